Background: an optimization exercise with open tools, aiming at small area. Do not read the settings as production practice. The RTL was checked by simulation tests, not by an equivalence proof against the original design. The runs stand in the order in which they began. Some may have run side by side, so a run need not build on the results above it, and the first need not be the original design. Some runs may be left out. An edit can pass the tests and still lose a function that they never use. Power and IR drop assume default switching activity.

`config.mk`:
```
export PLATFORM = sky130hd
export DESIGN_NAME = needle_core
export DESIGN_NICKNAME = needle_core
export VERILOG_FILES = /design/flow/design.v
export SDC_FILE = /design/flow/constraint.sdc
export NUM_CORES = 4
export LEC_CHECK = 0
export CAP_MARGIN = 30
export CELL_PAD_IN_SITES_DETAIL_PLACEMENT = 2
export CELL_PAD_IN_SITES_GLOBAL_PLACEMENT = 2
export CORE_MARGIN = 2
export CORE_UTILIZATION = 30
export SLEW_MARGIN = 30
export SYNTH_MEMORY_MAX_BITS = 16384
```
`constraint.sdc`:
```
create_clock -name core_clock -period 12.0 [get_ports {clk}]
set_input_delay 2.4000 -clock core_clock [delete_from_list [all_inputs] [get_ports {clk}]]
set_output_delay 2.4000 -clock core_clock [all_outputs]
set_load 0.01 [all_outputs]
```
`design.v`:
```
module needle_core (
    input  wire         clk,
    input  wire         rst,           
    input  wire         start,         
    input  wire [12:0]  entry_pc,
    input  wire [7:0]   pages,         
    input  wire [15:0]  budget,        
    input  wire [8:0]   vlen,          
    output wire         busy,
    output wire [12:0]  imem_addr,
    input  wire [63:0]  imem_data,
    output wire [7:0]   win_addr,
    input  wire [255:0] win_data,
    output reg          done,
    output reg  [2:0]   reason,
    output reg  [23:0]  fwd,
    output reg  [7:0]   drop,
    output reg  [7:0]   copy,
    output reg  [2:0]   tc,
    output wire [639:0] key            
);
    localparam [2:0] R_END = 3'd0, R_BUDGET = 3'd1, R_WINDOW = 3'd2, R_ILLEGAL = 3'd3;
    localparam [1:0] S_IDLE = 2'd0, S_LOAD = 2'd1, S_RUN = 2'd2, S_STALL = 2'd3;
    reg  [1:0]   state;
    reg  [15:0]  cnt;         
    reg  [15:0]  budget_r;
    reg  [7:0]   pages_r;
    reg  [8:0]   vlen_r;
    reg  [13:0]  pc;
    reg  [511:0] gfile;       
    reg          fz, fn, fc;
    reg  [639:0] kbuf;
    reg  [23:0]  a_fwd;
    reg  [7:0]   a_drop, a_copy;
    reg  [2:0]   a_tc;
    assign busy = (state != S_IDLE);
    assign key  = kbuf;
    assign imem_addr = pc[12:0];
    wire [7:0]  op  = imem_data[63:56];
    wire [3:0]  rd  = imem_data[55:52];
    wire [3:0]  ra  = imem_data[51:48];
    wire [3:0]  rb  = imem_data[47:44];
    wire [3:0]  cc  = imem_data[43:40];
    wire [7:0]  x   = imem_data[39:32];
    wire [31:0] imm = imem_data[31:0];
    wire [31:0] va  = gfile[32*ra +: 32];
    wire [31:0] vb  = gfile[32*rb +: 32];
    wire [31:0] vd  = gfile[32*rd +: 32];
    reg         known;
    reg  [4:0]  used;
    reg  [31:0] imask;
    always @* begin
        known = 1'b1;
        used  = 5'b00000;
        imask = 32'h0;
        case (op)
            8'h00: begin used = 5'b00000; imask = 32'h0;        end  
            8'h01: begin used = 5'b10000; imask = 32'hFFFFFFFF; end  
            8'h02: begin used = 5'b11000; imask = 32'h0;        end  
            8'h03, 8'h05, 8'h07, 8'h09, 8'h0B:
                   begin used = 5'b11100; imask = 32'h0;        end  
            8'h04, 8'h06, 8'h08, 8'h0A, 8'h0C:
                   begin used = 5'b11000; imask = 32'hFFFFFFFF; end  
            8'h0D, 8'h0E:
                   begin used = 5'b11000; imask = 32'h0000001F; end  
            8'h0F, 8'h10:
                   begin used = 5'b11000; imask = 32'h00001F1F; end  
            8'h11: begin used = 5'b01100; imask = 32'h0;        end  
            8'h12, 8'h13:
                   begin used = 5'b01000; imask = 32'hFFFFFFFF; end  
            8'h20: begin used = 5'b11010; imask = 32'h0000FFFF; end  
            8'h23: begin used = 5'b01010; imask = 32'h0000007F; end  
            8'h24: begin used = 5'b01011; imask = 32'h007F00FF; end  
            8'h25: begin used = 5'b00001; imask = 32'h0000007F; end  
            8'h40: begin used = 5'b01010; imask = 32'h00FFFFFF; end  
            8'h41, 8'h42:
                   begin used = 5'b00001; imask = 32'h0;        end  
            8'h45: begin used = 5'b01010; imask = 32'h00000007; end  
            8'h50: begin used = 5'b00000; imask = 32'h00001FFF; end  
            8'h51: begin used = 5'b00010; imask = 32'h00001FFF; end  
            8'h52: begin used = 5'b10000; imask = 32'h00001FFF; end  
            8'h53: begin used = 5'b01000; imask = 32'h0;        end  
            8'h5E: begin used = 5'b00001; imask = 32'h0;        end  
            8'h5F: begin used = 5'b00000; imask = 32'h0;        end  
            default: known = 1'b0;
        endcase
    end
    wire field_bad = (!used[4] && rd != 4'd0) || (!used[3] && ra != 4'd0) ||
                     (!used[2] && rb != 4'd0) || (!used[1] && cc != 4'd0) ||
                     (!used[0] && x != 8'd0)  || ((imm & ~imask) != 32'd0);
    wire        sized    = (op == 8'h20) || (op == 8'h23);
    wire [2:0]  sz       = (cc[1:0] == 2'd0) ? 3'd1 : (cc[1:0] == 2'd1) ? 3'd2 : 3'd4;
    reg cond;
    always @* begin
        case (cc)
            4'd0: cond = 1'b1;
            4'd1: cond = fz;
            4'd2: cond = !fz;
            4'd3: cond = fc;
            4'd4: cond = !fc;
            4'd5: cond = fc || fz;
            4'd6: cond = !fc && !fz;
            4'd7: cond = fn;
            4'd8: cond = !fn;
            default: cond = 1'b0;
        endcase
    end
    wire [7:0] kput_end = {1'b0, imm[6:0]} + {5'd0, sz};
    wire [7:0] kcpy_end = {1'b0, imm[22:16]} + x;
    wire [7:0] kclr_end = {1'b0, imm[6:0]} + x;
    reg  illegal;
    always @* begin
        illegal = !known || field_bad;
        if (sized && cc[1:0] == 2'd3) illegal = 1'b1;
        case (op)
            8'h23: if (kput_end > 8'd80) illegal = 1'b1;
            8'h24: if (x < 8'd1 || x > 8'd32 || kcpy_end > 8'd80) illegal = 1'b1;
            8'h25: if (x < 8'd1 || x > 8'd80 || kclr_end > 8'd80) illegal = 1'b1;
            8'h40: if ((cc[3] ? imm[23:20] : va[23:20]) >= 4'd7) illegal = 1'b1;
            8'h41, 8'h42: if (x == 8'd0) illegal = 1'b1;
            8'h51: if (cc > 4'd8) illegal = 1'b1;
            8'h5E: if (x != 8'd4 && x != 8'd5) illegal = 1'b1;
            default: ;
        endcase
    end
    wire [32:0] ldh_eff  = (cc[3] ? {1'b0, va} : 33'd0) + {17'd0, imm[15:0]};
    wire [32:0] kcpy_eff = (cc[3] ? {1'b0, va} : 33'd0) + {25'd0, imm[7:0]};
    wire [32:0] eff      = (op == 8'h24) ? kcpy_eff : ldh_eff;
    wire [8:0]  acc_len  = (op == 8'h24) ? {1'b0, x} : {6'd0, sz};
    wire        win_bad  = (eff >= 33'd256) || ({24'd0, eff[8:0]} + {24'd0, acc_len} > {24'd0, vlen_r});
    assign win_addr = eff[7:0];
    reg [31:0] ldh_val;
    always @* begin
        case (cc[1:0])
            2'd0:    ldh_val = {24'd0, win_data[255:248]};
            2'd1:    ldh_val = {16'd0, win_data[255:240]};
            default: ldh_val = win_data[255:224];
        endcase
    end
    reg  [31:0] alu_r;
    reg         alu_c;
    reg         alu_wr;      
    reg         alu_fl;      
    wire [4:0]  pos    = imm[4:0];
    wire [5:0]  flen   = {1'b0, imm[12:8]} + 6'd1;
    wire [31:0] lmask  = (flen == 6'd32) ? 32'hFFFFFFFF : ((32'd1 << flen) - 32'd1);
    wire [31:0] dmask  = lmask << pos;
    wire [32:0] sum_rr = {1'b0, va} + {1'b0, vb};
    wire [32:0] sum_ri = {1'b0, va} + {1'b0, imm};
    always @* begin
        alu_r  = 32'd0;
        alu_c  = 1'b0;
        alu_wr = 1'b0;
        alu_fl = 1'b0;
        case (op)
            8'h01: begin alu_r = imm; alu_wr = 1'b1; end
            8'h02: begin alu_r = va;  alu_wr = 1'b1; end
            8'h03: begin alu_r = sum_rr[31:0]; alu_c = sum_rr[32]; alu_wr = 1'b1; alu_fl = 1'b1; end
            8'h04: begin alu_r = sum_ri[31:0]; alu_c = sum_ri[32]; alu_wr = 1'b1; alu_fl = 1'b1; end
            8'h05: begin alu_r = va - vb;  alu_c = (va < vb);  alu_wr = 1'b1; alu_fl = 1'b1; end
            8'h06: begin alu_r = va - imm; alu_c = (va < imm); alu_wr = 1'b1; alu_fl = 1'b1; end
            8'h07: begin alu_r = va & vb;  alu_wr = 1'b1; alu_fl = 1'b1; end
            8'h08: begin alu_r = va & imm; alu_wr = 1'b1; alu_fl = 1'b1; end
            8'h09: begin alu_r = va | vb;  alu_wr = 1'b1; alu_fl = 1'b1; end
            8'h0A: begin alu_r = va | imm; alu_wr = 1'b1; alu_fl = 1'b1; end
            8'h0B: begin alu_r = va ^ vb;  alu_wr = 1'b1; alu_fl = 1'b1; end
            8'h0C: begin alu_r = va ^ imm; alu_wr = 1'b1; alu_fl = 1'b1; end
            8'h0D: begin alu_r = va << pos; alu_wr = 1'b1; alu_fl = 1'b1; end
            8'h0E: begin alu_r = va >> pos; alu_wr = 1'b1; alu_fl = 1'b1; end
            8'h0F: begin alu_r = (va >> pos) & lmask; alu_wr = 1'b1; alu_fl = 1'b1; end
            8'h10: begin alu_r = (vd & ~dmask) | ((va << pos) & dmask); alu_wr = 1'b1; alu_fl = 1'b1; end
            8'h11: begin alu_r = va - vb;  alu_c = (va < vb);  alu_fl = 1'b1; end
            8'h12: begin alu_r = va - imm; alu_c = (va < imm); alu_fl = 1'b1; end
            8'h13: begin alu_r = va & imm; alu_fl = 1'b1; end
            8'h20: begin alu_r = ldh_val; alu_wr = 1'b1; end
            8'h52: begin alu_r = {18'd0, pc + 14'd1}; alu_wr = 1'b1; end
            default: ;
        endcase
    end
    reg [31:0] kput_bytes;    
    always @* begin
        case (cc[1:0])
            2'd0:    kput_bytes = {24'd0, va[7:0]};
            2'd1:    kput_bytes = {16'd0, va[7:0], va[15:8]};
            default: kput_bytes = {va[7:0], va[15:8], va[23:16], va[31:24]};
        endcase
    end
    reg [255:0] win_le;       
    integer j;
    always @* begin
        for (j = 0; j < 32; j = j + 1)
            win_le[8*j +: 8] = win_data[255 - 8*j -: 8];
    end
    reg  [639:0] kdata;
    reg  [79:0]  kmask;
    always @* begin
        kdata = 640'd0;
        kmask = 80'd0;
        case (op)
            8'h23: begin
                kdata = {608'd0, kput_bytes} << {imm[6:0], 3'b000};
                kmask = ({80{1'b0}} | ((80'd1 << sz) - 80'd1)) << imm[6:0];
            end
            8'h24: begin
                kdata = {384'd0, win_le} << {imm[22:16], 3'b000};
                kmask = ((80'd1 << x) - 80'd1) << imm[22:16];
            end
            8'h25: begin
                kdata = 640'd0;
                kmask = ((80'd1 << x) - 80'd1) << imm[6:0];
            end
            default: ;
        endcase
    end
    reg [639:0] kbuf_next;
    integer i;
    always @* begin
        for (i = 0; i < 80; i = i + 1)
            kbuf_next[8*i +: 8] = kmask[i] ? kdata[8*i +: 8] : kbuf[8*i +: 8];
    end
    wire fetch_bad = pc[13] || !pages_r[pc[12:10]];
    wire win_op    = (op == 8'h20) || (op == 8'h24);
    wire abort     = busy && (cnt == budget_r);
    reg        ends;
    reg [2:0]  end_reason;
    reg        two_cycle;
    reg [13:0] pc_next;
    always @* begin
        ends       = 1'b0;
        end_reason = R_END;
        two_cycle  = 1'b0;
        pc_next    = pc + 14'd1;
        if (fetch_bad || illegal) begin
            ends = 1'b1; end_reason = R_ILLEGAL;
        end else if (win_op && win_bad) begin
            ends = 1'b1; end_reason = R_WINDOW;
        end else begin
            case (op)
                8'h24: two_cycle = 1'b1;
                8'h50: begin two_cycle = 1'b1; pc_next = {1'b0, imm[12:0]}; end
                8'h51: if (cond) begin two_cycle = 1'b1; pc_next = {1'b0, imm[12:0]}; end
                8'h52: begin two_cycle = 1'b1; pc_next = {1'b0, imm[12:0]}; end
                8'h53: begin two_cycle = 1'b1; pc_next = {1'b0, va[12:0]}; end
                8'h5E: begin ends = 1'b1; end_reason = x[2:0]; end
                8'h5F: begin ends = 1'b1; end_reason = R_END; end
                default: ;
            endcase
        end
    end
    wire issue = (state == S_RUN) && !abort;
    wire exec  = issue && !ends;
    always @(posedge clk) begin
        if (rst) begin
            state <= S_IDLE;
            done  <= 1'b0;
        end else begin
            done <= 1'b0;
            case (state)
                S_IDLE: if (start) state <= S_LOAD;
                S_LOAD: if (abort) state <= S_IDLE;
                        else if (cnt == 16'd3) state <= S_RUN;
                S_RUN:  if (abort || ends) state <= S_IDLE;
                        else if (two_cycle) state <= S_STALL;
                S_STALL: if (abort) state <= S_IDLE;
                         else state <= S_RUN;
            endcase
            if (abort || (issue && ends)) begin
                done <= 1'b1;
                reason <= abort ? R_BUDGET : end_reason;
                if (!abort && end_reason == R_END) begin
                    fwd  <= a_fwd;
                    drop <= a_drop;
                    copy <= a_copy;
                    tc   <= a_tc;
                end else begin
                    fwd  <= 24'd0;
                    drop <= 8'd0;
                    copy <= 8'd0;
                    tc   <= 3'd0;
                end
            end
        end
    end
    always @(posedge clk) begin
        if (state == S_IDLE && start) begin
            cnt      <= 16'd1;
            budget_r <= budget;
            pages_r  <= pages;
            vlen_r   <= vlen;
            pc       <= {1'b0, entry_pc};
            gfile    <= 512'd0;
            fz <= 1'b0; fn <= 1'b0; fc <= 1'b0;
            kbuf  <= 640'd0;
            a_fwd <= 24'd0; a_drop <= 8'd0; a_copy <= 8'd0; a_tc <= 3'd0;
        end else begin
            if (busy) cnt <= cnt + 16'd1;
            if (exec) begin
                pc <= pc_next;
                if (alu_wr) gfile[32*rd +: 32] <= alu_r;
                if (alu_fl) begin
                    fz <= (alu_r == 32'd0);
                    fn <= alu_r[31];
                    fc <= alu_c;
                end
                kbuf <= kbuf_next;
                case (op)
                    8'h40: a_fwd  <= cc[3] ? imm[23:0] : va[23:0];
                    8'h41: a_drop <= x;
                    8'h42: a_copy <= x;
                    8'h45: a_tc   <= cc[3] ? imm[2:0] : va[2:0];
                    default: ;
                endcase
            end
        end
    end
endmodule
```
`run.sh`:
```
#!/bin/bash
# synth_recipe.tcl (not shown) runs the flow's synth.tcl, then flattens the netlist and writes it again
# the make line also repeats each setting of config.mk as NAME=value (left out here)
make -C /OpenROAD-flow-scripts/flow DESIGN_CONFIG=/design/flow/config.mk WORK_HOME=/design/flow/orfs CLKGATE_MAP_FILE= SYNTH_SCRIPT=/design/flow/synth_recipe.tcl finish
```
==> metrics.md, run 1 <==
| Metric | Value |
|---|---|
| Clk Latency, worst-skew pair | 980 ps |
| Worst min-delay path category | register to register |
| Leak | ~0.052 µW |
| Status | finished clean |
| Routed wl met3 | 167000 µm |
| Post-CTS sizing | 0 |
| CTS Hold Bufs | 0 |
| Fin area | 0.144 mm² |
| Drt pass-1 iters | 9 |
| Startpoint Class | input port |
| TNS Setup | 0 ps |
| Std cell rows | 229 |
| Post-Syn Area | 0.117 mm² |
| Top sig layer | met5 |
| Post-Synthesis Cells | roughly 15000 |
| WL met2 | 420000 µm |
| DR iter-0 viols | roughly 25000 |
| Die X | 630 µm |
| WL/cell | 51.1 µm |
| Ys flop type | dfxtp_1 |
| Min Tclk post-route | 11320 ps |
| Grt total ovfl | 0 |
| Initial antenna violation count | 164 |
| Vias in the first global route | 148707 |
| Crit path max fanout | 57 |
| TritonCTS buffer count | 171 |
| CP Capture Type | register |
| Worst Path Arrival | 12070 ps |
| H-tree depth | 4 |
| Area of the die | 0.397 mm² |
| CTS tree | done |
| Avg Inst Size Synth | roughly 7.6 µm² |
| Crit-path leading delay family | simple AND/OR/NAND/NOR gates |
| Post-CTS Setup Bufs | 0 |
| CTS clock-pin slew for the worst setup and hold paths | 60 ps |
| Asr flop ratio synth | 0 |
| Nets | ~17000 |
| Bufs and invs on worst path | 4 |
| Clock tree buffer depth | 4 |
| Die H | 630 µm |
| Synth cell types | 117 |
| Largest net degree at the start of global routing | about 180 |
| GRT Resource Usage Total | 0.529 |
| Layout Cells excl Fill | 21477 |
| Starting Density | 0.302 |
| Number of synthesized flops with an enable pin | 92 |
| Worst-Margin Slew | 1310 ps |
| Post-Route WL | 1100000 µm |
| WHS | 457 ps |
| Worst slew margin | 0.121 |
| Core area | roughly 0.39 mm² |
| Slew Limit Fails | 0 |
| Max incr delay on CP | 790 ps |
| Fillers | between 40000 and 50000 |
| Total I/O pin count | between 1000 and 1500 |
| Highest clock rate | 0.0884 GHz |
| IO Port Bufs | about 1100 |
| WS Path Type | input port to register |
| Dpl hpwl | 855000 µm |
| Flops & latches, synth | 1310 |
| Area occupied by multi-input gates | 0.0849 mm² |
| Routed Antenna Nets | 0 |
| Hold Fails Final Rpt | 0 |
| First-pass GRT wire length | 1430000 µm |
| Drt drc | 0 |
| Peak VDD IR | 0.000107 V |
| Most used cell, CP | ha_1 |
| Total power per unit cell area | 106 mW/mm² |
| Fin crit share | 0.943 |
| M1 wire length | 420000 µm |
| Setup violators final | 0 |
| Clock root buffer | clkbuf_16 |
| Placed cells | between 20000 and 25000 |
| Maxcap violations | 0 |
| Area grow syn2layout | 22.3% |
| Routed vias | 154073 |
| Clock Skews | 105 ps |
| Sinks on the clock net | 1310 |
| Post-DP Area | 0.137 mm² |
| GP Congestion | 1.14 |
| Worst Path Required | 12750 ps |
| Slowest cell on crit path | nor2_4 |
| Yosys warns | 1 |
| Share of layout cells above drive strength 1 | 0.147 |
| Register area share after synthesis | 0.231 |
| Via density | ~7.2 |
| RSZ-0062 raised after global routing | false |
| Register area | 0.0271 mm² |
-- power breakdown --
part	internal [µW]	switching, µW	total [µW]
registers	4430	29.8	4460
clock network	3370	2490	5860
logic	1180	3730	4910
total	8980	6250	15200
-- worst min-delay path: stages, from the launching register on --
cell and delay (ps):
dfxtp_1 310, nand2_1 50, a21oi_1 50
-- per-stage QoR --
| stage | total power [µW] | setup slack (ps) | utilization |
|---|---|---|---|
| 2_1_floorplan | 6580 | 1090 | - |
| 5_1_grt | 15200 | 850 | 0.368 |
| 3_5_place_dp | 9000 | 329 | 0.352 |
| 6_report | 15200 | 683 | 0.369 |
| 4_1_cts | 14800 | 1170 | 0.367 |
| 3_3_place_gp | 8890 | 281 | 0.350 |
-- registers in the layout (all words and copies together), names as in the netlist, 2 cells and up --
| signal | flops |
|---|---|
| gfile | 512 |
| a_fwd | 24 |
| budget_r | 16 |
| a_copy | 8 |
| vlen_r | 9 |
| tc | 3 |
| copy | 8 |
| a_tc | 3 |
| fwd | 24 |
| state | 2 |
| pages_r | 8 |
| pc | 14 |
| a_drop | 8 |
| reason | 3 |
| kbuf | 640 |
| drop | 8 |
| cnt | 16 |
-- cell usage after synthesis, types with 102 or more instances --
| master | n | share of area |
|---|---|---|
| a22oi_1 | 237 | 0.015 |
| nand2b_1 | 131 | 0.0070 |
| mux2_2 | 180 | 0.017 |
| o22a_1 | 114 | 0.0085 |
| mux2i_1 | 1143 | 0.097 |
| clkbuf_1 | 1099 | 0.035 |
| o22ai_1 | 588 | 0.031 |
| inv_1 | 169 | 0.0054 |
| mux4_2 | 519 | 0.10 |
| a211oi_1 | 257 | 0.016 |
| buf_2 | 154 | 0.0066 |
| a21oi_1 | 1358 | 0.058 |
| o21ai_0 | 719 | 0.031 |
| nand2_1 | 2388 | 0.076 |
| ha_1 | 195 | 0.021 |
| o221ai_1 | 149 | 0.011 |
| o211ai_1 | 136 | 0.0087 |
| nor3_1 | 219 | 0.0093 |
| and2_1 | 102 | 0.0054 |
| a31oi_1 | 128 | 0.0068 |
| dfxtp_1 | 1218 | 0.21 |
| nor2_1 | 1872 | 0.060 |
| nand3_1 | 212 | 0.0090 |
| buf_1 | 170 | 0.0054 |
-- layout by cell type (no fill, tap or decap), types with 59 or more instances in the layout --
cell type / synthesis / layout
o22a_1: 114 / 111
dfxtp_1: 1218 / 1218
a31oi_1: 128 / 125
xnor2_1: 95 / 94
o22ai_1: 588 / 580
ha_1: 195 / 194
edfxtp_1: 92 / 92
nand2_1: 2388 / 2370
clkbuf_16: 0 / 176
nand3_1: 212 / 209
clkdlybuf4s50_1: 0 / 1037
nor3_1: 219 / 201
a22o_1: 59 / 59
nand4_1: 68 / 68
diode_2: 0 / 107
inv_1: 169 / 165
nor2b_1: 91 / 89
or2_2: 71 / 70
o211a_1: 79 / 79
o221ai_1: 149 / 148
a211oi_1: 257 / 250
a221oi_1: 85 / 84
mux2_2: 180 / 180
buf_4: 44 / 857
o21ai_0: 719 / 661
nor2_1: 1872 / 1826
a22oi_1: 237 / 232
o211ai_1: 136 / 136
nand2b_1: 131 / 128
a21o_1: 85 / 83
or3_1: 67 / 67
o21bai_1: 62 / 62
mux2i_1: 1143 / 1109
o21ai_1: 36 / 72
mux4_2: 519 / 519
a21oi_1: 1358 / 1319
and2_1: 102 / 103
-- layout make-up --
class | instances | area share
sequential | 1310 | 0.189
clock buffer | 230 | 0.0339
clock inverter | 77 | 0.00833
antenna | 107 | 0.00186
tap | 5197 | 0.0453
inverter | 202 | 0.00555
multi-input combinational | 12374 | 0.591
timing repair buffer | 1980 | 0.125
-- metal layers --
metal  track usage  vias to the layer above
met2         0.711                    12850
met3         0.264                     3267
li1              -                    58261
met1         0.654                    79609
met5             0                        -
met4         0.352                       86
-- final timing paths --
kind	startpoint	to	slack (ps)	depth (start not counted)
worst min register to register	a_fwd[5]$_SDFFE_PP0P_	a_fwd[5]$_SDFFE_PP0P_	460	2
worst max-delay path	imem_data[50]	kbuf[130]$_SDFFE_PP0P_	680	29
worst max register to register	gfile[132]$_SDFFE_PP0P_	kbuf[130]$_SDFFE_PP0P_	3020	27
worst min-delay path	a_fwd[5]$_SDFFE_PP0P_	a_fwd[5]$_SDFFE_PP0P_	460	2
-- kinds of logic (layout without fill, tap and decap cells) --
group,count (synthesis),count (layout),share of synthesized area
AOI/OAI and AO/OA,4666,4666,0.259
and+or+nand+nor,5516,5516,0.204
xor gates and xnor gates,135,135,0.0101
other,2,110,0.0000639
muxes,1849,1849,0.215
DFF,1310,1310,0.231
adders and majority gates,205,205,0.0224
buffers and inverters,1690,2489,0.0584
==> run 2: changes to the inputs <==
==> design.v (replaced) <==
module needle_core (
    input  wire         clk,
    input  wire         rst,           
    input  wire         start,         
    input  wire [12:0]  entry_pc,
    input  wire [7:0]   pages,         
    input  wire [15:0]  budget,        
    input  wire [8:0]   vlen,          
    output wire         busy,
    output wire [12:0]  imem_addr,
    input  wire [63:0]  imem_data,
    output wire [7:0]   win_addr,
    input  wire [255:0] win_data,
    output reg          done,
    output reg  [2:0]   reason,
    output reg  [23:0]  fwd,
    output reg  [7:0]   drop,
    output reg  [7:0]   copy,
    output reg  [2:0]   tc,
    output wire [639:0] key            
);
    localparam [2:0] R_END = 3'd0, R_BUDGET = 3'd1, R_WINDOW = 3'd2, R_ILLEGAL = 3'd3;
    reg  [2:0]   state;
    reg  [15:0]  rem;         
    reg  [7:0]   pages_r;
    reg  [8:0]   vlen_r;
    reg  [13:0]  pc;
    reg  [511:0] gfile;       
    reg          fz, fn, fc;
    reg  [639:0] kbuf;
    wire idle = (state == 3'd0);
    wire run  = state[2] & ~state[0];
    assign busy = ~idle;
    assign key  = kbuf;
    assign imem_addr = pc[12:0];
    wire [7:0]  op  = imem_data[63:56];
    wire [3:0]  rd  = imem_data[55:52];
    wire [3:0]  ra  = imem_data[51:48];
    wire [3:0]  rb  = imem_data[47:44];
    wire [3:0]  cc  = imem_data[43:40];
    wire [7:0]  x   = imem_data[39:32];
    wire [31:0] imm = imem_data[31:0];
    wire is_dep  = (op == 8'h10);
    wire is_ldh  = (op == 8'h20);
    wire is_kput = (op == 8'h23);
    wire is_kcpy = (op == 8'h24);
    wire is_kclr = (op == 8'h25);
    wire win_op  = is_ldh | is_kcpy;
    wire [3:0]  rb_sel = is_dep ? rd : rb;
    wire [31:0] va  = gfile[32*ra +: 32];
    wire [31:0] vb  = gfile[32*rb_sel +: 32];
    reg         known;
    reg  [4:0]  used;
    reg  [31:0] imask;
    always @* begin
        known = 1'b1;
        used  = 5'b00000;
        imask = 32'h0;
        case (op)
            8'h00: begin used = 5'b00000; imask = 32'h0;        end  
            8'h01: begin used = 5'b10000; imask = 32'hFFFFFFFF; end  
            8'h02: begin used = 5'b11000; imask = 32'h0;        end  
            8'h03, 8'h05, 8'h07, 8'h09, 8'h0B:
                   begin used = 5'b11100; imask = 32'h0;        end  
            8'h04, 8'h06, 8'h08, 8'h0A, 8'h0C:
                   begin used = 5'b11000; imask = 32'hFFFFFFFF; end  
            8'h0D, 8'h0E:
                   begin used = 5'b11000; imask = 32'h0000001F; end  
            8'h0F, 8'h10:
                   begin used = 5'b11000; imask = 32'h00001F1F; end  
            8'h11: begin used = 5'b01100; imask = 32'h0;        end  
            8'h12, 8'h13:
                   begin used = 5'b01000; imask = 32'hFFFFFFFF; end  
            8'h20: begin used = 5'b11010; imask = 32'h0000FFFF; end  
            8'h23: begin used = 5'b01010; imask = 32'h0000007F; end  
            8'h24: begin used = 5'b01011; imask = 32'h007F00FF; end  
            8'h25: begin used = 5'b00001; imask = 32'h0000007F; end  
            8'h40: begin used = 5'b01010; imask = 32'h00FFFFFF; end  
            8'h41, 8'h42:
                   begin used = 5'b00001; imask = 32'h0;        end  
            8'h45: begin used = 5'b01010; imask = 32'h00000007; end  
            8'h50: begin used = 5'b00000; imask = 32'h00001FFF; end  
            8'h51: begin used = 5'b00010; imask = 32'h00001FFF; end  
            8'h52: begin used = 5'b10000; imask = 32'h00001FFF; end  
            8'h53: begin used = 5'b01000; imask = 32'h0;        end  
            8'h5E: begin used = 5'b00001; imask = 32'h0;        end  
            8'h5F: begin used = 5'b00000; imask = 32'h0;        end  
            default: known = 1'b0;
        endcase
    end
    wire field_bad = (!used[4] && rd != 4'd0) || (!used[3] && ra != 4'd0) ||
                     (!used[2] && rb != 4'd0) || (!used[1] && cc != 4'd0) ||
                     (!used[0] && x != 8'd0)  || ((imm & ~imask) != 32'd0);
    wire [2:0]  sz = (cc[1:0] == 2'd0) ? 3'd1 : (cc[1:0] == 2'd1) ? 3'd2 : 3'd4;
    reg cond;
    always @* begin
        case (cc)
            4'd0: cond = 1'b1;
            4'd1: cond = fz;
            4'd2: cond = !fz;
            4'd3: cond = fc;
            4'd4: cond = !fc;
            4'd5: cond = fc || fz;
            4'd6: cond = !fc && !fz;
            4'd7: cond = fn;
            4'd8: cond = !fn;
            default: cond = 1'b0;
        endcase
    end
    wire [6:0] ko   = is_kcpy ? imm[22:16] : imm[6:0];
    wire [7:0] klen = is_kput ? {5'd0, sz} : x;
    wire [8:0] khi  = {2'd0, ko} + {1'b0, klen};
    reg  illegal;
    always @* begin
        illegal = !known || field_bad;
        if ((is_ldh || is_kput) && cc[1:0] == 2'd3) illegal = 1'b1;
        case (op)
            8'h23: if (khi > 9'd80) illegal = 1'b1;
            8'h24: if (x < 8'd1 || x > 8'd32 || khi > 9'd80) illegal = 1'b1;
            8'h25: if (x < 8'd1 || x > 8'd80 || khi > 9'd80) illegal = 1'b1;
            8'h40: if ((cc[3] ? imm[23:20] : va[23:20]) >= 4'd7) illegal = 1'b1;
            8'h41, 8'h42: if (x == 8'd0) illegal = 1'b1;
            8'h51: if (cc > 4'd8) illegal = 1'b1;
            8'h5E: if (x != 8'd4 && x != 8'd5) illegal = 1'b1;
            default: ;
        endcase
    end
    wire is_rr   = (op == 8'h03) || (op == 8'h05) || (op == 8'h07) ||
                   (op == 8'h09) || (op == 8'h0B) || (op == 8'h11);
    wire is_sub  = (op == 8'h05) || (op == 8'h06) || (op == 8'h11) || (op == 8'h12);
    wire a_zero  = (op == 8'h01) || (win_op && !cc[3]);
    wire [31:0] opa  = a_zero ? 32'd0 : va;
    wire [31:0] opb  = is_rr ? vb : is_kcpy ? {24'd0, imm[7:0]} : imm;
    wire [33:0] sum_w = {1'b0, opa, 1'b1} + {1'b0, opb ^ {32{is_sub}}, is_sub};
    wire [31:0] sum  = sum_w[32:1];
    wire        cout = sum_w[33];
    wire [8:0]  acc_len = is_kcpy ? {3'd0, x[5:0]} : {6'd0, sz};
    wire        win_bad = cout || (sum[31:8] != 24'd0) ||
                          ({1'b0, sum[7:0]} + acc_len > vlen_r);
    assign win_addr = sum[7:0];
    reg [31:0] ldh_val;
    always @* begin
        case (cc[1:0])
            2'd0:    ldh_val = {24'd0, win_data[255:248]};
            2'd1:    ldh_val = {16'd0, win_data[255:240]};
            default: ldh_val = win_data[255:224];
        endcase
    end
    wire [4:0]  pos   = imm[4:0];
    wire [4:0]  lenm1 = imm[12:8];
    wire [5:0]  topb  = {1'b0, pos} + {1'b0, lenm1};
    wire        sh_left = (op == 8'h0D) || is_dep;
    reg  [31:0] va_rev;
    integer k;
    always @* for (k = 0; k < 32; k = k + 1) va_rev[k] = va[31-k];
    wire [31:0] sh_in = sh_left ? va_rev : va;
    wire [31:0] sh_r  = sh_in >> pos;
    reg  [31:0] sh_l, lmask, dmask;
    always @* begin
        for (k = 0; k < 32; k = k + 1) begin
            sh_l[k]  = sh_r[31-k];
            lmask[k] = (op == 8'h0E) || (k <= lenm1);
            dmask[k] = (op == 8'h0D) || ((k >= pos) && (k <= topb));
        end
    end
    wire [31:0] right_r = sh_r & lmask;                         
    wire [31:0] left_r  = (vb & ~dmask) | (sh_l & dmask);       
    wire [13:0] pc_inc = pc + 14'd1;
    reg  [31:0] alu_r;
    reg         alu_wr;      
    reg         alu_fl;      
    reg         alu_ar;      
    always @* begin
        alu_r  = 32'd0;
        alu_wr = 1'b0;
        alu_fl = 1'b0;
        alu_ar = 1'b0;
        case (op)
            8'h01: begin alu_r = sum; alu_wr = 1'b1; end
            8'h02: begin alu_r = va | opb; alu_wr = 1'b1; end        
            8'h03, 8'h04, 8'h05, 8'h06:
                   begin alu_r = sum; alu_wr = 1'b1; alu_fl = 1'b1; alu_ar = 1'b1; end
            8'h07, 8'h08: begin alu_r = va & opb; alu_wr = 1'b1; alu_fl = 1'b1; end
            8'h09, 8'h0A: begin alu_r = va | opb; alu_wr = 1'b1; alu_fl = 1'b1; end
            8'h0B, 8'h0C: begin alu_r = va ^ opb; alu_wr = 1'b1; alu_fl = 1'b1; end
            8'h0D, 8'h10: begin alu_r = left_r;  alu_wr = 1'b1; alu_fl = 1'b1; end
            8'h0E, 8'h0F: begin alu_r = right_r; alu_wr = 1'b1; alu_fl = 1'b1; end
            8'h11, 8'h12: begin alu_r = sum; alu_fl = 1'b1; alu_ar = 1'b1; end
            8'h13: begin alu_r = va & opb; alu_fl = 1'b1; end
            8'h20: begin alu_r = ldh_val; alu_wr = 1'b1; end
            8'h52: begin alu_r = {18'd0, pc_inc}; alu_wr = 1'b1; end
            default: ;
        endcase
    end
    wire alu_c = alu_ar & (cout ^ is_sub);
    reg [7:0] rin [0:31];
    integer p;
    always @* begin
        for (p = 0; p < 32; p = p + 1)
            rin[p] = win_data[255 - 8*p -: 8];
        if (is_kput) begin
            case (cc[1:0])
                2'd0:    rin[0] = va[7:0];
                2'd1:    begin rin[0] = va[15:8]; rin[1] = va[7:0]; end
                default: begin rin[0] = va[31:24]; rin[1] = va[23:16];
                               rin[2] = va[15:8];  rin[3] = va[7:0]; end
            endcase
        end
        if (idle || is_kclr)
            for (p = 0; p < 32; p = p + 1) rin[p] = 8'd0;
    end
    reg [255:0] r0, r1, r2, r3, r4, r5;
    always @* begin
        for (p = 0; p < 32; p = p + 1) r0[8*p +: 8] = rin[p];
        r1 = ko[0] ? {r0[247:0], r0[255:248]} : r0;
        r2 = ko[1] ? {r1[239:0], r1[255:240]} : r1;
        r3 = ko[2] ? {r2[223:0], r2[255:224]} : r2;
        r4 = ko[3] ? {r3[191:0], r3[255:192]} : r3;
        r5 = ko[4] ? {r4[127:0], r4[255:128]} : r4;
    end
    wire key_op = is_kput | is_kcpy | is_kclr;
    reg [79:0] kwe;
    integer i;
    always @* begin
        for (i = 0; i < 80; i = i + 1)
            kwe[i] = idle || (run && key_op && (i >= ko) && (i < khi));
    end
    always @(posedge clk) begin
        for (i = 0; i < 80; i = i + 1)
            if (kwe[i]) kbuf[8*i +: 8] <= r5[8*(i % 32) +: 8];
    end
    wire fetch_bad = pc[13] || !pages_r[pc[12:10]];
    wire abort     = busy && (rem == 16'd0);
    reg        ends;
    reg [2:0]  end_reason;
    always @* begin
        ends       = 1'b0;
        end_reason = R_END;
        if (fetch_bad || illegal) begin
            ends = 1'b1; end_reason = R_ILLEGAL;
        end else if (win_op && win_bad) begin
            ends = 1'b1; end_reason = R_WINDOW;
        end else if (op == 8'h5E) begin
            ends = 1'b1; end_reason = x[2:0];
        end else if (op == 8'h5F) begin
            ends = 1'b1;
        end
    end
    wire taken     = (op == 8'h50) || (op == 8'h52) || (op == 8'h53) || (op == 8'h51 && cond);
    wire two_cycle = taken || is_kcpy;
    wire [13:0] pc_next = !taken ? pc_inc : {1'b0, (op == 8'h53) ? va[12:0] : imm[12:0]};
    wire fin = abort || (run && ends);
    wire [2:0] reason_n = abort ? R_BUDGET : end_reason;
    wire act_clr = idle || (fin && reason_n != R_END);
    always @(posedge clk) begin
        if (rst) begin
            state <= 3'd0;
            done  <= 1'b0;
        end else begin
            done <= fin;
            if (idle)           state <= start ? 3'd1 : 3'd0;
            else if (fin)       state <= 3'd0;
            else if (!state[2]) state <= state + 3'd1;
            else if (run)       state <= two_cycle ? 3'd5 : 3'd4;
            else                state <= 3'd4;
        end
    end
    integer r;
    always @(posedge clk) begin
        reason <= reason_n;
        rem    <= (idle ? budget : rem) - 16'd1;
        if (idle) begin
            pages_r <= pages;
            vlen_r  <= vlen;
            pc      <= {1'b0, entry_pc};
        end else if (run) begin
            pc <= pc_next;
        end
        for (r = 0; r < 16; r = r + 1)
            if (idle || (run && alu_wr && rd == r))
                gfile[32*r +: 32] <= idle ? 32'd0 : alu_r;
        if (idle) begin
            fz <= 1'b0; fn <= 1'b0; fc <= 1'b0;
        end else if (run && alu_fl) begin
            fz <= (alu_r == 32'd0);
            fn <= alu_r[31];
            fc <= alu_c;
        end
        if (act_clr) begin
            fwd <= 24'd0; drop <= 8'd0; copy <= 8'd0; tc <= 3'd0;
        end else if (run) begin
            case (op)
                8'h40: fwd  <= cc[3] ? imm[23:0] : va[23:0];
                8'h41: drop <= x;
                8'h42: copy <= x;
                8'h45: tc   <= cc[3] ? imm[2:0] : va[2:0];
                default: ;
            endcase
        end
    end
endmodule
==> run 2 against run 1 <==
Largest power group is now combinational logic; critical path depth down 5; still clean on timing, DRC and antenna; sequential power is 53% higher; power increased by 26%; synthesized area shrank 33%; routed wire length down 53%; combinational power up 59%; sequential cell count fell by 58.
==> metrics.md, run 2 <==
| Metric | Value |
|---|---|
| Hold Fails Final Rpt | 0 (unchanged) |
| Crit path max fanout | 12 (was 57) |
| Sinks on the clock net | 1252 (was 1310) |
| Worst Path Required | 9600 ps (was 12750 ps) |
| First-pass GRT wire length | 688000 µm (was 1430000 µm) |
| Die X | 515 µm (was 630 µm) |
| Vias in the first global route | 74652 (was 148707) |
| Routed vias | 74395 (was 154073) |
| Biggest register | kbuf (unchanged) |
| Avg Inst Size Synth | 10.7 µm² (was 7.64 µm²) |
| Post-CTS Setup Bufs | 0 (unchanged) |
| Slowest cell on crit path | or3b_1 (was nor2_4) |
| Post-synth top area cell | edfxtp_1 (was dfxtp_1) |
| Clock Skews | 68.1 ps (was 105 ps) |
| Slew Limit Fails | 0 (unchanged) |
| Fin crit share | 0.968 (was 0.943) |
| Area of the die | 0.265 mm² (was 0.397 mm²) |
| Max FFs per register | 640 (unchanged) |
| Flops & latches, synth | 1252 (was 1310) |
| Routed Antenna Nets | 0 (unchanged) |
| Worst-path cell chain | clkdlybuf4s50_1, inv_1, ha_1, or3b_1, o21ai_0, buf_4, and2_2, nand2_1, and3_1, a311oi_1, a31o_2, nor2_1, o21ai_0, buf_4, o21ai_0, buf_4, xnor2_1, ha_1, o21ai_0, nor2_1, nor3_1, xnor2_1, buf_4, clkdlybuf4s50_1 |
| Post-Syn Area | 0.0784 mm² (was 0.117 mm²) |
| Largest registers | kbuf: 640 flops, gfile: 512 flops, fwd: 24 flops (was kbuf: 640 flops, gfile: 512 flops) |
| CTS clock-pin slew for the worst setup and hold paths | 60 ps (about the same) |
| Total power | 19100 µW (was 15200 µW) |
| Nets | 9028 (was 16612) |
| RSZ-0062 raised after global routing | false (unchanged) |
| Asr flop ratio synth | 0 (unchanged) |
| H-tree depth | 4 (unchanged) |
| Max incr delay on CP | 660 ps (was 790 ps) |
| TritonCTS buffer count | 148 (was 171) |
| TNS Setup | 0 ps (unchanged) |
| Routed wl met3 | 33800 µm (was 167000 µm) |
| Synth top cells by count | edfxtp_1, nand2_1, mux2i_1 (was nand2_1, nor2_1, a21oi_1) |
| Drt drc | 0 (unchanged) |
| Clock tree buffer depth | 3 (was 4) |
| Top sig layer | met5 (unchanged) |
| Total power per unit cell area | 189 mW/mm² (was 106 mW/mm²) |
| CP Capture Type | output port (was register) |
| Worst slew margin | 0.214 (was 0.121) |
| Crit-path leading delay family | buffers and inverters (was simple AND/OR/NAND/NOR gates) |
| Worst-Margin Slew | 1180 ps (was 1310 ps) |
| Synth cell types | 101 (was 117) |
| Count leader, synth | edfxtp_1 (was nand2_1) |
| Ys flop type | edfxtp_1 (was dfxtp_1) |
| Synth top area share | 0.453 (was 0.208) |
| Leak | 0.0385 µW (was 0.0522 µW) |
| Status | finished clean (unchanged) |
| Post-Synthesis Cells | 7334 (was 15373) |
| Peak VDD IR | 0.000226 V (was 0.000107 V) |
| Drt pass-1 iters | 6 (was 9) |
| CTS tree | done (unchanged) |
| Grt total ovfl | 0 (unchanged) |
| Worst min-delay path category | register to register (unchanged) |
| Maxcap violations | 0 (unchanged) |
| M1 wire length | 200000 µm (was 420000 µm) |
| Most frequent cells in the layout | edfxtp_1, clkdlybuf4s50_1, nand2_1, mux2i_1, buf_4 (was nand2_1, nor2_1, a21oi_1, dfxtp_1, mux2i_1) |
| Min Tclk post-route | 11620 ps (was 11320 ps) |
| Via density | 6.14 (was 7.17) |
| Initial antenna violation count | 114 (was 164) |
| Largest net degree at the start of global routing | 149 (was 182) |
| Share of layout cells above drive strength 1 | 0.152 (was 0.147) |
| WL/cell | 43.0 µm (was 51.1 µm) |
| WL met2 | 253000 µm (was 420000 µm) |
| Die H | 515 µm (was 630 µm) |
| Startpoint Class | input port (unchanged) |
| Yosys warns | 2 (was 1) |
| Top cells by area, synth | edfxtp_1, mux2i_1, mux4_2, nand2_1, o21ai_0 (was dfxtp_1, mux4_2, mux2i_1, nand2_1, nor2_1) |
| Clk Latency, worst-skew pair | 870 ps (was 980 ps) |
| Bufs and invs on worst path | 7 (was 4) |
| Starting Density | 0.302 (about the same) |
| DR iter-0 viols | 7594 (was 24877) |
| Area grow syn2layout | 29.1% (was 22.3%) |
| Register area share after synthesis | 0.471 (was 0.231) |
| Std cell rows | 187 (was 229) |
| Dpl hpwl | 417000 µm (was 855000 µm) |
| Total I/O pin count | 1078 (unchanged) |
| Post-CTS sizing | 0 (unchanged) |
| Clock root buffer | clkbuf_16 (unchanged) |
| GP Congestion | 0.979 (was 1.14) |
| Number of synthesized flops with an enable pin | 1182 (was 92) |
| Worst Path Arrival | 9220 ps (was 12070 ps) |
| Core area | 0.260 mm² (was 0.389 mm²) |
| Highest clock rate | 0.0861 GHz (was 0.0884 GHz) |
| Commonest non-fill, non-tap cell in the layout | edfxtp_1 (was nand2_1) |
| Post-Route WL | 521000 µm (was 1100000 µm) |
| GRT Resource Usage Total | 0.380 (was 0.529) |
| WS Path Type | input port to output port (was input port to register) |
| Setup violators final | 0 (unchanged) |
| CTS Hold Bufs | 0 (unchanged) |
| IO Port Bufs | 1077 (unchanged) |
-- run 2: cells by family (layout without fill, tap and decap cells) --
| group | count (synthesis) | after routing | synth area share |
|---|---|---|---|
| multiplexers | 1067 | 1067 | 0.189 |
| buffers and inverters | 743 | 2055 | 0.0381 |
| adder cells (fa/ha/maj) | 136 | 136 | 0.0220 |
| AO/OA/AOI/OAI | 1627 | 1627 | 0.132 |
| flip-flops | 1252 | 1252 | 0.471 |
| AND/OR/NAND/NOR | 2403 | 2403 | 0.136 |
| other | 0 | 76 | 0 |
| XOR/XNOR | 106 | 106 | 0.0118 |
-- run 2: per-layer routing --
layer,GRT usage,vias up
met2,0.642,3379
met5,0,-
met3,0.0651,857
met4,0.221,26
met1,0.453,39708
li1,-,30425
-- run 2: report_power, final --
part           switching (µW)  internal, µW
logic                    4960          2830
clock network            2050          2490
registers                 582          6230
total                    7590         11500
-- run 2: worst register-to-register path, cell delays in order (launching register included) --
cell,delay [ps]
edfxtp_1,400
mux4_2,540
mux4_2,740
inv_1,450
nor2_1,150
ha_1,380
o21ai_0,310
nor2_1,110
nor3_1,370
xnor2_1,290
ha_1,360
a21oi_1,200
buf_4,140
xnor2_1,120
ha_1,270
o21a_1,110
o21a_1,160
o21bai_1,150
a21o_1,310
nand4_1,140
nor4b_1,300
a31o_2,350
a21oi_4,120
buf_12,170
a2111oi_0,390
-- run 2: area by class of cell --
cell class                      instances  area (µm²)
Multi-Input combinational cell       5339       39100
Timing Repair Buffer                 1653       15400
Clock inverter                         84         867
Antenna cell                           76         190
Fill cell                           27187      159000
Tap cell                             3402        4260
Inverter                              129         527
Sequential cell                      1252       36900
Clock buffer                          189        3930
-- run 2: through the flow --
stage	utilization	hold slack, ps	area [µm²]	std cells	setup WS [ps]
5_1_grt	0.389	541	101000	12097	169
6_report	0.389	513	101000	12124	380
3_3_place_gp	0.369	495	95900	11767	663
3_5_place_dp	0.370	511	96100	11771	405
2_1_floorplan	-	460	78400	7334	2340
4_1_cts	0.388	519	101000	12044	526
-- run 2: final timing paths --
check | to | start | slack, ps | depth (start not counted)
worst min-delay path | tc[0]$_SDFFE_PP0P_ | tc[0]$_SDFFE_PP0P_ | 510 | 2
worst max-delay path | win_addr[4] | imem_data[57] | 380 | 24
worst max register to register | tc[2]$_SDFFE_PP0P_ | gfile[226]$_DFFE_PP_ | 4840 | 24
worst min register to register | tc[0]$_SDFFE_PP0P_ | tc[0]$_SDFFE_PP0P_ | 510 | 2
==> run 3: changes to the inputs <==
--- a/design.v
+++ b/design.v
@@ -28,8 +28,10 @@
     reg  [511:0] gfile;       
     reg          fz, fn, fc;
     reg  [639:0] kbuf;
-    wire idle = (state == 3'd0);
-    wire run  = state[2] & ~state[0];
+    wire idle   = (state == 3'd0);
+    wire load   = !state[2] && !idle;
+    wire run    = (state == 3'd4);
+    wire kstall = (state == 3'd6);
     assign busy = ~idle;
     assign key  = kbuf;
     assign imem_addr = pc[12:0];
@@ -110,6 +112,7 @@
     wire [6:0] ko   = is_kcpy ? imm[22:16] : imm[6:0];
     wire [7:0] klen = is_kput ? {5'd0, sz} : x;
     wire [8:0] khi  = {2'd0, ko} + {1'b0, klen};
+    wire [1:0] ku   = {ko[1] ^ ko[0], ko[0]};           
     reg  illegal;
     always @* begin
         illegal = !known || field_bad;
@@ -137,7 +140,9 @@
     wire [8:0]  acc_len = is_kcpy ? {3'd0, x[5:0]} : {6'd0, sz};
     wire        win_bad = cout || (sum[31:8] != 24'd0) ||
                           ({1'b0, sum[7:0]} + acc_len > vlen_r);
-    assign win_addr = sum[7:0];
+    wire [7:0] wimm = imm[7:0] + {6'd0, kstall ? ku : 2'd0};
+    wire [7:0] weff = (cc[3] ? va[7:0] : 8'd0) + wimm;
+    assign win_addr = (load || is_kclr) ? 8'hFF : weff;
     reg [31:0] ldh_val;
     always @* begin
         case (cc[1:0])
@@ -193,37 +198,53 @@
         endcase
     end
     wire alu_c = alu_ar & (cout ^ is_sub);
-    reg [7:0] rin [0:31];
+    wire       zero_k = load || is_kclr;
+    reg  [7:0] fetch [0:31];
+    reg  [7:0] fsrc  [0:3];
+    reg  [7:0] fin1  [0:4];
+    reg  [7:0] fine  [0:6];
+    reg  [7:0] rin   [0:31];
     integer p;
     always @* begin
         for (p = 0; p < 32; p = p + 1)
-            rin[p] = win_data[255 - 8*p -: 8];
+            fetch[p] = win_data[255 - 8*p -: 8];
+        for (p = 0; p < 4; p = p + 1)
+            fsrc[p] = fetch[p];
+        if (zero_k) fsrc[0] = 8'd0;
         if (is_kput) begin
             case (cc[1:0])
-                2'd0:    rin[0] = va[7:0];
-                2'd1:    begin rin[0] = va[15:8]; rin[1] = va[7:0]; end
-                default: begin rin[0] = va[31:24]; rin[1] = va[23:16];
-                               rin[2] = va[15:8];  rin[3] = va[7:0]; end
+                2'd0:    fsrc[0] = va[7:0];
+                2'd1:    begin fsrc[0] = va[15:8]; fsrc[1] = va[7:0]; end
+                default: begin fsrc[0] = va[31:24]; fsrc[1] = va[23:16];
+                               fsrc[2] = va[15:8];  fsrc[3] = va[7:0]; end
             endcase
         end
-        if (idle || is_kclr)
-            for (p = 0; p < 32; p = p + 1) rin[p] = 8'd0;
+        for (p = 0; p < 5; p = p + 1)
+            fin1[p] = ko[0] ? ((p >= 1) ? fsrc[p-1] : 8'd0) : ((p < 4) ? fsrc[p] : 8'd0);
+        for (p = 0; p < 7; p = p + 1)
+            fine[p] = ko[1] ? ((p >= 2) ? fin1[p-2] : 8'd0) : ((p < 5) ? fin1[p] : 8'd0);
+        for (p = 0; p < 32; p = p + 1)
+            rin[p] = (p < 7 && !kstall) ? fine[p] : fetch[p];
     end
-    reg [255:0] r0, r1, r2, r3, r4, r5;
+    wire [2:0] rq = ko[4:2] + {2'd0, kstall && ko[1:0] != 2'd0};
+    reg [255:0] r0, r3, r4, r5;
     always @* begin
         for (p = 0; p < 32; p = p + 1) r0[8*p +: 8] = rin[p];
-        r1 = ko[0] ? {r0[247:0], r0[255:248]} : r0;
-        r2 = ko[1] ? {r1[239:0], r1[255:240]} : r1;
-        r3 = ko[2] ? {r2[223:0], r2[255:224]} : r2;
-        r4 = ko[3] ? {r3[191:0], r3[255:192]} : r3;
-        r5 = ko[4] ? {r4[127:0], r4[255:128]} : r4;
+        r3 = rq[0] ? {r0[223:0], r0[255:224]} : r0;
+        r4 = rq[1] ? {r3[191:0], r3[255:192]} : r3;
+        r5 = rq[2] ? {r4[127:0], r4[255:128]} : r4;
     end
     wire key_op = is_kput | is_kcpy | is_kclr;
     reg [79:0] kwe;
+    reg        lo4;      
     integer i;
     always @* begin
-        for (i = 0; i < 80; i = i + 1)
-            kwe[i] = idle || (run && key_op && (i >= ko) && (i < khi));
+        for (i = 0; i < 80; i = i + 1) begin
+            lo4 = (i & ~3) < ko;
+            kwe[i] = load ||
+                     (run && key_op && (i >= ko) && (i < khi) && (!is_kcpy || lo4)) ||
+                     (kstall && !lo4 && (i < khi));
+        end
     end
     always @(posedge clk) begin
         for (i = 0; i < 80; i = i + 1)
@@ -247,7 +268,6 @@
         end
     end
     wire taken     = (op == 8'h50) || (op == 8'h52) || (op == 8'h53) || (op == 8'h51 && cond);
-    wire two_cycle = taken || is_kcpy;
     wire [13:0] pc_next = !taken ? pc_inc : {1'b0, (op == 8'h53) ? va[12:0] : imm[12:0]};
     wire fin = abort || (run && ends);
     wire [2:0] reason_n = abort ? R_BUDGET : end_reason;
@@ -261,7 +281,7 @@
             if (idle)           state <= start ? 3'd1 : 3'd0;
             else if (fin)       state <= 3'd0;
             else if (!state[2]) state <= state + 3'd1;
-            else if (run)       state <= two_cycle ? 3'd5 : 3'd4;
+            else if (run)       state <= is_kcpy ? 3'd6 : taken ? 3'd5 : 3'd4;
             else                state <= 3'd4;
         end
     end
@@ -273,7 +293,7 @@
             pages_r <= pages;
             vlen_r  <= vlen;
             pc      <= {1'b0, entry_pc};
-        end else if (run) begin
+        end else if ((run && !is_kcpy) || kstall) begin
             pc <= pc_next;
         end
         for (r = 0; r < 16; r = r + 1)
--- a/config.mk
+++ b/config.mk
@@ -5,6 +5,7 @@
 export SDC_FILE = /design/flow/constraint.sdc
 export NUM_CORES = 4
 export LEC_CHECK = 0
+export ABC_AREA = 1
 export CAP_MARGIN = 30
 export CELL_PAD_IN_SITES_DETAIL_PLACEMENT = 2
 export CELL_PAD_IN_SITES_GLOBAL_PLACEMENT = 2
==> run 3 against run 2 <==
Largest cell class is now flip-flops and latches; synthesized area decreased by 5.0%; first-iteration DRC count decreased by 15%; power decreased by 25%; highest routed layer unchanged; via count increased by 2.4%; largest power group is now registers; cell area decreased by 6.0%.
==> metrics.md, run 3 <==
| Metric | Value |
|---|---|
| Std cell rows | 182 (was 187) |
| Post-Syn Area | 0.0744 mm² (was 0.0784 mm²) |
| Setup violators final | 0 (unchanged) |
| Number of synthesized flops with an enable pin | 1182 (unchanged) |
| Largest net degree at the start of global routing | 155 (was 149) |
| CTS Hold Bufs | 0 (unchanged) |
| Via density | 5.70 (was 6.14) |
| Total I/O pin count | 1078 (unchanged) |
| Grt total ovfl | 0 (unchanged) |
| Top cells by area, synth | edfxtp_1, nand2_1, o21ai_0, nand3_1, inv_1 (was edfxtp_1, mux2i_1, mux4_2, nand2_1, o21ai_0) |
| Leak | 0.0374 µW (was 0.0385 µW) |
| First-pass GRT wire length | 674000 µm (was 688000 µm) |
| CTS tree | done (unchanged) |
| WHS | 553 ps (was 513 ps) |
| IO Port Bufs | 1077 (unchanged) |
| Clock Skews | 51.6 ps (was 68.1 ps) |
| GRT Resource Usage Total | 0.389 (was 0.380) |
| Post-Synthesis Cells | 8864 (was 7334) |
| Post-CTS sizing | 0 (unchanged) |
| Worst-Margin Slew | 1220 ps (was 1180 ps) |
| Die X | 502 µm (was 515 µm) |
| Sinks on the clock net | 1252 (unchanged) |
| TNS Setup | 0 ps (unchanged) |
| GP Congestion | 1.01 (was 0.979) |
| M1 wire length | 192000 µm (was 200000 µm) |
| Fin crit share | 0.908 (was 0.968) |
| Routed Antenna Nets | 0 (unchanged) |
| Peak VDD IR | 0.000113 V (was 0.000226 V) |
| Yosys warns | 6 (was 2) |
| Area grow syn2layout | 27.6% (was 29.1%) |
| Dpl hpwl | 404000 µm (was 417000 µm) |
| Hold Fails Final Rpt | 0 (unchanged) |
| Synth top area share | 0.477 (was 0.453) |
| Top sig layer | met5 (unchanged) |
| Starting Density | 0.302 (about the same) |
| Worst min-delay path category | register to register (unchanged) |
| Post-CTS Setup Bufs | 0 (unchanged) |
| Asr flop ratio synth | 0 (unchanged) |
| Routed vias | 76152 (was 74395) |
| Area of the die | 0.252 mm² (was 0.265 mm²) |
| Avg Inst Size Synth | 8.40 µm² (was 10.7 µm²) |
| TritonCTS buffer count | 148 (unchanged) |
| Drt drc | 0 (unchanged) |
| Flops & latches, synth | 1252 (unchanged) |
| Drt pass-1 iters | 6 (unchanged) |
| Status | finished clean (unchanged) |
| Die H | 502 µm (was 515 µm) |
| CP Capture Type | output port (unchanged) |
| Min Tclk post-route | 10900 ps (was 11620 ps) |
| DR iter-0 viols | 6458 (was 7594) |
| Slew Limit Fails | 0 (unchanged) |
| Synth top cells by count | nand2_1, edfxtp_1, o21ai_0 (was edfxtp_1, nand2_1, mux2i_1) |
| Total power per unit cell area | 151 mW/mm² (was 189 mW/mm²) |
| Initial antenna violation count | 120 (was 114) |
| WL met2 | 245000 µm (was 253000 µm) |
| WL/cell | 38.1 µm (was 43.0 µm) |
| Most used cell, CP | nor2_1 |
| Most frequent cells in the layout | nand2_1, edfxtp_1, clkdlybuf4s50_1, o21ai_0, inv_1 (was edfxtp_1, clkdlybuf4s50_1, nand2_1, mux2i_1, buf_4) |
| Fin util | 0.386 (was 0.389) |
| H-tree depth | 4 (unchanged) |
| Clk Latency, worst-skew pair | 860 ps (was 870 ps) |
| Highest clock rate | 0.0918 GHz (was 0.0861 GHz) |
| Routed wl met3 | 26600 µm (was 33800 µm) |
| Max FFs per register | 640 (unchanged) |
| Register area share after synthesis | 0.496 (was 0.471) |
| Commonest non-fill, non-tap cell in the layout | nand2_1 (was edfxtp_1) |
| Largest registers | kbuf: 640 flops, gfile: 512 flops, fwd: 24 flops (unchanged) |
| Ys flop type | edfxtp_1 (unchanged) |
| Post-synth top area cell | edfxtp_1 (unchanged) |
| Post-Route WL | 508000 µm (was 521000 µm) |
| Slowest cell on crit path | clkdlybuf4s50_1 (was or3b_1) |
| Count leader, synth | nand2_1 (was edfxtp_1) |
| Biggest register | kbuf (unchanged) |
| CTS clock-pin slew for the worst setup and hold paths | 40 ps (was 60 ps) |
| Crit path max fanout | 15 (was 12) |
| Core area | 0.246 mm² (was 0.260 mm²) |
| Worst slew margin | 0.187 (was 0.214) |
| WS Path Type | input port to output port (unchanged) |
| Clock root buffer | clkbuf_16 (unchanged) |
| Startpoint Class | input port (unchanged) |
| Nets | 10364 (was 9028) |
| Synth cell types | 71 (was 101) |
| Maxcap violations | 0 (unchanged) |
| Worst Path Required | 9600 ps (about the same) |
| Clock tree buffer depth | 3 (unchanged) |
| Vias in the first global route | 78144 (was 74652) |
| Max incr delay on CP | 780 ps (was 660 ps) |
| Share of layout cells above drive strength 1 | 0.0716 (was 0.152) |
| Worst Path Arrival | 8500 ps (was 9220 ps) |
| RSZ-0062 raised after global routing | false (unchanged) |
==> run 3: cell count changes after synthesis, moves of 92 or more <==
cell,before,now
and3_1,130,3
mux4_2,310,0
o211ai_1,59,151
mux2i_1,707,209
nand2_1,1017,2314
o21ai_0,511,1082
nand3_1,425,612
inv_1,119,773
a21oi_1,342,494
==> run 3: per-layer routing <==
layer,GRT usage,vias up
met5,0,-
met4,0.307,10
met3,0.0562,987
met2,0.655,2979
met1,0.443,39587
li1,-,32589
==> run 3: final timing paths <==
check / start / endpoint / slack (ps) / cells after the start
setup / recovery: imem_data[60] / win_addr[7] / 1100 / 25
hold / removal: fc$_SDFFE_PP0P_ / fc$_SDFFE_PP0P_ / 550 / 2
setup reg to reg: gfile[320]$_DFFE_PP_ / drop[7]$_SDFFE_PP0P_ / 4540 / 45
hold reg to reg: fc$_SDFFE_PP0P_ / fc$_SDFFE_PP0P_ / 550 / 2
==> run 3: worst max-delay path: cells and delay by family <==
kind | cells | cell delay (ps)
adders and majority gates | 4 | 1370
AOI/OAI and AO/OA | 3 | 590
and+or+nand+nor | 10 | 1520
buffers and inverters | 6 | 2210
xor gates and xnor gates | 2 | 380
==> run 3: cell families (layout without fill, tap and decap cells) <==
| group | after synthesis | in the layout | share of synthesized area |
|---|---|---|---|
| compound gates | 2112 | 2112 | 0.159 |
| simple gates | 3716 | 3716 | 0.209 |
| flops | 1252 | 1252 | 0.496 |
| xor+xnor | 80 | 80 | 0.00941 |
| mux | 209 | 209 | 0.0281 |
| buf+inv | 1339 | 2428 | 0.0717 |
| fa+ha+maj | 156 | 156 | 0.0268 |
| other cells | 0 | 84 | 0 |
==> run 3: power by group <==
| part | switching (µW) | internal [µW] |
|---|---|---|
| combinational | 2960 | 1210 |
| clock | 2020 | 2490 |
| sequential | 240 | 5450 |
==> run 3: per-stage QoR <==
| step | std cells | total power, µW | worst slack, ps | cell area (µm²) |
|---|---|---|---|---|
| 2_1_floorplan | 8864 | 7440 | 3210 | 74400 |
| 3_3_place_gp | 12988 | 9720 | 551 | 89800 |
| 3_5_place_dp | 12997 | 9860 | 467 | 90000 |
| 4_1_cts | 13261 | 14400 | 1180 | 94800 |
| 5_1_grt | 13325 | 14700 | 643 | 95000 |
| 6_report | 13349 | 14400 | 1100 | 95000 |
==> run 3: layout make-up <==
| type | count | area [µm²] |
|---|---|---|
| fillers | 27552 | 151000 |
| well taps | 3312 | 4140 |
| diodes | 84 | 210 |
| repair buffers | 1359 | 13000 |
| clock inverters | 78 | 873 |
| inverters | 805 | 3050 |
| flip-flops and latches | 1252 | 36900 |
| multi-input cells | 6273 | 32900 |
| clock buffers | 186 | 3860 |
==> run 4: changes to the inputs <==
--- a/design.v
+++ b/design.v
@@ -131,18 +131,18 @@
     wire is_rr   = (op == 8'h03) || (op == 8'h05) || (op == 8'h07) ||
                    (op == 8'h09) || (op == 8'h0B) || (op == 8'h11);
     wire is_sub  = (op == 8'h05) || (op == 8'h06) || (op == 8'h11) || (op == 8'h12);
-    wire a_zero  = (op == 8'h01) || (win_op && !cc[3]);
-    wire [31:0] opa  = a_zero ? 32'd0 : va;
-    wire [31:0] opb  = is_rr ? vb : is_kcpy ? {24'd0, imm[7:0]} : imm;
+    wire [31:0] opa  = (op == 8'h01) ? 32'd0 : va;
+    wire [31:0] opb  = is_rr ? vb : imm;
     wire [33:0] sum_w = {1'b0, opa, 1'b1} + {1'b0, opb ^ {32{is_sub}}, is_sub};
     wire [31:0] sum  = sum_w[32:1];
     wire        cout = sum_w[33];
     wire [8:0]  acc_len = is_kcpy ? {3'd0, x[5:0]} : {6'd0, sz};
-    wire        win_bad = cout || (sum[31:8] != 24'd0) ||
-                          ({1'b0, sum[7:0]} + acc_len > vlen_r);
     wire [7:0] wimm = imm[7:0] + {6'd0, kstall ? ku : 2'd0};
-    wire [7:0] weff = (cc[3] ? va[7:0] : 8'd0) + wimm;
-    assign win_addr = (load || is_kclr) ? 8'hFF : weff;
+    wire [8:0] weff = {1'b0, cc[3] ? va[7:0] : 8'd0} + {1'b0, wimm};
+    wire       win_bad = weff[8] || (cc[3] && va[31:8] != 24'd0) ||
+                         (is_ldh && imm[15:8] != 8'd0) ||
+                         ({1'b0, weff[7:0]} + acc_len > vlen_r);
+    assign win_addr = (load || is_kclr) ? 8'hFF : weff[7:0];
     reg [31:0] ldh_val;
     always @* begin
         case (cc[1:0])
@@ -155,21 +155,22 @@
     wire [4:0]  lenm1 = imm[12:8];
     wire [5:0]  topb  = {1'b0, pos} + {1'b0, lenm1};
     wire        sh_left = (op == 8'h0D) || is_dep;
-    reg  [31:0] va_rev;
+    wire [4:0]  ramt  = sh_left ? (5'd0 - pos) : pos;
+    wire [63:0] rot2  = {va, va} >> ramt;
+    wire [31:0] rot   = rot2[31:0];
+    reg  [31:0] smask;
     integer k;
-    always @* for (k = 0; k < 32; k = k + 1) va_rev[k] = va[31-k];
-    wire [31:0] sh_in = sh_left ? va_rev : va;
-    wire [31:0] sh_r  = sh_in >> pos;
-    reg  [31:0] sh_l, lmask, dmask;
     always @* begin
         for (k = 0; k < 32; k = k + 1) begin
-            sh_l[k]  = sh_r[31-k];
-            lmask[k] = (op == 8'h0E) || (k <= lenm1);
-            dmask[k] = (op == 8'h0D) || ((k >= pos) && (k <= topb));
+            case (op)
+                8'h0D:   smask[k] = (k >= pos);                             
+                8'h0E:   smask[k] = (31 - k >= pos);                        
+                8'h0F:   smask[k] = (31 - k >= pos) && (k <= lenm1);        
+                default: smask[k] = (k >= pos) && (k <= topb);              
+            endcase
         end
     end
-    wire [31:0] right_r = sh_r & lmask;                         
-    wire [31:0] left_r  = (vb & ~dmask) | (sh_l & dmask);       
+    wire [31:0] shift_r = (rot & smask) | (is_dep ? (vb & ~smask) : 32'd0);
     wire [13:0] pc_inc = pc + 14'd1;
     reg  [31:0] alu_r;
     reg         alu_wr;      
@@ -188,8 +189,8 @@
             8'h07, 8'h08: begin alu_r = va & opb; alu_wr = 1'b1; alu_fl = 1'b1; end
             8'h09, 8'h0A: begin alu_r = va | opb; alu_wr = 1'b1; alu_fl = 1'b1; end
             8'h0B, 8'h0C: begin alu_r = va ^ opb; alu_wr = 1'b1; alu_fl = 1'b1; end
-            8'h0D, 8'h10: begin alu_r = left_r;  alu_wr = 1'b1; alu_fl = 1'b1; end
-            8'h0E, 8'h0F: begin alu_r = right_r; alu_wr = 1'b1; alu_fl = 1'b1; end
+            8'h0D, 8'h0E, 8'h0F, 8'h10:
+                   begin alu_r = shift_r; alu_wr = 1'b1; alu_fl = 1'b1; end
             8'h11, 8'h12: begin alu_r = sum; alu_fl = 1'b1; alu_ar = 1'b1; end
             8'h13: begin alu_r = va & opb; alu_fl = 1'b1; end
             8'h20: begin alu_r = ldh_val; alu_wr = 1'b1; end
==> flow/run.sh (new file) <==
#!/bin/bash
# The standard layout (standard.sh, unchanged synthesis), with two changes:
# the port buffers are the smallest buffer cell, and CTS inserts no dummy
# loads. Each tool's output goes to orfs/logs; make's own output to make.log.
set -euo pipefail
export BUFFER_PORTS_ARGS="-buffer_cell sky130_fd_sc_hd__buf_1"
export CTS_ARGS="-sink_clustering_enable -repair_clock_nets -dont_use_dummy_load"
bash standard.sh finish > make.log 2>&1
==> standard.sh (new file) <==
#!/bin/bash
# synth_recipe.tcl (not shown) runs the flow's synth.tcl, then flattens the netlist and writes it again
# the make line also repeats each setting of config.mk as NAME=value (left out here)
make -C /OpenROAD-flow-scripts/flow DESIGN_CONFIG=/design/flow/config.mk WORK_HOME=/design/flow/orfs CLKGATE_MAP_FILE= SYNTH_SCRIPT=/design/flow/synth_recipe.tcl "${@:-finish}"
--- a/config.mk
+++ b/config.mk
@@ -6,10 +6,12 @@
 export NUM_CORES = 4
 export LEC_CHECK = 0
 export ABC_AREA = 1
-export CAP_MARGIN = 30
+export CAP_MARGIN = 20
 export CELL_PAD_IN_SITES_DETAIL_PLACEMENT = 2
 export CELL_PAD_IN_SITES_GLOBAL_PLACEMENT = 2
 export CORE_MARGIN = 2
 export CORE_UTILIZATION = 30
-export SLEW_MARGIN = 30
+export CTS_BUF_LIST = sky130_fd_sc_hd__clkbuf_4 sky130_fd_sc_hd__clkbuf_8
+export CTS_CLUSTER_SIZE = 20
+export SLEW_MARGIN = 20
 export SYNTH_MEMORY_MAX_BITS = 16384
removed: run.sh
==> run 4 against run 3 <==
First-iteration DRC count increased by 6.8%; sequential share of layout area increased by 3.6 points; sequential cell count unchanged; cell area decreased by 8.4%; synthesized area increased by 0.58%; critical path depth decreased by 2; routed wire length decreased by 2.8%; hold slack got worse by 38 ps; final cell count increased by 0.24%; die area increased by 0.58%; setup slack improved by 970 ps; fmax increased by 9.7%; critical path type unchanged; largest cell class unchanged.
==> metrics.md, run 4 <==
| Metric | Value |
|---|---|
| Die X | 504 µm (was 502 µm) |
| Yosys warns | 6 (unchanged) |
| CTS clock-pin slew for the worst setup and hold paths | 50 ps (was 40 ps) |
| Leak | 0.0343 µW (was 0.0374 µW) |
| Routed vias | 76274 (was 76152) |
| Ys flop type | edfxtp_1 (unchanged) |
| Die H | 504 µm (was 502 µm) |
| Hold Fails Final Rpt | 0 (unchanged) |
| Sinks on the clock net | 1252 (unchanged) |
| DR iter-0 viols | 6895 (was 6458) |
| Flops & latches, synth | 1252 (unchanged) |
| Initial antenna violation count | 126 (was 120) |
| Register area share after synthesis | 0.493 (was 0.496) |
| Reg-to-reg slack, setup | 5050 ps (was 4540 ps) |
| CP Capture Type | output port (unchanged) |
| Largest net degree at the start of global routing | 146 (was 155) |
| Asr flop ratio synth | 0 (unchanged) |
| Reg2reg start | state[0]$_SDFF_PP0_ (was gfile[320]$_DFFE_PP_) |
| Total stage count of the critical path | 23 (was 25) |
| Area grow syn2layout | 16.3% (was 27.6%) |
| Fin area | 0.0871 mm² (was 0.0950 mm²) |
| Synth top cells by count | nand2_1, edfxtp_1, nand3_1 (was nand2_1, edfxtp_1, o21ai_0) |
| Worst Path Arrival | 7530 ps (was 8500 ps) |
| Vias in the first global route | 78202 (was 78144) |
| Worst Path Required | 9600 ps (about the same) |
| Clock Skews | 108 ps (was 51.6 ps) |
| Dpl hpwl | 384000 µm (was 404000 µm) |
| Layout Cells excl Fill | 13381 (was 13349) |
| IO Port Bufs | 1077 (unchanged) |
| Area of the die | 0.254 mm² (was 0.252 mm²) |
| Post-Synthesis Cells | 9043 (was 8864) |
| Most used cell, CP | nand2_1 (was nor2_1) |
| Core area | 0.248 mm² (was 0.246 mm²) |
| Setup violators final | 0 (unchanged) |
| Avg Inst Size Synth | 8.28 µm² (was 8.40 µm²) |
| H-tree depth | 4 (unchanged) |
| Post-DP Area | 0.0830 mm² (was 0.0900 mm²) |
| Fin crit share | 0.828 (was 0.908) |
| Count leader, synth | nand2_1 (unchanged) |
| Slowest cell on crit path | nand3_2 (was clkdlybuf4s50_1) |
| Most frequent cells in the layout | nand2_1, edfxtp_1, nand3_1, buf_1, o21ai_0 (was nand2_1, edfxtp_1, clkdlybuf4s50_1, o21ai_0, inv_1) |
| Clock tree buffer depth | 3 (unchanged) |
| Clk Latency, worst-skew pair | 840 ps (was 860 ps) |
| RR Endpoint | fwd[21]$_SDFFE_PP0P_ (was drop[7]$_SDFFE_PP0P_) |
| Largest registers | kbuf: 640 flops, gfile: 512 flops, fwd: 24 flops (unchanged) |
| First-pass GRT wire length | 661000 µm (was 674000 µm) |
| GRT Resource Usage Total | 0.376 (was 0.389) |
| Fin util | 0.350 (was 0.386) |
| Startpoint Class | input port (unchanged) |
| Worst slew margin | 0.160 (was 0.187) |
| Bufs and invs on worst path | 4 (was 6) |
| Peak VDD IR | 0.000111 V (was 0.000113 V) |
| R2R cell count | 37 (was 45) |
| Number of synthesized flops with an enable pin | 1182 (unchanged) |
| TNS Setup | 0 ps (unchanged) |
| Maxcap violations | 0 (unchanged) |
| Status | finished clean (unchanged) |
| Crit-path leading delay family | adder cells (was buffers and inverters) |
| Post-CTS sizing | 0 (unchanged) |
| Max FFs per register | 640 (unchanged) |
| Post-synth top area cell | edfxtp_1 (unchanged) |
| Via density | 5.70 (about the same) |
| Grt total ovfl | 0 (unchanged) |
| Crit path max fanout | 19 (was 15) |
| GP Congestion | 0.976 (was 1.01) |
| Drt pass-1 iters | 5 (was 6) |
| Max incr delay on CP | 520 ps (was 780 ps) |
| Post-Route WL | 494000 µm (was 508000 µm) |
| Clock root buffer | clkbuf_16 (unchanged) |
| Min Tclk post-route | 9930 ps (was 10900 ps) |
| Worst min-delay path category | register to register (unchanged) |
| WL/cell | 36.9 µm (was 38.1 µm) |
| Placed cells | 13152 (was 12997) |
| Biggest register | kbuf (unchanged) |
| WHS | 515 ps (was 553 ps) |
| Starting Density | 0.301 (was 0.302) |
| Top cells by area, synth | edfxtp_1, nand2_1, nand3_1, o21ai_0, inv_1 (was edfxtp_1, nand2_1, o21ai_0, nand3_1, inv_1) |
| Post-CTS Setup Bufs | 0 (unchanged) |
| Highest clock rate | 0.101 GHz (was 0.0918 GHz) |
| Share of layout cells above drive strength 1 | 0.0626 (was 0.0716) |
| Drt drc | 0 (unchanged) |
| HP Start | fc$_SDFFE_PP0P_ (unchanged) |
| TritonCTS buffer count | 152 (was 148) |
| Slew Limit Fails | 0 (unchanged) |
| CTS Hold Bufs | 0 (unchanged) |
| WS Path Type | input port to output port (unchanged) |
| Worst-Margin Slew | 1250 ps (was 1220 ps) |
| Synth cell types | 69 (was 71) |
| Worst-path cell chain | buf_1, inv_1, ha_1, nand2_4, nor2_2, nand3_2, nand2_1, o21ai_1, buf_4, ha_1, nand2_1, fa_1, xnor2_1, ha_1, a21oi_1, nand2_1, a21oi_1, o21ai_0, a21oi_1, o21ai_0, xnor2_1, nand2_1, buf_1 |
| Worst Hold Path Cells | 2 (unchanged) |
| Routed Antenna Nets | 0 (unchanged) |
| Post-Syn Area | 0.0749 mm² (was 0.0744 mm²) |
| Synth top area share | 0.474 (was 0.477) |
| Std cell rows | 183 (was 182) |
| Total power per unit cell area | 153 mW/mm² (was 151 mW/mm²) |
| Commonest non-fill, non-tap cell in the layout | nand2_1 (unchanged) |
| WHS Endpoint | fc$_SDFFE_PP0P_ (unchanged) |
| Total I/O pin count | 1078 (unchanged) |
| Nets | 10506 (was 10364) |
| RSZ-0062 raised after global routing | false (unchanged) |
| CTS tree | done (unchanged) |
-- run 4: worst max-delay path by stage --
stage             startpoint              endpoint
6_report       imem_data[57]           win_addr[7]
3_3_place_gp   imem_data[57]  drop[7]$_SDFFE_PP0P_
5_1_grt        imem_data[57]           win_addr[6]
3_5_place_dp   imem_data[57]   fwd[6]$_SDFFE_PP0P_
4_1_cts        imem_data[57]           win_addr[7]
2_1_floorplan  imem_data[57]           win_addr[7]
-- run 4: layout make-up --
cell class              count  area [µm²]
fillers                 28437      161000
flip-flops and latches   1252       36900
multi-input cells        6575       33400
repair buffers           1315        6010
well taps                3330        4170
clock buffers             152        3800
inverters                 682        2590
diodes                     75         188
-- run 4: worst register-to-register path: cells and delay by family (launching register included) --
family / cells / cell delay [ps]
compound gates: 8 / 1640
xor+xnor: 2 / 420
fa+ha+maj: 5 / 1370
buf+inv: 7 / 1190
flops: 1 / 360
simple gates: 15 / 1860
-- run 4: kinds of logic (layout without fill, tap and decap cells) --
group / Yosys count / after routing / share of synthesized area
AO/OA/AOI/OAI: 1552 / 1552 / 0.115
XOR/XNOR: 77 / 77 / 0.00921
buffers and inverters: 1216 / 2149 / 0.0682
adder cells (fa/ha/maj): 159 / 159 / 0.0271
AND/OR/NAND/NOR: 4560 / 4560 / 0.257
other: 0 / 75 / 0
flip-flops: 1252 / 1252 / 0.493
multiplexers: 227 / 227 / 0.0303
-- run 4: layer usage --
metal	track usage	wire length [µm]
met3	0.0459	24700
met1	0.443	192000
met5	0	54
met2	0.638	239000
met4	0.255	38100
-- run 4: through the flow --
stage	total power [µW]	worst slack, ps
after CTS	13300	2100
after global placement	9160	2040
final	13300	2070
after global routing	13700	1710
after floorplan	7410	3420
after detailed placement	9290	1850
-- run 4: power by group --
group          switching (µW)  internal [µW]
sequential                268           5450
combinational            2760            784
clock                    1810           2200
total                    4840           8440
==> run 5: changes to the inputs <==
--- a/config.mk
+++ b/config.mk
@@ -11,7 +11,5 @@
 export CELL_PAD_IN_SITES_GLOBAL_PLACEMENT = 2
 export CORE_MARGIN = 2
 export CORE_UTILIZATION = 30
-export CTS_BUF_LIST = sky130_fd_sc_hd__clkbuf_4 sky130_fd_sc_hd__clkbuf_8
-export CTS_CLUSTER_SIZE = 20
 export SLEW_MARGIN = 20
 export SYNTH_MEMORY_MAX_BITS = 16384
==> run 5 against run 4 <==
Sequential power hardly changed; power stayed put; first-iteration DRC count stayed put; register-to-register slack hardly changed; largest cell class unchanged; highest routed layer unchanged.
==> metrics.md, run 5 <==
| Metric | Value |
|---|---|
| WL/cell | 36.9 µm (unchanged) |
| Worst slew margin | 0.160 (unchanged) |
| Share of layout cells above drive strength 1 | 0.0626 (unchanged) |
| Die X | 504 µm (unchanged) |
| Crit path max fanout | 19 (unchanged) |
| First-pass GRT wire length | 661000 µm (unchanged) |
| Top cells by area, synth | edfxtp_1, nand2_1, nand3_1, o21ai_0, inv_1 (unchanged) |
| H-tree depth | 4 (unchanged) |
| Core area | 0.248 mm² (unchanged) |
| Initial antenna violation count | 126 (unchanged) |
| Synth top area share | 0.474 (unchanged) |
| WS Path Type | input port to output port (unchanged) |
| GRT Resource Usage Total | 0.376 (unchanged) |
| Dpl hpwl | 384000 µm (unchanged) |
| Routed Antenna Nets | 0 (unchanged) |
| GP Congestion | 0.976 (unchanged) |
| Worst-Margin Slew | 1250 ps (unchanged) |
| R2R cell count | 37 (unchanged) |
| Worst Path Arrival | 7530 ps (about the same) |
| M1 wire length | 192000 µm (unchanged) |
| Highest clock rate | 0.101 GHz (unchanged) |
| Reg-to-reg slack, setup | 5050 ps (about the same) |
| Routed vias | 76274 (unchanged) |
| Max FFs per register | 640 (unchanged) |
| TNS Setup | 0 ps (unchanged) |
| Leak | 0.0343 µW (unchanged) |
| Post-DP Area | 0.0830 mm² (unchanged) |
| Synth top cells by count | nand2_1, edfxtp_1, nand3_1 (unchanged) |
| Grt total ovfl | 0 (unchanged) |
| Post-CTS sizing | 0 (unchanged) |
| RSZ-0062 raised after global routing | false (unchanged) |
| Commonest non-fill, non-tap cell in the layout | nand2_1 (unchanged) |
| Ys flop type | edfxtp_1 (unchanged) |
| Post-Route WL | 494000 µm (unchanged) |
| CP endpoint | win_addr[7] (unchanged) |
| Asr flop ratio synth | 0 (unchanged) |
| Via density | 5.70 (unchanged) |
| Register area | 0.0369 mm² (unchanged) |
| Starting Density | 0.301 (unchanged) |
| Synth cell types | 69 (unchanged) |
| Flops & latches, synth | 1252 (unchanged) |
| Area grow syn2layout | 16.3% (unchanged) |
| Std cell rows | 183 (unchanged) |
| Startpoint Class | input port (unchanged) |
| CTS tree | done (unchanged) |
| Fin crit share | 0.828 (unchanged) |
| Die H | 504 µm (unchanged) |
| Largest registers | kbuf: 640 flops, gfile: 512 flops, fwd: 24 flops (unchanged) |
| Setup violators final | 0 (unchanged) |
| Peak VDD IR | 0.000111 V (unchanged) |
| Clock Skews | 108 ps (unchanged) |
| Vias in the first global route | 78202 (unchanged) |
| Sinks on the clock net | 1252 (unchanged) |
| CTS clock-pin slew for the worst setup and hold paths | 50 ps (about the same) |
| Post-CTS Setup Bufs | 0 (unchanged) |
| Min Tclk post-route | 9930 ps (unchanged) |
| Fin area | 0.0871 mm² (unchanged) |
| Area occupied by multi-input gates | 0.0334 mm² (unchanged) |
| Total power per unit cell area | 153 mW/mm² (unchanged) |
| Reg2reg start | state[0]$_SDFF_PP0_ (unchanged) |
| Clock tree buffer depth | 3 (unchanged) |
| Worst Hold Path Cells | 2 (unchanged) |
| RR Endpoint | fwd[21]$_SDFFE_PP0P_ (unchanged) |
| Drt drc | 0 (unchanged) |
| Worst Path Required | 9600 ps (about the same) |
| Most frequent cells in the layout | nand2_1, edfxtp_1, nand3_1, buf_1, o21ai_0 (unchanged) |
| Largest net degree at the start of global routing | 146 (unchanged) |
| WL met2 | 239000 µm (unchanged) |
| Hold Fails Final Rpt | 0 (unchanged) |
| CTS Hold Bufs | 0 (unchanged) |
| Post-synth top area cell | edfxtp_1 (unchanged) |
| Worst min-delay path category | register to register (unchanged) |
| Post-Syn Area | 0.0749 mm² (unchanged) |
| Area of the die | 0.254 mm² (unchanged) |
| Slew Limit Fails | 0 (unchanged) |
| Number of synthesized flops with an enable pin | 1182 (unchanged) |
| Top sig layer | met5 (unchanged) |
| Biggest register | kbuf (unchanged) |
| Status | finished clean (unchanged) |
| Nets | 10506 (unchanged) |
| DR iter-0 viols | 6895 (unchanged) |
| Clock root buffer | clkbuf_16 (unchanged) |
| Register area share after synthesis | 0.493 (unchanged) |
| CP Capture Type | output port (unchanged) |
| Maxcap violations | 0 (unchanged) |
| Total I/O pin count | 1078 (unchanged) |
| Yosys warns | 6 (unchanged) |
| Critical Path Source | imem_data[57] (unchanged) |
| IO Port Bufs | 1077 (unchanged) |
| Fillers | 28437 (unchanged) |
| Post-Synthesis Cells | 9043 (unchanged) |
| Count leader, synth | nand2_1 (unchanged) |
| Avg Inst Size Synth | 8.28 µm² (unchanged) |
| Clk Latency, worst-skew pair | 840 ps (about the same) |
| Routed wl met3 | 24700 µm (unchanged) |
| TritonCTS buffer count | 152 (unchanged) |
| Drt pass-1 iters | 5 (unchanged) |
[run 5: cell counts after synthesis]
Identical to the previous run, type by type.
[run 5: worst min path at each step]
stage | start | end | slack (ps)
after global placement | fc$_SDFFE_PP0P_ | fc$_SDFFE_PP0P_ | 480
after global routing | fc$_SDFFE_PP0P_ | fc$_SDFFE_PP0P_ | 530
final | fc$_SDFFE_PP0P_ | fc$_SDFFE_PP0P_ | 520
after floorplan | fc$_SDFFE_PP0P_ | fc$_SDFFE_PP0P_ | 460
after CTS | fc$_SDFFE_PP0P_ | fc$_SDFFE_PP0P_ | 500
after detailed placement | fc$_SDFFE_PP0P_ | fc$_SDFFE_PP0P_ | 490
[run 5: critical path: stages]
cell     delay [ps]
buf_1           210
inv_1           200
ha_1            350
nand2_4         120
nor2_2          240
nand3_2         520
nand2_1         240
o21ai_1         110
buf_4           210
ha_1            300
nand2_1          90
fa_1            480
xnor2_1         150
ha_1            390
a21oi_1         200
nand2_1         110
a21oi_1         130
o21ai_0         140
a21oi_1         150
o21ai_0         110
xnor2_1         360
nand2_1         130
buf_1           160
[run 5: logic make-up after synthesis]
kind of cell	Yosys count	synth area share
DFF	1252	0.493
AOI/OAI and AO/OA	1552	0.115
buffers and inverters	1216	0.0682
muxes	227	0.0303
and+or+nand+nor	4560	0.257
adders and majority gates	159	0.0271
xor gates and xnor gates	77	0.00921
[run 5: layer usage]
layer  vias to the layer above  GRT usage
met5                         -          0
met4                         8      0.255
met3                       882     0.0459
met2                      2742      0.638
met1                     39793      0.443
li1                      32849          -
[run 5: power by group]
group,internal (µW),switching (µW)
logic,784,2760
clock network,2200,1810
registers,5450,268
total,8440,4840
[run 5: per-stage QoR]
stage	util	cells	setup WS, ps	total power [µW]	hold slack [ps]
6_report	0.350	13381	2070	13300	515
5_1_grt	0.350	13364	1710	13700	534
4_1_cts	0.350	13304	2100	13300	502
3_5_place_dp	0.334	13152	1850	9290	493
3_3_place_gp	0.334	13148	2040	9160	485
2_1_floorplan	-	9043	3420	7410	459
[run 5: final cells by class]
cell class | instances | area share
clock buffer | 152 | 0.0437
sequential | 1252 | 0.424
timing repair buffer | 1315 | 0.0690
multi-input combinational | 6575 | 0.384
antenna | 75 | 0.00216
tap | 3330 | 0.0479
inverter | 682 | 0.0298
==> run 6: changes to the inputs <==
==> flow/run.sh (replaced) <==
#!/bin/bash
# The standard layout (standard.sh, unchanged synthesis), with two changes:
# the port buffers are the smallest buffer cell, and CTS builds the tree from
# clkbuf_4/clkbuf_8 with no dummy loads. Each tool's output goes to
# orfs/logs; make's own output to make.log.
set -euo pipefail
export BUFFER_PORTS_ARGS="-buffer_cell sky130_fd_sc_hd__buf_1"
export CTS_ARGS="-sink_clustering_enable -repair_clock_nets -dont_use_dummy_load -buf_list {sky130_fd_sc_hd__clkbuf_4 sky130_fd_sc_hd__clkbuf_8} -sink_clustering_size 20"
bash standard.sh finish > make.log 2>&1
==> run 6 against run 5 <==
Hold slack got worse by 10 ps; final cell count increased by 0.67%; still clean; clock power decreased by 14%; power decreased by 4.3%.
==> metrics.md, run 6 <==
| Metric | Value |
|---|---|
| Fillers | 28533 (was 28437) |
| M1 wire length | 190000 µm (was 192000 µm) |
| GP Congestion | 0.976 (unchanged) |
| Status | finished clean (unchanged) |
| Biggest register | kbuf (unchanged) |
| Worst Path Arrival | 7550 ps (was 7530 ps) |
| Asr flop ratio synth | 0 (unchanged) |
| Total I/O pin count | 1078 (unchanged) |
| WHS | 505 ps (was 515 ps) |
| Reg2reg start | state[0]$_SDFF_PP0_ (unchanged) |
| Critical Path Source | imem_data[57] (unchanged) |
| Std cell rows | 183 (unchanged) |
| Share of layout cells above drive strength 1 | 0.0697 (was 0.0626) |
| Vias in the first global route | 79076 (was 78202) |
| Largest net degree at the start of global routing | 146 (unchanged) |
| Clock root buffer | clkbuf_8 (was clkbuf_16) |
| CP endpoint | win_addr[7] (unchanged) |
| TNS Setup | 0 ps (unchanged) |
| Count leader, synth | nand2_1 (unchanged) |
| Flops & latches, synth | 1252 (unchanged) |
| Min Tclk post-route | 9950 ps (was 9930 ps) |
| Worst setup margin | 2050 ps (was 2070 ps) |
| Register area | 0.0369 mm² (unchanged) |
| Via density | 5.68 (was 5.70) |
| CTS tree | done (unchanged) |
| RR Endpoint | fwd[6]$_SDFFE_PP0P_ (was fwd[21]$_SDFFE_PP0P_) |
| Max incr delay on CP | 530 ps (was 520 ps) |
| Register area share after synthesis | 0.493 (unchanged) |
| Area occupied by multi-input gates | 0.0334 mm² (about the same) |
| CTS Hold Bufs | 0 (unchanged) |
| Initial antenna violation count | 133 (was 126) |
| Dpl hpwl | 384000 µm (unchanged) |
| Routed wl met3 | 26400 µm (was 24700 µm) |
| Fin util | 0.348 (was 0.350) |
| Worst Path Required | 9600 ps (about the same) |
| Largest registers | kbuf: 640 flops, gfile: 512 flops, fwd: 24 flops (unchanged) |
| Fin crit share | 0.829 (was 0.828) |
| Grt total ovfl | 0 (unchanged) |
| Slew Limit Fails | 0 (unchanged) |
| Area grow syn2layout | 15.4% (was 16.3%) |
| Maxcap violations | 0 (unchanged) |
| First-pass GRT wire length | 663000 µm (was 661000 µm) |
| Bufs and invs on worst path | 4 (unchanged) |
| Place WS | 1850 ps (unchanged) |
| Setup violators final | 0 (unchanged) |
| TritonCTS buffer count | 230 (was 152) |
| Crit-path leading delay family | adder cells (unchanged) |
| Yosys warns | 6 (unchanged) |
| Drt drc | 0 (unchanged) |
| Total power per unit cell area | 147 mW/mm² (was 153 mW/mm²) |
| Sinks on the clock net | 1252 (unchanged) |
| Ys flop type | edfxtp_1 (unchanged) |
| Area of the die | 0.254 mm² (unchanged) |
| Starting Density | 0.301 (unchanged) |
| Most used cell, CP | nand2_1 (unchanged) |
| DR iter-0 viols | 6811 (was 6895) |
| Post-DP Area | 0.0830 mm² (unchanged) |
| Worst min-delay path category | register to register (unchanged) |
| Highest clock rate | 0.100 GHz (was 0.101 GHz) |
| Routed Antenna Nets | 0 (unchanged) |
| Hold Fails Final Rpt | 0 (unchanged) |
| Max FFs per register | 640 (unchanged) |
| Clock Skews | 181 ps (was 108 ps) |
| Number of synthesized flops with an enable pin | 1182 (unchanged) |
| Reg-to-reg slack, setup | 5040 ps (was 5050 ps) |
| Avg Inst Size Synth | 8.28 µm² (unchanged) |
| CTS clock-pin slew for the worst setup and hold paths | 30 ps (was 50 ps) |
| RSZ-0062 raised after global routing | false (unchanged) |
| Worst-Margin Slew | 1310 ps (was 1250 ps) |
| Nets | 10583 (was 10506) |
| Top cells by area, synth | edfxtp_1, nand2_1, nand3_1, o21ai_0, inv_1 (unchanged) |
| CP Capture Type | output port (unchanged) |
| Top sig layer | met5 (unchanged) |
| Slowest cell on crit path | nand3_2 (unchanged) |
| Die H | 504 µm (unchanged) |
| Post-CTS sizing | 0 (unchanged) |
| H-tree depth | 4 (unchanged) |
| Post-Synthesis Cells | 9043 (unchanged) |
| Synth top area share | 0.474 (unchanged) |
| Post-Syn Area | 0.0749 mm² (unchanged) |
| Clock tree buffer depth | 3 (unchanged) |
| Leak | 0.0341 µW (was 0.0343 µW) |
| WS Path Type | input port to output port (unchanged) |
| Synth top cells by count | nand2_1, edfxtp_1, nand3_1 (unchanged) |
| Crit path max fanout | 19 (unchanged) |
| GRT Resource Usage Total | 0.376 (about the same) |
| Worst-path cell chain | buf_1, inv_1, ha_1, nand2_4, nor2_2, nand3_2, nand2_1, o21ai_1, buf_4, ha_1, nand2_1, fa_1, xnor2_1, ha_1, a21oi_1, nand2_1, a21oi_1, o21ai_0, a21oi_1, o21ai_0, xnor2_1, nand2_1, buf_1 (unchanged) |
| Worst slew margin | 0.119 (was 0.160) |
| Routed vias | 76528 (was 76274) |
| WL/cell | 36.7 µm (was 36.9 µm) |
| Startpoint Class | input port (unchanged) |
| Post-Route WL | 494000 µm (about the same) |
| Core area | 0.248 mm² (unchanged) |
| R2R cell count | 37 (unchanged) |
| Clk Latency, worst-skew pair | 1080 ps (was 840 ps) |
| Drt pass-1 iters | 6 (was 5) |
| Most frequent cells in the layout | nand2_1, edfxtp_1, nand3_1, buf_1, o21ai_0 (unchanged) |
| Post-CTS Setup Bufs | 0 (unchanged) |
| Fin area | 0.0864 mm² (was 0.0871 mm²) |
| Post-synth top area cell | edfxtp_1 (unchanged) |
| Synth cell types | 69 (unchanged) |
| IO Port Bufs | 1077 (unchanged) |
| Peak VDD IR | 0.000102 V (was 0.000111 V) |
| Total stage count of the critical path | 23 (unchanged) |
| WL met2 | 238000 µm (was 239000 µm) |
| Commonest non-fill, non-tap cell in the layout | nand2_1 (unchanged) |
| Die X | 504 µm (unchanged) |
run 6: how the worst min path moves through the flow:
| stage | start | to | slack [ps] | cells after the start |
|---|---|---|---|---|
| after floorplan | fc$_SDFFE_PP0P_ | fc$_SDFFE_PP0P_ | 460 | 2 |
| after global placement | fc$_SDFFE_PP0P_ | fc$_SDFFE_PP0P_ | 480 | 2 |
| after detailed placement | fc$_SDFFE_PP0P_ | fc$_SDFFE_PP0P_ | 490 | 2 |
| after CTS | fc$_SDFFE_PP0P_ | fc$_SDFFE_PP0P_ | 500 | 2 |
| after global routing | fc$_SDFFE_PP0P_ | fc$_SDFFE_PP0P_ | 530 | 2 |
| final | fc$_SDFFE_PP0P_ | fc$_SDFFE_PP0P_ | 500 | 2 |
run 6: final cells by class:
cell class	instances	share of cell area
diodes	88	0.00255
clock buffers	230	0.0366
multi-input cells	6575	0.386
inverters	682	0.0300
well taps	3330	0.0482
repair buffers	1314	0.0694
flip-flops and latches	1252	0.427
run 6: worst reg2reg max path: cells and delay by family, from the launching register on:
kind            cells  cell delay [ps]
compound gates      8             1620
xor+xnor            2              420
fa+ha+maj           5             1370
buf+inv             7             1200
flops               1              360
simple gates       15             1890
run 6: metal layers:
layer,global-route usage,vias to the layer above
met2,0.635,2898
met1,0.440,39686
met4,0.264,12
met5,0,-
met3,0.0527,965
li1,-,32967
run 6: metrics by stage:
stage,cells,total power [µW]
final,13471,12700
after global routing,13441,13100
after CTS,13382,12700
after detailed placement,13152,9290
after global placement,13148,9160
after floorplan,9043,7410
run 6: cells by family (layout without fill, tap and decap cells):
family,count (synthesis),in the layout,share of synthesized area
simple gates,4560,4560,0.257
fa+ha+maj,159,159,0.0271
flops,1252,1252,0.493
other cells,0,88,0
mux,227,227,0.0303
xor+xnor,77,77,0.00921
compound gates,1552,1552,0.115
buf+inv,1216,2226,0.0682
run 6: where the power goes:
group	switching [µW]	internal, µW	total, µW	leakage, µW
clock network	1780	1660	3440	0.00165
logic	2760	784	3540	0.0199
registers	267	5460	5720	0.0126
total	4810	7900	12700	0.0341
==> run 7: changes to the inputs <==
--- a/config.mk
+++ b/config.mk
@@ -11,5 +11,6 @@
 export CELL_PAD_IN_SITES_GLOBAL_PLACEMENT = 2
 export CORE_MARGIN = 2
 export CORE_UTILIZATION = 30
+export GPL_TIMING_DRIVEN = 0
 export SLEW_MARGIN = 20
 export SYNTH_MEMORY_MAX_BITS = 16384
==> run 7 against run 6 <==
Synthesized area is the same; clock skew grew 25 ps; power grew 3.3%; fmax shrank 14%; combinational power grew 13%; critical endpoint unchanged.
==> metrics.md, run 7 <==
| Metric | Value |
|---|---|
| Status | finished clean (unchanged) |
| Routed vias | 83304 (was 76528) |
| First-pass GRT wire length | 758000 µm (was 663000 µm) |
| WS Path Type | input port to output port (unchanged) |
| Post-CTS sizing | 0 (unchanged) |
| Layout Cells excl Fill | 13865 (was 13471) |
| Largest net degree at the start of global routing | 21 (was 146) |
| Highest clock rate | 0.0862 GHz (was 0.100 GHz) |
| H-tree depth | 4 (unchanged) |
| Share of layout cells above drive strength 1 | 0.0836 (was 0.0697) |
| Main combinational cell family by area after synthesis | simple AND/OR/NAND/NOR gates (unchanged) |
| Register area share after synthesis | 0.493 (unchanged) |
| Commonest non-fill, non-tap cell in the layout | nand2_1 (unchanged) |
| Clock tree buffer depth | 3 (unchanged) |
| GRT Resource Usage Total | 0.443 (was 0.376) |
| Setup violators final | 0 (unchanged) |
| Synth top cells by count | nand2_1, edfxtp_1, nand3_1 (unchanged) |
| Grt total ovfl | 0 (unchanged) |
| GP Congestion | 1.04 (was 0.976) |
| Post-Syn Area | 0.0749 mm² (unchanged) |
| Post-Synthesis Cells | 9043 (unchanged) |
| Drt pass-1 iters | 6 (unchanged) |
| Most frequent cells in the layout | nand2_1, edfxtp_1, nand3_1, buf_1, o21ai_0 (unchanged) |
| Total power per unit cell area | 148 mW/mm² (was 147 mW/mm²) |
| Initial antenna violation count | 89 (was 133) |
| Worst Path Arrival | 9200 ps (was 7550 ps) |
| Crit path max fanout | 11 (was 19) |
| Biggest register | kbuf (unchanged) |
| Synth top area share | 0.474 (unchanged) |
| Count leader, synth | nand2_1 (unchanged) |
| Fin crit share | 0.967 (was 0.829) |
| Slew Limit Fails | 0 (unchanged) |
| Simple-Gate Fraction of Synth Area | 0.257 (unchanged) |
| Clock root buffer | clkbuf_8 (unchanged) |
| Avg Inst Size Synth | 8.28 µm² (unchanged) |
| IO Port Bufs | 1069 (was 1077) |
| Std cell rows | 183 (unchanged) |
| Total I/O pin count | 1078 (unchanged) |
| CTS Hold Bufs | 0 (unchanged) |
| Nets | 11003 (was 10583) |
| Total power | 13100 µW (was 12700 µW) |
| Asr flop ratio synth | 0 (unchanged) |
| Leak | 0.0352 µW (was 0.0341 µW) |
| Via density | 6.01 (was 5.68) |
| Flops & latches, synth | 1252 (unchanged) |
| CP Capture Type | output port (unchanged) |
| Post-synthesis compound-gate area fraction | 0.115 (unchanged) |
| Post-Route WL | 583000 µm (was 494000 µm) |
| Mux contribution to synthesized area | 0.0303 (unchanged) |
| Post-synthesis xor/xnor area fraction | 0.00921 (unchanged) |
| Fillers | 28725 (was 28533) |
| Worst-Margin Slew | 1390 ps (was 1310 ps) |
| Vias in the first global route | 84165 (was 79076) |
| Sinks on the clock net | 1252 (unchanged) |
| Core area | 0.248 mm² (unchanged) |
| Post-CTS Setup Bufs | 0 (unchanged) |
| Clock Skews | 206 ps (was 181 ps) |
| Min Tclk post-route | 11600 ps (was 9950 ps) |
| Placed cells | 13576 (was 13152) |
| Number of synthesized flops with an enable pin | 1182 (unchanged) |
| Largest registers | kbuf: 640 flops, gfile: 512 flops, fwd: 24 flops (unchanged) |
| Maxcap violations | 0 (unchanged) |
| Worst Path Required | 9600 ps (about the same) |
| Synth cell types | 69 (unchanged) |
| Yosys warns | 6 (unchanged) |
| Post-synth top area cell | edfxtp_1 (unchanged) |
| Startpoint Class | input port (unchanged) |
| Hold Fails Final Rpt | 0 (unchanged) |
| Starting Density | 0.301 (unchanged) |
| Fin util | 0.357 (was 0.348) |
| Area grow syn2layout | 18.3% (was 15.4%) |
| Drt drc | 0 (unchanged) |
| CTS clock-pin slew for the worst setup and hold paths | 60 ps (was 30 ps) |
| Fin area | 0.0886 mm² (was 0.0864 mm²) |
| Adder-cell share of the synthesized area | 0.0271 (unchanged) |
| TNS Setup | 0 ps (unchanged) |
| Area occupied by multi-input gates | 0.0335 mm² (was 0.0334 mm²) |
| Die X | 504 µm (unchanged) |
| Routed Antenna Nets | 0 (unchanged) |
| RSZ-0062 raised after global routing | false (unchanged) |
| DR iter-0 viols | 9829 (was 6811) |
| Area of the die | 0.254 mm² (unchanged) |
| Peak VDD IR | 0.0000998 V (was 0.000102 V) |
| Dpl hpwl | 478000 µm (was 384000 µm) |
| Max FFs per register | 640 (unchanged) |
| Top cells by area, synth | edfxtp_1, nand2_1, nand3_1, o21ai_0, inv_1 (unchanged) |
| WL/cell | 42.1 µm (was 36.7 µm) |
| Worst slew margin | 0.0631 (was 0.119) |
| Register area | 0.0369 mm² (unchanged) |
| Worst min-delay path category | register to register (unchanged) |
| TritonCTS buffer count | 222 (was 230) |
| Ys flop type | edfxtp_1 (unchanged) |
| Die H | 504 µm (unchanged) |
| CTS tree | done (unchanged) |
| Clk Latency, worst-skew pair | 1130 ps (was 1080 ps) |
| Post-DP Area | 0.0853 mm² (was 0.0830 mm²) |
==> run 7: cell types whose count changed in the layout (fill, tap and decap cells not counted), sizes merged <==
cell and change:
clkbuf +235, buf +185, diode -26, clkinv -1
inv +1
==> run 7: final timing paths <==
check / start / to / slack (ps) / cells past startpoint
max: imem_data[57] / win_addr[7] / 400 / 27
min: copy[6]$_SDFFE_PP0P_ / copy[6]$_SDFFE_PP0P_ / 510 / 2
max reg2reg: state[0]$_SDFF_PP0_ / fwd[19]$_SDFFE_PP0P_ / 3780 / 38
min reg2reg: copy[6]$_SDFFE_PP0P_ / copy[6]$_SDFFE_PP0P_ / 510 / 2
==> run 7: layout make-up <==
class                      count  area share
sequential                  1252       0.417
timing repair buffer        1208      0.0638
tap                         3330      0.0470
inverter                     682      0.0290
multi-input combinational   6575       0.378
antenna                       62     0.00175
clock buffer                 222      0.0345
buffer                       534      0.0290
==> run 7: critical path: stages <==
cell	delay (ps)
buf_1	330
inv_1	210
ha_1	350
nand2_4	160
nor2_2	100
nand3_2	330
clkbuf_1	700
nand2_1	100
o21ai_1	480
inv_2	280
buf_2	280
buf_2	230
nor2_1	450
ha_1	290
inv_1	60
fa_1	400
xnor2_1	150
ha_1	410
a21oi_1	190
nand2_1	100
a21oi_1	160
o21ai_0	140
a21oi_1	140
o21ai_0	110
xnor2_1	360
nand2_1	100
buf_1	170
==> run 7: cells by family (layout without fill, tap and decap cells) <==
| group | count (synthesis) | count (layout) |
|---|---|---|
| XOR/XNOR | 77 | 77 |
| adder cells (fa/ha/maj) | 159 | 159 |
| multiplexers | 227 | 227 |
| AO/OA/AOI/OAI | 1552 | 1552 |
| flip-flops | 1252 | 1252 |
| AND/OR/NAND/NOR | 4560 | 4560 |
| other | 0 | 62 |
| buffers and inverters | 1216 | 2646 |
==> run 7: layer usage <==
metal	routed length (µm)	track usage
met5	113	0
met4	61600	0.402
met3	44700	0.0789
met2	265000	0.705
met1	212000	0.508
==> run 7: per-stage QoR <==
| stage | setup WS (ps) | hold slack (ps) |
|---|---|---|
| finish | 401 | 510 |
| global route | 129 | 531 |
| CTS | 529 | 511 |
| detailed placement | -12.9 | 497 |
| global placement | -1450 | 482 |
| floorplan | 3420 | 459 |
==> run 7: where the power goes <==
part / internal (µW) / total, µW / switching, µW
Combinational: 882 / 3990 / 3110
Clock: 1610 / 3390 / 1780
Sequential: 5450 / 5740 / 292
==> run 8: changes to the inputs <==
==> flow/run.sh (replaced) <==
#!/bin/bash
# The standard layout (standard.sh, unchanged synthesis), with two changes:
# the port buffers are the smallest buffer cell, and CTS builds the tree from
# clkbuf_8 with no dummy loads. Each tool's output goes to
# orfs/logs; make's own output to make.log.
set -euo pipefail
export BUFFER_PORTS_ARGS="-buffer_cell sky130_fd_sc_hd__buf_1"
export CTS_ARGS="-sink_clustering_enable -repair_clock_nets -dont_use_dummy_load -buf_list {sky130_fd_sc_hd__clkbuf_8}"
bash standard.sh finish > make.log 2>&1
--- a/config.mk
+++ b/config.mk
@@ -11,6 +11,5 @@
 export CELL_PAD_IN_SITES_GLOBAL_PLACEMENT = 2
 export CORE_MARGIN = 2
 export CORE_UTILIZATION = 30
-export GPL_TIMING_DRIVEN = 0
 export SLEW_MARGIN = 20
 export SYNTH_MEMORY_MAX_BITS = 16384
==> run 8 against run 7 <==
Still clean on timing, DRC and antenna; sequential power hardly changed; synthesized area unchanged; sequential cell count did not move; register-to-register slack better by 1300 ps; synthesized cell count is the same; utilization down 0.87 points; sequential share of layout area up 1.0 points; hold slack got worse by 2.9 ps; critical path depth is 4 lower; die area unchanged; cell area is 2.4% lower; routed wire length fell by 15%; largest power group unchanged; highest routed layer unchanged.
==> metrics.md, run 8 <==
| Metric | Value |
|---|---|
| Area grow syn2layout | 15.4% (was 18.3%) |
| Post-Synthesis Cells | 9043 (unchanged) |
| Worst Path Required | 9600 ps (about the same) |
| Status | finished clean (unchanged) |
| Yosys warns | 6 (unchanged) |
| Simple-Gate Fraction of Synth Area | 0.257 (unchanged) |
| Routed vias | 76462 (was 83304) |
| Worst-Margin Slew | 1320 ps (was 1390 ps) |
| Crit path max fanout | 19 (was 11) |
| Avg Inst Size Synth | 8.28 µm² (unchanged) |
| H-tree depth | 4 (unchanged) |
| Area occupied by multi-input gates | 0.0334 mm² (was 0.0335 mm²) |
| Reg-to-reg slack, setup | 5050 ps (was 3780 ps) |
| Top cells by area, synth | edfxtp_1, nand2_1, nand3_1, o21ai_0, inv_1 (unchanged) |
| Count leader, synth | nand2_1 (unchanged) |
| R2R cell count | 37 (was 38) |
| Max incr delay on CP | 520 ps (was 700 ps) |
| Routed Antenna Nets | 0 (unchanged) |
| Placed cells | 13152 (was 13576) |
| GRT met1 Usage | 0.440 (was 0.508) |
| Worst-path cell chain | buf_1, inv_1, ha_1, nand2_4, nor2_2, nand3_2, nand2_1, o21ai_1, buf_4, ha_1, nand2_1, fa_1, xnor2_1, ha_1, a21oi_1, nand2_1, a21oi_1, o21ai_0, a21oi_1, o21ai_0, xnor2_1, nand2_1, buf_1 |
| Vias in the first global route | 79080 (was 84165) |
| Min Tclk post-route | 9930 ps (was 11600 ps) |
| M3 GR Usage | 0.0526 (was 0.0789) |
| Most frequent cells in the layout | nand2_1, edfxtp_1, nand3_1, buf_1, o21ai_0 (unchanged) |
| Post-synth top area cell | edfxtp_1 (unchanged) |
| Starting Density | 0.301 (unchanged) |
| Initial antenna violation count | 133 (was 89) |
| Share of layout cells above drive strength 1 | 0.0697 (was 0.0836) |
| TNS Setup | 0 ps (unchanged) |
| Worst slew margin | 0.112 (was 0.0631) |
| WL/cell | 36.7 µm (was 42.1 µm) |
| Worst Path Arrival | 7530 ps (was 9200 ps) |
| CP Capture Type | output port (unchanged) |
| Fin crit share | 0.827 (was 0.967) |
| Commonest non-fill, non-tap cell in the layout | nand2_1 (unchanged) |
| CTS Hold Bufs | 0 (unchanged) |
| Register area share after synthesis | 0.493 (unchanged) |
| Post-CTS Setup Bufs | 0 (unchanged) |
| CTS clock-pin slew for the worst setup and hold paths | 30 ps (was 60 ps) |
| Post-synthesis xor/xnor area fraction | 0.00921 (unchanged) |
| Highest clock rate | 0.101 GHz (was 0.0862 GHz) |
| Grt total ovfl | 0 (unchanged) |
| Largest registers | kbuf: 640 flops, gfile: 512 flops, fwd: 24 flops (unchanged) |
| Die X | 504 µm (unchanged) |
| Leak | 0.0341 µW (was 0.0352 µW) |
| Mux contribution to synthesized area | 0.0303 (unchanged) |
| First-pass GRT wire length | 663000 µm (was 758000 µm) |
| Total I/O pin count | 1078 (unchanged) |
| WS Path Type | input port to output port (unchanged) |
| Bufs and invs on worst path | 4 (was 8) |
| Largest net degree at the start of global routing | 146 (was 21) |
| Post-Syn Area | 0.0749 mm² (unchanged) |
| TritonCTS buffer count | 230 (was 222) |
| Peak VDD IR | 0.000102 V (was 0.0000998 V) |
| Adder-cell share of the synthesized area | 0.0271 (unchanged) |
| Post-synthesis compound-gate area fraction | 0.115 (unchanged) |
| DR iter-0 viols | 6849 (was 9829) |
| Worst Hold Path Cells | 2 (unchanged) |
| Main combinational cell family by area after synthesis | simple AND/OR/NAND/NOR gates (unchanged) |
| Slowest cell on crit path | nand3_2 (was clkbuf_1) |
| Sinks on the clock net | 1252 (unchanged) |
| Most used cell, CP | nand2_1 |
| GP Congestion | 0.976 (was 1.04) |
| Post-Route WL | 494000 µm (was 583000 µm) |
| Synth top cells by count | nand2_1, edfxtp_1, nand3_1 (unchanged) |
| CTS tree | done (unchanged) |
| Nets | 10583 (was 11003) |
| Grt met2 use | 0.635 (was 0.705) |
| Core area | 0.248 mm² (unchanged) |
| Busiest grt layer | met2 (unchanged) |
| Layout Cells excl Fill | 13459 (was 13865) |
| RSZ-0062 raised after global routing | false (unchanged) |
| Synth cell types | 69 (unchanged) |
| Crit-path leading delay family | adder cells (was buffers and inverters) |
| Clock tree buffer depth | 3 (unchanged) |
| Drt pass-1 iters | 6 (unchanged) |
| Number of synthesized flops with an enable pin | 1182 (unchanged) |
| Maxcap violations | 0 (unchanged) |
| Clk Latency, worst-skew pair | 1080 ps (was 1130 ps) |
| Max FFs per register | 640 (unchanged) |
| Via density | 5.68 (was 6.01) |
| Worst min-delay path category | register to register (unchanged) |
| Total stage count of the critical path | 23 (was 27) |
| Ys flop type | edfxtp_1 (unchanged) |
| Total power per unit cell area | 147 mW/mm² (was 148 mW/mm²) |
| Hold Fails Final Rpt | 0 (unchanged) |
| Flops & latches, synth | 1252 (unchanged) |
| Clock root buffer | clkbuf_8 (unchanged) |
| Synth top area share | 0.474 (unchanged) |
| Clock Skews | 183 ps (was 206 ps) |
| Slew Limit Fails | 0 (unchanged) |
| Std cell rows | 183 (unchanged) |
| Register area | 0.0369 mm² (unchanged) |
| Drt drc | 0 (unchanged) |
| Setup violators final | 0 (unchanged) |
| Fillers | 28523 (was 28725) |
| GRT Resource Usage Total | 0.376 (was 0.443) |
| Biggest register | kbuf (unchanged) |
| Area of the die | 0.254 mm² (unchanged) |
| Die H | 504 µm (unchanged) |
| Post-CTS sizing | 0 (unchanged) |
| Dpl hpwl | 384000 µm (was 478000 µm) |
| IO Port Bufs | 1077 (was 1069) |
| Startpoint Class | input port (unchanged) |
| Asr flop ratio synth | 0 (unchanged) |
## run 8: cell counts after synthesis
No cell type changed its count.
## run 8: worst paths after layout
check / start / endpoint
hold reg to reg: fc$_SDFFE_PP0P_ / fc$_SDFFE_PP0P_
setup / recovery: imem_data[57] / win_addr[7]
setup reg to reg: state[0]$_SDFF_PP0_ / fwd[6]$_SDFFE_PP0P_
hold / removal: fc$_SDFFE_PP0P_ / fc$_SDFFE_PP0P_
## run 8: final cells by class
class,count,share of cell area
flip-flops and latches,1252,0.427
multi-input cells,6575,0.387
repair buffers,1314,0.0695
well taps,3330,0.0482
clock buffers,230,0.0366
inverters,682,0.0300
diodes,76,0.00220
## run 8: cell families (layout without fill, tap and decap cells)
kind of cell	count (synthesis)	after routing
compound gates	1552	1552
xor+xnor	77	77
fa+ha+maj	159	159
buf+inv	1216	2226
flops	1252	1252
mux	227	227
other cells	0	76
simple gates	4560	4560
## run 8: report_power, final
| part | switching [µW] | internal (µW) |
|---|---|---|
| Combinational | 2760 | 784 |
| Sequential | 267 | 5460 |
| Clock | 1780 | 1660 |
| Total | 4800 | 7900 |
## run 8: per-stage QoR
stage                     hold slack (ps)  setup slack, ps  area [µm²]  power (µW)   util
after floorplan                       459             3420       74900        7410      -
after global placement                485             2040       82900        9160  0.334
after detailed placement              493             1850       83000        9290  0.334
after CTS                             499             2100       86200       12700  0.347
after global routing                  531             1710       86400       13100  0.348
final                                 507             2070       86400       12700  0.348
## run 8: metal layers
metal	up-vias	wire length [µm]
met2	2742	239000
met5	-	301
met1	39798	192000
met4	14	38400
met3	951	25200
li1	32957	-
## run 8: worst min-delay path: cells and delay by family, from the launching register on
family           cells  cell delay [ps]
AO/OA/AOI/OAI        1               60
flip-flops           1              320
AND/OR/NAND/NOR      1               70
==> run 9: changes to the inputs <==
--- a/config.mk
+++ b/config.mk
@@ -10,6 +10,6 @@
 export CELL_PAD_IN_SITES_DETAIL_PLACEMENT = 2
 export CELL_PAD_IN_SITES_GLOBAL_PLACEMENT = 2
 export CORE_MARGIN = 2
-export CORE_UTILIZATION = 30
+export CORE_UTILIZATION = 45
 export SLEW_MARGIN = 20
 export SYNTH_MEMORY_MAX_BITS = 16384
==> run 9 against run 8 <==
The flow now stops in global routing; synthesized area stayed put; synthesized cell count unchanged.
==> metrics.md, run 9 <==
| Metric | Value |
|---|---|
| GP Congestion | 1.16 (was 0.976) |
| Yosys warns | 6 (unchanged) |
| Std cell rows | 149 (was 183) |
| IO Port Bufs | 1077 (unchanged) |
| Ys flop type | edfxtp_1 (unchanged) |
| Grt total ovfl | approximately 3500 |
| Post-CTS Setup Bufs | 0 (unchanged) |
| H-tree depth | 4 (unchanged) |
| Synth top cells by count | nand2_1, edfxtp_1, nand3_1 (unchanged) |
| TritonCTS buffer count | 221 (was 230) |
| Synth cell types | 69 (unchanged) |
| Largest net degree at the start of global routing | around 170 |
| Flops & latches, synth | 1252 (unchanged) |
| Synth top area share | 0.474 (unchanged) |
| Clock root buffer | clkbuf_8 (unchanged) |
| Die H | 412 µm (was 504 µm) |
| Clock tree buffer depth | 3 (unchanged) |
| Number of synthesized flops with an enable pin | 1182 (unchanged) |
| Post-synth top area cell | edfxtp_1 (unchanged) |
| Post-Syn Area | 0.0749 mm² (unchanged) |
| Tool error | [ERROR GRT-0116] Global routing finished with congestion. Check the congestion regions in the DRC Viewer. |
| Avg Inst Size Synth | 8.28 µm² (unchanged) |
| Sinks on the clock net | 1252 (unchanged) |
| Post-Synthesis Cells | 9043 (unchanged) |
| Count leader, synth | nand2_1 (unchanged) |
| First-pass GRT wire length | 1100000 µm |
| Post-CTS sizing | 0 (unchanged) |
| Status | did not finish (was finished clean) |
| CTS Hold Bufs | 0 (unchanged) |
| GRT Resource Usage Total | 0.900 |
| Total I/O pin count | 1078 (unchanged) |
| Vias in the first global route | ~120k |
| Exit stage | global routing |
| Asr flop ratio synth | 0 (unchanged) |
| Starting Density | 0.453 (was 0.301) |
| Top cells by area, synth | edfxtp_1, nand2_1, nand3_1, o21ai_0, inv_1 (unchanged) |
| Die X | 412 µm (was 504 µm) |
| Dpl hpwl | 440000 µm (was 384000 µm) |
| Register area share after synthesis | 0.493 (unchanged) |
==> run 9: how the worst min path moves through the flow <==
stage                              start                    to  slack (ps)
global placement         fc$_SDFFE_PP0P_       fc$_SDFFE_PP0P_         470
detailed placement       fc$_SDFFE_PP0P_       fc$_SDFFE_PP0P_         480
floorplan                fc$_SDFFE_PP0P_       fc$_SDFFE_PP0P_         460
CTS                 drop[6]$_SDFFE_PP0P_  drop[6]$_SDFFE_PP0P_         530
==> run 9: kinds of logic after synthesis <==
| group | synth area share |
|---|---|
| xor gates and xnor gates | 0.00921 |
| adders and majority gates | 0.0271 |
| AOI/OAI and AO/OA | 0.115 |
| and+or+nand+nor | 0.257 |
| DFF | 0.493 |
| buffers and inverters | 0.0682 |
| muxes | 0.0303 |
==> run 9: power by group through the flow <==
stage	clock (µW)	sequential (µW)	combinational, µW
2_1_floorplan	0	5820	1590
3_3_place_gp	0	5760	3140
3_5_place_dp	0	5960	3500
4_1_cts	3690	5950	3690
==> run 9: per-layer routing <==
metal | track usage | overflow
met1 | 0.877 | 205
met3 | 0.794 | 221
met5 | 0.561 | 33
met4 | 0.928 | 1021
met2 | 1.03 | 2036
==> run 9: stage by stage <==
step	setup slack [ps]	instance area, µm²	std cells	hold WS (ps)
after CTS	1560	84000	12169	530
after detailed placement	1040	81000	11948	484
after global placement	2180	80900	11947	471
after floorplan	3420	74900	9043	459
==> run 10: changes to the inputs <==
--- a/design.v
+++ b/design.v
@@ -49,8 +49,15 @@
     wire is_kclr = (op == 8'h25);
     wire win_op  = is_ldh | is_kcpy;
     wire [3:0]  rb_sel = is_dep ? rd : rb;
-    wire [31:0] va  = gfile[32*ra +: 32];
-    wire [31:0] vb  = gfile[32*rb_sel +: 32];
+    reg  [31:0] va, vb;
+    integer rr;
+    always @* begin
+        va = 32'd0; vb = 32'd0;
+        for (rr = 0; rr < 16; rr = rr + 1) begin
+            va = va | (gfile[32*rr +: 32] & {32{ra == rr}});
+            vb = vb | (gfile[32*rr +: 32] & {32{rb_sel == rr}});
+        end
+    end
     reg         known;
     reg  [4:0]  used;
     reg  [31:0] imask;
@@ -172,32 +179,20 @@
     end
     wire [31:0] shift_r = (rot & smask) | (is_dep ? (vb & ~smask) : 32'd0);
     wire [13:0] pc_inc = pc + 14'd1;
-    reg  [31:0] alu_r;
-    reg         alu_wr;      
-    reg         alu_fl;      
-    reg         alu_ar;      
-    always @* begin
-        alu_r  = 32'd0;
-        alu_wr = 1'b0;
-        alu_fl = 1'b0;
-        alu_ar = 1'b0;
-        case (op)
-            8'h01: begin alu_r = sum; alu_wr = 1'b1; end
-            8'h02: begin alu_r = va | opb; alu_wr = 1'b1; end        
-            8'h03, 8'h04, 8'h05, 8'h06:
-                   begin alu_r = sum; alu_wr = 1'b1; alu_fl = 1'b1; alu_ar = 1'b1; end
-            8'h07, 8'h08: begin alu_r = va & opb; alu_wr = 1'b1; alu_fl = 1'b1; end
-            8'h09, 8'h0A: begin alu_r = va | opb; alu_wr = 1'b1; alu_fl = 1'b1; end
-            8'h0B, 8'h0C: begin alu_r = va ^ opb; alu_wr = 1'b1; alu_fl = 1'b1; end
-            8'h0D, 8'h0E, 8'h0F, 8'h10:
-                   begin alu_r = shift_r; alu_wr = 1'b1; alu_fl = 1'b1; end
-            8'h11, 8'h12: begin alu_r = sum; alu_fl = 1'b1; alu_ar = 1'b1; end
-            8'h13: begin alu_r = va & opb; alu_fl = 1'b1; end
-            8'h20: begin alu_r = ldh_val; alu_wr = 1'b1; end
-            8'h52: begin alu_r = {18'd0, pc_inc}; alu_wr = 1'b1; end
-            default: ;
-        endcase
-    end
+    wire op_sum = (op == 8'h01) || (op >= 8'h03 && op <= 8'h06) || (op == 8'h11) || (op == 8'h12);
+    wire op_and = (op == 8'h07) || (op == 8'h08) || (op == 8'h13);
+    wire op_or  = (op == 8'h02) || (op == 8'h09) || (op == 8'h0A);
+    wire op_xor = (op == 8'h0B) || (op == 8'h0C);
+    wire op_sh  = (op >= 8'h0D && op <= 8'h10);
+    wire op_ldh = is_ldh;
+    wire op_pc  = (op == 8'h52);
+    wire [31:0] alu_r = ({32{op_sum}} & sum) | ({32{op_and}} & (va & opb)) |
+                        ({32{op_or}} & (va | opb)) | ({32{op_xor}} & (va ^ opb)) |
+                        ({32{op_sh}} & shift_r) | ({32{op_ldh}} & ldh_val) |
+                        ({32{op_pc}} & {18'd0, pc_inc});
+    wire alu_wr = (op >= 8'h01 && op <= 8'h10) || op_ldh || op_pc;
+    wire alu_fl = (op >= 8'h03 && op <= 8'h13);
+    wire alu_ar = (op >= 8'h03 && op <= 8'h06) || (op == 8'h11) || (op == 8'h12);
     wire alu_c = alu_ar & (cout ^ is_sub);
     wire       zero_k = load || is_kclr;
     reg  [7:0] fetch [0:31];
--- a/config.mk
+++ b/config.mk
@@ -10,6 +10,6 @@
 export CELL_PAD_IN_SITES_DETAIL_PLACEMENT = 2
 export CELL_PAD_IN_SITES_GLOBAL_PLACEMENT = 2
 export CORE_MARGIN = 2
-export CORE_UTILIZATION = 45
+export CORE_UTILIZATION = 30
 export SLEW_MARGIN = 20
 export SYNTH_MEMORY_MAX_BITS = 16384
==> run 10 against run 9 <==
Now clean on timing, DRC and antenna; synthesized cell count fell by 5.4%; synthesized area is 3.3% lower.
==> metrics.md, run 10 <==
| Metric | Value |
|---|---|
| H-tree depth | 4 (unchanged) |
| Worst Path Required | 9600 ps |
| Clock Skews | 168 ps |
| Post-Syn Area | 0.0724 mm² (was 0.0749 mm²) |
| Min Tclk post-route | 9820 ps |
| Worst setup margin | roughly 2200 ps |
| Largest registers | kbuf: 640 flops, gfile: 512 flops, fwd: 24 flops |
| Post-CTS Setup Bufs | 0 (unchanged) |
| Clk Latency, worst-skew pair | 1060 ps |
| Synth top cells by count | nand2_1, edfxtp_1, o21ai_0 (was nand2_1, edfxtp_1, nand3_1) |
| WL/cell | 37.2 µm |
| TritonCTS buffer count | 220 (was 221) |
| Grt total ovfl | 0 |
| Die X | 495 µm (was 412 µm) |
| Drt drc | 0 |
| Yosys warns | 6 (unchanged) |
| Peak VDD IR | 0.0000983 V |
| Sinks on the clock net | 1252 (unchanged) |
| Flops & latches, synth | 1252 (unchanged) |
| Drt pass-1 iters | 6 |
| Commonest non-fill, non-tap cell in the layout | nand2_1 |
| Count leader, synth | nand2_1 (unchanged) |
| Area of the die | 0.245 mm² |
| Vias in the first global route | between 70000 and 80000 |
| Worst-Margin Slew | 1350 ps |
| Ys flop type | edfxtp_1 (unchanged) |
| DR iter-0 viols | 6730 |
| Startpoint Class | input port |
| Nets | 10218 |
| Register area share after synthesis | 0.510 (was 0.493) |
| Biggest register | kbuf |
| GRT Resource Usage Total | 0.380 |
| IO Port Bufs | 1077 (unchanged) |
| Top cells by area, synth | edfxtp_1, nand2_1, o21ai_0, nand3_1, inv_1 (was edfxtp_1, nand2_1, nand3_1, o21ai_0, inv_1) |
| Number of synthesized flops with an enable pin | 1182 (unchanged) |
| Crit path max fanout | 8 |
| Total power per unit cell area | between 100 and 150 mW/mm² |
| TNS Setup | 0 ps |
| CTS tree | done |
| Area grow syn2layout | 16.6% |
| Place WS | 1550 ps (was 1040 ps) |
| Dpl hpwl | 382000 µm (was 440000 µm) |
| Fin crit share | 0.818 |
| Routed vias | 73463 |
| Worst slew margin | 0.103 |
| Highest clock rate | 0.102 GHz |
| Initial antenna violation count | 160 |
| Hold Fails Final Rpt | 0 |
| Post-Route WL | slightly below 500000 µm |
| Post-synth top area cell | edfxtp_1 (unchanged) |
| Fin util | 0.351 |
| CP Capture Type | output port |
| Avg Inst Size Synth | 8.46 µm² (was 8.28 µm²) |
| Routed Antenna Nets | 0 |
| Post-CTS sizing | 0 (unchanged) |
| CTS clock-pin slew for the worst setup and hold paths | 50 ps |
| GP Congestion | 0.985 (was 1.16) |
| Clock root buffer | clkbuf_8 (unchanged) |
| CTS Hold Bufs | 0 (unchanged) |
| Setup violators final | 0 |
| Worst min-delay path category | register to register |
| Core area | 0.240 mm² |
| Leak | 0.0344 µW |
| Max FFs per register | 640 |
| Largest net degree at the start of global routing | approximately 130 |
| WHS | 521 ps |
| Synth top area share | 0.490 (was 0.474) |
| Total I/O pin count | 1078 (unchanged) |
| Asr flop ratio synth | 0 (unchanged) |
| Std cell rows | 180 (was 149) |
| Most frequent cells in the layout | nand2_1, edfxtp_1, buf_1, o21ai_0, inv_1 |
| RSZ-0062 raised after global routing | false |
| Maxcap violations | 0 |
| Clock tree buffer depth | 3 (unchanged) |
| First-pass GRT wire length | 642000 µm |
| Worst Path Arrival | 7420 ps |
| Slew Limit Fails | 0 |
| Starting Density | 0.301 (was 0.453) |
| Via density | 5.66 |
| Die H | 495 µm (was 412 µm) |
| Share of layout cells above drive strength 1 | 0.0771 |
| Status | finished clean (was did not finish) |
| Synth cell types | 64 (was 69) |
| WS Path Type | input port to output port |
| Post-Synthesis Cells | 8551 (was 9043) |
==> run 10: changes by cell type after synthesis, sizes merged, moves of 36 or more <==
cell    change
nand3     -638
a21oi      +42
nand2      -65
clkbuf     +40
buf       -146
a22o       +36
o21ai     +108
nor2      +138
==> run 10: worst paths after layout <==
| path | slack [ps] | startpoint | depth (start not counted) | end |
|---|---|---|---|---|
| worst max-delay path | 2180 | imem_data[57] | 21 | win_addr[6] |
| worst min-delay path | 520 | fc$_SDFFE_PP0P_ | 2 | fc$_SDFFE_PP0P_ |
| worst max register to register | 5240 | state[0]$_SDFF_PP0_ | 28 | state[1]$_SDFF_PP0_ |
| worst min register to register | 520 | fc$_SDFFE_PP0P_ | 2 | fc$_SDFFE_PP0P_ |
==> run 10: kinds of logic (layout without fill, tap and decap cells) <==
logic type	after synthesis	in the layout	share of synthesized area
buffers and inverters	1093	2229	0.0607
xor gates and xnor gates	76	76	0.00920
DFF	1252	1252	0.510
other	0	105	0
muxes	208	208	0.0288
and+or+nand+nor	4049	4049	0.229
AOI/OAI and AO/OA	1713	1713	0.134
adders and majority gates	160	160	0.0282
==> run 10: critical path: stages <==
cell	delay, ps
buf_1	190
inv_1	270
ha_1	330
nand2_1	110
nor2_1	280
nand2_2	130
o21ai_2	660
ha_1	380
inv_1	60
nor2_1	70
fa_1	570
inv_1	80
fa_1	440
nor2_1	210
o21ai_0	110
nand2_1	100
a21oi_1	70
o21bai_1	210
xor2_1	390
or2_2	190
buf_1	150
==> run 10: area by class of cell <==
class	count	area, µm²
Antenna cell	105	263
Clock buffer	220	3030
Fill cell	27575	156000
Inverter	664	2510
Multi-Input combinational cell	6206	31600
Sequential cell	1252	36900
Tap cell	3185	3990
Timing Repair Buffer	1345	6110
==> run 10: report_power, final <==
group	internal, µW	total [µW]	switching (µW)
Clock	1590	3320	1720
Combinational	683	3240	2550
Sequential	5450	5720	265
Total	7730	12300	4540
==> run 10: metrics by stage <==
stage / power, µW / area, µm² / cells
after global routing: 12700 / 84300 / 12956
after floorplan: 7170 / 72400 / 8551
after CTS: 12300 / 84100 / 12871
after global placement: 8890 / 81000 / 12649
after detailed placement: 8980 / 81100 / 12651
final: 12300 / 84400 / 12977
==> run 10: per-layer routing <==
layer  global-route usage  share of wire  vias up
met4                0.263          0.074       30
met1                0.458           0.40    38051
li1                     -              -    31499
met5                    0        0.00045        -
met3               0.0582          0.055      957
met2                0.624           0.47     2926
==> run 11: changes to the inputs <==
==> flow/run.sh (replaced) <==
#!/bin/bash
# The standard layout (standard.sh, unchanged synthesis), with two changes:
# the port buffers are the smallest buffer cell, and CTS builds the tree from
# clkbuf_16 (clusters of up to 20 sinks) with no dummy loads. Each tool's output goes to
# orfs/logs; make's own output to make.log.
set -euo pipefail
export BUFFER_PORTS_ARGS="-buffer_cell sky130_fd_sc_hd__buf_1"
export CTS_ARGS="-sink_clustering_enable -repair_clock_nets -dont_use_dummy_load -buf_list {sky130_fd_sc_hd__clkbuf_16} -sink_clustering_size 20 -sink_clustering_max_diameter 120"
bash standard.sh finish > make.log 2>&1
==> run 11 against run 10 <==
Via count fell by 0.80%; synthesized cell count did not move; clock skew fell by 27 ps.
==> metrics.md, run 11 <==
| Metric | Value |
|---|---|
| Status | finished clean (unchanged) |
| Worst Hold Path Cells | 2 (unchanged) |
| Drt drc | 0 (unchanged) |
| Avg Inst Size Synth | 8.46 µm² (unchanged) |
| Routed Antenna Nets | 0 (unchanged) |
| Asr flop ratio synth | 0 (unchanged) |
| Slowest cell on crit path | a21oi_2 (was o21ai_2) |
| Biggest register | kbuf (unchanged) |
| Via density | 5.67 (was 5.66) |
| Yosys warns | 6 (unchanged) |
| Total power | 11600 µW (was 12300 µW) |
| Post-CTS sizing | 0 (unchanged) |
| Highest clock rate | 0.101 GHz (was 0.102 GHz) |
| Max FFs per register | 640 (unchanged) |
| Share of layout cells above drive strength 1 | 0.0635 (was 0.0771) |
| Worst min-delay path category | register to register (unchanged) |
| Most frequent cells in the layout | nand2_1, edfxtp_1, buf_1, o21ai_0, inv_1 (unchanged) |
| Worst-Margin Slew | 1260 ps (was 1350 ps) |
| Routed vias | 72875 (was 73463) |
| Core area | 0.240 mm² (unchanged) |
| WS Path Type | input port to register (was input port to output port) |
| Register area share after synthesis | 0.510 (unchanged) |
| Nets | 10077 (was 10218) |
| Simple-Gate Fraction of Synth Area | 0.229 (unchanged) |
| Die H | 495 µm (unchanged) |
| Crit-path leading delay family | simple AND/OR/NAND/NOR gates (was adder cells) |
| Setup violators final | 0 (unchanged) |
| Reg2reg start | state[0]$_SDFF_PP0_ (unchanged) |
| Mux contribution to synthesized area | 0.0288 (unchanged) |
| Worst Path Required | 12430 ps (was 9600 ps) |
| CP Capture Type | register (was output port) |
| Area grow syn2layout | 15.2% (was 16.6%) |
| Count leader, synth | nand2_1 (unchanged) |
| Leak | 0.0338 µW (was 0.0344 µW) |
| Largest registers | kbuf: 640 flops, gfile: 512 flops, fwd: 24 flops (unchanged) |
| Top cells by area, synth | edfxtp_1, nand2_1, o21ai_0, nand3_1, inv_1 (unchanged) |
| Hold Fails Final Rpt | 0 (unchanged) |
| WL/cell | 37.3 µm (was 37.2 µm) |
| Number of synthesized flops with an enable pin | 1182 (unchanged) |
| Largest net degree at the start of global routing | 132 (unchanged) |
| Worst Path Arrival | 10300 ps (was 7420 ps) |
| Startpoint Class | input port (unchanged) |
| CTS clock-pin slew for the worst setup and hold paths | 80 ps (was 50 ps) |
| Critical Path Source | imem_data[57] (unchanged) |
| Flops & latches, synth | 1252 (unchanged) |
| Main combinational cell family by area after synthesis | simple AND/OR/NAND/NOR gates (unchanged) |
| Synth cell types | 64 (unchanged) |
| Min Tclk post-route | 9870 ps (was 9820 ps) |
| Post-Synthesis Cells | 8551 (unchanged) |
| Crit path max fanout | 21 (was 8) |
| CP endpoint | gfile[180]$_DFFE_PP_ (was win_addr[6]) |
| R2R cell count | 28 (unchanged) |
| Fillers | 27592 (was 27575) |
| TritonCTS buffer count | 78 (was 220) |
| Most used cell, CP | nand2_1 |
| Peak VDD IR | 0.000150 V (was 0.0000983 V) |
| Post-Syn Area | 0.0724 mm² (unchanged) |
| First-pass GRT wire length | 637000 µm (was 642000 µm) |
| Sinks on the clock net | 1252 (unchanged) |
| Slew Limit Fails | 0 (unchanged) |
| Std cell rows | 180 (unchanged) |
| TNS Setup | 0 ps (unchanged) |
| Clock Skews | 141 ps (was 168 ps) |
| GRT Resource Usage Total | 0.377 (was 0.380) |
| Post-synthesis xor/xnor area fraction | 0.00920 (unchanged) |
| RR Endpoint | state[2]$_SDFF_PP0_ (was state[1]$_SDFF_PP0_) |
| CTS tree | done (unchanged) |
| Synth top area share | 0.490 (unchanged) |
| Clock root buffer | clkbuf_16 (was clkbuf_8) |
| CTS Hold Bufs | 0 (unchanged) |
| Worst slew margin | 0.149 (was 0.103) |
| Synth top cells by count | nand2_1, edfxtp_1, o21ai_0 (unchanged) |
| DR iter-0 viols | 6462 (was 6730) |
| Total stage count of the critical path | 32 (was 21) |
| Clk Latency, worst-skew pair | 800 ps (was 1060 ps) |
| GP Congestion | 0.985 (unchanged) |
| Adder-cell share of the synthesized area | 0.0282 (unchanged) |
| Drt pass-1 iters | 6 (unchanged) |
| Initial antenna violation count | 158 (was 160) |
| IO Port Bufs | 1077 (unchanged) |
| Post-synthesis compound-gate area fraction | 0.134 (unchanged) |
| Maxcap violations | 0 (unchanged) |
| Grt total ovfl | 0 (unchanged) |
| Post-Route WL | 480000 µm (was 483000 µm) |
| Ys flop type | edfxtp_1 (unchanged) |
| RSZ-0062 raised after global routing | false (unchanged) |
| Total I/O pin count | 1078 (unchanged) |
| Max incr delay on CP | 760 ps (was 660 ps) |
| Total power per unit cell area | 140 mW/mm² (was 145 mW/mm²) |
| Commonest non-fill, non-tap cell in the layout | nand2_1 (unchanged) |
| Bufs and invs on worst path | 5 (unchanged) |
| Clock tree buffer depth | 3 (unchanged) |
| Starting Density | 0.301 (unchanged) |
| Reg-to-reg slack, setup | 5100 ps (was 5240 ps) |
| H-tree depth | 3 (was 4) |
| Post-CTS Setup Bufs | 0 (unchanged) |
| Dpl hpwl | 382000 µm (unchanged) |
| Die X | 495 µm (unchanged) |
| Post-synth top area cell | edfxtp_1 (unchanged) |
| Fin crit share | 0.822 (was 0.818) |
| Area of the die | 0.245 mm² (unchanged) |
| Vias in the first global route | 73142 (was 74575) |
## run 11: cell counts after synthesis
Identical to the previous run, type by type.
## run 11: worst min path at each step
stage	from	end
floorplan	fz$_SDFFE_PP0P_	fz$_SDFFE_PP0P_
global placement	pc[13]$_SDFFE_PP0P_	pc[13]$_SDFFE_PP0P_
detailed placement	fc$_SDFFE_PP0P_	fc$_SDFFE_PP0P_
CTS	fc$_SDFFE_PP0P_	fc$_SDFFE_PP0P_
global route	fc$_SDFFE_PP0P_	fc$_SDFFE_PP0P_
finish	fc$_SDFFE_PP0P_	fc$_SDFFE_PP0P_
## run 11: tightest hold or removal path: cells and delay by family (launching register included)
kind	cells	cell delay, ps
AOI/OAI and AO/OA	1	60
DFF	1	340
and+or+nand+nor	1	80
## run 11: stage by stage
| stage | worst slack, ps | hold slack [ps] | cells | utilization | instance area (µm²) |
|---|---|---|---|---|---|
| after detailed placement | 1550 | 498 | 12651 | 0.337 | 81100 |
| final | 2130 | 523 | 12844 | 0.347 | 83300 |
| after global routing | 1670 | 551 | 12812 | 0.347 | 83300 |
| after floorplan | 3170 | 459 | 8551 | - | 72400 |
| after global placement | 1650 | 490 | 12649 | 0.337 | 81000 |
| after CTS | 2230 | 518 | 12729 | 0.346 | 83000 |
## run 11: layout make-up
class / count / area, µm² / area share
antenna: 113 / 283 / 0.00339
clock buffer: 78 / 1950 / 0.0234
timing repair buffer: 1346 / 6110 / 0.0734
multi-input combinational: 6206 / 31600 / 0.379
inverter: 664 / 2510 / 0.0302
tap: 3185 / 3990 / 0.0478
sequential: 1252 / 36900 / 0.443
## run 11: cell families (layout without fill, tap and decap cells)
group | count (synthesis) | count (layout)
other cells | 0 | 113
fa+ha+maj | 160 | 160
flops | 1252 | 1252
xor+xnor | 76 | 76
simple gates | 4049 | 4049
buf+inv | 1093 | 2088
mux | 208 | 208
compound gates | 1713 | 1713
## run 11: power by group
part / internal [µW] / switching, µW / leakage, µW
Sequential: 5440 / 265 / 0.0126
Combinational: 684 / 2550 / 0.0202
Clock: 1150 / 1540 / 0.000962
Total: 7280 / 4360 / 0.0338
## run 11: per-layer routing
metal	GRT usage	part of all wire
met1	0.459	0.40
met2	0.626	0.48
met3	0.0499	0.053
met4	0.249	0.072
met5	0	0.00031
==> run 12: changes to the inputs <==
==> flow/run.sh (replaced) <==
#!/bin/bash
# The standard layout (standard.sh, unchanged synthesis), with two changes:
# the port buffers are the smallest buffer cell, and CTS builds the tree from
# clkbuf_8 (clusters of up to 12 sinks) with no dummy loads. Each tool's output goes to
# orfs/logs; make's own output to make.log.
set -euo pipefail
export BUFFER_PORTS_ARGS="-buffer_cell sky130_fd_sc_hd__buf_1"
export CTS_ARGS="-sink_clustering_enable -repair_clock_nets -dont_use_dummy_load -buf_list {sky130_fd_sc_hd__clkbuf_8} -sink_clustering_size 12 -sink_clustering_max_diameter 100"
bash standard.sh finish > make.log 2>&1
==> run 12 against run 11 <==
Still clean on timing, DRC and antenna; combinational power is essentially flat; via count grew 0.40%; cell area shrank 0.36%; sequential share of layout area grew 0.16 points; power shrank 2.1%; synthesized area is the same; register-to-register slack gained 60 ps; fmax is essentially flat; hold slack gained 3.1 ps; global-route usage grew 0.12 points; critical path type is now input port to output port; critical endpoint is now win_addr[6]; largest power group unchanged.
==> metrics.md, run 12 <==
| Metric | Value |
|---|---|
| Status | finished clean (unchanged) |
| Post-synth top area cell | edfxtp_1 (unchanged) |
| Area grow syn2layout | 14.8% (was 15.2%) |
| Worst-Margin Slew | 1290 ps (was 1260 ps) |
| Switching share of total power | 0.385 (was 0.374) |
| WL/cell | 37.4 µm (was 37.3 µm) |
| Clock root buffer | clkbuf_8 (was clkbuf_16) |
| Highest clock rate | 0.101 GHz (about the same) |
| Worst slew margin | 0.134 (was 0.149) |
| Clock tree buffer depth | 3 (unchanged) |
| Routed Antenna Nets | 0 (unchanged) |
| Worst Path Required | 9600 ps (was 12430 ps) |
| Std cell rows | 180 (unchanged) |
| CTS clock-pin slew for the worst setup and hold paths | 70 ps (was 80 ps) |
| IO Port Bufs | 1077 (unchanged) |
| Post-Syn Area | 0.0724 mm² (unchanged) |
| Largest registers | kbuf: 640 flops, gfile: 512 flops, fwd: 24 flops (unchanged) |
| Hold Fails Final Rpt | 0 (unchanged) |
| Worst Path Arrival | 7460 ps (was 10300 ps) |
| TritonCTS buffer count | 120 (was 78) |
| Slew Limit Fails | 0 (unchanged) |
| Post-CTS sizing | 0 (unchanged) |
| TNS Setup | 0 ps (unchanged) |
| Grt total ovfl | 0 (unchanged) |
| Die H | 495 µm (unchanged) |
| Commonest non-fill, non-tap cell in the layout | nand2_1 (unchanged) |
| Combinational share of power | 0.284 (was 0.278) |
| Total I/O pin count | 1078 (unchanged) |
| Yosys warns | 6 (unchanged) |
| Clk pwr share | 0.214 (was 0.232) |
| Core area | 0.240 mm² (unchanged) |
| Post-CTS Setup Bufs | 0 (unchanged) |
| Via density | 5.68 (was 5.67) |
| Synth top cells by count | nand2_1, edfxtp_1, o21ai_0 (unchanged) |
| Initial antenna violation count | 158 (unchanged) |
| Ys flop type | edfxtp_1 (unchanged) |
| Routed vias | 73165 (was 72875) |
| Sequential share of power | 0.501 (was 0.490) |
| Leak | 0.0337 µW (was 0.0338 µW) |
| Share of layout cells above drive strength 1 | 0.0675 (was 0.0635) |
| Most frequent cells in the layout | nand2_1, edfxtp_1, buf_1, o21ai_0, inv_1 (unchanged) |
| Max FFs per register | 640 (unchanged) |
| H-tree depth | 3 (unchanged) |
| Synth top area share | 0.490 (unchanged) |
| First-pass GRT wire length | 639000 µm (was 637000 µm) |
| Nets | 10119 (was 10077) |
| CTS tree | done (unchanged) |
| Vias in the first global route | 73658 (was 73142) |
| WS Path Type | input port to output port (was input port to register) |
| Int Power | 7000 µW (was 7280 µW) |
| Dpl hpwl | 382000 µm (unchanged) |
| Drt drc | 0 (unchanged) |
| Synth cell types | 64 (unchanged) |
| Placed cells | 12651 (unchanged) |
| Maxcap violations | 0 (unchanged) |
| Min Tclk post-route | 9860 ps (was 9870 ps) |
| Register area share after synthesis | 0.510 (unchanged) |
| Clock Skews | 198 ps (was 141 ps) |
| Post-Synthesis Cells | 8551 (unchanged) |
| WHS | 526 ps (was 523 ps) |
| CTS Hold Bufs | 0 (unchanged) |
| Layout Cells excl Fill | 12888 (was 12844) |
| Number of synthesized flops with an enable pin | 1182 (unchanged) |
| Asr flop ratio synth | 0 (unchanged) |
| GP Congestion | 0.985 (unchanged) |
| Flops & latches, synth | 1252 (unchanged) |
| Avg Inst Size Synth | 8.46 µm² (unchanged) |
| Area of the die | 0.245 mm² (unchanged) |
| RSZ-0062 raised after global routing | false (unchanged) |
| Post-Route WL | 482000 µm (was 480000 µm) |
| Total power per unit cell area | 137 mW/mm² (was 140 mW/mm²) |
| CP Capture Type | output port (was register) |
| Starting Density | 0.301 (unchanged) |
| Die X | 495 µm (unchanged) |
| Worst min-delay path category | register to register (unchanged) |
| Clk Latency, worst-skew pair | 1020 ps (was 800 ps) |
| Largest net degree at the start of global routing | 132 (unchanged) |
| Startpoint Class | input port (unchanged) |
| Count leader, synth | nand2_1 (unchanged) |
| Peak VDD IR | 0.000127 V (was 0.000150 V) |
| DR iter-0 viols | 6631 (was 6462) |
| NetSw | 4380 µW (was 4360 µW) |
| Sinks on the clock net | 1252 (unchanged) |
| Total power | 11400 µW (was 11600 µW) |
| Fin crit share | 0.822 (about the same) |
| Drt pass-1 iters | 5 (was 6) |
| Crit path max fanout | 8 (was 21) |
| GRT Resource Usage Total | 0.379 (was 0.377) |
| Top cells by area, synth | edfxtp_1, nand2_1, o21ai_0, nand3_1, inv_1 (unchanged) |
| Biggest register | kbuf (unchanged) |
| Setup violators final | 0 (unchanged) |
run 12: worst max-delay path, cell delays in order:
cell      delay [ps]
buf_1            190
inv_1            270
ha_1             330
nand2_1          120
nor2_1           280
nand2_2          130
o21ai_2          670
ha_1             380
inv_1             60
nor2_1            70
fa_1             580
inv_1             80
fa_1             440
nor2_1           220
o21ai_0          110
nand2_1          110
a21oi_1           70
o21bai_1         210
xor2_1           400
or2_2            190
buf_1            150
run 12: power by group through the flow:
stage / Sequential, µW / Clock [µW] / Combinational [µW]
6_report: 5700 / 2440 / 3240
5_1_grt: 5740 / 2600 / 3370
4_1_cts: 5700 / 2500 / 3190
3_5_place_dp: 5800 / 0 / 3180
3_3_place_gp: 5770 / 0 / 3120
2_1_floorplan: 5820 / 0 / 1350
run 12: path summary, 6_finish.rpt:
path,startpoint,endpoint,slack (ps),cells past startpoint
worst min-delay path,fc$_SDFFE_PP0P_,fc$_SDFFE_PP0P_,530,2
worst max-delay path,imem_data[57],win_addr[6],2140,21
worst max register to register,state[0]$_SDFF_PP0_,state[2]$_SDFF_PP0_,5160,28
worst min register to register,fc$_SDFFE_PP0P_,fc$_SDFFE_PP0P_,530,2
run 12: layout make-up:
cell class	instances	area (µm²)
inverters	664	2510
repair buffers	1346	6110
clock buffers	120	1650
flip-flops and latches	1252	36900
fillers	27628	157000
well taps	3185	3990
diodes	115	288
multi-input cells	6206	31600
run 12: kinds of logic after synthesis:
family / share of synthesized area
adders and majority gates: 0.0282
and+or+nand+nor: 0.229
AOI/OAI and AO/OA: 0.134
muxes: 0.0288
DFF: 0.510
buffers and inverters: 0.0607
xor gates and xnor gates: 0.00920
run 12: metal layers:
layer	up-vias	part of all wire	routed length, µm	GRT usage
met5	-	0.00037	180	0
li1	31320	-	-	-
met3	855	0.052	25100	0.0536
met4	28	0.070	33900	0.249
met2	2858	0.48	230000	0.627
met1	38104	0.40	193000	0.459
run 12: metrics by stage:
step / utilization / cell area (µm²) / setup slack [ps]
floorplan: - / 72400 / 3170
global placement: 0.337 / 81000 / 1650
detailed placement: 0.337 / 81100 / 1550
CTS: 0.344 / 82700 / 2230
global route: 0.345 / 83000 / 1830
finish: 0.346 / 83100 / 2140

[afterwards: timing with drivers on the ports]
The results above use ideal ports. As a check the final layouts listed here were re-extracted and re-timed, cells and wires unchanged.
Step 1 sets driving cells, clkbuf_16 on the clock port and buf_2 on the other inputs (assumed; they add their load-dependent delay and slew).
Step 2 moves the port delays by t, midway between the first and last clock arrival at a register: inputs arrive t later, outputs are due t later. That takes back most of the time a late clock gives input paths.
Three values: ideal, step 1, step 2; two values: the first two.
| run | shift t [ns] | slack for setup (ns) | worst hold slack (ns) | latest minus earliest clock arrival (ns) |
|---|---|---|---|---|
| run 1 | 1.055 | 0.683 / 0.709 / -0.346 | 0.457 / 0.457 / 0.457 | 0.126 / 0.126 |
| run 2 | 0.955 | 0.380 / 0.351 / 0.196 | 0.513 / 0.513 / 0.513 | 0.068 / 0.069 |
| run 3 | 0.944 | 1.102 / 1.034 / 0.342 | 0.553 / 0.553 / 0.553 | 0.053 / 0.052 |
| run 4 | 0.880 | 2.068 / 2.044 / 1.682 | 0.515 / 0.515 / 0.515 | 0.107 / 0.108 |
| run 5 | 0.880 | 2.068 / 2.044 / 1.682 | 0.515 / 0.515 / 0.515 | 0.107 / 0.108 |
| run 6 | 1.075 | 2.049 / 2.025 / 1.619 | 0.505 / 0.505 / 0.505 | 0.181 / 0.181 |
| run 7 | 1.133 | 0.401 / 0.375 / -0.285 | 0.510 / 0.510 / 0.510 | 0.205 / 0.206 |
| run 8 | 1.075 | 2.074 / 2.051 / 1.661 | 0.507 / 0.507 / 0.507 | 0.183 / 0.183 |
| run 10 | 1.076 | 2.181 / 2.140 / 1.311 | 0.521 / 0.521 / 0.521 | 0.167 / 0.168 |
| run 11 | 0.828 | 2.134 / 2.104 / 1.358 | 0.523 / 0.523 / 0.523 | 0.142 / 0.142 |
| run 12 | 1.014 | 2.141 / 2.100 / 1.335 | 0.526 / 0.526 / 0.526 | 0.199 / 0.199 |
Met with ideal ports but missed after step 2: setup timing in run 1 and run 7. The setup slack of run 1, which loses most, moves by +0.026 ns with the drivers and by -1.029 ns with both steps.
